Context: an optimization exercise on an open-source flow, tuned for small area and a short achievable clock period. The choices shown serve that exercise and are no tape-out recipe.
Function was checked by simulation only, so behaviour that the tests miss may differ from the original.
The runs stand in the order in which they began. Some may have run side by side, so a run need not build on the results above it, and the first need not be the original design.
Some runs may be left out. An edit can pass the tests and still lose a function that they never use.

### design/flow/run.sh
#!/bin/bash
# synth_recipe.tcl (not shown) runs the flow's synth.tcl, then flattens the netlist and writes it again
# the make line also repeats each setting of config.mk as NAME=value (left out here)
make -C /OpenROAD-flow-scripts/flow DESIGN_CONFIG=/design/flow/config.mk WORK_HOME=/design/flow/orfs CLKGATE_MAP_FILE= SYNTH_SCRIPT=/design/flow/synth_recipe.tcl finish
### design/flow/config.mk
export PLATFORM = sky130hd
export DESIGN_NAME = nr_temporal
export DESIGN_NICKNAME = nr_temporal
export VERILOG_FILES = /design/flow/design.v
export SDC_FILE = /design/flow/constraint.sdc
export NUM_CORES = 4
export LEC_CHECK = 0
export CAP_MARGIN = 20
export CORE_MARGIN = 2
export CORE_UTILIZATION = 40
export SLEW_MARGIN = 20
### design/flow/constraint.sdc
create_clock -name core_clock -period 80.0 [get_ports {clk}]
set_input_delay 16.0000 -clock core_clock [delete_from_list [all_inputs] [get_ports {clk}]]
set_output_delay 16.0000 -clock core_clock [all_outputs]
set_load 0.01 [all_outputs]
### design/flow/design.v
module nr_temporal (
    input  wire        clk,
    input  wire        rst,
    input  wire        cfg_we,
    input  wire [5:0]  cfg_addr,
    input  wire [31:0] cfg_wdata,
    input  wire        in_valid,
    input  wire [15:0] in_cur,      
    input  wire [15:0] in_ref,      
    input  wire        in_ref_ok,   
    input  wire [1:0]  in_x,        
    input  wire [1:0]  in_y,        
    output reg         out_valid,
    output reg  [15:0] out_pix
);
    reg [15:0] noise [0:32];
    reg [6:0]  kw;
    reg [7:0]  mg_lo, mg_hi;
    reg        dither;
    reg [1:0]  bsel;      
    integer n;
    always @(posedge clk) begin
        if (rst) begin
            for (n = 0; n < 33; n = n + 1)
                noise[n] <= 16'd16;
            kw     <= 7'd16;
            mg_lo  <= 8'd32;
            mg_hi  <= 8'd64;
            dither <= 1'b0;
            bsel   <= 2'd2;
        end else if (cfg_we) begin
            if (cfg_addr <= 6'd32)
                noise[cfg_addr] <= cfg_wdata[15:0];
            else if (cfg_addr == 6'd33) begin
                if (cfg_wdata[6:0] != 7'd0 && cfg_wdata[6:0] <= 7'd64) begin
                    kw    <= cfg_wdata[6:0];
                    mg_lo <= cfg_wdata[15:8];
                    mg_hi <= cfg_wdata[23:16];
                end
            end else if (cfg_addr == 6'd34)
                dither <= cfg_wdata[0];
            else if (cfg_addr == 6'd35)
                bsel <= cfg_wdata[1:0];
        end
    end
    reg [3:0]  sh;
    reg [15:0] pmax;
    always @* begin
        case (bsel)
            2'd0:    begin sh = 4'd3;  pmax = 16'h00FF; end
            2'd1:    begin sh = 4'd5;  pmax = 16'h03FF; end
            2'd2:    begin sh = 4'd7;  pmax = 16'h0FFF; end
            default: begin sh = 4'd11; pmax = 16'hFFFF; end
        endcase
    end
    reg        s1_valid;
    reg [15:0] s1_c, s1_r;
    reg        s1_rok;
    reg [1:0]  s1_x, s1_y;
    always @(posedge clk) begin
        if (rst)
            s1_valid <= 1'b0;
        else
            s1_valid <= in_valid;
        s1_c   <= in_cur;
        s1_r   <= in_ref;
        s1_rok <= in_ref_ok;
        s1_x   <= in_x;
        s1_y   <= in_y;
    end
    wire signed [16:0] d1   = $signed({1'b0, s1_c}) - $signed({1'b0, s1_r});
    wire [16:0]        absd = d1[16] ? -d1 : d1;
    wire [20:0]        a1   = {absd, 4'b0000};
    wire [4:0]         knot  = s1_c >> sh;
    wire [15:0]        k_lo  = noise[knot];
    wire [15:0]        k_hi  = noise[knot + 6'd1];
    wire signed [16:0] step  = $signed({1'b0, k_hi}) - $signed({1'b0, k_lo});
    wire [15:0]        pfrac = s1_c & ((16'd1 << sh) - 16'd1);
    wire signed [28:0] prod  = step * $signed({1'b0, pfrac});
    wire signed [28:0] half  = $signed(29'd1 << (sh - 4'd1));
    wire signed [28:0] frac  = (prod + half) >>> sh;
    wire [15:0]        sig   = k_lo + frac[15:0];
    wire [23:0]        lo_p  = mg_lo * sig;
    wire [23:0]        hi_p  = mg_hi * sig;
    reg                s2_valid;
    reg signed [16:0]  s2_d;
    reg [20:0]         s2_a;
    reg [19:0]         s2_lo, s2_hi;
    reg [15:0]         s2_r;
    reg                s2_rok;
    reg [1:0]          s2_x, s2_y;
    always @(posedge clk) begin
        if (rst)
            s2_valid <= 1'b0;
        else
            s2_valid <= s1_valid;
        s2_d   <= d1;
        s2_a   <= a1;
        s2_lo  <= lo_p[23:4];
        s2_hi  <= hi_p[23:4];
        s2_r   <= s1_r;
        s2_rok <= s1_rok;
        s2_x   <= s1_x;
        s2_y   <= s1_y;
    end
    wire [6:0]  kspan = 7'd64 - kw;
    wire [26:0] num   = kspan * ({1'b0, s2_a} - {2'b00, s2_lo});
    wire [20:0] den   = {1'b0, s2_hi} - {1'b0, s2_lo};
    wire [26:0] quo   = num / den;
    reg [6:0] kk;
    always @* begin
        if (!s2_rok)
            kk = 7'd64;
        else if (s2_a <= {1'b0, s2_lo})
            kk = kw;
        else if (s2_a >= {1'b0, s2_hi})
            kk = 7'd64;
        else
            kk = kw + quo[6:0];
    end
    reg               s3_valid;
    reg [6:0]         s3_k;
    reg signed [16:0] s3_d;
    reg [15:0]        s3_r;
    reg [1:0]         s3_x, s3_y;
    always @(posedge clk) begin
        if (rst)
            s3_valid <= 1'b0;
        else
            s3_valid <= s2_valid;
        s3_k <= kk;
        s3_d <= s2_d;
        s3_r <= s2_r;
        s3_x <= s2_x;
        s3_y <= s2_y;
    end
    reg [3:0] m4;
    always @* begin
        case ({s3_y, s3_x})
            4'd0:  m4 = 4'd0;   4'd1:  m4 = 4'd8;   4'd2:  m4 = 4'd2;   4'd3:  m4 = 4'd10;
            4'd4:  m4 = 4'd12;  4'd5:  m4 = 4'd4;   4'd6:  m4 = 4'd14;  4'd7:  m4 = 4'd6;
            4'd8:  m4 = 4'd3;   4'd9:  m4 = 4'd11;  4'd10: m4 = 4'd1;   4'd11: m4 = 4'd9;
            4'd12: m4 = 4'd15;  4'd13: m4 = 4'd7;   4'd14: m4 = 4'd13;  default: m4 = 4'd5;
        endcase
    end
    wire signed [24:0] rnd   = dither ? $signed({19'd0, m4, 2'b10}) : 25'sd32;
    wire signed [24:0] blend = $signed({1'b0, s3_k}) * s3_d + rnd;
    wire signed [24:0] corr  = blend >>> 6;
    wire signed [25:0] yt    = $signed({10'd0, s3_r}) + corr;
    wire [15:0]        ycl   = (yt < 0) ? 16'd0 :
                               (yt > $signed({10'd0, pmax})) ? pmax : yt[15:0];
    always @(posedge clk) begin
        if (rst)
            out_valid <= 1'b0;
        else
            out_valid <= s3_valid;
        out_pix <= ycl;
    end
endmodule
==> results.sh, run 1 <==
export IMPL_fmax_mhz=13.4
export IMPL_clk_pin_slew_ns=0.07
export IMPL_grt_usage=0.228
export IMPL_final_area_sq_mm=0.105
export IMPL_cts_tree="built"
export IMPL_drtPass1Iterations=8
export IMPL_core_area_sq_mm=0.233
export IMPL_io_pins=96
export IMPL_required_ns=80.61
export IMPL_cp_arrival_ns=75.13
export IMPL_utilization=0.448
export IMPL_cp_slowest_cell="fa_1"
export IMPL_start_util=0.403
export IMPL_grt_pass1_wl_um=423000
export IMPL_hold_viol=0
export IMPL_regArea_sq_mm=0.0280
export IMPL_min_period_over_period=0.932
export IMPL_num_vias=71100
export IMPL_synth_area_leader_cell="edfxtp_1"
export IMPL_dieArea_sq_mm=0.239
export IMPL_postRouteAntennaNets=0
export IMPL_status="no timing/DRC/antenna violations"
export IMPL_cts_sinks=1005
export IMPL_htree_levels=3
export IMPL_synth_main_ff_cell="edfxtp_1"
export IMPL_fin_nets=11200
export IMPL_antenna_found_initial=7
export IMPL_ys_warn_count=1
export IMPL_slew_headroom=0.217
export IMPL_drive_above_1_share=0.105
export IMPL_netlist_area_leader_share=0.250
export IMPL_ys_ff_latch=1005
export IMPL_cp_start_kind="register"
export IMPL_path_class="register to register"
export IMPL_cts_buffers=105
export IMPL_cpPeakStageDelay_ns=0.61
export IMPL_io_buffers=87
export IMPL_ys_types=106
export IMPL_clock_latency_ns=0.77
export IMPL_syn_area_per_cell_sq_um=10.0
export IMPL_holdBufCountCts=0
export IMPL_worst_slew_pin_slew_ns=1.17
export IMPL_period_needed_ns=74.52
export IMPL_dp_cells=12700
export IMPL_hold_class="register to register"
export IMPL_maxCapViolCount=0
export IMPL_drc=0
export IMPL_fin_cells=13000
export IMPL_hold_slack_ns=0.327
export IMPL_synth_edf_count=784
export IMPL_drt_wl_total_um=273000
export IMPL_multi_input_area_sq_mm=0.0624
export IMPL_place_gp_congestion=0.917
export IMPL_worstPathMaxFanout=18
export IMPL_die_y_um=489
export IMPL_syn2layout_area_growth_pct=11.2
export IMPL_worst_clock_skew_ns=0.0793
export IMPL_ys_seq_area_frac=0.297
export IMPL_crit_top_cell="o21ai_0"
export IMPL_cts_buffer_depth=3
export IMPL_row_count=177
export IMPL_finalSetupViolCount=0
export IMPL_slew_violations=0
export IMPL_die_x_um=489
export IMPL_synthTopCellsByArea="edfxtp_1, fa_1, ha_1"
export IMPL_endpoint_kind="register"
export IMPL_grt_pass1_vias=72100
export IMPL_synth_async_reset_ratio=0
export IMPL_grt_remaining_overflow=0
export IMPL_syn_area_sq_mm=0.0940
export IMPL_syn_inst=9362
export IMPL_grt_max_degree=101
export IMPL_wl_per_cell_um=21.1
export IMPL_cts_root_buf="clkbuf_16"
export IMPL_nFillCells=21900
export IMPL_drt_iter0_drc=5326
export IMPL_vias_per_cell=5.49
export IMPL_placed_cell_area_sq_mm=0.101
export IMPL_place_hpwl_um=204000
-- synthesized netlist by cell type (all sizes together) (258+ instances only) --
| master | count |
|---|---|
| a21oi | 358 |
| and2 | 770 |
| clkbuf | 349 |
| edfxtp | 784 |
| fa | 621 |
| ha | 760 |
| inv | 990 |
| mux2i | 259 |
| mux4 | 268 |
| nand2 | 693 |
| nor2 | 656 |
| o21ai | 363 |
| xnor2 | 258 |
-- kinds of logic after synthesis --
| family | share of synthesized area |
|---|---|
| other cells | 0.0000799 |
| mux | 0.107 |
| xor+xnor | 0.0364 |
| compound gates | 0.115 |
| simple gates | 0.154 |
| buf+inv | 0.0567 |
| flops | 0.297 |
| fa+ha+maj | 0.233 |
-- timing repair --
item                       in CTS  in global routing
setup endpoints to repair       0                  7
hold endpoints to repair        0                  0
setup buffers                   0                  6
gates resized for setup         0                 57
-- routing by layer --
| layer | GRT usage | vias up | part of all wire | routed length [um] |
|---|---|---|---|---|
| met5 | 0 | - | 0.00013 | 35 |
| met4 | 0.0901 | 6 | 0.042 | 11500 |
| met3 | 0.0336 | 441 | 0.062 | 17000 |
| met2 | 0.387 | 2167 | 0.48 | 131000 |
| met1 | 0.291 | 35400 | 0.42 | 114000 |
| li1 | - | 33100 | - | - |
-- state kept, by name (all words and copies together), names as in the netlist, 7 cells and up --
| signal | cells |
|---|---|
| s2_hi | 20 |
| s1_c | 16 |
| s3_d | 17 |
| out_pix | 16 |
| noise | 784 |
| s2_d | 16 |
| s1_r | 16 |
| s2_lo | 20 |
| kw | 7 |
| s3_r | 16 |
| mg_lo | 8 |
| s2_a | 17 |
| s2_r | 16 |
| mg_hi | 8 |
| s3_k | 7 |
-- path summary, 6_finish.rpt --
check | startpoint | end | slack (ns) | cells past startpoint
setup / recovery | s2_lo[0]$_DFF_P_ | s3_k[6]$_SDFF_PN1_ | 5.48 | 337
setup reg to reg | s2_lo[0]$_DFF_P_ | s3_k[6]$_SDFF_PN1_ | 5.48 | 337
hold / removal | s2_r[12]$_DFF_P_ | s3_r[12]$_DFF_P_ | 0.33 | 0
hold reg to reg | s2_r[12]$_DFF_P_ | s3_r[12]$_DFF_P_ | 0.33 | 0
-- final cells by class --
type / count / share of cell area
diodes: 2 / 0.0000479
clock buffers: 134 / 0.0267
clock inverters: 66 / 0.00726
inverters: 994 / 0.0357
multi-input cells: 7247 / 0.597
flip-flops and latches: 1005 / 0.267
well taps: 3132 / 0.0375
repair buffers: 371 / 0.0285
-- per-stage QoR --
step / setup WS [ns] / TNS, ns
CTS: 1.25 / 0
floorplan: 9.53 / 0
global route: -0.0167 / -0.0167
finish: 5.48 / 0
global placement: 3.09 / 0
detailed placement: 1.67 / 0
-- cells in the final DEF, fill, tap and decap left out, types with 72 or more instances in the layout --
cell type	instances
inv_1	986
edfxtp_1	784
and2_1	765
ha_1	758
nand2_1	690
nor2_1	635
fa_1	621
a21oi_1	351
o21ai_0	320
conb_1	303
buf_4	279
mux4_2	268
mux2i_1	257
xnor2_1	248
dfxtp_1	219
nor3_1	184
o21a_1	169
a21o_1	133
xor2_1	124
nor2b_1	115
mux2_2	111
clkbuf_16	106
nand3_1	97
or3_1	81
a211oi_1	77
a221oi_1	75
o21bai_1	72
-- worst max-delay path, delay by kind of cell, from the launching register on --
| kind | cells | cell delay, ns |
|---|---|---|
| AOI/OAI and AO/OA | 184 | 38.48 |
| and+or+nand+nor | 87 | 17.37 |
| adders and majority gates | 35 | 11.39 |
| buffers and inverters | 21 | 2.87 |
| muxes | 7 | 2.45 |
| xor gates and xnor gates | 3 | 1.22 |
| DFF | 1 | 0.38 |
Power of run 1 is not shown: default switching activity piles up to over one toggle a cycle in this logic, so the estimate is an artifact.
==> inputs of run 2 (changes only) <==
==> design/flow/design.v (replaced) <==
module nr_temporal (
    input  wire        clk,
    input  wire        rst,
    input  wire        cfg_we,
    input  wire [5:0]  cfg_addr,
    input  wire [31:0] cfg_wdata,
    input  wire        in_valid,
    input  wire [15:0] in_cur,      
    input  wire [15:0] in_ref,      
    input  wire        in_ref_ok,   
    input  wire [1:0]  in_x,        
    input  wire [1:0]  in_y,        
    output reg         out_valid,
    output reg  [15:0] out_pix
);
    reg [16*17-1:0] nz_e;      
    reg [16*16-1:0] nz_o;      
    reg [6:0]  kw;
    reg [7:0]  mg_lo, mg_hi;
    reg        dither;
    reg [1:0]  bsel;      
    integer n;
    always @(posedge clk) begin
        if (rst) begin
            for (n = 0; n < 17; n = n + 1)
                nz_e[16*n +: 16] <= 16'd16;
            for (n = 0; n < 16; n = n + 1)
                nz_o[16*n +: 16] <= 16'd16;
            kw     <= 7'd16;
            mg_lo  <= 8'd32;
            mg_hi  <= 8'd64;
            dither <= 1'b0;
            bsel   <= 2'd2;
        end else if (cfg_we) begin
            for (n = 0; n < 17; n = n + 1)
                if (cfg_addr == 2 * n)
                    nz_e[16*n +: 16] <= cfg_wdata[15:0];
            for (n = 0; n < 16; n = n + 1)
                if (cfg_addr == 2 * n + 1)
                    nz_o[16*n +: 16] <= cfg_wdata[15:0];
            if (cfg_addr == 6'd33) begin
                if (cfg_wdata[6:0] != 7'd0 && cfg_wdata[6:0] <= 7'd64) begin
                    kw    <= cfg_wdata[6:0];
                    mg_lo <= cfg_wdata[15:8];
                    mg_hi <= cfg_wdata[23:16];
                end
            end else if (cfg_addr == 6'd34)
                dither <= cfg_wdata[0];
            else if (cfg_addr == 6'd35)
                bsel <= cfg_wdata[1:0];
        end
    end
    reg        p0_v;
    reg [15:0] p0_c, p0_r;
    reg [3:0]  p0_xy;
    always @(posedge clk) begin
        if (rst)
            p0_v <= 1'b0;
        else
            p0_v <= in_valid;
        p0_c  <= in_cur;
        p0_r  <= in_ref_ok ? in_ref : in_cur;
        p0_xy <= {in_y, in_x};
    end
    wire signed [16:0] d0   = $signed({1'b0, p0_c}) - $signed({1'b0, p0_r});
    wire [15:0]        ad0  = d0[16] ? -d0[15:0] : d0[15:0];
    reg [4:0]  knot;
    reg [10:0] pf;
    always @* begin
        case (bsel)
            2'd0:    begin knot = p0_c[7:3];   pf = {p0_c[2:0],  8'd0}; end
            2'd1:    begin knot = p0_c[9:5];   pf = {p0_c[4:0],  6'd0}; end
            2'd2:    begin knot = p0_c[11:7];  pf = {p0_c[6:0],  4'd0}; end
            default: begin knot = p0_c[15:11]; pf = p0_c[10:0];         end
        endcase
    end
    wire [4:0]  ie   = knot[4:1] + knot[0];    
    wire [15:0] kev  = nz_e[16*ie +: 16];
    wire [15:0] kod  = nz_o[16*knot[4:1] +: 16];
    wire [15:0] k_lo = knot[0] ? kod : kev;
    wire [15:0] k_hi = knot[0] ? kev : kod;
    wire signed [16:0] step = $signed({1'b0, k_hi}) - $signed({1'b0, k_lo});
    wire signed [28:0] prod = step * $signed({1'b0, pf});
    wire signed [28:0] frac = (prod + 29'sd1024) >>> 11;
    wire [15:0]        sig  = k_lo + frac[15:0];
    reg        p1_v;
    reg [15:0] p1_sig, p1_ad, p1_r;
    reg        p1_neg;
    reg [3:0]  p1_xy;
    always @(posedge clk) begin
        if (rst)
            p1_v <= 1'b0;
        else
            p1_v <= p0_v;
        p1_sig <= sig;
        p1_ad  <= ad0;
        p1_neg <= d0[16];
        p1_r   <= p0_r;
        p1_xy  <= p0_xy;
    end
    wire [23:0] lo_p = mg_lo * p1_sig;
    wire [23:0] hi_p = mg_hi * p1_sig;
    wire [19:0] glo  = lo_p[23:4];
    wire [19:0] ghi  = hi_p[23:4];
    wire [20:0] a2   = {1'b0, p1_ad, 4'b0000};
    wire [20:0] xa   = a2 - {1'b0, glo};
    wire [20:0] dn   = {1'b0, ghi} - {1'b0, glo};
    wire        le_lo = (a2 <= {1'b0, glo});
    wire        ge_hi = (a2 >= {1'b0, ghi});
    reg        p2_v;
    reg [19:0] p2_x, p2_den;
    reg        p2_low, p2_high;
    reg [15:0] p2_ad, p2_r;
    reg        p2_neg;
    reg [3:0]  p2_xy;
    always @(posedge clk) begin
        if (rst)
            p2_v <= 1'b0;
        else
            p2_v <= p1_v;
        p2_x    <= xa[19:0];
        p2_den  <= dn[19:0];
        p2_low  <= le_lo;
        p2_high <= ge_hi;
        p2_ad   <= p1_ad;
        p2_neg  <= p1_neg;
        p2_r    <= p1_r;
        p2_xy   <= p1_xy;
    end
    wire [5:0]  kspan = 7'd64 - kw;
    wire [25:0] num   = kspan * p2_x;
    wire [20:0] t5  = num[25:5] - {1'b0, p2_den};
    wire        q5  = ~t5[20];
    wire [24:0] r5  = {q5 ? t5[19:0] : num[24:5], num[4:0]};
    wire [20:0] t4  = r5[24:4] - {1'b0, p2_den};
    wire        q4  = ~t4[20];
    wire [23:0] r4  = {q4 ? t4[19:0] : r5[23:4], r5[3:0]};
    wire [20:0] t3  = r4[23:3] - {1'b0, p2_den};
    wire        q3  = ~t3[20];
    wire [22:0] r3  = {q3 ? t3[19:0] : r4[22:3], r4[2:0]};
    reg        p3_v;
    reg [22:0] p3_rem;
    reg [19:0] p3_den;
    reg [2:0]  p3_q;
    reg        p3_low, p3_high;
    reg [15:0] p3_ad, p3_r;
    reg        p3_neg;
    reg [3:0]  p3_xy;
    always @(posedge clk) begin
        if (rst)
            p3_v <= 1'b0;
        else
            p3_v <= p2_v;
        p3_rem  <= r3;
        p3_den  <= p2_den;
        p3_q    <= {q5, q4, q3};
        p3_low  <= p2_low;
        p3_high <= p2_high;
        p3_ad   <= p2_ad;
        p3_neg  <= p2_neg;
        p3_r    <= p2_r;
        p3_xy   <= p2_xy;
    end
    wire [20:0] t2  = p3_rem[22:2] - {1'b0, p3_den};
    wire        q2  = ~t2[20];
    wire [21:0] r2  = {q2 ? t2[19:0] : p3_rem[21:2], p3_rem[1:0]};
    wire [20:0] t1  = r2[21:1] - {1'b0, p3_den};
    wire        q1  = ~t1[20];
    wire [20:0] r1  = {q1 ? t1[19:0] : r2[20:1], r2[0]};
    wire [20:0] t0  = r1[20:0] - {1'b0, p3_den};
    wire        q0  = ~t0[20];
    reg [6:0] kk;
    always @* begin
        if (p3_low)
            kk = kw;
        else if (p3_high)
            kk = 7'd64;
        else
            kk = kw + {1'b0, p3_q, q2, q1, q0};
    end
    reg        p4_v;
    reg [6:0]  p4_k;
    reg [15:0] p4_ad, p4_r;
    reg        p4_neg;
    reg [3:0]  p4_xy;
    always @(posedge clk) begin
        if (rst)
            p4_v <= 1'b0;
        else
            p4_v <= p3_v;
        p4_k   <= kk;
        p4_ad  <= p3_ad;
        p4_neg <= p3_neg;
        p4_r   <= p3_r;
        p4_xy  <= p3_xy;
    end
    reg [3:0] m4;
    always @* begin
        case (p4_xy)
            4'd0:  m4 = 4'd0;   4'd1:  m4 = 4'd8;   4'd2:  m4 = 4'd2;   4'd3:  m4 = 4'd10;
            4'd4:  m4 = 4'd12;  4'd5:  m4 = 4'd4;   4'd6:  m4 = 4'd14;  4'd7:  m4 = 4'd6;
            4'd8:  m4 = 4'd3;   4'd9:  m4 = 4'd11;  4'd10: m4 = 4'd1;   4'd11: m4 = 4'd9;
            4'd12: m4 = 4'd15;  4'd13: m4 = 4'd7;   4'd14: m4 = 4'd13;  default: m4 = 4'd5;
        endcase
    end
    reg [15:0] pmax;
    always @* begin
        case (bsel)
            2'd0:    pmax = 16'h00FF;
            2'd1:    pmax = 16'h03FF;
            2'd2:    pmax = 16'h0FFF;
            default: pmax = 16'hFFFF;
        endcase
    end
    wire signed [16:0] dx    = $signed({p4_neg, p4_ad ^ {16{p4_neg}}});
    wire signed [24:0] rnd   = dither ? $signed({19'd0, m4, 2'b10}) : 25'sd32;
    wire signed [24:0] kneg  = p4_neg ? $signed({18'd0, p4_k}) : 25'sd0;
    wire signed [24:0] blend = $signed({1'b0, p4_k}) * dx + kneg + rnd;
    wire signed [24:0] corr  = blend >>> 6;
    wire signed [25:0] yt    = $signed({10'd0, p4_r}) + corr;
    wire [15:0]        ycl   = (yt < 0) ? 16'd0 :
                               (yt > $signed({10'd0, pmax})) ? pmax : yt[15:0];
    always @(posedge clk) begin
        if (rst)
            out_valid <= 1'b0;
        else
            out_valid <= p4_v;
        out_pix <= ycl;
    end
endmodule
==> run 2 against run 1 <==
Against the previous run: sequential share of layout area is 2.4 points lower; non-clock buffer count is 207 lower; die area is 30% lower; final cell count is 25% lower; clock skew is 0.026 ns lower; area after synthesis is 30% lower.
==> results.sh, run 2 <==
export IMPL_hold_class="register to register"
export IMPL_final_common_cell="nand2_1"
export IMPL_worst_clock_skew_ns=0.0532
export IMPL_cts_sinks=873
export IMPL_hold_viol=0
export IMPL_start_util=0.403
export IMPL_synth_area_leader_cell="dfxtp_1"
export IMPL_die_x_um=409
export IMPL_syn_inst=7618
export IMPL_largest_reg_flops=272
export IMPL_cp_arrival_ns=19.03
export IMPL_cp_start_kind="input pin"
export IMPL_worstPathMaxFanout=26
export IMPL_fin_tns_setup_ns=0
export IMPL_period_needed_ns=18.42
export IMPL_synthTopCellsByCount="nand2_1, dfxtp_1, inv_1"
export IMPL_holdBufCountCts=0
export IMPL_row_count=148
export IMPL_cts_buffers=93
export IMPL_regArea_sq_mm=0.0175
export IMPL_drt_wl_total_um=185000
export IMPL_nFillCells=16000
export IMPL_endpoint_kind="register"
export IMPL_required_ns=80.60
export IMPL_ys_types=85
export IMPL_cts_buffer_depth=3
export IMPL_worst_slew_pin_slew_ns=1.10
export IMPL_antenna_found_initial=2
export IMPL_place_gp_congestion=0.899
export IMPL_postRouteAntennaNets=0
export IMPL_ys_seq_area_frac=0.267
export IMPL_rsz0062_at_grt="false"
export IMPL_clock_latency_ns=0.74
export IMPL_drc=0
export IMPL_wl_per_cell_um=18.9
export IMPL_synthMostInstantiatedCell="nand2_1"
export IMPL_slew_violations=0
export IMPL_ys_ff_latch=873
export IMPL_path_class="input pin to register"
export IMPL_fin_nets=8611
export IMPL_slew_headroom=0.266
export IMPL_post_cts_resized=0
export IMPL_finalSetupViolCount=0
export IMPL_die_y_um=409
export IMPL_grt_max_degree=153
export IMPL_place_hpwl_um=134000
export IMPL_syn2layout_area_growth_pct=9.65
export IMPL_synth_async_reset_ratio=0
export IMPL_grt_remaining_overflow=0
export IMPL_synth_main_ff_cell="dfxtp_1"
export IMPL_vias_per_cell=5.32
export IMPL_min_period_over_period=0.230
export IMPL_grt_pass1_wl_um=292000
export IMPL_fmax_mhz=54.3
export IMPL_synthTopCellsByArea="dfxtp_1, fa_1, ha_1"
export IMPL_status="no timing/DRC/antenna violations"
export IMPL_drive_above_1_share=0.0678
export IMPL_grt_usage=0.220
export IMPL_syn_area_per_cell_sq_um=8.59
export IMPL_grt_pass1_vias=52000
export IMPL_top_regs="nz_e: 272 flops, nz_o: 256 flops, p3_rem: 23 flops"
export IMPL_netlist_area_leader_share=0.267
export IMPL_core_area_sq_mm=0.163
export IMPL_cts_root_buf="clkbuf_16"
export IMPL_io_buffers=87
export IMPL_layout_common_cells="nand2_1, dfxtp_1, inv_1"
export IMPL_cts_tree="built"
export IMPL_clk_pin_slew_ns=0.06
export IMPL_htree_levels=3
export IMPL_multi_input_area_sq_mm=0.0438
export IMPL_ys_warn_count=1
export IMPL_syn_area_sq_mm=0.0655
export IMPL_dieArea_sq_mm=0.167
export IMPL_io_pins=96
export IMPL_regMostFlops="nz_e"
export IMPL_drtPass1Iterations=6
export IMPL_num_vias=51900
export IMPL_cts_setup_buffers=0
export IMPL_maxCapViolCount=0
export IMPL_drt_iter0_drc=3443
export IMPL_synth_edf_count=0
-- run 2: cell types whose count changed after synthesis, sizes merged, moves of 341 or more --
cell | before | now
nor2 | 656 | 315
nand2 | 693 | 1583
and2 | 770 | 323
edfxtp | 784 | 0
a21oi | 358 | 731
dfxtp | 221 | 873
-- run 2: final cells by class --
type / instances / area share
antenna: 2 / 0.0000697
clock inverter: 51 / 0.0121
clock buffer: 121 / 0.0365
multi-input combinational: 5606 / 0.611
sequential: 873 / 0.244
timing repair buffer: 164 / 0.0193
tap: 2175 / 0.0379
inverter: 764 / 0.0400
-- run 2: per-layer routing --
| metal | global-route usage | vias to the layer above | share of wire |
|---|---|---|---|
| met2 | 0.380 | 1373 | 0.49 |
| met3 | 0.0268 | 261 | 0.051 |
| li1 | - | 24800 | - |
| met1 | 0.284 | 25400 | 0.43 |
| met5 | 0 | - | 0 |
| met4 | 0.0711 | 0 | 0.032 |
-- run 2: cell families after synthesis --
group / Yosys count / synth area share
AOI/OAI and AO/OA: 1318 / 0.120
xor gates and xnor gates: 318 / 0.0433
adders and majority gates: 1030 / 0.256
buffers and inverters: 1139 / 0.0661
DFF: 873 / 0.267
muxes: 255 / 0.0654
and+or+nand+nor: 2685 / 0.183
-- run 2: through the flow --
stage / cells / setup WS [ns] / instance area, sq um / util / hold WS [ns]
3_5_place_dp: 9582 / 60.98 / 68300 / 0.420 / 0.312
5_1_grt: 9754 / 61.52 / 71800 / 0.441 / 0.322
3_3_place_gp: 9582 / 60.98 / 68300 / 0.420 / 0.310
2_1_floorplan: 7618 / 61.79 / 65500 / - / 0.310
4_1_cts: 9754 / 61.74 / 71800 / 0.441 / 0.321
6_report: 9756 / 61.58 / 71800 / 0.441 / 0.320
-- run 2: worst paths after layout --
kind	start	end	slack, ns	cells after the start
hold / removal	p2_xy[0]$_DFF_P_	p3_xy[0]$_DFF_P_	0.32	0
setup reg to reg	bsel[0]$_SDFFE_PP0P_	p1_sig[15]$_DFF_P_	64.53	51
hold reg to reg	p2_xy[0]$_DFF_P_	p3_xy[0]$_DFF_P_	0.32	0
setup / recovery	cfg_addr[0]	kw[4]$_SDFFE_PP1P_	61.58	7
-- run 2: worst max-delay path, stage by stage --
cell	delay, ns
clkdlybuf4s50_1	0.47
buf_4	0.29
nand2b_1	0.26
nor3_1	0.58
and3_2	0.99
nor2b_1	0.11
a211o_1	0.29
Power of run 2 is left out for the same reason.
--- run 3: outline of the changes from run 2 ---
design/flow/design.v: 230 -> 6919 lines; modules unchanged: 0
  nr_temporal: edited, 230 -> 6919 lines, shown in part
==> module nr_temporal, changes in run 3, first 49 of 7016 lines <==
@@ -15,10 +15,18 @@
 );
     reg [16*17-1:0] nz_e;      
     reg [16*16-1:0] nz_o;      
-    reg [6:0]  kw;
+    reg [5:0]  kspan;     
     reg [7:0]  mg_lo, mg_hi;
     reg        dither;
     reg [1:0]  bsel;      
+    reg        cw_we;
+    reg [5:0]  cw_addr;
+    reg [23:0] cw_data;
+    always @(posedge clk) begin
+        cw_we   <= cfg_we & ~rst;
+        cw_addr <= cfg_addr;
+        cw_data <= cfg_wdata[23:0];
+    end
     integer n;
     always @(posedge clk) begin
         if (rst) begin
@@ -26,28 +34,28 @@
                 nz_e[16*n +: 16] <= 16'd16;
             for (n = 0; n < 16; n = n + 1)
                 nz_o[16*n +: 16] <= 16'd16;
-            kw     <= 7'd16;
+            kspan  <= 6'd48;
             mg_lo  <= 8'd32;
             mg_hi  <= 8'd64;
             dither <= 1'b0;
             bsel   <= 2'd2;
-        end else if (cfg_we) begin
+        end else if (cw_we) begin
             for (n = 0; n < 17; n = n + 1)
-                if (cfg_addr == 2 * n)
-                    nz_e[16*n +: 16] <= cfg_wdata[15:0];
+                if (cw_addr == 2 * n)
+                    nz_e[16*n +: 16] <= cw_data[15:0];
             for (n = 0; n < 16; n = n + 1)
-                if (cfg_addr == 2 * n + 1)
-                    nz_o[16*n +: 16] <= cfg_wdata[15:0];
-            if (cfg_addr == 6'd33) begin
-                if (cfg_wdata[6:0] != 7'd0 && cfg_wdata[6:0] <= 7'd64) begin
-                    kw    <= cfg_wdata[6:0];
-                    mg_lo <= cfg_wdata[15:8];
-                    mg_hi <= cfg_wdata[23:16];
+                if (cw_addr == 2 * n + 1)
+                    nz_o[16*n +: 16] <= cw_data[15:0];
+            if (cw_addr == 6'd33) begin
+                if (cw_data[6:0] != 7'd0 && cw_data[6:0] <= 7'd64) begin
==> run 3 against run 2 <==
Against the previous run: still clean on timing, DRC and antenna; non-clock buffer count decreased by 8; core utilization increased by 0.099 points; global-route usage decreased by 0.41 points; sequential share of layout area increased by 1.5 points; maximum frequency decreased by 2.7%; die area decreased by 11%; worst hold slack about the same; design area decreased by 11%; final cell count decreased by 13%; critical path type unchanged; largest cell class unchanged.
==> results.sh, run 3 <==
export IMPL_fin_tns_setup_ns=0
export IMPL_fin_ws_ns=61.06
export IMPL_cts_setup_buffers=0
export IMPL_place_gp_congestion=0.879
export IMPL_rsz0062_at_grt="false"
export IMPL_row_count=139
export IMPL_grt_remaining_overflow=0
export IMPL_worst_slew_pin_slew_ns=1.10
export IMPL_synth_area_leader_cell="dfxtp_1"
export IMPL_min_from="p2_c[11]$_DFF_P_"
export IMPL_cts_root_buf="clkbuf_16"
export IMPL_worstPathMaxFanout=124
export IMPL_min_period_over_period=0.237
export IMPL_hold_end="p3_c[11]$_DFF_P_"
export IMPL_synthTopCellsByCount="nand2_1, dfxtp_1, a21oi_1"
export IMPL_grt_max_degree=129
export IMPL_cts_buffer_depth=3
export IMPL_grt_usage=0.216
export IMPL_die_x_um=385
export IMPL_post_place_ws_ns=60.47
export IMPL_clock_latency_ns=0.74
export IMPL_cts_tree="built"
export IMPL_syn_area_sq_mm=0.0582
export IMPL_drtPass1Iterations=5
export IMPL_dp_cells=8316
export IMPL_cts_sinks=822
export IMPL_synth_async_reset_ratio=0
export IMPL_ys_seq_area_frac=0.283
export IMPL_fmax_mhz=52.8
export IMPL_grt_pass1_vias=45200
export IMPL_period_needed_ns=18.94
export IMPL_slew_headroom=0.264
export IMPL_r2r_cells=61
export IMPL_core_area_sq_mm=0.144
export IMPL_ys_warn_count=1
export IMPL_drive_above_1_share=0.0624
export IMPL_finalSetupViolCount=0
export IMPL_status="no timing/DRC/antenna violations"
export IMPL_netlist_area_leader_share=0.283
export IMPL_cp_start_kind="input pin"
export IMPL_layout_common_cells="nand2_1, dfxtp_1, a21oi_1"
export IMPL_ys_ff_latch=822
export IMPL_vias_per_cell=5.28
export IMPL_rrSetupSlack_ns=63.95
export IMPL_start_util=0.404
export IMPL_synthTopCellsByArea="dfxtp_1, fa_1, nand2_1"
export IMPL_htree_levels=3
export IMPL_hold_class="register to register"
export IMPL_die_y_um=385
export IMPL_ys_types=84
export IMPL_drt_wl_total_um=160000
export IMPL_syn_inst=6626
export IMPL_io_pins=96
export IMPL_hold_depth=0
export IMPL_syn2layout_area_growth_pct=9.56
export IMPL_clk_pin_slew_ns=0.06
export IMPL_slew_violations=0
export IMPL_regMostFlops="nz_e"
export IMPL_num_vias=44800
export IMPL_postRouteAntennaNets=0
export IMPL_drt_iter0_drc=3206
export IMPL_post_cts_resized=0
export IMPL_endpoint_kind="register"
export IMPL_drc=0
export IMPL_maxCapViolCount=0
export IMPL_fin_nets=7509
export IMPL_antenna_found_initial=2
export IMPL_holdBufCountCts=0
export IMPL_syn_area_per_cell_sq_um=8.78
export IMPL_path_class="input pin to register"
export IMPL_synthMostInstantiatedCell="nand2_1"
export IMPL_required_ns=80.49
export IMPL_final_common_cell="nand2_1"
export IMPL_worst_clock_skew_ns=0.0874
export IMPL_timing_rr_end="p3_j[5]$_DFF_P_"
export IMPL_grt_pass1_wl_um=254000
export IMPL_place_hpwl_um=114000
export IMPL_fin_cells=8480
export IMPL_top_regs="nz_e: 272 flops, nz_o: 256 flops, p2_num: 25 flops"
export IMPL_wl_per_cell_um=18.8
export IMPL_cts_buffers=89
export IMPL_synth_edf_count=0
export IMPL_dieArea_sq_mm=0.148
export IMPL_r2r_start="p2_den[2]$_DFF_P_"
export IMPL_largest_reg_flops=272
export IMPL_hold_viol=0
export IMPL_io_buffers=87
export IMPL_synth_main_ff_cell="dfxtp_1"
export IMPL_cp_arrival_ns=19.43
==> run 3: changes by cell type in the layout (fill, tap and decap cells not counted), moves of 47 or more <==
cell      previous run  this run
ha_1               516       344
inv_1              760       589
o21ai_0            193        41
a21oi_1            729       634
xnor2_1            185        92
nor2_1             300       221
and2_1             323       392
fa_1               512       581
dfxtp_1            872       807
xor2_1             125        68
mux4_2             132        80
a211oi_1            43        94
nand2_1           1582      1535
==> run 3: layer usage <==
metal  vias up  GRT usage  part of all wire
li1      21300          -                 -
met3       224     0.0244             0.053
met1     22200      0.291              0.44
met5         -          0                 0
met2      1123      0.363              0.48
met4         0     0.0652             0.029
==> run 3: layout make-up <==
type	count	area [sq um]
Clock buffer	126	2540
Inverter	594	2230
Timing Repair Buffer	156	1410
Tap cell	1903	2380
Multi-Input combinational cell	4841	38100
Sequential cell	822	16500
Clock inverter	36	549
Antenna cell	2	5.00
Fill cell	14000	80300
==> run 3: worst max path at each step <==
stage	slack (ns)	from	to
after global routing	60.88	rst	mg_hi[1]$_SDFFE_PP0P_
after CTS	61.16	rst	nz_o[228]$_SDFFE_PP1P_
after global placement	60.44	rst	kspan[1]$_SDFFE_PP0P_
after floorplan	62.92	in_ref_ok	p0_r[10]$_DFF_P_
after detailed placement	60.47	rst	nz_o[228]$_SDFFE_PP1P_
final	61.06	rst	nz_o[136]$_SDFFE_PP0P_
==> run 3: cells by family after synthesis <==
group | after synthesis | synth area share
buf+inv | 963 | 0.0626
simple gates | 2456 | 0.188
xor+xnor | 162 | 0.0248
compound gates | 1086 | 0.112
mux | 211 | 0.0555
flops | 822 | 0.283
fa+ha+maj | 926 | 0.274
==> run 3: critical path, cell delays in order <==
cell and delay (ns):
buf_8 0.52, buf_4 0.83, buf_4 0.90, buf_4 0.93, a21oi_1 0.09
==> run 3: through the flow <==
step           hold slack, ns  utilization  area (sq um)
2_1_floorplan           0.310            -         58200
3_3_place_gp            0.311        0.421         60600
3_5_place_dp            0.312        0.421         60600
4_1_cts                 0.308        0.442         63700
5_1_grt                 0.329        0.442         63700
6_report                0.320        0.442         63700
Power of run 3 is left out for the same reason.
==> inputs of run 4 (changes only) <==
--- a/design/flow/config.mk
+++ b/design/flow/config.mk
@@ -7,5 +7,6 @@
 export LEC_CHECK = 0
 export CAP_MARGIN = 20
 export CORE_MARGIN = 2
-export CORE_UTILIZATION = 40
+export CORE_UTILIZATION = 55
+export CTS_BUF_LIST = sky130_fd_sc_hd__clkbuf_4 sky130_fd_sc_hd__clkbuf_8
 export SLEW_MARGIN = 20
==> run 4 against run 3 <==
Against the previous run: still clean; critical path depth down 1; sequential share of layout area up 0.18 points; clock skew down 0.040 ns; design area down 0.69%; count of clock-buffer cells in the layout up 95; die area down 27%; wire length up 3.6%; worst setup slack better by 1.2 ns; worst hold slack better by 0.0014 ns; synthesized cell count unchanged; non-clock buffer count up 16; via count up 2.4%.
==> results.sh, run 4 <==
export IMPL_cts_buffers=143
export IMPL_synth_mux_area_frac=0.0555
export IMPL_ys_types=84
export IMPL_wl_per_cell_um=20.5
export IMPL_io_buffers=87
export IMPL_drt_wl_total_um=165000
export IMPL_syn2layout_area_growth_pct=8.80
export IMPL_dieArea_sq_mm=0.108
export IMPL_min_period_over_period=0.222
export IMPL_required_ns=80.77
export IMPL_syn_area_per_cell_sq_um=8.78
export IMPL_drtPass1Iterations=5
export IMPL_synth_compound_area_frac=0.112
export IMPL_postRouteAntennaNets=0
export IMPL_syn_area_sq_mm=0.0582
export IMPL_core_area_sq_mm=0.105
export IMPL_grt_pass1_wl_um=259000
export IMPL_largest_reg_flops=272
export IMPL_cts_buffer_depth=3
export IMPL_synthMostInstantiatedCell="nand2_1"
export IMPL_slew_headroom=0.230
export IMPL_r2r_cells=65
export IMPL_grt_max_degree=141
export IMPL_htree_levels=4
export IMPL_finalSetupViolCount=0
export IMPL_grt_remaining_overflow=0
export IMPL_cts_tree="built"
export IMPL_grt_usage=0.309
export IMPL_synth_edf_count=0
export IMPL_final_area_sq_mm=0.0633
export IMPL_clock_latency_ns=0.86
export IMPL_synth_simple_gate_area_frac=0.188
export IMPL_place_hpwl_um=117000
export IMPL_status="no timing/DRC/antenna violations"
export IMPL_hold_class="register to register"
export IMPL_synth_xor_area_frac=0.0248
export IMPL_worstPathMaxFanout=140
export IMPL_hold_depth=0
export IMPL_vias_per_cell=5.67
export IMPL_fin_tns_setup_ns=0
export IMPL_ys_warn_count=1
export IMPL_final_common_cell="nand2_1"
export IMPL_syn_inst=6626
export IMPL_row_count=119
export IMPL_drive_above_1_share=0.0796
export IMPL_cp_arrival_ns=18.54
export IMPL_ys_seq_area_frac=0.283
export IMPL_die_x_um=329
export IMPL_layout_common_cells="nand2_1, dfxtp_1, a21oi_1"
export IMPL_slew_violations=0
export IMPL_route_met3_wl_um=13300
export IMPL_drt_iter0_drc=4161
export IMPL_io_pins=96
export IMPL_drt_met1_wl_um=75200
export IMPL_worst_slew_pin_slew_ns=1.15
export IMPL_nFillCells=9532
export IMPL_synth_async_reset_ratio=0
export IMPL_synth_area_leader_cell="dfxtp_1"
export IMPL_placed_cell_area_sq_mm=0.0601
export IMPL_cts_setup_buffers=0
export IMPL_holdBufCountCts=0
export IMPL_met2_length_um=73100
export IMPL_synthTopCellsByCount="nand2_1, dfxtp_1, a21oi_1"
export IMPL_period_needed_ns=17.77
export IMPL_fmax_mhz=56.3
export IMPL_highest_layer="met5"
export IMPL_cts_root_buf="clkbuf_8"
export IMPL_maxCapViolCount=0
export IMPL_netlist_area_leader_share=0.283
export IMPL_synthAdderAreaFrac=0.274
export IMPL_place_gp_congestion=0.876
export IMPL_endpoint_kind="register"
export IMPL_rsz0062_at_grt="false"
export IMPL_die_y_um=329
export IMPL_clk_pin_slew_ns=0.06
export IMPL_antenna_found_initial=11
export IMPL_regMostFlops="nz_e"
export IMPL_synth_comb_area_leader="adder cells"
export IMPL_num_vias=45900
export IMPL_cts_sinks=822
export IMPL_hold_viol=0
export IMPL_ys_ff_latch=822
export IMPL_cp_start_kind="input pin"
export IMPL_synth_main_ff_cell="dfxtp_1"
export IMPL_fin_nets=7579
export IMPL_worst_clock_skew_ns=0.0469
export IMPL_synthTopCellsByArea="dfxtp_1, fa_1, nand2_1"
export IMPL_top_regs="nz_e: 272 flops, nz_o: 256 flops, p2_num: 25 flops"
export IMPL_start_util=0.553
export IMPL_grt_pass1_vias=44900
export IMPL_post_cts_resized=0
export IMPL_path_class="input pin to register"
export IMPL_drc=0
==> run 4: final timing paths <==
| kind | startpoint | to | slack [ns] |
|---|---|---|---|
| min | p2_c[5]$_DFF_P_ | p3_c[5]$_DFF_P_ | 0.32 |
| min reg2reg | p2_c[5]$_DFF_P_ | p3_c[5]$_DFF_P_ | 0.32 |
| max | rst | nz_o[244]$_SDFFE_PP1P_ | 62.23 |
| max reg2reg | p2_den[1]$_DFF_P_ | p3_j[5]$_DFF_P_ | 64.74 |
==> run 4: layout make-up <==
class                   count  area (sq um)  area share
clock buffers             221          2790      0.0440
well taps                1391          1740      0.0275
clock inverters            35           378     0.00597
multi-input cells        4841         38100       0.603
diodes                      5          12.5    0.000198
repair buffers            172          1530      0.0241
flip-flops and latches    822         16500       0.260
inverters                 594          2230      0.0353
==> run 4: routing by layer <==
metal | vias to the layer above | track usage
met5 | - | 0
li1 | 21400 | -
met1 | 22700 | 0.454
met4 | 6 | 0.0812
met2 | 1489 | 0.467
met3 | 238 | 0.0593
==> run 4: kinds of logic (layout without fill, tap and decap cells) <==
group	count (synthesis)	in the layout
buf+inv	963	1022
mux	211	211
other cells	0	5
simple gates	2456	2456
flops	822	822
compound gates	1086	1086
fa+ha+maj	926	926
xor+xnor	162	162
==> run 4: critical path, stage by stage <==
cell	delay [ns]
buf_8	0.57
buf_4	0.90
buf_4	0.62
nand3b_1	0.18
==> run 4: stage by stage <==
step / setup slack (ns) / utilization / hold WS (ns) / std cells
finish: 62.23 / 0.602 / 0.322 / 8081
global route: 62.17 / 0.602 / 0.327 / 8077
CTS: 62.19 / 0.602 / 0.317 / 8076
detailed placement: 61.51 / 0.572 / 0.312 / 7820
global placement: 61.49 / 0.572 / 0.310 / 7820
floorplan: 62.92 / - / 0.310 / 6626
Power of run 4 is left out for the same reason.
==> run 5: too many edits to list; what changed since run 4 <==
design/flow/design.v: 6919 -> 8633 lines; modules unchanged: 0
  nr_temporal: edited, 6919 -> 8633 lines, shown in part
==> module nr_temporal, changes in run 5, first 83 of 11312 lines <==
@@ -19,17 +19,19 @@
     reg [7:0]  mg_lo, mg_hi;
     reg        dither;
     reg [1:0]  bsel;      
+    reg        cw_rst;
     reg        cw_we;
     reg [5:0]  cw_addr;
     reg [23:0] cw_data;
     always @(posedge clk) begin
+        cw_rst  <= rst;
         cw_we   <= cfg_we & ~rst;
         cw_addr <= cfg_addr;
         cw_data <= cfg_wdata[23:0];
     end
     integer n;
     always @(posedge clk) begin
-        if (rst) begin
+        if (cw_rst) begin
             for (n = 0; n < 17; n = n + 1)
                 nz_e[16*n +: 16] <= 16'd16;
             for (n = 0; n < 16; n = n + 1)
@@ -85,75 +87,75 @@
     wire [15:0] kod  = nz_o[16*knot[4:1] +: 16];
     wire [15:0] k_lo = knot[0] ? kod : kev;
     wire [15:0] k_hi = knot[0] ? kev : kod;
-    wire s1_g1;
-    wire s1_p2;
-    wire s1_g3;
-    wire s1_p4;
-    wire s1_g5;
-    wire s1_p6;
-    wire s1_g7;
-    wire s1_p8;
-    wire s1_g9;
-    wire s1_p10;
-    wire s1_g11;
-    wire s1_p12;
-    wire s1_g13;
-    wire s1_p14;
-    wire s1_g15;
-    wire s1_p16;
-    wire s1_g17;
-    wire s1_p18;
-    wire s1_g19;
-    wire s1_p20;
-    wire s1_g21;
-    wire s1_p22;
-    wire s1_g23;
-    wire s1_p24;
-    wire s1_g25;
-    wire s1_p26;
-    wire s1_g27;
-    wire s1_p28;
-    wire s1_g29;
-    wire s1_p30;
-    wire s1_g31;
-    wire s1_p32;
-    wire s1_g33;
-    wire s1_p34;
+    wire s1_s1;
+    wire s1_c2;
+    wire s1_s3;
+    wire s1_c4;
+    wire s1_s5;
+    wire s1_c6;
+    wire s1_s7;
+    wire s1_c8;
+    wire s1_s9;
+    wire s1_c10;
+    wire s1_s11;
+    wire s1_c12;
+    wire s1_s13;
+    wire s1_c14;
+    wire s1_s15;
+    wire s1_c16;
+    wire s1_s17;
+    wire s1_c18;
+    wire s1_s19;
+    wire s1_c20;
+    wire s1_s21;
+    wire s1_c22;
+    wire s1_s23;
+    wire s1_c24;
--- a/design/flow/config.mk
+++ b/design/flow/config.mk
@@ -8,5 +8,6 @@
 export CAP_MARGIN = 20
 export CORE_MARGIN = 2
 export CORE_UTILIZATION = 55
-export CTS_BUF_LIST = sky130_fd_sc_hd__clkbuf_4 sky130_fd_sc_hd__clkbuf_8
+export CTS_CLUSTER_DIAMETER = 100
+export CTS_CLUSTER_SIZE = 25
 export SLEW_MARGIN = 20
==> run 5 against run 4 <==
Against the previous run: still clean; final cell count decreased by 3.2%; register-to-register slack improved by 0.05 ns; count of clock-buffer cells in the layout decreased by 175; first-iteration DRC count decreased by 17%; sequential share of layout area increased by 1.2 points; worst hold slack improved by 0.0099 ns; die area decreased by 1.4%; critical path depth decreased by 3; design area decreased by 4.3%; maximum frequency increased by 1.2%; critical path type is now register to primary output; critical endpoint is now out_pix[14].
==> results.sh, run 5 <==
export IMPL_largest_reg_flops=272
export IMPL_drc=0
export IMPL_grt_max_degree=218
export IMPL_syn2layout_area_growth_pct=5.65
export IMPL_cpPeakStageDelay_ns=0.59
export IMPL_endpoint_kind="primary output"
export IMPL_final_common_cell="nand2_1"
export IMPL_grt_pass1_vias=44000
export IMPL_period_needed_ns=17.55
export IMPL_postRouteAntennaNets=0
export IMPL_grt_pass1_wl_um=255000
export IMPL_cp_arrival_ns=1.55
export IMPL_num_vias=44300
export IMPL_clk_pin_slew_ns=0.09
export IMPL_holdBufCountCts=0
export IMPL_cts_setup_buffers=0
export IMPL_wl_per_cell_um=20.8
export IMPL_cp_top_family="buffers and inverters"
export IMPL_cts_buffer_depth=3
export IMPL_critical_path_cell_chain="clkdlybuf4s50_1"
export IMPL_row_count=118
export IMPL_cts_buffers=44
export IMPL_core_area_sq_mm=0.103
export IMPL_drtPass1Iterations=5
export IMPL_start_util=0.554
export IMPL_hold_viol=0
export IMPL_synth_main_ff_cell="dfxtp_1"
export IMPL_die_x_um=327
export IMPL_cp_slowest_cell="clkdlybuf4s50_1"
export IMPL_syn_inst=6619
export IMPL_grt_usage=0.304
export IMPL_synth_edf_count=0
export IMPL_regMostFlops="nz_e"
export IMPL_drive_above_1_share=0.0509
export IMPL_post_cts_resized=0
export IMPL_ys_warn_count=1
export IMPL_grt_remaining_overflow=0
export IMPL_fin_ws_ns=62.45
export IMPL_synthTopCellsByArea="dfxtp_1, fa_1, nand2_1"
export IMPL_synthTopCellsByCount="nand2_1, dfxtp_1, a21oi_1"
export IMPL_cp_start_kind="register"
export IMPL_place_hpwl_um=116000
export IMPL_placed_cell_area_sq_mm=0.0592
export IMPL_required_ns=64.00
export IMPL_antenna_found_initial=4
export IMPL_vias_per_cell=5.66
export IMPL_synth_async_reset_ratio=0
export IMPL_critPathBufInv=1
export IMPL_rsz0062_at_grt="false"
export IMPL_hold_class="register to register"
export IMPL_synth_area_leader_cell="dfxtp_1"
export IMPL_synthMostInstantiatedCell="nand2_1"
export IMPL_post_place_ws_ns=62.48
export IMPL_worst_slew_pin_slew_ns=1.11
export IMPL_slew_headroom=0.258
export IMPL_diodes=0
export IMPL_syn_area_per_cell_sq_um=8.66
export IMPL_worst_clock_skew_ns=0.0510
export IMPL_drt_iter0_drc=3459
export IMPL_io_pins=96
export IMPL_fin_tns_setup_ns=0
export IMPL_drt_wl_total_um=163000
export IMPL_top_regs="nz_e: 272 flops, nz_o: 256 flops, p2_num: 25 flops"
export IMPL_utilization=0.585
export IMPL_ys_types=83
export IMPL_cts_root_buf="clkbuf_16"
export IMPL_slew_violations=0
export IMPL_io_buffers=87
export IMPL_maxCapViolCount=0
export IMPL_fmax_mhz=57.0
export IMPL_finalSetupViolCount=0
export IMPL_clock_latency_ns=0.70
export IMPL_htree_levels=2
export IMPL_cts_tree="built"
export IMPL_netlist_area_leader_share=0.287
export IMPL_worstPathMaxFanout=1
export IMPL_path_class="register to primary output"
export IMPL_place_gp_congestion=0.860
export IMPL_ys_ff_latch=823
export IMPL_fin_nets=7351
export IMPL_ys_seq_area_frac=0.287
export IMPL_layout_common_cells="nand2_1, dfxtp_1, a21oi_1"
export IMPL_die_y_um=327
export IMPL_final_area_sq_mm=0.0606
export IMPL_min_period_over_period=0.219
export IMPL_dieArea_sq_mm=0.107
export IMPL_cts_sinks=823
export IMPL_status="no timing/DRC/antenna violations"
export IMPL_syn_area_sq_mm=0.0573
==> run 5: cell count changes after synthesis, moves of 31 or more <==
cell and delta:
xnor2_1 +99, clkbuf_1 +31, a311oi_1 -34, nand3_1 +47, a22oi_1 +115, a21oi_1 -38, and2_1 -145, a211oi_1 -43
o21ai_0 +73, nor2_1 -59, mux2i_1 +64, fa_1 -91
==> run 5: kinds of logic (layout without fill, tap and decap cells) <==
group                    after synthesis  count (layout)  share of synthesized area
XOR/XNOR                             271             271                     0.0414
adder cells (fa/ha/maj)              840             840                      0.247
AND/OR/NAND/NOR                     2255            2255                      0.171
buffers and inverters                983             810                     0.0649
multiplexers                         248             248                     0.0602
AO/OA/AOI/OAI                       1199            1199                      0.128
flip-flops                           823             823                      0.287
==> run 5: layout make-up <==
type / count / area, sq um
multi-input combinational: 4813 / 37300
inverter: 577 / 2170
tap: 1380 / 1730
clock inverter: 13 / 255
sequential: 823 / 16500
timing repair buffer: 174 / 1530
fill: 9440 / 42900
clock buffer: 46 / 1120
==> run 5: through the flow <==
| stage | instances | hold slack [ns] |
|---|---|---|
| after global routing | 7826 | 0.334 |
| after global placement | 7766 | 0.311 |
| final | 7826 | 0.331 |
| after CTS | 7826 | 0.325 |
| after floorplan | 6619 | 0.310 |
| after detailed placement | 7767 | 0.312 |
==> run 5: worst paths after layout <==
path / startpoint / end / slack, ns / depth (start not counted)
setup reg to reg: p2_den[0]$_DFF_P_ / p3_j[5]$_DFF_P_ / 64.79 / 67
hold reg to reg: p2_c[6]$_DFF_P_ / p3_c[6]$_DFF_P_ / 0.33 / 0
hold / removal: p2_c[6]$_DFF_P_ / p3_c[6]$_DFF_P_ / 0.33 / 0
setup / recovery: out_pix[14]$_DFF_P_ / out_pix[14] / 62.45 / 1
==> run 5: layer usage <==
metal	vias to the layer above	part of all wire	global-route usage
met5	-	0.00016	0
met4	4	0.033	0.0949
met3	214	0.050	0.0364
met2	1090	0.49	0.523
met1	21800	0.42	0.400
li1	21300	-	-
Power of run 5 is left out for the same reason.
==> inputs of run 6 (changes only) <==
==> design/flow/flow/run.sh (new file) <==
#!/bin/bash
# The standard layout (standard.sh: standard synthesis and the ORFS
# flow to the final layout), with the input and output port buffers made of
# plain buffers (sky130_fd_sc_hd__buf_2) instead of the resizer's default
# pick. Every port still gets its own buffer.
set -o pipefail
export BUFFER_PORTS_ARGS="-buffer_cell sky130_fd_sc_hd__buf_2"
bash standard.sh finish > standard.log 2>&1
==> design/flow/standard.sh (new file) <==
#!/bin/bash
# synth_recipe.tcl (not shown) runs the flow's synth.tcl, then flattens the netlist and writes it again
# the make line also repeats each setting of config.mk as NAME=value (left out here)
make -C /OpenROAD-flow-scripts/flow DESIGN_CONFIG=/design/flow/config.mk WORK_HOME=/design/flow/orfs CLKGATE_MAP_FILE= SYNTH_SCRIPT=/design/flow/synth_recipe.tcl "${@:-finish}"
removed: design/flow/run.sh
==> run 6 against run 5 <==
Against the previous run: still clean on timing, DRC and antenna; sequential cell count stayed put; global-route usage about the same; core utilization shrank 0.42 points; clock skew fell by 0.016 ns; synthesized cell count is the same; via count grew 0.46%; wire length is 0.31% lower; design area decreased by 0.72%; non-clock buffer count rose by 12; area after synthesis stayed put; critical endpoint unchanged; highest routed layer is now met4.
==> results.sh, run 6 <==
export IMPL_place_hpwl_um=116000
export IMPL_htree_levels=2
export IMPL_rsz0062_at_grt="false"
export IMPL_cp_top_family="flip-flops"
export IMPL_r2r_start="p2_den[0]$_DFF_P_"
export IMPL_synthTopCellsByArea="dfxtp_1, fa_1, nand2_1"
export IMPL_slew_violations=0
export IMPL_worst_slew_pin_slew_ns=1.12
export IMPL_fin_tns_setup_ns=0
export IMPL_critical_path_cell_chain="buf_2"
export IMPL_cpPeakStageDelay_ns=0.31
export IMPL_cp_arrival_ns=1.12
export IMPL_worstSetupEndpoint="out_pix[14]"
export IMPL_clk_pin_slew_ns=0.09
export IMPL_holdBufCountCts=0
export IMPL_top_regs="nz_e: 272 flops, nz_o: 256 flops, p2_num: 25 flops"
export IMPL_final_common_cell="nand2_1"
export IMPL_synth_main_ff_cell="dfxtp_1"
export IMPL_hold_viol=0
export IMPL_syn_area_sq_mm=0.0573
export IMPL_diodes=0
export IMPL_r2r_cells=64
export IMPL_min_period_over_period=0.214
export IMPL_place_gp_congestion=0.898
export IMPL_cts_setup_buffers=0
export IMPL_dieArea_sq_mm=0.107
export IMPL_endpoint_kind="primary output"
export IMPL_antenna_found_initial=1
export IMPL_grt_pass1_vias=44300
export IMPL_synth_edf_count=0
export IMPL_drive_above_1_share=0.0655
export IMPL_syn_area_per_cell_sq_um=8.66
export IMPL_fmax_mhz=58.4
export IMPL_path_class="register to primary output"
export IMPL_start_util=0.554
export IMPL_row_count=118
export IMPL_hold_class="register to register"
export IMPL_timing_rr_end="p3_j[5]$_DFF_P_"
export IMPL_worstPathMaxFanout=1
export IMPL_io_pins=96
export IMPL_drtPass1Iterations=7
export IMPL_synthTopCellsByCount="nand2_1, dfxtp_1, a21oi_1"
export IMPL_grt_usage=0.304
export IMPL_io_buffers=87
export IMPL_synth_async_reset_ratio=0
export IMPL_period_needed_ns=17.12
export IMPL_vias_per_cell=5.68
export IMPL_drc=0
export IMPL_cts_tree="built"
export IMPL_post_cts_resized=0
export IMPL_maxCapViolCount=0
export IMPL_setup_worst_path_start="out_pix[14]$_DFF_P_"
export IMPL_cts_sinks=823
export IMPL_cp_slowest_cell="dfxtp_1"
export IMPL_fin_nets=7362
export IMPL_netlist_area_leader_share=0.287
export IMPL_largest_reg_flops=272
export IMPL_ys_warn_count=1
export IMPL_ys_ff_latch=823
export IMPL_finalSetupViolCount=0
export IMPL_grt_max_degree=96
export IMPL_worst_clock_skew_ns=0.0352
export IMPL_wl_per_cell_um=20.7
export IMPL_syn2layout_area_growth_pct=4.89
export IMPL_cts_buffers=43
export IMPL_rrSetupSlack_ns=64.71
export IMPL_core_area_sq_mm=0.103
export IMPL_grt_remaining_overflow=0
export IMPL_syn_inst=6619
export IMPL_required_ns=64.00
export IMPL_regMostFlops="nz_e"
export IMPL_postRouteAntennaNets=0
export IMPL_grt_pass1_wl_um=256000
export IMPL_clock_latency_ns=0.67
export IMPL_cts_root_buf="clkbuf_16"
export IMPL_synth_area_leader_cell="dfxtp_1"
export IMPL_cts_buffer_depth=3
export IMPL_drt_iter0_drc=3750
export IMPL_die_x_um=327
export IMPL_critPathBufInv=1
export IMPL_synthMostInstantiatedCell="nand2_1"
export IMPL_ys_types=83
export IMPL_cp_start_kind="register"
export IMPL_die_y_um=327
export IMPL_num_vias=44500
export IMPL_slew_headroom=0.246
export IMPL_drt_wl_total_um=162000
export IMPL_layout_common_cells="nand2_1, dfxtp_1, a21oi_1"
export IMPL_ys_seq_area_frac=0.287
export IMPL_status="no timing/DRC/antenna violations"
export IMPL_path_depth=1
run 6: cell counts after synthesis:
Identical to the previous run, type by type.
run 6: cell type report:
cell class                 count  area (sq um)
multi-input combinational   4813         37300
inverter                     577          2170
clock inverter                10           200
tap                         1380          1730
timing repair buffer         186          1180
fill                        9405         43400
sequential                   823         16500
clock buffer                  47          1120
run 6: metal layers:
layer | wire (um) | up-vias | share of wire | track usage
met3 | 9060 | 202 | 0.056 | 0.0302
met5 | 0 | - | 0 | 0
met4 | 4960 | 0 | 0.031 | 0.0888
li1 | - | 21300 | - | -
met1 | 69500 | 21800 | 0.43 | 0.408
met2 | 78800 | 1291 | 0.49 | 0.520
run 6: worst min path at each step:
stage | start | to | depth (start not counted)
global route | p2_e[9]$_DFF_P_ | p3_e[9]$_DFF_P_ | 0
CTS | p2_e[9]$_DFF_P_ | p3_e[9]$_DFF_P_ | 0
detailed placement | p1_c[0]$_DFF_P_ | p2_c[0]$_DFF_P_ | 0
global placement | p2_e[2]$_DFF_P_ | p3_e[2]$_DFF_P_ | 0
finish | p2_e[9]$_DFF_P_ | p3_e[9]$_DFF_P_ | 0
floorplan | p0_xy[0]$_DFF_P_ | p1_xy[0]$_DFF_P_ | 0
run 6: cell families (layout without fill, tap and decap cells):
family | after synthesis | in the layout | share of synthesized area
simple gates | 2255 | 2255 | 0.171
compound gates | 1199 | 1199 | 0.128
buf+inv | 983 | 820 | 0.0649
fa+ha+maj | 840 | 840 | 0.247
flops | 823 | 823 | 0.287
xor+xnor | 271 | 271 | 0.0414
mux | 248 | 248 | 0.0602
run 6: through the flow:
step	cells	setup slack, ns	hold WS (ns)	util	area (sq um)
3_5_place_dp	7779	63.19	0.312	0.568	58800
2_1_floorplan	6619	62.92	0.310	-	57300
4_1_cts	7836	62.82	0.325	0.581	60100
3_3_place_gp	7779	63.19	0.311	0.568	58800
5_1_grt	7836	62.81	0.332	0.581	60100
6_report	7836	62.88	0.324	0.581	60100
Power of run 6 is left out for the same reason.
==> inputs of run 7 (changes only) <==
--- a/design/flow/design.v
+++ b/design/flow/design.v
@@ -3140,321 +3140,97 @@
     wire s2_c987;
     wire s2_s988;
     wire s2_c989;
-    wire s2_g990;
-    wire s2_p991;
-    wire s2_g992;
-    wire s2_p993;
-    wire s2_g994;
-    wire s2_p995;
-    wire s2_g996;
-    wire s2_p997;
-    wire s2_g998;
-    wire s2_p999;
-    wire s2_g1000;
-    wire s2_p1001;
-    wire s2_g1002;
-    wire s2_p1003;
-    wire s2_g1004;
-    wire s2_p1005;
-    wire s2_g1006;
-    wire s2_p1007;
-    wire s2_g1008;
-    wire s2_p1009;
-    wire s2_g1010;
-    wire s2_p1011;
-    wire s2_g1012;
-    wire s2_p1013;
-    wire s2_g1014;
-    wire s2_p1015;
-    wire s2_g1016;
-    wire s2_p1017;
-    wire s2_g1018;
-    wire s2_p1019;
-    wire s2_g1020;
-    wire s2_p1021;
-    wire s2_g1022;
-    wire s2_p1023;
-    wire s2_g1024;
-    wire s2_p1025;
-    wire s2_g1026;
-    wire s2_p1027;
-    wire s2_g1028;
-    wire s2_p1029;
-    wire s2_g1030;
-    wire s2_p1031;
-    wire s2_G1032;
-    wire s2_P1033;
-    wire s2_G1034;
-    wire s2_P1035;
-    wire s2_G1036;
-    wire s2_P1037;
-    wire s2_G1038;
-    wire s2_P1039;
-    wire s2_G1040;
-    wire s2_P1041;
-    wire s2_G1042;
-    wire s2_P1043;
-    wire s2_G1044;
-    wire s2_P1045;
-    wire s2_G1046;
-    wire s2_P1047;
-    wire s2_G1048;
-    wire s2_P1049;
-    wire s2_G1050;
-    wire s2_P1051;
-    wire s2_G1052;
-    wire s2_P1053;
-    wire s2_G1054;
-    wire s2_P1055;
-    wire s2_G1056;
-    wire s2_P1057;
-    wire s2_G1058;
-    wire s2_P1059;
-    wire s2_G1060;
-    wire s2_P1061;
-    wire s2_G1062;
-    wire s2_P1063;
-    wire s2_G1064;
-    wire s2_P1065;
-    wire s2_G1066;
-    wire s2_P1067;
-    wire s2_G1068;
-    wire s2_P1069;
-    wire s2_G1070;
-    wire s2_P1071;
-    wire s2_G1072;
-    wire s2_P1073;
-    wire s2_G1074;
-    wire s2_P1075;
-    wire s2_G1076;
-    wire s2_P1077;
-    wire s2_G1078;
-    wire s2_P1079;
-    wire s2_G1080;
-    wire s2_P1081;
-    wire s2_G1082;
-    wire s2_P1083;
-    wire s2_G1084;
-    wire s2_P1085;
-    wire s2_G1086;
-    wire s2_P1087;
-    wire s2_G1088;
-    wire s2_P1089;
-    wire s2_G1090;
-    wire s2_P1091;
-    wire s2_G1092;
-    wire s2_P1093;
-    wire s2_G1094;
-    wire s2_P1095;
-    wire s2_G1096;
-    wire s2_P1097;
-    wire s2_G1098;
-    wire s2_P1099;
-    wire s2_G1100;
-    wire s2_P1101;
-    wire s2_G1102;
-    wire s2_P1103;
-    wire s2_G1104;
-    wire s2_P1105;
-    wire s2_G1106;
-    wire s2_P1107;
-    wire s2_G1108;
-    wire s2_P1109;
-    wire s2_G1110;
-    wire s2_P1111;
-    wire s2_G1112;
-    wire s2_P1113;
-    wire s2_G1114;
-    wire s2_P1115;
-    wire s2_y1116;
-    wire s2_y1117;
-    wire s2_y1118;
-    wire s2_y1119;
-    wire s2_y1120;
-    wire s2_y1121;
-    wire s2_y1122;
-    wire s2_y1123;
-    wire s2_y1124;
-    wire s2_y1125;
-    wire s2_y1126;
-    wire s2_y1127;
-    wire s2_y1128;
-    wire s2_y1129;
-    wire s2_y1130;
-    wire s2_y1131;
-    wire s2_y1132;
-    wire s2_y1133;
-    wire s2_y1134;
-    wire s2_y1135;
-    wire [21:0] s2_x1136;
-    wire s2_low1137;
-    wire s2_g1138;
-    wire s2_p1139;
-    wire s2_g1140;
-    wire s2_p1141;
-    wire s2_g1142;
-    wire s2_p1143;
-    wire s2_g1144;
-    wire s2_p1145;
-    wire s2_g1146;
-    wire s2_p1147;
-    wire s2_g1148;
-    wire s2_p1149;
-    wire s2_g1150;
-    wire s2_p1151;
-    wire s2_g1152;
-    wire s2_p1153;
-    wire s2_g1154;
-    wire s2_p1155;
-    wire s2_g1156;
-    wire s2_p1157;
-    wire s2_g1158;
-    wire s2_p1159;
-    wire s2_g1160;
-    wire s2_p1161;
-    wire s2_g1162;
-    wire s2_p1163;
-    wire s2_g1164;
-    wire s2_p1165;
-    wire s2_g1166;
-    wire s2_p1167;
-    wire s2_g1168;
-    wire s2_p1169;
-    wire s2_g1170;
-    wire s2_p1171;
-    wire s2_g1172;
-    wire s2_p1173;
-    wire s2_g1174;
-    wire s2_p1175;
-    wire s2_g1176;
-    wire s2_p1177;
-    wire s2_g1178;
-    wire s2_p1179;
-    wire s2_g1180;
-    wire s2_p1181;
-    wire s2_g1182;
-    wire s2_p1183;
-    wire s2_g1184;
-    wire s2_G1185;
-    wire s2_P1186;
-    wire s2_G1187;
-    wire s2_P1188;
-    wire s2_G1189;
-    wire s2_P1190;
-    wire s2_G1191;
-    wire s2_P1192;
-    wire s2_G1193;
-    wire s2_P1194;
-    wire s2_G1195;
-    wire s2_P1196;
-    wire s2_G1197;
-    wire s2_P1198;
-    wire s2_G1199;
-    wire s2_P1200;
-    wire s2_G1201;
-    wire s2_P1202;
-    wire s2_G1203;
-    wire s2_P1204;
-    wire s2_G1205;
-    wire s2_P1206;
-    wire s2_G1207;
-    wire s2_P1208;
-    wire s2_G1209;
-    wire s2_P1210;
-    wire s2_G1211;
-    wire s2_P1212;
-    wire s2_G1213;
-    wire s2_P1214;
-    wire s2_G1215;
-    wire s2_P1216;
-    wire s2_G1217;
-    wire s2_P1218;
-    wire s2_G1219;
-    wire s2_P1220;
-    wire s2_G1221;
-    wire s2_P1222;
-    wire s2_G1223;
-    wire s2_P1224;
-    wire s2_G1225;
-    wire s2_P1226;
-    wire s2_G1227;
-    wire s2_P1228;
-    wire s2_G1229;
-    wire s2_P1230;
-    wire s2_G1231;
-    wire s2_P1232;
-    wire s2_G1233;
-    wire s2_P1234;
-    wire s2_G1235;
-    wire s2_P1236;
-    wire s2_G1237;
-    wire s2_P1238;
-    wire s2_G1239;
-    wire s2_P1240;
-    wire s2_G1241;
-    wire s2_P1242;
-    wire s2_G1243;
-    wire s2_P1244;
-    wire s2_G1245;
-    wire s2_P1246;
-    wire s2_G1247;
-    wire s2_P1248;
-    wire s2_G1249;
-    wire s2_P1250;
-    wire s2_G1251;
-    wire s2_P1252;
-    wire s2_G1253;
-    wire s2_P1254;
-    wire s2_G1255;
-    wire s2_P1256;
-    wire s2_G1257;
-    wire s2_P1258;
-    wire s2_G1259;
-    wire s2_P1260;
-    wire s2_G1261;
-    wire s2_P1262;
-    wire s2_G1263;
-    wire s2_P1264;
-    wire s2_G1265;
-    wire s2_P1266;
-    wire s2_G1267;
-    wire s2_P1268;
-    wire s2_G1269;
-    wire s2_P1270;
-    wire s2_G1271;
-    wire s2_P1272;
-    wire s2_G1273;
-    wire s2_P1274;
-    wire s2_G1275;
-    wire s2_P1276;
-    wire s2_G1277;
-    wire s2_P1278;
-    wire s2_G1279;
-    wire s2_P1280;
-    wire s2_y1281;
-    wire s2_y1282;
-    wire s2_y1283;
-    wire s2_y1284;
-    wire s2_y1285;
-    wire s2_y1286;
-    wire s2_y1287;
-    wire s2_y1288;
-    wire s2_y1289;
-    wire s2_y1290;
-    wire s2_y1291;
-    wire s2_y1292;
-    wire s2_y1293;
-    wire s2_y1294;
-    wire s2_y1295;
-    wire s2_y1296;
-    wire s2_y1297;
-    wire s2_y1298;
-    wire s2_y1299;
-    wire s2_y1300;
-    wire s2_y1301;
-    wire s2_y1302;
-    wire s2_y1303;
-    wire s2_high1304;
+    wire s2_s990;
+    wire s2_c991;
+    wire s2_s992;
+    wire s2_c993;
+    wire s2_s994;
+    wire s2_c995;
+    wire s2_s996;
+    wire s2_c997;
+    wire s2_s998;
+    wire s2_c999;
+    wire s2_s1000;
+    wire s2_c1001;
+    wire s2_s1002;
+    wire s2_c1003;
+    wire s2_s1004;
+    wire s2_c1005;
+    wire s2_s1006;
+    wire s2_c1007;
+    wire s2_s1008;
+    wire s2_c1009;
+    wire s2_s1010;
+    wire s2_c1011;
+    wire s2_s1012;
+    wire s2_c1013;
+    wire s2_s1014;
+    wire s2_c1015;
+    wire s2_s1016;
+    wire s2_c1017;
+    wire s2_s1018;
+    wire s2_c1019;
+    wire s2_s1020;
+    wire s2_c1021;
+    wire s2_s1022;
+    wire s2_c1023;
+    wire s2_s1024;
+    wire s2_c1025;
+    wire s2_s1026;
+    wire s2_c1027;
+    wire s2_s1028;
+    wire s2_c1029;
+    wire s2_s1030;
+    wire s2_c1031;
+    wire [21:0] s2_x1032;
+    wire s2_low1033;
+    wire s2_s1034;
+    wire s2_c1035;
+    wire s2_s1036;
+    wire s2_c1037;
+    wire s2_s1038;
+    wire s2_c1039;
+    wire s2_s1040;
+    wire s2_c1041;
+    wire s2_s1042;
+    wire s2_c1043;
+    wire s2_s1044;
+    wire s2_c1045;
+    wire s2_s1046;
+    wire s2_c1047;
+    wire s2_s1048;
+    wire s2_c1049;
+    wire s2_s1050;
+    wire s2_c1051;
+    wire s2_s1052;
+    wire s2_c1053;
+    wire s2_s1054;
+    wire s2_c1055;
+    wire s2_s1056;
+    wire s2_c1057;
+    wire s2_s1058;
+    wire s2_c1059;
+    wire s2_s1060;
+    wire s2_c1061;
+    wire s2_s1062;
+    wire s2_c1063;
+    wire s2_s1064;
+    wire s2_c1065;
+    wire s2_s1066;
+    wire s2_c1067;
+    wire s2_s1068;
+    wire s2_c1069;
+    wire s2_s1070;
+    wire s2_c1071;
+    wire s2_s1072;
+    wire s2_c1073;
+    wire s2_s1074;
+    wire s2_c1075;
+    wire s2_s1076;
+    wire s2_c1077;
+    wire s2_s1078;
+    wire s2_c1079;
+    wire s2_high1080;
     assign s2_a1 = mg_lo[0] & p1_sig[0];
     assign s2_a2 = mg_lo[0] & p1_sig[1];
     assign s2_a3 = mg_lo[0] & p1_sig[2];
@@ -4444,321 +4220,97 @@
     assign s2_c987 = (s2_s910 & s2_c947) | (s2_s948 & (s2_s910 ^ s2_c947));
     assign s2_s988 = s2_c911 ^ s2_c949;
     assign s2_c989 = s2_c911 & s2_c949;
-    assign s2_g990 = s2_s912 & s2_s950;
-    assign s2_p991 = s2_s912 ^ s2_s950;
-    assign s2_g992 = s2_c951 & s2_s952;
-    assign s2_p993 = s2_c951 ^ s2_s952;
-    assign s2_g994 = s2_c953 & s2_s954;
-    assign s2_p995 = s2_c953 ^ s2_s954;
-    assign s2_g996 = s2_c955 & s2_s956;
-    assign s2_p997 = s2_c955 ^ s2_s956;
-    assign s2_g998 = s2_c957 & s2_s958;
-    assign s2_p999 = s2_c957 ^ s2_s958;
-    assign s2_g1000 = s2_c959 & s2_s960;
-    assign s2_p1001 = s2_c959 ^ s2_s960;
-    assign s2_g1002 = s2_c961 & s2_s962;
-    assign s2_p1003 = s2_c961 ^ s2_s962;
-    assign s2_g1004 = s2_c963 & s2_s964;
-    assign s2_p1005 = s2_c963 ^ s2_s964;
-    assign s2_g1006 = s2_c965 & s2_s966;
-    assign s2_p1007 = s2_c965 ^ s2_s966;
-    assign s2_g1008 = s2_c967 & s2_s968;
-    assign s2_p1009 = s2_c967 ^ s2_s968;
-    assign s2_g1010 = s2_c969 & s2_s970;
-    assign s2_p1011 = s2_c969 ^ s2_s970;
-    assign s2_g1012 = s2_c971 & s2_s972;
-    assign s2_p1013 = s2_c971 ^ s2_s972;
-    assign s2_g1014 = s2_c973 & s2_s974;
-    assign s2_p1015 = s2_c973 ^ s2_s974;
-    assign s2_g1016 = s2_c975 & s2_s976;
-    assign s2_p1017 = s2_c975 ^ s2_s976;
-    assign s2_g1018 = s2_c977 & s2_s978;
-    assign s2_p1019 = s2_c977 ^ s2_s978;
-    assign s2_g1020 = s2_c979 & s2_s980;
-    assign s2_p1021 = s2_c979 ^ s2_s980;
-    assign s2_g1022 = s2_c981 & s2_s982;
-    assign s2_p1023 = s2_c981 ^ s2_s982;
-    assign s2_g1024 = s2_c983 & s2_s984;
-    assign s2_p1025 = s2_c983 ^ s2_s984;
-    assign s2_g1026 = s2_c985 & s2_s986;
-    assign s2_p1027 = s2_c985 ^ s2_s986;
-    assign s2_g1028 = s2_c987 & s2_s988;
-    assign s2_p1029 = s2_c987 ^ s2_s988;
-    assign s2_g1030 = 1'b1 & s2_c989;
-    assign s2_p1031 = 1'b1 ^ s2_c989;
-    assign s2_G1032 = s2_g992 | (s2_p993 & s2_g990);
-    assign s2_P1033 = s2_p993 & s2_p991;
-    assign s2_G1034 = s2_g996 | (s2_p997 & s2_g994);
-    assign s2_P1035 = s2_p997 & s2_p995;
-    assign s2_G1036 = s2_g1000 | (s2_p1001 & s2_g998);
-    assign s2_P1037 = s2_p1001 & s2_p999;
-    assign s2_G1038 = s2_g1004 | (s2_p1005 & s2_g1002);
-    assign s2_P1039 = s2_p1005 & s2_p1003;
-    assign s2_G1040 = s2_g1008 | (s2_p1009 & s2_g1006);
-    assign s2_P1041 = s2_p1009 & s2_p1007;
-    assign s2_G1042 = s2_g1012 | (s2_p1013 & s2_g1010);
-    assign s2_P1043 = s2_p1013 & s2_p1011;
-    assign s2_G1044 = s2_g1016 | (s2_p1017 & s2_g1014);
-    assign s2_P1045 = s2_p1017 & s2_p1015;
-    assign s2_G1046 = s2_g1020 | (s2_p1021 & s2_g1018);
-    assign s2_P1047 = s2_p1021 & s2_p1019;
-    assign s2_G1048 = s2_g1024 | (s2_p1025 & s2_g1022);
-    assign s2_P1049 = s2_p1025 & s2_p1023;
-    assign s2_G1050 = s2_g1028 | (s2_p1029 & s2_g1026);
-    assign s2_P1051 = s2_p1029 & s2_p1027;
-    assign s2_G1052 = s2_g994 | (s2_p995 & s2_G1032);
-    assign s2_P1053 = s2_p995 & s2_P1033;
-    assign s2_G1054 = s2_G1034 | (s2_P1035 & s2_G1032);
-    assign s2_P1055 = s2_P1035 & s2_P1033;
-    assign s2_G1056 = s2_g1002 | (s2_p1003 & s2_G1036);
-    assign s2_P1057 = s2_p1003 & s2_P1037;
-    assign s2_G1058 = s2_G1038 | (s2_P1039 & s2_G1036);
-    assign s2_P1059 = s2_P1039 & s2_P1037;
-    assign s2_G1060 = s2_g1010 | (s2_p1011 & s2_G1040);
-    assign s2_P1061 = s2_p1011 & s2_P1041;
-    assign s2_G1062 = s2_G1042 | (s2_P1043 & s2_G1040);
-    assign s2_P1063 = s2_P1043 & s2_P1041;
-    assign s2_G1064 = s2_g1018 | (s2_p1019 & s2_G1044);
-    assign s2_P1065 = s2_p1019 & s2_P1045;
-    assign s2_G1066 = s2_G1046 | (s2_P1047 & s2_G1044);
-    assign s2_P1067 = s2_P1047 & s2_P1045;
-    assign s2_G1068 = s2_g1026 | (s2_p1027 & s2_G1048);
-    assign s2_P1069 = s2_p1027 & s2_P1049;
-    assign s2_G1070 = s2_G1050 | (s2_P1051 & s2_G1048);
-    assign s2_P1071 = s2_P1051 & s2_P1049;
-    assign s2_G1072 = s2_g998 | (s2_p999 & s2_G1054);
-    assign s2_P1073 = s2_p999 & s2_P1055;
-    assign s2_G1074 = s2_G1036 | (s2_P1037 & s2_G1054);
-    assign s2_P1075 = s2_P1037 & s2_P1055;
-    assign s2_G1076 = s2_G1056 | (s2_P1057 & s2_G1054);
-    assign s2_P1077 = s2_P1057 & s2_P1055;
-    assign s2_G1078 = s2_G1058 | (s2_P1059 & s2_G1054);
-    assign s2_P1079 = s2_P1059 & s2_P1055;
-    assign s2_G1080 = s2_g1014 | (s2_p1015 & s2_G1062);
-    assign s2_P1081 = s2_p1015 & s2_P1063;
-    assign s2_G1082 = s2_G1044 | (s2_P1045 & s2_G1062);
-    assign s2_P1083 = s2_P1045 & s2_P1063;
-    assign s2_G1084 = s2_G1064 | (s2_P1065 & s2_G1062);
-    assign s2_P1085 = s2_P1065 & s2_P1063;
-    assign s2_G1086 = s2_G1066 | (s2_P1067 & s2_G1062);
-    assign s2_P1087 = s2_P1067 & s2_P1063;
-    assign s2_G1088 = s2_g1030 | (s2_p1031 & s2_G1070);
-    assign s2_P1089 = s2_p1031 & s2_P1071;
-    assign s2_G1090 = s2_g1006 | (s2_p1007 & s2_G1078);
-    assign s2_P1091 = s2_p1007 & s2_P1079;
-    assign s2_G1092 = s2_G1040 | (s2_P1041 & s2_G1078);
-    assign s2_P1093 = s2_P1041 & s2_P1079;
-    assign s2_G1094 = s2_G1060 | (s2_P1061 & s2_G1078);
-    assign s2_P1095 = s2_P1061 & s2_P1079;
-    assign s2_G1096 = s2_G1062 | (s2_P1063 & s2_G1078);
-    assign s2_P1097 = s2_P1063 & s2_P1079;
-    assign s2_G1098 = s2_G1080 | (s2_P1081 & s2_G1078);
-    assign s2_P1099 = s2_P1081 & s2_P1079;
-    assign s2_G1100 = s2_G1082 | (s2_P1083 & s2_G1078);
-    assign s2_P1101 = s2_P1083 & s2_P1079;
-    assign s2_G1102 = s2_G1084 | (s2_P1085 & s2_G1078);
-    assign s2_P1103 = s2_P1085 & s2_P1079;
-    assign s2_G1104 = s2_G1086 | (s2_P1087 & s2_G1078);
-    assign s2_P1105 = s2_P1087 & s2_P1079;
-    assign s2_G1106 = s2_g1022 | (s2_p1023 & s2_G1104);
-    assign s2_P1107 = s2_p1023 & s2_P1105;
-    assign s2_G1108 = s2_G1048 | (s2_P1049 & s2_G1104);
-    assign s2_P1109 = s2_P1049 & s2_P1105;
-    assign s2_G1110 = s2_G1068 | (s2_P1069 & s2_G1104);
-    assign s2_P1111 = s2_P1069 & s2_P1105;
-    assign s2_G1112 = s2_G1070 | (s2_P1071 & s2_G1104);
-    assign s2_P1113 = s2_P1071 & s2_P1105;
-    assign s2_G1114 = s2_G1088 | (s2_P1089 & s2_G1104);
-    assign s2_P1115 = s2_P1089 & s2_P1105;
-    assign s2_y1116 = s2_p993 ^ s2_g990;
-    assign s2_y1117 = s2_p995 ^ s2_G1032;
-    assign s2_y1118 = s2_p997 ^ s2_G1052;
-    assign s2_y1119 = s2_p999 ^ s2_G1054;
-    assign s2_y1120 = s2_p1001 ^ s2_G1072;
-    assign s2_y1121 = s2_p1003 ^ s2_G1074;
-    assign s2_y1122 = s2_p1005 ^ s2_G1076;
-    assign s2_y1123 = s2_p1007 ^ s2_G1078;
-    assign s2_y1124 = s2_p1009 ^ s2_G1090;
-    assign s2_y1125 = s2_p1011 ^ s2_G1092;
-    assign s2_y1126 = s2_p1013 ^ s2_G1094;
-    assign s2_y1127 = s2_p1015 ^ s2_G1096;
-    assign s2_y1128 = s2_p1017 ^ s2_G1098;
-    assign s2_y1129 = s2_p1019 ^ s2_G1100;
-    assign s2_y1130 = s2_p1021 ^ s2_G1102;
-    assign s2_y1131 = s2_p1023 ^ s2_G1104;
-    assign s2_y1132 = s2_p1025 ^ s2_G1106;
-    assign s2_y1133 = s2_p1027 ^ s2_G1108;
-    assign s2_y1134 = s2_p1029 ^ s2_G1110;
-    assign s2_y1135 = s2_p1031 ^ s2_G1112;
-    assign s2_x1136 = {s2_y871, s2_y870, s2_y869, s2_y868, s2_y867, s2_y866, s2_y865, s2_y864, s2_y863, s2_y862, s2_y861, s2_y860, s2_y859, s2_y858, s2_y857, s2_y856, s2_y855, s2_y854, s2_y853, s2_y852, s2_y851, s2_p718};
-    assign s2_low1137 = s2_x1136[21] | (s2_x1136 == 22'd0);
-    assign s2_g1138 = s2_p718 & ~s2_p991;
-    assign s2_p1139 = s2_p718 ^ ~s2_p991;
-    assign s2_g1140 = s2_y851 & ~s2_y1116;
-    assign s2_p1141 = s2_y851 ^ ~s2_y1116;
-    assign s2_g1142 = s2_y852 & ~s2_y1117;
-    assign s2_p1143 = s2_y852 ^ ~s2_y1117;
-    assign s2_g1144 = s2_y853 & ~s2_y1118;
-    assign s2_p1145 = s2_y853 ^ ~s2_y1118;
-    assign s2_g1146 = s2_y854 & ~s2_y1119;
-    assign s2_p1147 = s2_y854 ^ ~s2_y1119;
-    assign s2_g1148 = s2_y855 & ~s2_y1120;
-    assign s2_p1149 = s2_y855 ^ ~s2_y1120;
-    assign s2_g1150 = s2_y856 & ~s2_y1121;
-    assign s2_p1151 = s2_y856 ^ ~s2_y1121;
-    assign s2_g1152 = s2_y857 & ~s2_y1122;
-    assign s2_p1153 = s2_y857 ^ ~s2_y1122;
-    assign s2_g1154 = s2_y858 & ~s2_y1123;
-    assign s2_p1155 = s2_y858 ^ ~s2_y1123;
-    assign s2_g1156 = s2_y859 & ~s2_y1124;
-    assign s2_p1157 = s2_y859 ^ ~s2_y1124;
-    assign s2_g1158 = s2_y860 & ~s2_y1125;
-    assign s2_p1159 = s2_y860 ^ ~s2_y1125;
-    assign s2_g1160 = s2_y861 & ~s2_y1126;
-    assign s2_p1161 = s2_y861 ^ ~s2_y1126;
-    assign s2_g1162 = s2_y862 & ~s2_y1127;
-    assign s2_p1163 = s2_y862 ^ ~s2_y1127;
-    assign s2_g1164 = s2_y863 & ~s2_y1128;
-    assign s2_p1165 = s2_y863 ^ ~s2_y1128;
-    assign s2_g1166 = s2_y864 & ~s2_y1129;
-    assign s2_p1167 = s2_y864 ^ ~s2_y1129;
-    assign s2_g1168 = s2_y865 & ~s2_y1130;
-    assign s2_p1169 = s2_y865 ^ ~s2_y1130;
-    assign s2_g1170 = s2_y866 & ~s2_y1131;
-    assign s2_p1171 = s2_y866 ^ ~s2_y1131;
-    assign s2_g1172 = s2_y867 & ~s2_y1132;
-    assign s2_p1173 = s2_y867 ^ ~s2_y1132;
-    assign s2_g1174 = s2_y868 & ~s2_y1133;
-    assign s2_p1175 = s2_y868 ^ ~s2_y1133;
-    assign s2_g1176 = s2_y869 & ~s2_y1134;
-    assign s2_p1177 = s2_y869 ^ ~s2_y1134;
-    assign s2_g1178 = s2_y870 & ~s2_y1135;
-    assign s2_p1179 = s2_y870 ^ ~s2_y1135;
-    assign s2_g1180 = s2_y871 & ~s2_y1135;
-    assign s2_p1181 = s2_y871 ^ ~s2_y1135;
-    assign s2_g1182 = s2_y871 & ~s2_y1135;
-    assign s2_p1183 = s2_y871 ^ ~s2_y1135;
-    assign s2_g1184 = s2_g1138 | (s2_p1139 & 1'b1);
-    assign s2_G1185 = s2_g1140 | (s2_p1141 & s2_g1184);
-    assign s2_P1186 = s2_p1141 & s2_p1139;
-    assign s2_G1187 = s2_g1144 | (s2_p1145 & s2_g1142);
-    assign s2_P1188 = s2_p1145 & s2_p1143;
-    assign s2_G1189 = s2_g1148 | (s2_p1149 & s2_g1146);
-    assign s2_P1190 = s2_p1149 & s2_p1147;
-    assign s2_G1191 = s2_g1152 | (s2_p1153 & s2_g1150);
-    assign s2_P1192 = s2_p1153 & s2_p1151;
-    assign s2_G1193 = s2_g1156 | (s2_p1157 & s2_g1154);
-    assign s2_P1194 = s2_p1157 & s2_p1155;
-    assign s2_G1195 = s2_g1160 | (s2_p1161 & s2_g1158);
-    assign s2_P1196 = s2_p1161 & s2_p1159;
-    assign s2_G1197 = s2_g1164 | (s2_p1165 & s2_g1162);
-    assign s2_P1198 = s2_p1165 & s2_p1163;
-    assign s2_G1199 = s2_g1168 | (s2_p1169 & s2_g1166);
-    assign s2_P1200 = s2_p1169 & s2_p1167;
-    assign s2_G1201 = s2_g1172 | (s2_p1173 & s2_g1170);
-    assign s2_P1202 = s2_p1173 & s2_p1171;
-    assign s2_G1203 = s2_g1176 | (s2_p1177 & s2_g1174);
-    assign s2_P1204 = s2_p1177 & s2_p1175;
-    assign s2_G1205 = s2_g1180 | (s2_p1181 & s2_g1178);
-    assign s2_P1206 = s2_p1181 & s2_p1179;
-    assign s2_G1207 = s2_g1142 | (s2_p1143 & s2_G1185);
-    assign s2_P1208 = s2_p1143 & s2_P1186;
-    assign s2_G1209 = s2_G1187 | (s2_P1188 & s2_G1185);
-    assign s2_P1210 = s2_P1188 & s2_P1186;
-    assign s2_G1211 = s2_g1150 | (s2_p1151 & s2_G1189);
-    assign s2_P1212 = s2_p1151 & s2_P1190;
-    assign s2_G1213 = s2_G1191 | (s2_P1192 & s2_G1189);
-    assign s2_P1214 = s2_P1192 & s2_P1190;
-    assign s2_G1215 = s2_g1158 | (s2_p1159 & s2_G1193);
-    assign s2_P1216 = s2_p1159 & s2_P1194;
-    assign s2_G1217 = s2_G1195 | (s2_P1196 & s2_G1193);
-    assign s2_P1218 = s2_P1196 & s2_P1194;
-    assign s2_G1219 = s2_g1166 | (s2_p1167 & s2_G1197);
-    assign s2_P1220 = s2_p1167 & s2_P1198;
-    assign s2_G1221 = s2_G1199 | (s2_P1200 & s2_G1197);
-    assign s2_P1222 = s2_P1200 & s2_P1198;
-    assign s2_G1223 = s2_g1174 | (s2_p1175 & s2_G1201);
-    assign s2_P1224 = s2_p1175 & s2_P1202;
-    assign s2_G1225 = s2_G1203 | (s2_P1204 & s2_G1201);
-    assign s2_P1226 = s2_P1204 & s2_P1202;
-    assign s2_G1227 = s2_g1182 | (s2_p1183 & s2_G1205);
-    assign s2_P1228 = s2_p1183 & s2_P1206;
-    assign s2_G1229 = s2_g1146 | (s2_p1147 & s2_G1209);
-    assign s2_P1230 = s2_p1147 & s2_P1210;
-    assign s2_G1231 = s2_G1189 | (s2_P1190 & s2_G1209);
-    assign s2_P1232 = s2_P1190 & s2_P1210;
-    assign s2_G1233 = s2_G1211 | (s2_P1212 & s2_G1209);
-    assign s2_P1234 = s2_P1212 & s2_P1210;
-    assign s2_G1235 = s2_G1213 | (s2_P1214 & s2_G1209);
-    assign s2_P1236 = s2_P1214 & s2_P1210;
-    assign s2_G1237 = s2_g1162 | (s2_p1163 & s2_G1217);
-    assign s2_P1238 = s2_p1163 & s2_P1218;
-    assign s2_G1239 = s2_G1197 | (s2_P1198 & s2_G1217);
-    assign s2_P1240 = s2_P1198 & s2_P1218;
-    assign s2_G1241 = s2_G1219 | (s2_P1220 & s2_G1217);
-    assign s2_P1242 = s2_P1220 & s2_P1218;
-    assign s2_G1243 = s2_G1221 | (s2_P1222 & s2_G1217);
-    assign s2_P1244 = s2_P1222 & s2_P1218;
-    assign s2_G1245 = s2_g1178 | (s2_p1179 & s2_G1225);
-    assign s2_P1246 = s2_p1179 & s2_P1226;
-    assign s2_G1247 = s2_G1205 | (s2_P1206 & s2_G1225);
-    assign s2_P1248 = s2_P1206 & s2_P1226;
-    assign s2_G1249 = s2_G1227 | (s2_P1228 & s2_G1225);
-    assign s2_P1250 = s2_P1228 & s2_P1226;
-    assign s2_G1251 = s2_g1154 | (s2_p1155 & s2_G1235);
-    assign s2_P1252 = s2_p1155 & s2_P1236;
-    assign s2_G1253 = s2_G1193 | (s2_P1194 & s2_G1235);
-    assign s2_P1254 = s2_P1194 & s2_P1236;
-    assign s2_G1255 = s2_G1215 | (s2_P1216 & s2_G1235);
-    assign s2_P1256 = s2_P1216 & s2_P1236;
-    assign s2_G1257 = s2_G1217 | (s2_P1218 & s2_G1235);
-    assign s2_P1258 = s2_P1218 & s2_P1236;
-    assign s2_G1259 = s2_G1237 | (s2_P1238 & s2_G1235);
-    assign s2_P1260 = s2_P1238 & s2_P1236;
-    assign s2_G1261 = s2_G1239 | (s2_P1240 & s2_G1235);
-    assign s2_P1262 = s2_P1240 & s2_P1236;
-    assign s2_G1263 = s2_G1241 | (s2_P1242 & s2_G1235);
-    assign s2_P1264 = s2_P1242 & s2_P1236;
-    assign s2_G1265 = s2_G1243 | (s2_P1244 & s2_G1235);
-    assign s2_P1266 = s2_P1244 & s2_P1236;
-    assign s2_G1267 = s2_g1170 | (s2_p1171 & s2_G1265);
-    assign s2_P1268 = s2_p1171 & s2_P1266;
-    assign s2_G1269 = s2_G1201 | (s2_P1202 & s2_G1265);
-    assign s2_P1270 = s2_P1202 & s2_P1266;
-    assign s2_G1271 = s2_G1223 | (s2_P1224 & s2_G1265);
-    assign s2_P1272 = s2_P1224 & s2_P1266;
-    assign s2_G1273 = s2_G1225 | (s2_P1226 & s2_G1265);
-    assign s2_P1274 = s2_P1226 & s2_P1266;
-    assign s2_G1275 = s2_G1245 | (s2_P1246 & s2_G1265);
-    assign s2_P1276 = s2_P1246 & s2_P1266;
-    assign s2_G1277 = s2_G1247 | (s2_P1248 & s2_G1265);
-    assign s2_P1278 = s2_P1248 & s2_P1266;
-    assign s2_G1279 = s2_G1249 | (s2_P1250 & s2_G1265);
-    assign s2_P1280 = s2_P1250 & s2_P1266;
-    assign s2_y1281 = s2_p1139 ^ 1'b1;
-    assign s2_y1282 = s2_p1141 ^ s2_g1184;
-    assign s2_y1283 = s2_p1143 ^ s2_G1185;
-    assign s2_y1284 = s2_p1145 ^ s2_G1207;
-    assign s2_y1285 = s2_p1147 ^ s2_G1209;
-    assign s2_y1286 = s2_p1149 ^ s2_G1229;
-    assign s2_y1287 = s2_p1151 ^ s2_G1231;
-    assign s2_y1288 = s2_p1153 ^ s2_G1233;
-    assign s2_y1289 = s2_p1155 ^ s2_G1235;
-    assign s2_y1290 = s2_p1157 ^ s2_G1251;
-    assign s2_y1291 = s2_p1159 ^ s2_G1253;
-    assign s2_y1292 = s2_p1161 ^ s2_G1255;
-    assign s2_y1293 = s2_p1163 ^ s2_G1257;
-    assign s2_y1294 = s2_p1165 ^ s2_G1259;
-    assign s2_y1295 = s2_p1167 ^ s2_G1261;
-    assign s2_y1296 = s2_p1169 ^ s2_G1263;
-    assign s2_y1297 = s2_p1171 ^ s2_G1265;
-    assign s2_y1298 = s2_p1173 ^ s2_G1267;
-    assign s2_y1299 = s2_p1175 ^ s2_G1269;
-    assign s2_y1300 = s2_p1177 ^ s2_G1271;
-    assign s2_y1301 = s2_p1179 ^ s2_G1273;
-    assign s2_y1302 = s2_p1181 ^ s2_G1275;
-    assign s2_y1303 = s2_p1183 ^ s2_G1277;
-    assign s2_high1304 = ~s2_y1303;
+    assign s2_s990 = s2_s912 ^ s2_s950;
+    assign s2_c991 = s2_s912 & s2_s950;
+    assign s2_s992 = s2_c951 ^ s2_s952 ^ s2_c991;
+    assign s2_c993 = (s2_c951 & s2_s952) | (s2_c991 & (s2_c951 ^ s2_s952));
+    assign s2_s994 = s2_c953 ^ s2_s954 ^ s2_c993;
+    assign s2_c995 = (s2_c953 & s2_s954) | (s2_c993 & (s2_c953 ^ s2_s954));
+    assign s2_s996 = s2_c955 ^ s2_s956 ^ s2_c995;
+    assign s2_c997 = (s2_c955 & s2_s956) | (s2_c995 & (s2_c955 ^ s2_s956));
+    assign s2_s998 = s2_c957 ^ s2_s958 ^ s2_c997;
+    assign s2_c999 = (s2_c957 & s2_s958) | (s2_c997 & (s2_c957 ^ s2_s958));
+    assign s2_s1000 = s2_c959 ^ s2_s960 ^ s2_c999;
+    assign s2_c1001 = (s2_c959 & s2_s960) | (s2_c999 & (s2_c959 ^ s2_s960));
+    assign s2_s1002 = s2_c961 ^ s2_s962 ^ s2_c1001;
+    assign s2_c1003 = (s2_c961 & s2_s962) | (s2_c1001 & (s2_c961 ^ s2_s962));
+    assign s2_s1004 = s2_c963 ^ s2_s964 ^ s2_c1003;
+    assign s2_c1005 = (s2_c963 & s2_s964) | (s2_c1003 & (s2_c963 ^ s2_s964));
+    assign s2_s1006 = s2_c965 ^ s2_s966 ^ s2_c1005;
+    assign s2_c1007 = (s2_c965 & s2_s966) | (s2_c1005 & (s2_c965 ^ s2_s966));
+    assign s2_s1008 = s2_c967 ^ s2_s968 ^ s2_c1007;
+    assign s2_c1009 = (s2_c967 & s2_s968) | (s2_c1007 & (s2_c967 ^ s2_s968));
+    assign s2_s1010 = s2_c969 ^ s2_s970 ^ s2_c1009;
+    assign s2_c1011 = (s2_c969 & s2_s970) | (s2_c1009 & (s2_c969 ^ s2_s970));
+    assign s2_s1012 = s2_c971 ^ s2_s972 ^ s2_c1011;
+    assign s2_c1013 = (s2_c971 & s2_s972) | (s2_c1011 & (s2_c971 ^ s2_s972));
+    assign s2_s1014 = s2_c973 ^ s2_s974 ^ s2_c1013;
+    assign s2_c1015 = (s2_c973 & s2_s974) | (s2_c1013 & (s2_c973 ^ s2_s974));
+    assign s2_s1016 = s2_c975 ^ s2_s976 ^ s2_c1015;
+    assign s2_c1017 = (s2_c975 & s2_s976) | (s2_c1015 & (s2_c975 ^ s2_s976));
+    assign s2_s1018 = s2_c977 ^ s2_s978 ^ s2_c1017;
+    assign s2_c1019 = (s2_c977 & s2_s978) | (s2_c1017 & (s2_c977 ^ s2_s978));
+    assign s2_s1020 = s2_c979 ^ s2_s980 ^ s2_c1019;
+    assign s2_c1021 = (s2_c979 & s2_s980) | (s2_c1019 & (s2_c979 ^ s2_s980));
+    assign s2_s1022 = s2_c981 ^ s2_s982 ^ s2_c1021;
+    assign s2_c1023 = (s2_c981 & s2_s982) | (s2_c1021 & (s2_c981 ^ s2_s982));
+    assign s2_s1024 = s2_c983 ^ s2_s984 ^ s2_c1023;
+    assign s2_c1025 = (s2_c983 & s2_s984) | (s2_c1023 & (s2_c983 ^ s2_s984));
+    assign s2_s1026 = s2_c985 ^ s2_s986 ^ s2_c1025;
+    assign s2_c1027 = (s2_c985 & s2_s986) | (s2_c1025 & (s2_c985 ^ s2_s986));
+    assign s2_s1028 = s2_c987 ^ s2_s988 ^ s2_c1027;
+    assign s2_c1029 = (s2_c987 & s2_s988) | (s2_c1027 & (s2_c987 ^ s2_s988));
+    assign s2_s1030 = 1'b1 ^ s2_c989 ^ s2_c1029;
+    assign s2_c1031 = (1'b1 & s2_c989) | (s2_c1029 & (1'b1 ^ s2_c989));
+    assign s2_x1032 = {s2_y871, s2_y870, s2_y869, s2_y868, s2_y867, s2_y866, s2_y865, s2_y864, s2_y863, s2_y862, s2_y861, s2_y860, s2_y859, s2_y858, s2_y857, s2_y856, s2_y855, s2_y854, s2_y853, s2_y852, s2_y851, s2_p718};
+    assign s2_low1033 = s2_x1032[21] | (s2_x1032 == 22'd0);
+    assign s2_s1034 = s2_p718 ^ ~s2_s990 ^ 1'b1;
+    assign s2_c1035 = (s2_p718 & ~s2_s990) | (1'b1 & (s2_p718 ^ ~s2_s990));
+    assign s2_s1036 = s2_y851 ^ ~s2_s992 ^ s2_c1035;
+    assign s2_c1037 = (s2_y851 & ~s2_s992) | (s2_c1035 & (s2_y851 ^ ~s2_s992));
+    assign s2_s1038 = s2_y852 ^ ~s2_s994 ^ s2_c1037;
+    assign s2_c1039 = (s2_y852 & ~s2_s994) | (s2_c1037 & (s2_y852 ^ ~s2_s994));
+    assign s2_s1040 = s2_y853 ^ ~s2_s996 ^ s2_c1039;
+    assign s2_c1041 = (s2_y853 & ~s2_s996) | (s2_c1039 & (s2_y853 ^ ~s2_s996));
+    assign s2_s1042 = s2_y854 ^ ~s2_s998 ^ s2_c1041;
+    assign s2_c1043 = (s2_y854 & ~s2_s998) | (s2_c1041 & (s2_y854 ^ ~s2_s998));
+    assign s2_s1044 = s2_y855 ^ ~s2_s1000 ^ s2_c1043;
+    assign s2_c1045 = (s2_y855 & ~s2_s1000) | (s2_c1043 & (s2_y855 ^ ~s2_s1000));
+    assign s2_s1046 = s2_y856 ^ ~s2_s1002 ^ s2_c1045;
+    assign s2_c1047 = (s2_y856 & ~s2_s1002) | (s2_c1045 & (s2_y856 ^ ~s2_s1002));
+    assign s2_s1048 = s2_y857 ^ ~s2_s1004 ^ s2_c1047;
+    assign s2_c1049 = (s2_y857 & ~s2_s1004) | (s2_c1047 & (s2_y857 ^ ~s2_s1004));
+    assign s2_s1050 = s2_y858 ^ ~s2_s1006 ^ s2_c1049;
+    assign s2_c1051 = (s2_y858 & ~s2_s1006) | (s2_c1049 & (s2_y858 ^ ~s2_s1006));
+    assign s2_s1052 = s2_y859 ^ ~s2_s1008 ^ s2_c1051;
+    assign s2_c1053 = (s2_y859 & ~s2_s1008) | (s2_c1051 & (s2_y859 ^ ~s2_s1008));
+    assign s2_s1054 = s2_y860 ^ ~s2_s1010 ^ s2_c1053;
+    assign s2_c1055 = (s2_y860 & ~s2_s1010) | (s2_c1053 & (s2_y860 ^ ~s2_s1010));
+    assign s2_s1056 = s2_y861 ^ ~s2_s1012 ^ s2_c1055;
+    assign s2_c1057 = (s2_y861 & ~s2_s1012) | (s2_c1055 & (s2_y861 ^ ~s2_s1012));
+    assign s2_s1058 = s2_y862 ^ ~s2_s1014 ^ s2_c1057;
+    assign s2_c1059 = (s2_y862 & ~s2_s1014) | (s2_c1057 & (s2_y862 ^ ~s2_s1014));
+    assign s2_s1060 = s2_y863 ^ ~s2_s1016 ^ s2_c1059;
+    assign s2_c1061 = (s2_y863 & ~s2_s1016) | (s2_c1059 & (s2_y863 ^ ~s2_s1016));
+    assign s2_s1062 = s2_y864 ^ ~s2_s1018 ^ s2_c1061;
+    assign s2_c1063 = (s2_y864 & ~s2_s1018) | (s2_c1061 & (s2_y864 ^ ~s2_s1018));
+    assign s2_s1064 = s2_y865 ^ ~s2_s1020 ^ s2_c1063;
+    assign s2_c1065 = (s2_y865 & ~s2_s1020) | (s2_c1063 & (s2_y865 ^ ~s2_s1020));
+    assign s2_s1066 = s2_y866 ^ ~s2_s1022 ^ s2_c1065;
+    assign s2_c1067 = (s2_y866 & ~s2_s1022) | (s2_c1065 & (s2_y866 ^ ~s2_s1022));
+    assign s2_s1068 = s2_y867 ^ ~s2_s1024 ^ s2_c1067;
+    assign s2_c1069 = (s2_y867 & ~s2_s1024) | (s2_c1067 & (s2_y867 ^ ~s2_s1024));
+    assign s2_s1070 = s2_y868 ^ ~s2_s1026 ^ s2_c1069;
+    assign s2_c1071 = (s2_y868 & ~s2_s1026) | (s2_c1069 & (s2_y868 ^ ~s2_s1026));
+    assign s2_s1072 = s2_y869 ^ ~s2_s1028 ^ s2_c1071;
+    assign s2_c1073 = (s2_y869 & ~s2_s1028) | (s2_c1071 & (s2_y869 ^ ~s2_s1028));
+    assign s2_s1074 = s2_y870 ^ ~s2_s1030 ^ s2_c1073;
+    assign s2_c1075 = (s2_y870 & ~s2_s1030) | (s2_c1073 & (s2_y870 ^ ~s2_s1030));
+    assign s2_s1076 = s2_y871 ^ ~s2_s1030 ^ s2_c1075;
+    assign s2_c1077 = (s2_y871 & ~s2_s1030) | (s2_c1075 & (s2_y871 ^ ~s2_s1030));
+    assign s2_s1078 = s2_y871 ^ ~s2_s1030 ^ s2_c1077;
+    assign s2_c1079 = (s2_y871 & ~s2_s1030) | (s2_c1077 & (s2_y871 ^ ~s2_s1030));
+    assign s2_high1080 = ~s2_s1078;
     wire s2n_a1;
     wire s2n_a2;
     wire s2n_a3;
@@ -5853,46 +5405,46 @@
     assign s2n_y461 = s2n_p320 ^ s2n_G431;
     assign s2n_y462 = s2n_p322 ^ s2n_G433;
     assign s2n_y463 = s2n_p324 ^ s2n_G435;
-    assign s2n_g464 = s2n_y443 & ~s2_p991;
-    assign s2n_p465 = s2n_y443 ^ ~s2_p991;
-    assign s2n_g466 = s2n_y444 & ~s2_y1116;
-    assign s2n_p467 = s2n_y444 ^ ~s2_y1116;
-    assign s2n_g468 = s2n_y445 & ~s2_y1117;
-    assign s2n_p469 = s2n_y445 ^ ~s2_y1117;
-    assign s2n_g470 = s2n_y446 & ~s2_y1118;
-    assign s2n_p471 = s2n_y446 ^ ~s2_y1118;
-    assign s2n_g472 = s2n_y447 & ~s2_y1119;
-    assign s2n_p473 = s2n_y447 ^ ~s2_y1119;
-    assign s2n_g474 = s2n_y448 & ~s2_y1120;
-    assign s2n_p475 = s2n_y448 ^ ~s2_y1120;
-    assign s2n_g476 = s2n_y449 & ~s2_y1121;
-    assign s2n_p477 = s2n_y449 ^ ~s2_y1121;
-    assign s2n_g478 = s2n_y450 & ~s2_y1122;
-    assign s2n_p479 = s2n_y450 ^ ~s2_y1122;
-    assign s2n_g480 = s2n_y451 & ~s2_y1123;
-    assign s2n_p481 = s2n_y451 ^ ~s2_y1123;
-    assign s2n_g482 = s2n_y452 & ~s2_y1124;
-    assign s2n_p483 = s2n_y452 ^ ~s2_y1124;
-    assign s2n_g484 = s2n_y453 & ~s2_y1125;
-    assign s2n_p485 = s2n_y453 ^ ~s2_y1125;
-    assign s2n_g486 = s2n_y454 & ~s2_y1126;
-    assign s2n_p487 = s2n_y454 ^ ~s2_y1126;
-    assign s2n_g488 = s2n_y455 & ~s2_y1127;
-    assign s2n_p489 = s2n_y455 ^ ~s2_y1127;
-    assign s2n_g490 = s2n_y456 & ~s2_y1128;
-    assign s2n_p491 = s2n_y456 ^ ~s2_y1128;
-    assign s2n_g492 = s2n_y457 & ~s2_y1129;
-    assign s2n_p493 = s2n_y457 ^ ~s2_y1129;
-    assign s2n_g494 = s2n_y458 & ~s2_y1130;
-    assign s2n_p495 = s2n_y458 ^ ~s2_y1130;
-    assign s2n_g496 = s2n_y459 & ~s2_y1131;
-    assign s2n_p497 = s2n_y459 ^ ~s2_y1131;
-    assign s2n_g498 = s2n_y460 & ~s2_y1132;
-    assign s2n_p499 = s2n_y460 ^ ~s2_y1132;
-    assign s2n_g500 = s2n_y461 & ~s2_y1133;
-    assign s2n_p501 = s2n_y461 ^ ~s2_y1133;
-    assign s2n_g502 = s2n_y462 & ~s2_y1134;
-    assign s2n_p503 = s2n_y462 ^ ~s2_y1134;
+    assign s2n_g464 = s2n_y443 & ~s2_s990;
+    assign s2n_p465 = s2n_y443 ^ ~s2_s990;
+    assign s2n_g466 = s2n_y444 & ~s2_s992;
+    assign s2n_p467 = s2n_y444 ^ ~s2_s992;
+    assign s2n_g468 = s2n_y445 & ~s2_s994;
+    assign s2n_p469 = s2n_y445 ^ ~s2_s994;
+    assign s2n_g470 = s2n_y446 & ~s2_s996;
+    assign s2n_p471 = s2n_y446 ^ ~s2_s996;
+    assign s2n_g472 = s2n_y447 & ~s2_s998;
+    assign s2n_p473 = s2n_y447 ^ ~s2_s998;
+    assign s2n_g474 = s2n_y448 & ~s2_s1000;
+    assign s2n_p475 = s2n_y448 ^ ~s2_s1000;
+    assign s2n_g476 = s2n_y449 & ~s2_s1002;
+    assign s2n_p477 = s2n_y449 ^ ~s2_s1002;
+    assign s2n_g478 = s2n_y450 & ~s2_s1004;
+    assign s2n_p479 = s2n_y450 ^ ~s2_s1004;
+    assign s2n_g480 = s2n_y451 & ~s2_s1006;
+    assign s2n_p481 = s2n_y451 ^ ~s2_s1006;
+    assign s2n_g482 = s2n_y452 & ~s2_s1008;
+    assign s2n_p483 = s2n_y452 ^ ~s2_s1008;
+    assign s2n_g484 = s2n_y453 & ~s2_s1010;
+    assign s2n_p485 = s2n_y453 ^ ~s2_s1010;
+    assign s2n_g486 = s2n_y454 & ~s2_s1012;
+    assign s2n_p487 = s2n_y454 ^ ~s2_s1012;
+    assign s2n_g488 = s2n_y455 & ~s2_s1014;
+    assign s2n_p489 = s2n_y455 ^ ~s2_s1014;
+    assign s2n_g490 = s2n_y456 & ~s2_s1016;
+    assign s2n_p491 = s2n_y456 ^ ~s2_s1016;
+    assign s2n_g492 = s2n_y457 & ~s2_s1018;
+    assign s2n_p493 = s2n_y457 ^ ~s2_s1018;
+    assign s2n_g494 = s2n_y458 & ~s2_s1020;
+    assign s2n_p495 = s2n_y458 ^ ~s2_s1020;
+    assign s2n_g496 = s2n_y459 & ~s2_s1022;
+    assign s2n_p497 = s2n_y459 ^ ~s2_s1022;
+    assign s2n_g498 = s2n_y460 & ~s2_s1024;
+    assign s2n_p499 = s2n_y460 ^ ~s2_s1024;
+    assign s2n_g500 = s2n_y461 & ~s2_s1026;
+    assign s2n_p501 = s2n_y461 ^ ~s2_s1026;
+    assign s2n_g502 = s2n_y462 & ~s2_s1028;
+    assign s2n_p503 = s2n_y462 ^ ~s2_s1028;
     assign s2n_g504 = s2n_y463 & 1'b1;
     assign s2n_p505 = s2n_y463 ^ 1'b1;
     assign s2n_g506 = s2n_g464 | (s2n_p465 & 1'b1);
@@ -6023,7 +5575,7 @@
     assign s2n_m631 = s2n_G589 ? s2n_y610 : s2n_y462;
     wire [24:0] num2 = {s2n_m631, s2n_m630, s2n_m629, s2n_m628, s2n_m627, s2n_m626, s2n_m625, s2n_m624, s2n_m623, s2n_m622, s2n_m621, s2n_m620, s2n_m619, s2n_m618, s2n_m617, s2n_m616, s2n_m615, s2n_m614, s2n_m613, s2n_m612, s2n_y442, s2n_y441, s2n_y440, s2n_y439, s2n_p274};
     wire [0:0] q2 = {s2n_G589};
-    wire [19:0] den2 = {s2_y1134, s2_y1133, s2_y1132, s2_y1131, s2_y1130, s2_y1129, s2_y1128, s2_y1127, s2_y1126, s2_y1125, s2_y1124, s2_y1123, s2_y1122, s2_y1121, s2_y1120, s2_y1119, s2_y1118, s2_y1117, s2_y1116, s2_p991};
+    wire [19:0] den2 = {s2_s1028, s2_s1026, s2_s1024, s2_s1022, s2_s1020, s2_s1018, s2_s1016, s2_s1014, s2_s1012, s2_s1010, s2_s1008, s2_s1006, s2_s1004, s2_s1002, s2_s1000, s2_s998, s2_s996, s2_s994, s2_s992, s2_s990};
     reg        p2_v;
     reg [24:0] p2_num;
     reg [0:0] p2_q;
@@ -6040,8 +5592,8 @@
         p2_num  <= num2;
         p2_q    <= q2;
         p2_den  <= den2;
-        p2_low  <= s2_low1137;
-        p2_high <= s2_high1304;
+        p2_low  <= s2_low1033;
+        p2_high <= s2_high1080;
         p2_c    <= p1_c;
         p2_e    <= p1_e;
         p2_xy   <= p1_xy;
@@ -7727,9 +7279,9 @@
     assign s3_m839 = s3_G798 ? s3_y818 : s3_m670;
     assign s3_m840 = s3_G798 ? s3_y819 : s3_m671;
     wire [5:0] q3 = {p2_q[0], s3_G126, s3_G294, s3_G462, s3_G630, s3_G798};
-    wire [5:0] j3 = p2_low ? kspan : p2_high ? 6'd0 : kspan - q3;
     reg        p3_v;
-    reg [5:0]  p3_j;
+    reg [5:0]  p3_q;
+    reg        p3_low, p3_high;
     reg [15:0] p3_c;
     reg [16:0] p3_e;
     reg [3:0]  p3_xy;
@@ -7738,7 +7290,9 @@
             p3_v <= 1'b0;
         else
             p3_v <= p2_v;
-        p3_j  <= j3;
+        p3_q    <= q3;
+        p3_low  <= p2_low;
+        p3_high <= p2_high;
         p3_c  <= p2_c;
         p3_e  <= p2_e;
         p3_xy <= p2_xy;
@@ -7753,6 +7307,7 @@
         endcase
     end
     wire [5:0] rnd = dither ? {m4, 2'b10} : 6'd32;
+    wire [5:0] j4 = p3_low ? kspan : p3_high ? 6'd0 : kspan - p3_q;
     wire s4_n1;
     wire s4_a2;
     wire s4_n3;
@@ -8188,272 +7743,272 @@
     wire s4_c433;
     wire s4_s434;
     wire s4_c435;
-    assign s4_n1 = ~p3_j[0];
-    assign s4_a2 = p3_j[1] & s4_n1;
-    assign s4_n3 = ~p3_j[1];
-    assign s4_a4 = p3_j[0] & p3_e[0];
-    assign s4_x5 = s4_a4 ^ p3_j[1];
-    assign s4_a6 = p3_j[0] & p3_e[1];
+    assign s4_n1 = ~j4[0];
+    assign s4_a2 = j4[1] & s4_n1;
+    assign s4_n3 = ~j4[1];
+    assign s4_a4 = j4[0] & p3_e[0];
+    assign s4_x5 = s4_a4 ^ j4[1];
+    assign s4_a6 = j4[0] & p3_e[1];
     assign s4_a7 = s4_a2 & p3_e[0];
     assign s4_o8 = s4_a6 | s4_a7;
-    assign s4_x9 = s4_o8 ^ p3_j[1];
-    assign s4_a10 = p3_j[0] & p3_e[2];
+    assign s4_x9 = s4_o8 ^ j4[1];
+    assign s4_a10 = j4[0] & p3_e[2];
     assign s4_a11 = s4_a2 & p3_e[1];
     assign s4_o12 = s4_a10 | s4_a11;
-    assign s4_x13 = s4_o12 ^ p3_j[1];
-    assign s4_a14 = p3_j[0] & p3_e[3];
+    assign s4_x13 = s4_o12 ^ j4[1];
+    assign s4_a14 = j4[0] & p3_e[3];
     assign s4_a15 = s4_a2 & p3_e[2];
     assign s4_o16 = s4_a14 | s4_a15;
-    assign s4_x17 = s4_o16 ^ p3_j[1];
-    assign s4_a18 = p3_j[0] & p3_e[4];
+    assign s4_x17 = s4_o16 ^ j4[1];
+    assign s4_a18 = j4[0] & p3_e[4];
     assign s4_a19 = s4_a2 & p3_e[3];
     assign s4_o20 = s4_a18 | s4_a19;
-    assign s4_x21 = s4_o20 ^ p3_j[1];
-    assign s4_a22 = p3_j[0] & p3_e[5];
+    assign s4_x21 = s4_o20 ^ j4[1];
+    assign s4_a22 = j4[0] & p3_e[5];
     assign s4_a23 = s4_a2 & p3_e[4];
     assign s4_o24 = s4_a22 | s4_a23;
-    assign s4_x25 = s4_o24 ^ p3_j[1];
-    assign s4_a26 = p3_j[0] & p3_e[6];
+    assign s4_x25 = s4_o24 ^ j4[1];
+    assign s4_a26 = j4[0] & p3_e[6];
     assign s4_a27 = s4_a2 & p3_e[5];
     assign s4_o28 = s4_a26 | s4_a27;
-    assign s4_x29 = s4_o28 ^ p3_j[1];
-    assign s4_a30 = p3_j[0] & p3_e[7];
+    assign s4_x29 = s4_o28 ^ j4[1];
+    assign s4_a30 = j4[0] & p3_e[7];
     assign s4_a31 = s4_a2 & p3_e[6];
     assign s4_o32 = s4_a30 | s4_a31;
-    assign s4_x33 = s4_o32 ^ p3_j[1];
-    assign s4_a34 = p3_j[0] & p3_e[8];
+    assign s4_x33 = s4_o32 ^ j4[1];
+    assign s4_a34 = j4[0] & p3_e[8];
     assign s4_a35 = s4_a2 & p3_e[7];
     assign s4_o36 = s4_a34 | s4_a35;
-    assign s4_x37 = s4_o36 ^ p3_j[1];
-    assign s4_a38 = p3_j[0] & p3_e[9];
+    assign s4_x37 = s4_o36 ^ j4[1];
+    assign s4_a38 = j4[0] & p3_e[9];
     assign s4_a39 = s4_a2 & p3_e[8];
     assign s4_o40 = s4_a38 | s4_a39;
-    assign s4_x41 = s4_o40 ^ p3_j[1];
-    assign s4_a42 = p3_j[0] & p3_e[10];
+    assign s4_x41 = s4_o40 ^ j4[1];
+    assign s4_a42 = j4[0] & p3_e[10];
     assign s4_a43 = s4_a2 & p3_e[9];
     assign s4_o44 = s4_a42 | s4_a43;
-    assign s4_x45 = s4_o44 ^ p3_j[1];
-    assign s4_a46 = p3_j[0] & p3_e[11];
+    assign s4_x45 = s4_o44 ^ j4[1];
+    assign s4_a46 = j4[0] & p3_e[11];
     assign s4_a47 = s4_a2 & p3_e[10];
     assign s4_o48 = s4_a46 | s4_a47;
-    assign s4_x49 = s4_o48 ^ p3_j[1];
-    assign s4_a50 = p3_j[0] & p3_e[12];
+    assign s4_x49 = s4_o48 ^ j4[1];
+    assign s4_a50 = j4[0] & p3_e[12];
     assign s4_a51 = s4_a2 & p3_e[11];
     assign s4_o52 = s4_a50 | s4_a51;
-    assign s4_x53 = s4_o52 ^ p3_j[1];
-    assign s4_a54 = p3_j[0] & p3_e[13];
+    assign s4_x53 = s4_o52 ^ j4[1];
+    assign s4_a54 = j4[0] & p3_e[13];
     assign s4_a55 = s4_a2 & p3_e[12];
     assign s4_o56 = s4_a54 | s4_a55;
-    assign s4_x57 = s4_o56 ^ p3_j[1];
-    assign s4_a58 = p3_j[0] & p3_e[14];
+    assign s4_x57 = s4_o56 ^ j4[1];
+    assign s4_a58 = j4[0] & p3_e[14];
     assign s4_a59 = s4_a2 & p3_e[13];
     assign s4_o60 = s4_a58 | s4_a59;
-    assign s4_x61 = s4_o60 ^ p3_j[1];
-    assign s4_a62 = p3_j[0] & p3_e[15];
+    assign s4_x61 = s4_o60 ^ j4[1];
+    assign s4_a62 = j4[0] & p3_e[15];
     assign s4_a63 = s4_a2 & p3_e[14];
     assign s4_o64 = s4_a62 | s4_a63;
-    assign s4_x65 = s4_o64 ^ p3_j[1];
-    assign s4_a66 = p3_j[0] & p3_e[16];
+    assign s4_x65 = s4_o64 ^ j4[1];
+    assign s4_a66 = j4[0] & p3_e[16];
     assign s4_a67 = s4_a2 & p3_e[15];
     assign s4_o68 = s4_a66 | s4_a67;
-    assign s4_x69 = s4_o68 ^ p3_j[1];
-    assign s4_a70 = p3_j[0] & p3_e[16];
+    assign s4_x69 = s4_o68 ^ j4[1];
+    assign s4_a70 = j4[0] & p3_e[16];
     assign s4_a71 = s4_a2 & p3_e[16];
     assign s4_o72 = s4_a70 | s4_a71;
-    assign s4_x73 = s4_o72 ^ p3_j[1];
-    assign s4_a74 = p3_j[0] & p3_e[16];
+    assign s4_x73 = s4_o72 ^ j4[1];
+    assign s4_a74 = j4[0] & p3_e[16];
     assign s4_a75 = s4_a2 & p3_e[16];
     assign s4_o76 = s4_a74 | s4_a75;
-    assign s4_x77 = s4_o76 ^ p3_j[1];
+    assign s4_x77 = s4_o76 ^ j4[1];
     assign s4_n78 = ~s4_x77;
-    assign s4_x79 = p3_j[2] ^ p3_j[1];
-    assign s4_n80 = ~p3_j[2];
-    assign s4_n81 = ~p3_j[1];
+    assign s4_x79 = j4[2] ^ j4[1];
+    assign s4_n80 = ~j4[2];
+    assign s4_n81 = ~j4[1];
     assign s4_a82 = s4_n80 & s4_n81;
-    assign s4_a83 = p3_j[3] & s4_a82;
-    assign s4_n84 = ~p3_j[3];
-    assign s4_a85 = p3_j[2] & p3_j[1];
+    assign s4_a83 = j4[3] & s4_a82;
+    assign s4_n84 = ~j4[3];
+    assign s4_a85 = j4[2] & j4[1];
     assign s4_a86 = s4_n84 & s4_a85;
     assign s4_o87 = s4_a83 | s4_a86;
     assign s4_a88 = s4_x79 & p3_e[0];
-    assign s4_x89 = s4_a88 ^ p3_j[3];
+    assign s4_x89 = s4_a88 ^ j4[3];
     assign s4_a90 = s4_x79 & p3_e[1];
     assign s4_a91 = s4_o87 & p3_e[0];
     assign s4_o92 = s4_a90 | s4_a91;
-    assign s4_x93 = s4_o92 ^ p3_j[3];
+    assign s4_x93 = s4_o92 ^ j4[3];
     assign s4_a94 = s4_x79 & p3_e[2];
     assign s4_a95 = s4_o87 & p3_e[1];
     assign s4_o96 = s4_a94 | s4_a95;
-    assign s4_x97 = s4_o96 ^ p3_j[3];
+    assign s4_x97 = s4_o96 ^ j4[3];
     assign s4_a98 = s4_x79 & p3_e[3];
     assign s4_a99 = s4_o87 & p3_e[2];
     assign s4_o100 = s4_a98 | s4_a99;
-    assign s4_x101 = s4_o100 ^ p3_j[3];
+    assign s4_x101 = s4_o100 ^ j4[3];
     assign s4_a102 = s4_x79 & p3_e[4];
     assign s4_a103 = s4_o87 & p3_e[3];
     assign s4_o104 = s4_a102 | s4_a103;
-    assign s4_x105 = s4_o104 ^ p3_j[3];
+    assign s4_x105 = s4_o104 ^ j4[3];
     assign s4_a106 = s4_x79 & p3_e[5];
     assign s4_a107 = s4_o87 & p3_e[4];
     assign s4_o108 = s4_a106 | s4_a107;
-    assign s4_x109 = s4_o108 ^ p3_j[3];
+    assign s4_x109 = s4_o108 ^ j4[3];
     assign s4_a110 = s4_x79 & p3_e[6];
     assign s4_a111 = s4_o87 & p3_e[5];
     assign s4_o112 = s4_a110 | s4_a111;
-    assign s4_x113 = s4_o112 ^ p3_j[3];
+    assign s4_x113 = s4_o112 ^ j4[3];
     assign s4_a114 = s4_x79 & p3_e[7];
     assign s4_a115 = s4_o87 & p3_e[6];
     assign s4_o116 = s4_a114 | s4_a115;
-    assign s4_x117 = s4_o116 ^ p3_j[3];
+    assign s4_x117 = s4_o116 ^ j4[3];
     assign s4_a118 = s4_x79 & p3_e[8];
     assign s4_a119 = s4_o87 & p3_e[7];
     assign s4_o120 = s4_a118 | s4_a119;
-    assign s4_x121 = s4_o120 ^ p3_j[3];
+    assign s4_x121 = s4_o120 ^ j4[3];
     assign s4_a122 = s4_x79 & p3_e[9];
     assign s4_a123 = s4_o87 & p3_e[8];
     assign s4_o124 = s4_a122 | s4_a123;
-    assign s4_x125 = s4_o124 ^ p3_j[3];
+    assign s4_x125 = s4_o124 ^ j4[3];
     assign s4_a126 = s4_x79 & p3_e[10];
     assign s4_a127 = s4_o87 & p3_e[9];
     assign s4_o128 = s4_a126 | s4_a127;
-    assign s4_x129 = s4_o128 ^ p3_j[3];
+    assign s4_x129 = s4_o128 ^ j4[3];
     assign s4_a130 = s4_x79 & p3_e[11];
     assign s4_a131 = s4_o87 & p3_e[10];
     assign s4_o132 = s4_a130 | s4_a131;
-    assign s4_x133 = s4_o132 ^ p3_j[3];
+    assign s4_x133 = s4_o132 ^ j4[3];
     assign s4_a134 = s4_x79 & p3_e[12];
     assign s4_a135 = s4_o87 & p3_e[11];
     assign s4_o136 = s4_a134 | s4_a135;
-    assign s4_x137 = s4_o136 ^ p3_j[3];
+    assign s4_x137 = s4_o136 ^ j4[3];
     assign s4_a138 = s4_x79 & p3_e[13];
     assign s4_a139 = s4_o87 & p3_e[12];
     assign s4_o140 = s4_a138 | s4_a139;
-    assign s4_x141 = s4_o140 ^ p3_j[3];
+    assign s4_x141 = s4_o140 ^ j4[3];
     assign s4_a142 = s4_x79 & p3_e[14];
     assign s4_a143 = s4_o87 & p3_e[13];
     assign s4_o144 = s4_a142 | s4_a143;
-    assign s4_x145 = s4_o144 ^ p3_j[3];
+    assign s4_x145 = s4_o144 ^ j4[3];
     assign s4_a146 = s4_x79 & p3_e[15];
     assign s4_a147 = s4_o87 & p3_e[14];
     assign s4_o148 = s4_a146 | s4_a147;
-    assign s4_x149 = s4_o148 ^ p3_j[3];
+    assign s4_x149 = s4_o148 ^ j4[3];
     assign s4_a150 = s4_x79 & p3_e[16];
     assign s4_a151 = s4_o87 & p3_e[15];
     assign s4_o152 = s4_a150 | s4_a151;
-    assign s4_x153 = s4_o152 ^ p3_j[3];
+    assign s4_x153 = s4_o152 ^ j4[3];
     assign s4_a154 = s4_x79 & p3_e[16];
     assign s4_a155 = s4_o87 & p3_e[16];
     assign s4_o156 = s4_a154 | s4_a155;
-    assign s4_x157 = s4_o156 ^ p3_j[3];
+    assign s4_x157 = s4_o156 ^ j4[3];
     assign s4_a158 = s4_x79 & p3_e[16];
     assign s4_a159 = s4_o87 & p3_e[16];
     assign s4_o160 = s4_a158 | s4_a159;
-    assign s4_x161 = s4_o160 ^ p3_j[3];
+    assign s4_x161 = s4_o160 ^ j4[3];
     assign s4_n162 = ~s4_x161;
-    assign s4_x163 = p3_j[4] ^ p3_j[3];
-    assign s4_n164 = ~p3_j[4];
-    assign s4_n165 = ~p3_j[3];
+    assign s4_x163 = j4[4] ^ j4[3];
+    assign s4_n164 = ~j4[4];
+    assign s4_n165 = ~j4[3];
     assign s4_a166 = s4_n164 & s4_n165;
-    assign s4_a167 = p3_j[5] & s4_a166;
-    assign s4_n168 = ~p3_j[5];
-    assign s4_a169 = p3_j[4] & p3_j[3];
+    assign s4_a167 = j4[5] & s4_a166;
+    assign s4_n168 = ~j4[5];
+    assign s4_a169 = j4[4] & j4[3];
     assign s4_a170 = s4_n168 & s4_a169;
     assign s4_o171 = s4_a167 | s4_a170;
     assign s4_a172 = s4_x163 & p3_e[0];
-    assign s4_x173 = s4_a172 ^ p3_j[5];
+    assign s4_x173 = s4_a172 ^ j4[5];
     assign s4_a174 = s4_x163 & p3_e[1];
     assign s4_a175 = s4_o171 & p3_e[0];
     assign s4_o176 = s4_a174 | s4_a175;
-    assign s4_x177 = s4_o176 ^ p3_j[5];
+    assign s4_x177 = s4_o176 ^ j4[5];
     assign s4_a178 = s4_x163 & p3_e[2];
     assign s4_a179 = s4_o171 & p3_e[1];
     assign s4_o180 = s4_a178 | s4_a179;
-    assign s4_x181 = s4_o180 ^ p3_j[5];
+    assign s4_x181 = s4_o180 ^ j4[5];
     assign s4_a182 = s4_x163 & p3_e[3];
     assign s4_a183 = s4_o171 & p3_e[2];
     assign s4_o184 = s4_a182 | s4_a183;
-    assign s4_x185 = s4_o184 ^ p3_j[5];
+    assign s4_x185 = s4_o184 ^ j4[5];
     assign s4_a186 = s4_x163 & p3_e[4];
     assign s4_a187 = s4_o171 & p3_e[3];
     assign s4_o188 = s4_a186 | s4_a187;
-    assign s4_x189 = s4_o188 ^ p3_j[5];
+    assign s4_x189 = s4_o188 ^ j4[5];
     assign s4_a190 = s4_x163 & p3_e[5];
     assign s4_a191 = s4_o171 & p3_e[4];
     assign s4_o192 = s4_a190 | s4_a191;
-    assign s4_x193 = s4_o192 ^ p3_j[5];
+    assign s4_x193 = s4_o192 ^ j4[5];
     assign s4_a194 = s4_x163 & p3_e[6];
     assign s4_a195 = s4_o171 & p3_e[5];
     assign s4_o196 = s4_a194 | s4_a195;
-    assign s4_x197 = s4_o196 ^ p3_j[5];
+    assign s4_x197 = s4_o196 ^ j4[5];
     assign s4_a198 = s4_x163 & p3_e[7];
     assign s4_a199 = s4_o171 & p3_e[6];
     assign s4_o200 = s4_a198 | s4_a199;
-    assign s4_x201 = s4_o200 ^ p3_j[5];
+    assign s4_x201 = s4_o200 ^ j4[5];
     assign s4_a202 = s4_x163 & p3_e[8];
     assign s4_a203 = s4_o171 & p3_e[7];
     assign s4_o204 = s4_a202 | s4_a203;
-    assign s4_x205 = s4_o204 ^ p3_j[5];
+    assign s4_x205 = s4_o204 ^ j4[5];
     assign s4_a206 = s4_x163 & p3_e[9];
     assign s4_a207 = s4_o171 & p3_e[8];
     assign s4_o208 = s4_a206 | s4_a207;
-    assign s4_x209 = s4_o208 ^ p3_j[5];
+    assign s4_x209 = s4_o208 ^ j4[5];
     assign s4_a210 = s4_x163 & p3_e[10];
     assign s4_a211 = s4_o171 & p3_e[9];
     assign s4_o212 = s4_a210 | s4_a211;
-    assign s4_x213 = s4_o212 ^ p3_j[5];
+    assign s4_x213 = s4_o212 ^ j4[5];
     assign s4_a214 = s4_x163 & p3_e[11];
     assign s4_a215 = s4_o171 & p3_e[10];
     assign s4_o216 = s4_a214 | s4_a215;
-    assign s4_x217 = s4_o216 ^ p3_j[5];
+    assign s4_x217 = s4_o216 ^ j4[5];
     assign s4_a218 = s4_x163 & p3_e[12];
     assign s4_a219 = s4_o171 & p3_e[11];
     assign s4_o220 = s4_a218 | s4_a219;
-    assign s4_x221 = s4_o220 ^ p3_j[5];
+    assign s4_x221 = s4_o220 ^ j4[5];
     assign s4_a222 = s4_x163 & p3_e[13];
     assign s4_a223 = s4_o171 & p3_e[12];
     assign s4_o224 = s4_a222 | s4_a223;
-    assign s4_x225 = s4_o224 ^ p3_j[5];
+    assign s4_x225 = s4_o224 ^ j4[5];
     assign s4_a226 = s4_x163 & p3_e[14];
     assign s4_a227 = s4_o171 & p3_e[13];
     assign s4_o228 = s4_a226 | s4_a227;
-    assign s4_x229 = s4_o228 ^ p3_j[5];
+    assign s4_x229 = s4_o228 ^ j4[5];
     assign s4_a230 = s4_x163 & p3_e[15];
     assign s4_a231 = s4_o171 & p3_e[14];
     assign s4_o232 = s4_a230 | s4_a231;
-    assign s4_x233 = s4_o232 ^ p3_j[5];
+    assign s4_x233 = s4_o232 ^ j4[5];
     assign s4_a234 = s4_x163 & p3_e[16];
     assign s4_a235 = s4_o171 & p3_e[15];
     assign s4_o236 = s4_a234 | s4_a235;
-    assign s4_x237 = s4_o236 ^ p3_j[5];
+    assign s4_x237 = s4_o236 ^ j4[5];
     assign s4_a238 = s4_x163 & p3_e[16];
     assign s4_a239 = s4_o171 & p3_e[16];
     assign s4_o240 = s4_a238 | s4_a239;
-    assign s4_x241 = s4_o240 ^ p3_j[5];
+    assign s4_x241 = s4_o240 ^ j4[5];
     assign s4_a242 = s4_x163 & p3_e[16];
     assign s4_a243 = s4_o171 & p3_e[16];
     assign s4_o244 = s4_a242 | s4_a243;
-    assign s4_x245 = s4_o244 ^ p3_j[5];
+    assign s4_x245 = s4_o244 ^ j4[5];
     assign s4_n246 = ~s4_x245;
-    assign s4_n247 = ~p3_j[5];
-    assign s4_a248 = p3_j[5] & p3_e[0];
-    assign s4_a249 = p3_j[5] & p3_e[1];
-    assign s4_a250 = p3_j[5] & p3_e[2];
-    assign s4_a251 = p3_j[5] & p3_e[3];
-    assign s4_a252 = p3_j[5] & p3_e[4];
-    assign s4_a253 = p3_j[5] & p3_e[5];
-    assign s4_a254 = p3_j[5] & p3_e[6];
-    assign s4_a255 = p3_j[5] & p3_e[7];
-    assign s4_a256 = p3_j[5] & p3_e[8];
-    assign s4_a257 = p3_j[5] & p3_e[9];
-    assign s4_a258 = p3_j[5] & p3_e[10];
-    assign s4_a259 = p3_j[5] & p3_e[11];
-    assign s4_a260 = p3_j[5] & p3_e[12];
-    assign s4_a261 = p3_j[5] & p3_e[13];
-    assign s4_a262 = p3_j[5] & p3_e[14];
-    assign s4_a263 = p3_j[5] & p3_e[15];
-    assign s4_a264 = p3_j[5] & p3_e[16];
-    assign s4_a265 = p3_j[5] & p3_e[16];
-    assign s4_a266 = p3_j[5] & p3_e[16];
+    assign s4_n247 = ~j4[5];
+    assign s4_a248 = j4[5] & p3_e[0];
+    assign s4_a249 = j4[5] & p3_e[1];
+    assign s4_a250 = j4[5] & p3_e[2];
+    assign s4_a251 = j4[5] & p3_e[3];
+    assign s4_a252 = j4[5] & p3_e[4];
+    assign s4_a253 = j4[5] & p3_e[5];
+    assign s4_a254 = j4[5] & p3_e[6];
+    assign s4_a255 = j4[5] & p3_e[7];
+    assign s4_a256 = j4[5] & p3_e[8];
+    assign s4_a257 = j4[5] & p3_e[9];
+    assign s4_a258 = j4[5] & p3_e[10];
+    assign s4_a259 = j4[5] & p3_e[11];
+    assign s4_a260 = j4[5] & p3_e[12];
+    assign s4_a261 = j4[5] & p3_e[13];
+    assign s4_a262 = j4[5] & p3_e[14];
+    assign s4_a263 = j4[5] & p3_e[15];
+    assign s4_a264 = j4[5] & p3_e[16];
+    assign s4_a265 = j4[5] & p3_e[16];
+    assign s4_a266 = j4[5] & p3_e[16];
     assign s4_n267 = ~s4_a266;
     assign s4_s268 = s4_x21 ^ s4_x97;
     assign s4_c269 = s4_x21 & s4_x97;
@@ -8499,8 +8054,8 @@
     assign s4_c309 = s4_x13 & s4_x89;
     assign s4_s310 = s4_x17 ^ s4_x93;
     assign s4_c311 = s4_x17 & s4_x93;
-    assign s4_s312 = s4_x173 ^ p3_j[5] ^ rnd[4];
-    assign s4_c313 = (s4_x173 & p3_j[5]) | (rnd[4] & (s4_x173 ^ p3_j[5]));
+    assign s4_s312 = s4_x173 ^ j4[5] ^ rnd[4];
+    assign s4_c313 = (s4_x173 & j4[5]) | (rnd[4] & (s4_x173 ^ j4[5]));
     assign s4_s314 = s4_x177 ^ rnd[5] ^ s4_c269;
     assign s4_c315 = (s4_x177 & rnd[5]) | (s4_c269 & (s4_x177 ^ rnd[5]));
     assign s4_s316 = s4_a248 ^ p3_c[0] ^ s4_c271;
@@ -8535,12 +8090,12 @@
     assign s4_c345 = (p3_c[14] & s4_c301) | (s4_c303 & (p3_c[14] ^ s4_c301));
     assign s4_s346 = p3_c[15] ^ 1'b1 ^ s4_c305;
     assign s4_c347 = (p3_c[15] & 1'b1) | (s4_c305 & (p3_c[15] ^ 1'b1));
-    assign s4_s348 = s4_x5 ^ p3_j[1];
-    assign s4_c349 = s4_x5 & p3_j[1];
+    assign s4_s348 = s4_x5 ^ j4[1];
+    assign s4_c349 = s4_x5 & j4[1];
     assign s4_s350 = s4_x9 ^ rnd[1];
     assign s4_c351 = s4_x9 & rnd[1];
-    assign s4_s352 = p3_j[3] ^ rnd[2] ^ s4_s308;
-    assign s4_c353 = (p3_j[3] & rnd[2]) | (s4_s308 & (p3_j[3] ^ rnd[2]));
+    assign s4_s352 = j4[3] ^ rnd[2] ^ s4_s308;
+    assign s4_c353 = (j4[3] & rnd[2]) | (s4_s308 & (j4[3] ^ rnd[2]));
     assign s4_s354 = rnd[3] ^ s4_c309 ^ s4_s310;
     assign s4_c355 = (rnd[3] & s4_c309) | (s4_s310 & (rnd[3] ^ s4_c309));
     assign s4_s356 = s4_s268 ^ s4_c311 ^ s4_s312;
==> design/flow/config.mk (replaced) <==
export PLATFORM = sky130hd
export DESIGN_NAME = nr_temporal
export DESIGN_NICKNAME = nr_temporal
export VERILOG_FILES = /design/flow/design.v
export SDC_FILE = /design/flow/constraint.sdc
export NUM_CORES = 4
export LEC_CHECK = 0
export CAP_MARGIN = 10
export CORE_MARGIN = 2
export CORE_UTILIZATION = 55
export CTS_CLUSTER_DIAMETER = 80
export CTS_CLUSTER_SIZE = 30
export SLEW_MARGIN = 10
==> run 7 against run 6 <==
Against the previous run: critical endpoint is now out_valid; die area shrank 0.22%; non-clock buffer count shrank 12; global-route usage grew 0.24 points; worst hold slack gained 0.010 ns; still clean on timing, DRC and antenna; core utilization grew 0.23 points; sequential share of layout area is essentially flat; clock skew grew 0.039 ns; maximum frequency shrank 0.14%; via count grew 0.42%; register-to-register slack gained 0.62 ns.
==> results.sh, run 7 <==
export IMPL_syn2layout_area_growth_pct=5.40
export IMPL_dp_cells=7796
export IMPL_io_buffers=87
export IMPL_multi_input_area_sq_mm=0.0370
export IMPL_largest_reg_flops=272
export IMPL_start_util=0.554
export IMPL_hold_class="register to register"
export IMPL_synth_async_reset_ratio=0
export IMPL_worst_clock_skew_ns=0.0737
export IMPL_drt_iter0_drc=3677
export IMPL_antenna_found_initial=7
export IMPL_r2r_cells=57
export IMPL_ys_types=81
export IMPL_min_period_over_period=0.214
export IMPL_fin_nets=7377
export IMPL_place_hpwl_um=117000
export IMPL_synthMostInstantiatedCell="nand2_1"
export IMPL_holdBufCountCts=0
export IMPL_drt_wl_total_um=164000
export IMPL_synth_area_leader_cell="dfxtp_1"
export IMPL_io_pins=96
export IMPL_rsz0062_at_grt="false"
export IMPL_core_area_sq_mm=0.103
export IMPL_timing_rr_end="p3_q[0]$_DFF_P_"
export IMPL_ys_ff_latch=825
export IMPL_fmax_mhz=58.3
export IMPL_cts_sinks=825
export IMPL_diodes=0
export IMPL_slew_headroom=0.243
export IMPL_syn_area_per_cell_sq_um=8.58
export IMPL_critical_path_cell_chain="buf_2"
export IMPL_vias_per_cell=5.68
export IMPL_grt_pass1_vias=43900
export IMPL_path_class="register to primary output"
export IMPL_cp_top_family="flip-flops"
export IMPL_top_regs="nz_e: 272 flops, nz_o: 256 flops, p2_num: 25 flops"
export IMPL_cts_root_buf="clkbuf_16"
export IMPL_required_ns=64.00
export IMPL_htree_levels=2
export IMPL_hold_viol=0
export IMPL_cts_buffer_depth=3
export IMPL_die_x_um=327
export IMPL_grt_usage=0.306
export IMPL_synthTopCellsByArea="dfxtp_1, fa_1, nand2_1"
export IMPL_layout_common_cells="nand2_1, dfxtp_1, a21oi_1"
export IMPL_clock_latency_ns=0.70
export IMPL_cts_buffers=45
export IMPL_drtPass1Iterations=5
export IMPL_critPathBufInv=1
export IMPL_ys_warn_count=1
export IMPL_cp_slowest_cell="dfxtp_1"
export IMPL_row_count=118
export IMPL_grt_max_degree=203
export IMPL_synth_main_ff_cell="dfxtp_1"
export IMPL_worstPathMaxFanout=1
export IMPL_ys_seq_area_frac=0.289
export IMPL_cts_setup_buffers=0
export IMPL_grt_remaining_overflow=0
export IMPL_status="no timing/DRC/antenna violations"
export IMPL_hold_depth=0
export IMPL_fin_cells=7877
export IMPL_rrSetupSlack_ns=65.33
export IMPL_synth_edf_count=0
export IMPL_cpPeakStageDelay_ns=0.31
export IMPL_period_needed_ns=17.14
export IMPL_cp_start_kind="register"
export IMPL_regMostFlops="nz_e"
export IMPL_regArea_sq_mm=0.0165
export IMPL_r2r_start="p2_den[0]$_DFF_P_"
export IMPL_place_gp_congestion=0.909
export IMPL_syn_area_sq_mm=0.0572
export IMPL_die_y_um=327
export IMPL_slew_violations=0
export IMPL_synthTopCellsByCount="nand2_1, dfxtp_1, a21oi_1"
export IMPL_cp_arrival_ns=1.14
export IMPL_drc=0
export IMPL_final_common_cell="nand2_1"
export IMPL_nFillCells=9448
export IMPL_post_cts_resized=0
export IMPL_finalSetupViolCount=0
export IMPL_num_vias=44700
export IMPL_clk_pin_slew_ns=0.11
export IMPL_grt_pass1_wl_um=255000
export IMPL_wl_per_cell_um=20.8
export IMPL_postRouteAntennaNets=0
export IMPL_netlist_area_leader_share=0.289
export IMPL_fin_tns_setup_ns=0
export IMPL_endpoint_kind="primary output"
export IMPL_dieArea_sq_mm=0.107
export IMPL_path_depth=1
export IMPL_worst_slew_pin_slew_ns=1.13
export IMPL_syn_inst=6665
export IMPL_min_from="p0_xy[0]$_DFF_P_"
export IMPL_maxCapViolCount=0
export IMPL_cts_tree="built"
export IMPL_hold_end="p1_xy[0]$_DFF_P_"
export IMPL_drive_above_1_share=0.0688
## run 7: cell count changes in the layout (fill, tap and decap cells not counted), moves of 31 or more
cell      change
a221oi_1     -31
mux2i_1      -66
nand3_1      -44
a21oi_1      +49
nand2_1      +79
a311oi_1     +32
a211oi_1     +40
## run 7: per-layer routing
layer	track usage	share of wire	vias up
met2	0.515	0.48	1261
met1	0.408	0.43	22000
met5	0	0.000073	-
met3	0.0315	0.053	244
met4	0.116	0.040	2
li1	-	-	21300
## run 7: final cells by class
class,instances,area share
multi-input cells,4823,0.613
flip-flops and latches,825,0.274
inverters,594,0.0370
well taps,1380,0.0286
clock buffers,48,0.0195
repair buffers,174,0.0185
clock inverters,33,0.00901
## run 7: worst max-delay path by stage
stage	from	end	slack, ns
2_1_floorplan	in_ref_ok	p0_r[0]$_DFF_P_	62.92
3_3_place_gp	in_ref_ok	p0_r[13]$_DFF_P_	63.16
3_5_place_dp	in_ref_ok	p0_r[13]$_DFF_P_	63.17
4_1_cts	out_valid$_SDFF_PP0_	out_valid	62.82
5_1_grt	out_valid$_SDFF_PP0_	out_valid	62.83
6_report	out_valid$_SDFF_PP0_	out_valid	62.86
## run 7: logic make-up (layout without fill, tap and decap cells)
| family | count (synthesis) | after routing | synth area share |
|---|---|---|---|
| DFF | 825 | 825 | 0.289 |
| xor gates and xnor gates | 268 | 268 | 0.0410 |
| muxes | 184 | 184 | 0.0485 |
| buffers and inverters | 1017 | 849 | 0.0674 |
| adders and majority gates | 835 | 835 | 0.249 |
| and+or+nand+nor | 2307 | 2307 | 0.175 |
| AOI/OAI and AO/OA | 1229 | 1229 | 0.131 |
## run 7: metrics by stage
stage               setup slack [ns]  cell area (sq um)  hold WS [ns]   util
finish                         62.86              60300         0.335  0.583
global route                   62.83              60300         0.342  0.583
CTS                            62.82              60300         0.336  0.583
detailed placement             63.17              58600         0.312  0.567
global placement               63.16              58600         0.311  0.567
floorplan                      62.92              57200         0.310      -
Power of run 7 is left out for the same reason.
==> inputs of run 8 (changes only) <==
--- a/design/flow/config.mk
+++ b/design/flow/config.mk
@@ -7,7 +7,7 @@
 export LEC_CHECK = 0
 export CAP_MARGIN = 10
 export CORE_MARGIN = 2
-export CORE_UTILIZATION = 55
-export CTS_CLUSTER_DIAMETER = 80
-export CTS_CLUSTER_SIZE = 30
+export CORE_UTILIZATION = 65
+export CTS_CLUSTER_DIAMETER = 100
+export CTS_CLUSTER_SIZE = 25
 export SLEW_MARGIN = 10
==> run 8 against run 7 <==
Against the previous run: via count rose by 1.7%; maximum frequency increased by 0.21%; sequential share of layout area up 0.35 points; critical endpoint unchanged.
==> results.sh, run 8 <==
export IMPL_min_period_over_period=0.214
export IMPL_synth_main_ff_cell="dfxtp_1"
export IMPL_grt_util_met1=0.457
export IMPL_post_cts_resized=0
export IMPL_die_x_um=301
export IMPL_min_from="p2_e[6]$_DFF_P_"
export IMPL_grt_usage=0.353
export IMPL_top_regs="nz_e: 272 flops, nz_o: 256 flops, p2_num: 25 flops"
export IMPL_synth_async_reset_ratio=0
export IMPL_path_class="register to primary output"
export IMPL_synthMostInstantiatedCell="nand2_1"
export IMPL_fmax_mhz=58.5
export IMPL_rsz0062_at_grt="false"
export IMPL_worst_clock_skew_ns=0.0737
export IMPL_grt_max_degree=105
export IMPL_r2r_start="p2_den[1]$_DFF_P_"
export IMPL_ys_seq_area_frac=0.289
export IMPL_finalSetupViolCount=0
export IMPL_syn_inst=6665
export IMPL_hold_depth=0
export IMPL_grt_util_met2=0.585
export IMPL_grt_remaining_overflow=0
export IMPL_vias_per_cell=5.96
export IMPL_drive_above_1_share=0.0653
export IMPL_htree_levels=2
export IMPL_critPathBufInv=1
export IMPL_postRouteAntennaNets=0
export IMPL_hold_end="p3_e[6]$_DFF_P_"
export IMPL_slew_violations=0
export IMPL_cts_setup_buffers=0
export IMPL_fin_tns_setup_ns=0
export IMPL_hold_viol=0
export IMPL_grt_use_met3=0.0491
export IMPL_regMostFlops="nz_e"
export IMPL_num_vias=45500
export IMPL_wl_per_cell_um=20.9
export IMPL_required_ns=64.00
export IMPL_holdBufCountCts=0
export IMPL_grt_busiest_layer="met2"
export IMPL_cts_buffer_depth=3
export IMPL_ys_warn_count=1
export IMPL_clk_pin_slew_ns=0.10
export IMPL_synth_area_leader_cell="dfxtp_1"
export IMPL_r2r_cells=53
export IMPL_drt_iter0_drc=4372
export IMPL_synthTopCellsByCount="nand2_1, dfxtp_1, a21oi_1"
export IMPL_place_hpwl_um=114000
export IMPL_clock_latency_ns=0.66
export IMPL_netlist_area_leader_share=0.289
export IMPL_io_pins=96
export IMPL_rrSetupSlack_ns=65.04
export IMPL_endpoint_kind="primary output"
export IMPL_largest_reg_flops=272
export IMPL_cpPeakStageDelay_ns=0.32
export IMPL_io_buffers=87
export IMPL_grt_pass1_vias=45400
export IMPL_cts_sinks=825
export IMPL_core_area_sq_mm=0.0870
export IMPL_timing_rr_end="p3_q[0]$_DFF_P_"
export IMPL_fin_nets=7382
export IMPL_row_count=108
export IMPL_ys_ff_latch=825
export IMPL_ys_types=81
export IMPL_drc=0
export IMPL_period_needed_ns=17.10
export IMPL_start_util=0.657
export IMPL_dieArea_sq_mm=0.0904
export IMPL_cts_buffers=41
export IMPL_drtPass1Iterations=6
export IMPL_worstPathMaxFanout=1
export IMPL_cts_tree="built"
export IMPL_cp_top_family="flip-flops"
export IMPL_synthTopCellsByArea="dfxtp_1, fa_1, nand2_1"
export IMPL_critical_path_cell_chain="buf_2"
export IMPL_synth_edf_count=0
export IMPL_slew_headroom=0.138
export IMPL_grt_pass1_wl_um=251000
export IMPL_antenna_found_initial=3
export IMPL_die_y_um=301
export IMPL_place_gp_congestion=0.926
export IMPL_diodes=0
export IMPL_cp_start_kind="register"
export IMPL_cp_arrival_ns=1.10
export IMPL_hold_class="register to register"
export IMPL_drt_wl_total_um=159000
export IMPL_syn_area_sq_mm=0.0572
export IMPL_maxCapViolCount=0
export IMPL_cts_root_buf="clkbuf_16"
export IMPL_cp_slowest_cell="dfxtp_1"
export IMPL_layout_common_cells="nand2_1, dfxtp_1, a21oi_1"
export IMPL_syn2layout_area_growth_pct=4.08
export IMPL_syn_area_per_cell_sq_um=8.58
export IMPL_worst_slew_pin_slew_ns=1.28
export IMPL_final_common_cell="nand2_1"
export IMPL_status="no timing/DRC/antenna violations"
-- run 8: per-layer routing --
metal	wire length (um)	vias up	part of all wire
met5	13	-	0.000082
met4	8610	2	0.054
met3	12200	389	0.076
met2	75400	1773	0.47
met1	63200	22100	0.40
li1	-	21300	-
-- run 8: layout make-up --
cell class              instances  area [sq um]
multi-input cells            4823         37000
fillers                      7307         27500
flip-flops and latches        825         16500
inverters                     594          2230
well taps                    1155          1450
repair buffers                183          1160
clock buffers                  44          1070
clock inverters                 9           156
-- run 8: cell families (layout without fill, tap and decap cells) --
group	Yosys count	in the layout	share of synthesized area
xor+xnor	268	268	0.0410
compound gates	1229	1229	0.131
flops	825	825	0.289
fa+ha+maj	835	835	0.249
mux	184	184	0.0485
buf+inv	1017	830	0.0674
simple gates	2307	2307	0.175
-- run 8: through the flow --
step / std cells / setup WS, ns / cell area [sq um] / utilization / hold slack, ns
detailed placement: 7580 / 63.18 / 58300 / 0.670 / 0.312
CTS: 7633 / 62.87 / 59500 / 0.684 / 0.323
global route: 7633 / 62.85 / 59500 / 0.684 / 0.330
floorplan: 6665 / 62.92 / 57200 / - / 0.310
global placement: 7580 / 63.19 / 58300 / 0.670 / 0.310
finish: 7633 / 62.90 / 59500 / 0.684 / 0.322
-- run 8: worst max-delay path by stage --
stage,slack (ns),from,cells past startpoint,end
after floorplan,62.92,in_ref_ok,3,p0_r[0]$_DFF_P_
after global placement,63.19,in_ref_ok,2,p0_r[14]$_DFF_P_
after detailed placement,63.18,in_ref_ok,2,p0_r[14]$_DFF_P_
after CTS,62.87,out_valid$_SDFF_PP0_,1,out_valid
after global routing,62.85,out_valid$_SDFF_PP0_,1,out_valid
final,62.90,out_valid$_SDFF_PP0_,1,out_valid
Power of run 8 is left out for the same reason.
==> inputs of run 9 (changes only) <==
--- a/design/flow/config.mk
+++ b/design/flow/config.mk
@@ -10,4 +10,6 @@
 export CORE_UTILIZATION = 65
 export CTS_CLUSTER_DIAMETER = 100
 export CTS_CLUSTER_SIZE = 25
+export GPL_ROUTABILITY_DRIVEN = 0
+export GPL_TIMING_DRIVEN = 0
 export SLEW_MARGIN = 10
==> run 9 against run 8 <==
Against the previous run: still clean on timing, DRC and antenna; clock skew down 0.025 ns; synthesized cell count stayed put; wire length rose by 10%; sequential share of layout area is 0.42 points lower; maximum frequency hardly changed; area after synthesis is the same; register-to-register slack improved by 0.21 ns; first-iteration DRC count is 12% higher; critical path depth unchanged; critical endpoint is now out_pix[1]; largest cell class unchanged; highest routed layer unchanged.
==> results.sh, run 9 <==
export IMPL_cts_tree="built"
export IMPL_period_needed_ns=17.12
export IMPL_fmax_mhz=58.4
export IMPL_grt_pass1_wl_um=271000
export IMPL_core_area_sq_mm=0.0870
export IMPL_cp_start_kind="register"
export IMPL_cts_root_buf="clkbuf_16"
export IMPL_grt_remaining_overflow=0
export IMPL_finalSetupViolCount=0
export IMPL_io_pins=96
export IMPL_worstPathMaxFanout=1
export IMPL_ys_types=81
export IMPL_endpoint_kind="primary output"
export IMPL_maxCapViolCount=0
export IMPL_synth_edf_count=0
export IMPL_netlist_area_leader_share=0.289
export IMPL_drt_iter0_drc=4886
export IMPL_final_common_cell="nand2_1"
export IMPL_regMostFlops="nz_e"
export IMPL_cp_arrival_ns=1.12
export IMPL_drive_above_1_share=0.0455
export IMPL_critPathBufInv=1
export IMPL_cts_setup_buffers=0
export IMPL_cts_buffers=43
export IMPL_synth_async_reset_ratio=0
export IMPL_slew_violations=0
export IMPL_start_util=0.657
export IMPL_critical_path_cell_chain="buf_2"
export IMPL_io_buffers=86
export IMPL_wl_per_cell_um=22.1
export IMPL_hold_class="register to register"
export IMPL_postRouteAntennaNets=0
export IMPL_drtPass1Iterations=7
export IMPL_status="no timing/DRC/antenna violations"
export IMPL_vias_per_cell=6.05
export IMPL_rsz0062_at_grt="false"
export IMPL_ys_warn_count=1
export IMPL_synthTopCellsByArea="dfxtp_1, fa_1, nand2_1"
export IMPL_ys_ff_latch=825
export IMPL_die_x_um=301
export IMPL_min_period_over_period=0.214
export IMPL_dieArea_sq_mm=0.0904
export IMPL_row_count=108
export IMPL_r2r_cells=58
export IMPL_grt_pass1_vias=47100
export IMPL_path_class="register to primary output"
export IMPL_nFillCells=7157
export IMPL_slew_headroom=0.101
export IMPL_post_cts_resized=0
export IMPL_worst_slew_pin_slew_ns=1.34
export IMPL_cts_buffer_depth=3
export IMPL_cp_slowest_cell="dfxtp_1"
export IMPL_top_regs="nz_e: 272 flops, nz_o: 256 flops, p2_num: 25 flops"
export IMPL_synthMostInstantiatedCell="nand2_1"
export IMPL_hold_depth=0
export IMPL_worst_clock_skew_ns=0.0489
export IMPL_required_ns=64.00
export IMPL_clk_pin_slew_ns=0.09
export IMPL_layout_common_cells="nand2_1, dfxtp_1, a21oi_1"
export IMPL_antenna_found_initial=4
export IMPL_fin_tns_setup_ns=0
export IMPL_hold_viol=0
export IMPL_synth_area_leader_cell="dfxtp_1"
export IMPL_ys_seq_area_frac=0.289
export IMPL_grt_usage=0.389
export IMPL_path_depth=1
export IMPL_syn_inst=6665
export IMPL_clock_latency_ns=0.66
export IMPL_die_y_um=301
export IMPL_syn_area_per_cell_sq_um=8.58
export IMPL_place_hpwl_um=140000
export IMPL_synth_main_ff_cell="dfxtp_1"
export IMPL_syn_area_sq_mm=0.0572
export IMPL_cpPeakStageDelay_ns=0.36
export IMPL_drt_wl_total_um=176000
export IMPL_htree_levels=2
export IMPL_drc=0
export IMPL_holdBufCountCts=0
export IMPL_fin_nets=7710
export IMPL_cts_sinks=825
export IMPL_grt_max_degree=26
export IMPL_cp_top_family="flip-flops"
export IMPL_syn2layout_area_growth_pct=5.53
export IMPL_synthTopCellsByCount="nand2_1, dfxtp_1, a21oi_1"
export IMPL_largest_reg_flops=272
export IMPL_num_vias=48200
-- run 9: cell counts after synthesis --
Identical to the previous run, type by type.
-- run 9: cell families (layout without fill, tap and decap cells) --
family	count (synthesis)	count (layout)	share of synthesized area
xor gates and xnor gates	268	268	0.0410
DFF	825	825	0.289
buffers and inverters	1017	1158	0.0674
AOI/OAI and AO/OA	1229	1229	0.131
adders and majority gates	835	835	0.249
and+or+nand+nor	2307	2307	0.175
other	0	2	0
muxes	184	184	0.0485
-- run 9: area by class of cell --
type	count	area [sq um]	share of cell area
inverters	594	2230	0.0369
plain buffers	423	1630	0.0269
well taps	1155	1450	0.0239
multi-input cells	4823	36800	0.610
clock inverters	12	208	0.00344
repair buffers	86	430	0.00713
flip-flops and latches	825	16500	0.274
diodes	2	5.00	0.0000829
clock buffers	43	1080	0.0178
-- run 9: layer usage --
layer	GRT usage	up-vias	routed length (um)
met5	0	-	30
met4	0.225	6	12400
met3	0.0714	569	16600
met2	0.635	2432	80900
met1	0.484	23300	66200
li1	-	21900	-
-- run 9: metrics by stage --
stage | utilization | setup WS (ns) | hold WS [ns] | area (sq um) | std cells
5_1_grt | 0.694 | 62.81 | 0.311 | 60400 | 7961
4_1_cts | 0.694 | 62.83 | 0.320 | 60400 | 7961
2_1_floorplan | - | 62.92 | 0.310 | 57200 | 6665
3_3_place_gp | 0.679 | 62.79 | 0.310 | 59100 | 7906
3_5_place_dp | 0.679 | 62.73 | 0.312 | 59100 | 7906
6_report | 0.694 | 62.88 | 0.321 | 60400 | 7963
-- run 9: worst paths after layout --
path	from	to	slack (ns)
max reg2reg	p2_den[1]$_DFF_P_	p3_q[0]$_DFF_P_	65.25
min reg2reg	p1_c[3]$_DFF_P_	p2_c[3]$_DFF_P_	0.32
min	p1_c[3]$_DFF_P_	p2_c[3]$_DFF_P_	0.32
max	out_pix[1]$_DFF_P_	out_pix[1]	62.88
-- run 9: worst register-to-register path, delay by kind of cell (launching register included) --
| family | cells | cell delay (ns) |
|---|---|---|
| AOI/OAI and AO/OA | 38 | 9.21 |
| buffers and inverters | 8 | 1.86 |
| adders and majority gates | 5 | 1.60 |
| muxes | 3 | 0.87 |
| and+or+nand+nor | 4 | 0.60 |
| DFF | 1 | 0.47 |
Power of run 9 is left out for the same reason.
==> inputs of run 10 (changes only) <==
==> design/flow/config.mk (replaced) <==
export PLATFORM = sky130hd
export DESIGN_NAME = nr_temporal
export DESIGN_NICKNAME = nr_temporal
export VERILOG_FILES = /design/flow/design.v
export SDC_FILE = /design/flow/constraint.sdc
export NUM_CORES = 4
export LEC_CHECK = 0
export CAP_MARGIN = 5
export CORE_MARGIN = 2
export CORE_UTILIZATION = 75
export CTS_CLUSTER_DIAMETER = 100
export CTS_CLUSTER_SIZE = 25
export SLEW_MARGIN = 5
==> run 10 against run 9 <==
Against the previous run: sequential share of layout area rose by 0.53 points; non-clock buffer count fell by 330; design area fell by 1.8%; critical endpoint is now out_pix[2]; die area fell by 13%; sequential cell count did not move; synthesized cell count did not move; final cell count fell by 6.4%; area after synthesis did not move; largest cell class unchanged.
==> results.sh, run 10 <==
export IMPL_status="no timing/DRC/antenna violations"
export IMPL_cpPeakStageDelay_ns=0.33
export IMPL_cts_buffer_depth=3
export IMPL_grt_max_degree=222
export IMPL_ys_ff_latch=825
export IMPL_clock_latency_ns=0.63
export IMPL_num_vias=46400
export IMPL_synth_edf_count=0
export IMPL_cts_root_buf="clkbuf_16"
export IMPL_maxCapViolCount=0
export IMPL_min_period_over_period=0.213
export IMPL_min_from="p2_e[2]$_DFF_P_"
export IMPL_r2r_start="p2_den[0]$_DFF_P_"
export IMPL_start_util=0.756
export IMPL_diodes=0
export IMPL_drt_iter0_drc=4377
export IMPL_syn2layout_area_growth_pct=3.59
export IMPL_wl_per_cell_um=20.6
export IMPL_final_common_cell="nand2_1"
export IMPL_grt_pass1_vias=46200
export IMPL_row_count=101
export IMPL_hold_depth=0
export IMPL_synth_area_leader_cell="dfxtp_1"
export IMPL_ys_warn_count=1
export IMPL_cts_setup_buffers=0
export IMPL_cp_arrival_ns=1.07
export IMPL_path_class="register to primary output"
export IMPL_critPathBufInv=1
export IMPL_fin_tns_setup_ns=0
export IMPL_period_needed_ns=17.07
export IMPL_rsz0062_at_grt="false"
export IMPL_synth_async_reset_ratio=0
export IMPL_hold_end="p3_e[2]$_DFF_P_"
export IMPL_syn_area_sq_mm=0.0572
export IMPL_cts_buffers=41
export IMPL_post_cts_resized=0
export IMPL_layout_common_cells="nand2_1, dfxtp_1, a21oi_1"
export IMPL_place_gp_congestion=0.961
export IMPL_cts_sinks=825
export IMPL_worst_clock_skew_ns=0.0352
export IMPL_cp_top_family="flip-flops"
export IMPL_postRouteAntennaNets=0
export IMPL_regMostFlops="nz_e"
export IMPL_synthMostInstantiatedCell="nand2_1"
export IMPL_setup_worst_path_start="out_pix[2]$_DFF_P_"
export IMPL_holdBufCountCts=0
export IMPL_drtPass1Iterations=8
export IMPL_fmax_mhz=58.6
export IMPL_drc=0
export IMPL_finalSetupViolCount=0
export IMPL_cp_start_kind="register"
export IMPL_top_regs="nz_e: 272 flops, nz_o: 256 flops, p2_num: 25 flops"
export IMPL_grt_pass1_wl_um=245000
export IMPL_rrSetupSlack_ns=64.82
export IMPL_antenna_found_initial=0
export IMPL_die_x_um=280
export IMPL_grt_usage=0.393
export IMPL_clk_pin_slew_ns=0.10
export IMPL_dieArea_sq_mm=0.0785
export IMPL_hold_class="register to register"
export IMPL_netlist_area_leader_share=0.289
export IMPL_slew_headroom=0.136
export IMPL_die_y_um=280
export IMPL_synthTopCellsByCount="nand2_1, dfxtp_1, a21oi_1"
export IMPL_endpoint_kind="primary output"
export IMPL_io_buffers=87
export IMPL_hold_viol=0
export IMPL_timing_rr_end="p3_q[0]$_DFF_P_"
export IMPL_fin_nets=7378
export IMPL_r2r_cells=54
export IMPL_syn_area_per_cell_sq_um=8.58
export IMPL_worstPathMaxFanout=1
export IMPL_drive_above_1_share=0.0629
export IMPL_place_hpwl_um=110000
export IMPL_drt_wl_total_um=154000
export IMPL_grt_remaining_overflow=0
export IMPL_critical_path_cell_chain="buf_2"
export IMPL_core_area_sq_mm=0.0757
export IMPL_ys_seq_area_frac=0.289
export IMPL_worst_slew_pin_slew_ns=1.29
export IMPL_slew_violations=0
export IMPL_required_ns=64.00
export IMPL_syn_inst=6665
export IMPL_synth_main_ff_cell="dfxtp_1"
export IMPL_htree_levels=2
export IMPL_hold_slack_ns=0.315
export IMPL_io_pins=96
export IMPL_largest_reg_flops=272
export IMPL_vias_per_cell=6.22
export IMPL_cts_tree="built"
export IMPL_cp_slowest_cell="dfxtp_1"
export IMPL_ys_types=81
export IMPL_synthTopCellsByArea="dfxtp_1, fa_1, nand2_1"
[run 10: cell counts after synthesis]
Identical to the previous run, type by type.
[run 10: stage by stage]
step | worst slack (ns) | cell area, sq um | cells | util
finish | 62.93 | 59300 | 7451 | 0.783
global route | 62.88 | 59300 | 7451 | 0.783
CTS | 62.90 | 59300 | 7451 | 0.783
detailed placement | 63.16 | 58100 | 7399 | 0.767
global placement | 63.19 | 58100 | 7399 | 0.767
floorplan | 62.92 | 57200 | 6665 | -
[run 10: routing by layer]
layer / vias to the layer above / routed length (um) / track usage
met4: 0 / 8900 / 0.203
met2: 2234 / 73700 / 0.660
li1: 21200 / - / -
met3: 464 / 13800 / 0.0644
met1: 22400 / 57300 / 0.490
met5: - / 0 / 0
[run 10: worst max-delay path by stage]
stage	cells past startpoint	to	slack [ns]
6_report	1	out_pix[2]	62.93
5_1_grt	1	out_pix[2]	62.88
4_1_cts	1	out_pix[2]	62.90
3_5_place_dp	2	p0_r[6]$_DFF_P_	63.16
3_3_place_gp	2	p0_r[7]$_DFF_P_	63.19
2_1_floorplan	3	p0_r[0]$_DFF_P_	62.92
[run 10: cell type report]
cell class	instances	area, sq um
Inverter	594	2230
Timing Repair Buffer	179	1140
Clock inverter	8	134
Fill cell	5488	16400
Sequential cell	825	16500
Tap cell	978	1220
Clock buffer	44	1070
Multi-Input combinational cell	4823	36900
[run 10: kinds of logic after synthesis]
family          count (synthesis)  synth area share
flops                         825             0.289
buf+inv                      1017            0.0674
mux                           184            0.0485
compound gates               1229             0.131
simple gates                 2307             0.175
xor+xnor                      268            0.0410
fa+ha+maj                     835             0.249
Power of run 10 is left out for the same reason.
==> inputs of run 11 (changes only) <==
--- a/design/flow/flow/run.sh
+++ b/design/flow/flow/run.sh
@@ -5,4 +5,5 @@
 # pick. Every port still gets its own buffer.
 set -o pipefail
 export BUFFER_PORTS_ARGS="-buffer_cell sky130_fd_sc_hd__buf_2"
+export CTS_BUF_DISTANCE=400
 bash standard.sh finish > standard.log 2>&1
==> run 11 against run 10 <==
Against the previous run: still clean on timing, DRC and antenna; count of clock-buffer cells in the layout unchanged; maximum frequency unchanged; wire length unchanged; area after synthesis unchanged; largest cell class unchanged; highest routed layer unchanged.
==> results.sh, run 11 <==
export IMPL_holdBufCountCts=0
export IMPL_diodes=0
export IMPL_regMostFlops="nz_e"
export IMPL_syn2layout_area_growth_pct=3.59
export IMPL_path_depth=1
export IMPL_synth_edf_count=0
export IMPL_cp_top_family="flip-flops"
export IMPL_hold_class="register to register"
export IMPL_cts_setup_buffers=0
export IMPL_fmax_mhz=58.6
export IMPL_cp_slowest_cell="dfxtp_1"
export IMPL_syn_inst=6665
export IMPL_die_y_um=280
export IMPL_grt_pass1_vias=46200
export IMPL_cts_tree="built"
export IMPL_endpoint_kind="primary output"
export IMPL_drtPass1Iterations=8
export IMPL_min_period_over_period=0.213
export IMPL_antenna_found_initial=0
export IMPL_synthTopCellsByCount="nand2_1, dfxtp_1, a21oi_1"
export IMPL_place_hpwl_um=110000
export IMPL_synth_area_leader_cell="dfxtp_1"
export IMPL_status="no timing/DRC/antenna violations"
export IMPL_wl_per_cell_um=20.6
export IMPL_synthMostInstantiatedCell="nand2_1"
export IMPL_grt_usage=0.393
export IMPL_layout_common_cells="nand2_1, dfxtp_1, a21oi_1"
export IMPL_grt_max_degree=222
export IMPL_vias_per_cell=6.22
export IMPL_synthAdderAreaFrac=0.249
export IMPL_place_gp_congestion=0.961
export IMPL_row_count=101
export IMPL_dieArea_sq_mm=0.0785
export IMPL_largest_reg_flops=272
export IMPL_ys_ff_latch=825
export IMPL_synthTopCellsByArea="dfxtp_1, fa_1, nand2_1"
export IMPL_synth_comb_area_leader="adder cells"
export IMPL_grt_pass1_wl_um=245000
export IMPL_ys_seq_area_frac=0.289
export IMPL_core_area_sq_mm=0.0757
export IMPL_netlist_area_leader_share=0.289
export IMPL_synth_xor_area_frac=0.0410
export IMPL_drt_wl_total_um=154000
export IMPL_synth_main_ff_cell="dfxtp_1"
export IMPL_worst_slew_pin_slew_ns=1.29
export IMPL_hold_viol=0
export IMPL_slew_headroom=0.136
export IMPL_cp_arrival_ns=1.07
export IMPL_postRouteAntennaNets=0
export IMPL_cts_sinks=825
export IMPL_syn_area_per_cell_sq_um=8.58
export IMPL_path_class="register to primary output"
export IMPL_final_common_cell="nand2_1"
export IMPL_cts_buffer_depth=3
export IMPL_synth_async_reset_ratio=0
export IMPL_cp_start_kind="register"
export IMPL_ys_warn_count=1
export IMPL_fin_tns_setup_ns=0
export IMPL_num_vias=46400
export IMPL_drc=0
export IMPL_rsz0062_at_grt="false"
export IMPL_clk_pin_slew_ns=0.10
export IMPL_finalSetupViolCount=0
export IMPL_fin_nets=7378
export IMPL_utilization=0.783
export IMPL_synth_mux_area_frac=0.0485
export IMPL_clock_latency_ns=0.63
export IMPL_placed_cell_area_sq_mm=0.0581
export IMPL_r2r_cells=54
export IMPL_cts_buffers=41
export IMPL_synth_compound_area_frac=0.131
export IMPL_critPathBufInv=1
export IMPL_period_needed_ns=17.07
export IMPL_ys_types=81
export IMPL_drt_iter0_drc=4377
export IMPL_top_regs="nz_e: 272 flops, nz_o: 256 flops, p2_num: 25 flops"
export IMPL_worstPathMaxFanout=1
export IMPL_io_pins=96
export IMPL_drive_above_1_share=0.0629
export IMPL_cpPeakStageDelay_ns=0.33
export IMPL_required_ns=64.00
export IMPL_final_area_sq_mm=0.0593
export IMPL_hold_depth=0
export IMPL_slew_violations=0
export IMPL_synth_simple_gate_area_frac=0.175
export IMPL_post_cts_resized=0
export IMPL_maxCapViolCount=0
export IMPL_htree_levels=2
export IMPL_worst_clock_skew_ns=0.0352
export IMPL_grt_remaining_overflow=0
export IMPL_cts_root_buf="clkbuf_16"
export IMPL_io_buffers=87
export IMPL_start_util=0.756
export IMPL_hold_slack_ns=0.315
export IMPL_die_x_um=280
export IMPL_syn_area_sq_mm=0.0572
export IMPL_critical_path_cell_chain="buf_2"
[run 11: final timing paths]
| kind | start | endpoint | slack, ns |
|---|---|---|---|
| worst min register to register | p2_e[2]$_DFF_P_ | p3_e[2]$_DFF_P_ | 0.32 |
| worst max register to register | p2_den[0]$_DFF_P_ | p3_q[0]$_DFF_P_ | 64.82 |
| worst max-delay path | out_pix[2]$_DFF_P_ | out_pix[2] | 62.93 |
| worst min-delay path | p2_e[2]$_DFF_P_ | p3_e[2]$_DFF_P_ | 0.32 |
[run 11: final cells by class]
type	instances	area, sq um
fillers	5488	16400
clock inverters	8	134
inverters	594	2230
repair buffers	179	1140
clock buffers	44	1070
multi-input cells	4823	36900
well taps	978	1220
flip-flops and latches	825	16500
[run 11: cell families (layout without fill, tap and decap cells)]
kind of cell	count (synthesis)	in the layout
fa+ha+maj	835	835
buf+inv	1017	825
mux	184	184
flops	825	825
simple gates	2307	2307
compound gates	1229	1229
xor+xnor	268	268
[run 11: metrics by stage]
step                setup WS [ns]  instances
finish                      62.93       7451
global route                62.88       7451
CTS                         62.90       7451
detailed placement          63.16       7399
global placement            63.19       7399
floorplan                   62.92       6665
[run 11: layer usage]
| metal | track usage | vias up | routed length (um) |
|---|---|---|---|
| met5 | 0 | - | 0 |
| met4 | 0.203 | 0 | 8900 |
| met3 | 0.0644 | 464 | 13800 |
| met2 | 0.660 | 2234 | 73700 |
| met1 | 0.490 | 22400 | 57300 |
| li1 | - | 21200 | - |
Power of run 11 is left out for the same reason.
==> inputs of run 12 (changes only) <==
--- a/design/flow/flow/run.sh
+++ b/design/flow/flow/run.sh
@@ -5,5 +5,4 @@
 # pick. Every port still gets its own buffer.
 set -o pipefail
 export BUFFER_PORTS_ARGS="-buffer_cell sky130_fd_sc_hd__buf_2"
-export CTS_BUF_DISTANCE=400
 bash standard.sh finish > standard.log 2>&1
--- a/design/flow/config.mk
+++ b/design/flow/config.mk
@@ -8,6 +8,6 @@
 export CAP_MARGIN = 5
 export CORE_MARGIN = 2
 export CORE_UTILIZATION = 75
-export CTS_CLUSTER_DIAMETER = 100
-export CTS_CLUSTER_SIZE = 25
+export CTS_CLUSTER_DIAMETER = 60
+export CTS_CLUSTER_SIZE = 35
 export SLEW_MARGIN = 5
==> run 12 against run 11 <==
Against the previous run: sequential cell count unchanged; die area unchanged; register-to-register slack about the same; wire length increased by 0.68%; sequential share of layout area decreased by 0.50 points; worst setup slack got worse by 0.068 ns; design area increased by 1.8%; worst hold slack got worse by 0.0065 ns; count of clock-buffer cells in the layout increased by 12; highest routed layer unchanged.
==> results.sh, run 12 <==
export IMPL_status="no timing/DRC/antenna violations"
export IMPL_io_pins=96
export IMPL_start_util=0.756
export IMPL_slew_violations=0
export IMPL_core_area_sq_mm=0.0757
export IMPL_worst_clock_skew_ns=0.0791
export IMPL_layout_common_cells="nand2_1, dfxtp_1, a21oi_1"
export IMPL_cts_tree="built"
export IMPL_holdBufCountCts=0
export IMPL_rrSetupSlack_ns=64.81
export IMPL_fin_tns_setup_ns=0
export IMPL_cts_buffer_depth=3
export IMPL_syn_inst=6665
export IMPL_grt_max_degree=222
export IMPL_place_hpwl_um=110000
export IMPL_drt_wl_total_um=155000
export IMPL_cpPeakStageDelay_ns=0.33
export IMPL_final_common_cell="nand2_1"
export IMPL_rsz0062_at_grt="false"
export IMPL_grt_pass1_vias=46700
export IMPL_ys_ff_latch=825
export IMPL_antenna_found_initial=1
export IMPL_grt_pass1_wl_um=247000
export IMPL_cp_arrival_ns=1.14
export IMPL_diodes=0
export IMPL_die_y_um=280
export IMPL_hold_viol=0
export IMPL_post_cts_resized=0
export IMPL_cp_slowest_cell="dfxtp_1"
export IMPL_top_regs="nz_e: 272 flops, nz_o: 256 flops, p2_num: 25 flops"
export IMPL_regArea_sq_mm=0.0165
export IMPL_io_buffers=87
export IMPL_grt_usage=0.397
export IMPL_period_needed_ns=17.14
export IMPL_cts_root_buf="clkbuf_16"
export IMPL_dieArea_sq_mm=0.0785
export IMPL_synthTopCellsByArea="dfxtp_1, fa_1, nand2_1"
export IMPL_grt_remaining_overflow=0
export IMPL_row_count=101
export IMPL_ys_warn_count=1
export IMPL_syn2layout_area_growth_pct=5.47
export IMPL_synth_edf_count=0
export IMPL_hold_end="p3_q[5]$_DFF_P_"
export IMPL_nFillCells=5289
export IMPL_synth_async_reset_ratio=0
export IMPL_vias_per_cell=6.21
export IMPL_clk_pin_slew_ns=0.11
export IMPL_cp_start_kind="register"
export IMPL_critical_path_cell_chain="buf_2"
export IMPL_min_from="p2_q$_DFF_P_"
export IMPL_multi_input_area_sq_mm=0.0369
export IMPL_cp_top_family="flip-flops"
export IMPL_r2r_start="p2_den[1]$_DFF_P_"
export IMPL_ys_seq_area_frac=0.289
export IMPL_syn_area_per_cell_sq_um=8.58
export IMPL_postRouteAntennaNets=0
export IMPL_maxCapViolCount=0
export IMPL_wl_per_cell_um=20.6
export IMPL_synthMostInstantiatedCell="nand2_1"
export IMPL_htree_levels=2
export IMPL_hold_slack_ns=0.309
export IMPL_largest_reg_flops=272
export IMPL_cts_setup_buffers=0
export IMPL_cts_sinks=825
export IMPL_critPathBufInv=1
export IMPL_finalSetupViolCount=0
export IMPL_ys_types=81
export IMPL_place_gp_congestion=0.961
export IMPL_worstPathMaxFanout=1
export IMPL_worst_slew_pin_slew_ns=1.29
export IMPL_drc=0
export IMPL_endpoint_kind="primary output"
export IMPL_hold_class="register to register"
export IMPL_min_period_over_period=0.214
export IMPL_regMostFlops="nz_e"
export IMPL_cts_buffers=55
export IMPL_num_vias=46600
export IMPL_fin_nets=7392
export IMPL_synth_area_leader_cell="dfxtp_1"
export IMPL_drt_iter0_drc=4411
export IMPL_fmax_mhz=58.4
export IMPL_drtPass1Iterations=5
export IMPL_drive_above_1_share=0.0704
export IMPL_die_x_um=280
export IMPL_synthTopCellsByCount="nand2_1, dfxtp_1, a21oi_1"
export IMPL_timing_rr_end="p3_q[0]$_DFF_P_"
export IMPL_syn_area_sq_mm=0.0572
export IMPL_netlist_area_leader_share=0.289
export IMPL_synth_main_ff_cell="dfxtp_1"
export IMPL_clock_latency_ns=0.70
export IMPL_hold_depth=0
export IMPL_slew_headroom=0.136
export IMPL_r2r_cells=53
export IMPL_path_class="register to primary output"
export IMPL_required_ns=64.00
[run 12: how the worst max path moves through the flow]
stage	cells past startpoint	start	end	slack [ns]
finish	1	out_pix[14]$_DFF_P_	out_pix[14]	62.86
global placement	2	in_ref_ok	p0_r[7]$_DFF_P_	63.19
detailed placement	2	in_ref_ok	p0_r[6]$_DFF_P_	63.16
floorplan	3	in_ref_ok	p0_r[0]$_DFF_P_	62.92
CTS	1	out_pix[3]$_DFF_P_	out_pix[3]	62.84
global route	1	out_pix[14]$_DFF_P_	out_pix[14]	62.82
[run 12: routing by layer]
metal / vias to the layer above / track usage / part of all wire
li1: 21300 / - / -
met1: 22600 / 0.489 / 0.37
met2: 2202 / 0.662 / 0.48
met3: 509 / 0.0724 / 0.089
met4: 0 / 0.218 / 0.061
met5: - / 0.000625 / 0
[run 12: metrics by stage]
stage,setup WS (ns),cells,area (sq um),utilization
global route,62.82,7502,60300,0.797
detailed placement,63.16,7399,58100,0.767
global placement,63.19,7399,58100,0.767
floorplan,62.92,6665,57200,-
CTS,62.84,7502,60300,0.797
finish,62.86,7502,60300,0.797
[run 12: final cells by class]
class	instances	share of cell area
Sequential cell	825	0.274
Timing Repair Buffer	179	0.0189
Clock inverter	47	0.0148
Multi-Input combinational cell	4823	0.612
Clock buffer	56	0.0230
Inverter	594	0.0370
Tap cell	978	0.0203
[run 12: cell families (layout without fill, tap and decap cells)]
| logic type | after synthesis | count (layout) | synth area share |
|---|---|---|---|
| compound gates | 1229 | 1229 | 0.131 |
| xor+xnor | 268 | 268 | 0.0410 |
| fa+ha+maj | 835 | 835 | 0.249 |
| buf+inv | 1017 | 876 | 0.0674 |
| flops | 825 | 825 | 0.289 |
| mux | 184 | 184 | 0.0485 |
| simple gates | 2307 | 2307 | 0.175 |
Power of run 12 is left out for the same reason.
==> inputs of run 13 (changes only) <==
--- a/design/flow/config.mk
+++ b/design/flow/config.mk
@@ -9,5 +9,5 @@
 export CORE_MARGIN = 2
 export CORE_UTILIZATION = 75
 export CTS_CLUSTER_DIAMETER = 60
-export CTS_CLUSTER_SIZE = 35
+export CTS_CLUSTER_SIZE = 20
 export SLEW_MARGIN = 5
==> run 13 against run 12 <==
Against the previous run: sequential cell count did not move; design area fell by 0.35%; non-clock buffer count did not move; global-route usage rose by 0.061 points; sequential share of layout area rose by 0.096 points; wire length barely moved; highest routed layer is now met5; register-to-register slack barely moved; worst hold slack got worse by 0.0060 ns; maximum frequency barely moved; critical endpoint is now out_valid; worst setup slack improved by 0.017 ns; count of clock-buffer cells in the layout rose by 7; final cell count barely moved.
==> results.sh, run 13 <==
export IMPL_status="no timing/DRC/antenna violations"
export IMPL_synth_async_reset_ratio=0
export IMPL_drc=0
export IMPL_synthTopCellsByCount="nand2_1, dfxtp_1, a21oi_1"
export IMPL_path_class="register to primary output"
export IMPL_slew_headroom=0.120
export IMPL_drt_wl_total_um=155000
export IMPL_hold_class="register to register"
export IMPL_cp_start_kind="register"
export IMPL_netlist_area_leader_share=0.289
export IMPL_holdBufCountCts=0
export IMPL_hold_viol=0
export IMPL_cts_buffers=59
export IMPL_syn2layout_area_growth_pct=5.10
export IMPL_worst_clock_skew_ns=0.0728
export IMPL_worst_slew_pin_slew_ns=1.31
export IMPL_die_y_um=280
export IMPL_io_buffers=87
export IMPL_start_util=0.756
export IMPL_cts_tree="built"
export IMPL_synthMostInstantiatedCell="nand2_1"
export IMPL_cts_root_buf="clkbuf_16"
export IMPL_cts_setup_buffers=0
export IMPL_synthTopCellsByArea="dfxtp_1, fa_1, nand2_1"
export IMPL_post_cts_resized=0
export IMPL_fmax_mhz=58.4
export IMPL_maxCapViolCount=0
export IMPL_synth_edf_count=0
export IMPL_largest_reg_flops=272
export IMPL_cp_arrival_ns=1.12
export IMPL_fin_tns_setup_ns=0
export IMPL_htree_levels=2
export IMPL_io_pins=96
export IMPL_ys_warn_count=1
export IMPL_final_common_cell="nand2_1"
export IMPL_wl_per_cell_um=20.7
export IMPL_period_needed_ns=17.12
export IMPL_fin_nets=7396
export IMPL_cp_top_family="flip-flops"
export IMPL_grt_remaining_overflow=0
export IMPL_cts_buffer_depth=3
export IMPL_slew_violations=0
export IMPL_cp_slowest_cell="dfxtp_1"
export IMPL_ys_seq_area_frac=0.289
export IMPL_dieArea_sq_mm=0.0785
export IMPL_drtPass1Iterations=6
export IMPL_syn_inst=6665
export IMPL_critPathBufInv=1
export IMPL_place_hpwl_um=110000
export IMPL_top_regs="nz_e: 272 flops, nz_o: 256 flops, p2_num: 25 flops"
export IMPL_synth_main_ff_cell="dfxtp_1"
export IMPL_regMostFlops="nz_e"
export IMPL_synth_area_leader_cell="dfxtp_1"
export IMPL_drt_iter0_drc=4488
export IMPL_grt_max_degree=222
export IMPL_cts_sinks=825
export IMPL_required_ns=64.00
export IMPL_layout_common_cells="nand2_1, dfxtp_1, a21oi_1"
export IMPL_num_vias=46700
export IMPL_cpPeakStageDelay_ns=0.31
export IMPL_row_count=101
export IMPL_antenna_found_initial=4
export IMPL_grt_usage=0.397
export IMPL_endpoint_kind="primary output"
export IMPL_vias_per_cell=6.22
export IMPL_clk_pin_slew_ns=0.07
export IMPL_syn_area_per_cell_sq_um=8.58
export IMPL_rsz0062_at_grt="false"
export IMPL_worstPathMaxFanout=1
export IMPL_grt_pass1_vias=46900
export IMPL_core_area_sq_mm=0.0757
export IMPL_drive_above_1_share=0.0695
export IMPL_ys_types=81
export IMPL_syn_area_sq_mm=0.0572
export IMPL_critical_path_cell_chain="buf_2"
export IMPL_grt_pass1_wl_um=248000
export IMPL_finalSetupViolCount=0
export IMPL_place_gp_congestion=0.961
export IMPL_die_x_um=280
export IMPL_ys_ff_latch=825
export IMPL_clock_latency_ns=0.71
export IMPL_postRouteAntennaNets=0
export IMPL_min_period_over_period=0.214
==> run 13: cell counts after synthesis <==
Identical to the previous run, type by type.
==> run 13: cells by family (layout without fill, tap and decap cells) <==
logic type / after synthesis / after routing / share of synthesized area
buf+inv: 1017 / 871 / 0.0674
simple gates: 2307 / 2307 / 0.175
flops: 825 / 825 / 0.289
fa+ha+maj: 835 / 835 / 0.249
mux: 184 / 184 / 0.0485
xor+xnor: 268 / 268 / 0.0410
compound gates: 1229 / 1229 / 0.131
other cells: 0 / 1 / 0
==> run 13: worst reg2reg max path, delay by kind of cell (launching register included) <==
kind                     cells  cell delay [ns]
buffers and inverters        4             0.62
AO/OA/AOI/OAI               37            10.45
multiplexers                 3             1.15
adder cells (fa/ha/maj)      5             1.71
flip-flops                   1             0.48
AND/OR/NAND/NOR              4             0.68
==> run 13: stage by stage <==
step | cells | hold WS [ns] | setup slack, ns | utilization | cell area, sq um
6_report | 7498 | 0.303 | 62.88 | 0.794 | 60100
5_1_grt | 7497 | 0.291 | 62.83 | 0.794 | 60100
4_1_cts | 7497 | 0.295 | 62.84 | 0.794 | 60100
3_5_place_dp | 7399 | 0.312 | 63.16 | 0.767 | 58100
3_3_place_gp | 7399 | 0.310 | 63.19 | 0.767 | 58100
2_1_floorplan | 6665 | 0.310 | 62.92 | - | 57200
==> run 13: final cells by class <==
cell class / count / area, sq um
flip-flops and latches: 825 / 16500
inverters: 594 / 2230
fillers: 5322 / 15600
well taps: 978 / 1220
clock buffers: 63 / 1520
repair buffers: 179 / 1140
diodes: 1 / 2.50
clock inverters: 35 / 546
multi-input cells: 4823 / 36900
==> run 13: worst paths after layout <==
path | startpoint | end | slack, ns | cells after the start
worst min-delay path | p2_e[5]$_DFF_P_ | p3_e[5]$_DFF_P_ | 0.30 | 0
worst max register to register | p2_den[1]$_DFF_P_ | p3_q[0]$_DFF_P_ | 64.80 | 53
worst max-delay path | out_valid$_SDFF_PP0_ | out_valid | 62.88 | 1
worst min register to register | p2_e[5]$_DFF_P_ | p3_e[5]$_DFF_P_ | 0.30 | 0
==> run 13: per-layer routing <==
| metal | vias to the layer above | share of wire | global-route usage |
|---|---|---|---|
| met5 | - | 0.00019 | 0 |
| met4 | 4 | 0.063 | 0.233 |
| met3 | 532 | 0.090 | 0.0698 |
| met1 | 22600 | 0.37 | 0.489 |
| met2 | 2237 | 0.48 | 0.659 |
| li1 | 21300 | - | - |
Power of run 13 is left out for the same reason.
==> inputs of run 14 (changes only) <==
--- a/design/flow/config.mk
+++ b/design/flow/config.mk
@@ -8,6 +8,6 @@
 export CAP_MARGIN = 5
 export CORE_MARGIN = 2
 export CORE_UTILIZATION = 75
-export CTS_CLUSTER_DIAMETER = 60
-export CTS_CLUSTER_SIZE = 20
+export CTS_CLUSTER_DIAMETER = 150
+export CTS_CLUSTER_SIZE = 25
 export SLEW_MARGIN = 5
==> run 14 against run 13 <==
Against the previous run: die area did not move; core utilization is 1.4 points lower; count of clock-buffer cells in the layout fell by 23; worst hold slack improved by 0.024 ns; sequential cell count stayed put; sequential share of layout area up 0.50 points; global-route usage decreased by 0.40 points; wire length decreased by 1.1%; register-to-register slack better by 0.06 ns; first-iteration DRC count decreased by 1.8%; synthesized cell count is the same; critical path depth unchanged; critical endpoint is now out_pix[2].
==> results.sh, run 14 <==
export IMPL_ys_seq_area_frac=0.289
export IMPL_ys_ff_latch=825
export IMPL_status="no timing/DRC/antenna violations"
export IMPL_cp_arrival_ns=1.04
export IMPL_ys_warn_count=1
export IMPL_netlist_area_leader_share=0.289
export IMPL_synth_edf_count=0
export IMPL_hold_viol=0
export IMPL_drt_iter0_drc=4407
export IMPL_cts_tree="built"
export IMPL_holdBufCountCts=0
export IMPL_postRouteAntennaNets=0
export IMPL_slew_violations=0
export IMPL_top_regs="nz_e: 272 flops, nz_o: 256 flops, p2_num: 25 flops"
export IMPL_cp_start_kind="register"
export IMPL_antenna_found_initial=2
export IMPL_grt_usage=0.393
export IMPL_synth_main_ff_cell="dfxtp_1"
export IMPL_cp_top_family="flip-flops"
export IMPL_place_gp_congestion=0.961
export IMPL_cts_sinks=825
export IMPL_syn_area_sq_mm=0.0572
export IMPL_cts_buffers=38
export IMPL_drt_wl_total_um=153000
export IMPL_worst_slew_pin_slew_ns=1.28
export IMPL_row_count=101
export IMPL_fin_nets=7375
export IMPL_syn2layout_area_growth_pct=3.22
export IMPL_maxCapViolCount=0
export IMPL_finalSetupViolCount=0
export IMPL_cts_buffer_depth=3
export IMPL_path_class="register to primary output"
export IMPL_fin_tns_setup_ns=0
export IMPL_synthMostInstantiatedCell="nand2_1"
export IMPL_hold_class="register to register"
export IMPL_drc=0
export IMPL_syn_inst=6665
export IMPL_final_common_cell="nand2_1"
export IMPL_die_y_um=280
export IMPL_cpPeakStageDelay_ns=0.33
export IMPL_htree_levels=2
export IMPL_dieArea_sq_mm=0.0785
export IMPL_die_x_um=280
export IMPL_dp_cells=7399
export IMPL_cts_root_buf="clkbuf_16"
export IMPL_rsz0062_at_grt="false"
export IMPL_slew_headroom=0.141
export IMPL_grt_pass1_vias=46200
export IMPL_clk_pin_slew_ns=0.09
export IMPL_ys_types=81
export IMPL_io_pins=96
export IMPL_worstPathMaxFanout=1
export IMPL_grt_pass1_wl_um=245000
export IMPL_grt_max_degree=222
export IMPL_worst_clock_skew_ns=0.0240
export IMPL_io_buffers=87
export IMPL_layout_common_cells="nand2_1, dfxtp_1, a21oi_1"
export IMPL_fmax_mhz=58.7
export IMPL_nFillCells=5528
export IMPL_fin_ws_ns=62.96
export IMPL_drtPass1Iterations=8
export IMPL_post_cts_resized=0
export IMPL_wl_per_cell_um=20.6
export IMPL_critPathBufInv=1
export IMPL_endpoint_kind="primary output"
export IMPL_synthTopCellsByCount="nand2_1, dfxtp_1, a21oi_1"
export IMPL_min_period_over_period=0.213
export IMPL_clock_latency_ns=0.61
export IMPL_largest_reg_flops=272
export IMPL_vias_per_cell=6.21
export IMPL_period_needed_ns=17.04
export IMPL_cts_setup_buffers=0
export IMPL_critical_path_cell_chain="buf_2"
export IMPL_grt_remaining_overflow=0
export IMPL_core_area_sq_mm=0.0757
export IMPL_regMostFlops="nz_e"
export IMPL_post_place_ws_ns=63.16
export IMPL_required_ns=64.00
export IMPL_synthTopCellsByArea="dfxtp_1, fa_1, nand2_1"
export IMPL_synth_async_reset_ratio=0
export IMPL_synth_area_leader_cell="dfxtp_1"
export IMPL_num_vias=46200
export IMPL_drive_above_1_share=0.0613
export IMPL_place_hpwl_um=110000
export IMPL_fin_cells=7441
export IMPL_cp_slowest_cell="dfxtp_1"
export IMPL_syn_area_per_cell_sq_um=8.58
export IMPL_start_util=0.756
-- run 14: cell count changes in the layout (fill, tap and decap cells not counted), sizes merged --
| cell | before | now |
|---|---|---|
| bufinv | 6 | 0 |
| inv | 600 | 589 |
| clkinv | 17 | 6 |
| clkinvlp | 6 | 0 |
| clkbuf | 63 | 40 |
-- run 14: path summary, 6_finish.rpt --
check,start,to,slack [ns],cells after the start
worst max-delay path,out_pix[2]$_DFF_P_,out_pix[2],62.96,1
worst min-delay path,p2_c[11]$_DFF_P_,p3_c[11]$_DFF_P_,0.33,0
worst max register to register,p2_den[1]$_DFF_P_,p3_q[0]$_DFF_P_,64.86,53
worst min register to register,p2_c[11]$_DFF_P_,p3_c[11]$_DFF_P_,0.33,0
-- run 14: kinds of logic after synthesis --
family	Yosys count	synth area share
fa+ha+maj	835	0.249
flops	825	0.289
xor+xnor	268	0.0410
simple gates	2307	0.175
mux	184	0.0485
buf+inv	1017	0.0674
compound gates	1229	0.131
-- run 14: metrics by stage --
| stage | utilization | area, sq um | hold slack, ns |
|---|---|---|---|
| 3_3_place_gp | 0.767 | 58100 | 0.310 |
| 5_1_grt | 0.780 | 59100 | 0.332 |
| 4_1_cts | 0.780 | 59100 | 0.329 |
| 3_5_place_dp | 0.767 | 58100 | 0.312 |
| 6_report | 0.780 | 59100 | 0.326 |
| 2_1_floorplan | - | 57200 | 0.310 |
-- run 14: cell type report --
type,instances,area (sq um),share of cell area
Timing Repair Buffer,179,1140,0.0193
Clock buffer,40,980,0.0166
Inverter,594,2230,0.0378
Tap cell,978,1220,0.0207
Sequential cell,825,16500,0.280
Antenna cell,1,2.50,0.0000424
Multi-Input combinational cell,4823,36900,0.626
Clock inverter,1,8.76,0.000148
-- run 14: layer usage --
layer  wire length [um]  track usage  vias to the layer above
li1                   -            -                    21200
met1              56900        0.490                    22300
met2              73700        0.658                     2158
met3              13500       0.0646                      468
met4               9040        0.210                        2
met5                 13            0                        -
Power of run 14 is left out for the same reason.
==> inputs of run 15 (changes only) <==
--- a/design/flow/config.mk
+++ b/design/flow/config.mk
@@ -8,6 +8,6 @@
 export CAP_MARGIN = 5
 export CORE_MARGIN = 2
 export CORE_UTILIZATION = 75
-export CTS_CLUSTER_DIAMETER = 150
-export CTS_CLUSTER_SIZE = 25
+export CTS_CLUSTER_DIAMETER = 100
+export CTS_CLUSTER_SIZE = 30
 export SLEW_MARGIN = 5
==> run 15 against run 14 <==
Against the previous run: still clean; area after synthesis is the same; global-route usage fell by 0.13 points; non-clock buffer count unchanged; maximum frequency decreased by 0.15%; clock skew is 0.019 ns higher; worst hold slack got worse by 0.011 ns; critical path depth did not move; sequential share of layout area down 0.078 points; synthesized cell count unchanged.
==> results.sh, run 15 <==
export IMPL_core_area_sq_mm=0.0757
export IMPL_antenna_found_initial=1
export IMPL_syn_area_sq_mm=0.0572
export IMPL_cp_slowest_cell="dfxtp_1"
export IMPL_synth_async_reset_ratio=0
export IMPL_cts_buffers=37
export IMPL_dieArea_sq_mm=0.0785
export IMPL_drive_above_1_share=0.0629
export IMPL_cp_top_family="flip-flops"
export IMPL_holdBufCountCts=0
export IMPL_layout_common_cells="nand2_1, dfxtp_1, a21oi_1"
export IMPL_r2r_cells=54
export IMPL_grt_pass1_vias=46300
export IMPL_worstPathMaxFanout=1
export IMPL_drc=0
export IMPL_fin_nets=7374
export IMPL_row_count=101
export IMPL_cp_start_kind="register"
export IMPL_maxCapViolCount=0
export IMPL_cts_sinks=825
export IMPL_cts_tree="built"
export IMPL_synthTopCellsByArea="dfxtp_1, fa_1, nand2_1"
export IMPL_hold_viol=0
export IMPL_grt_usage=0.392
export IMPL_ys_seq_area_frac=0.289
export IMPL_regMostFlops="nz_e"
export IMPL_top_regs="nz_e: 272 flops, nz_o: 256 flops, p2_num: 25 flops"
export IMPL_critPathBufInv=1
export IMPL_cp_arrival_ns=1.07
export IMPL_path_class="register to primary output"
export IMPL_clk_pin_slew_ns=0.11
export IMPL_synth_edf_count=0
export IMPL_post_cts_resized=0
export IMPL_synthTopCellsByCount="nand2_1, dfxtp_1, a21oi_1"
export IMPL_worst_clock_skew_ns=0.0429
export IMPL_multi_input_area_sq_mm=0.0369
export IMPL_place_gp_congestion=0.961
export IMPL_drt_iter0_drc=4480
export IMPL_synthMostInstantiatedCell="nand2_1"
export IMPL_synth_main_ff_cell="dfxtp_1"
export IMPL_r2r_start="p2_den[0]$_DFF_P_"
export IMPL_regArea_sq_mm=0.0165
export IMPL_grt_max_degree=222
export IMPL_largest_reg_flops=272
export IMPL_vias_per_cell=6.21
export IMPL_syn_area_per_cell_sq_um=8.58
export IMPL_min_from="p2_e[2]$_DFF_P_"
export IMPL_endpoint_kind="primary output"
export IMPL_cts_buffer_depth=3
export IMPL_finalSetupViolCount=0
export IMPL_status="no timing/DRC/antenna violations"
export IMPL_hold_end="p3_e[2]$_DFF_P_"
export IMPL_start_util=0.756
export IMPL_drt_wl_total_um=153000
export IMPL_nFillCells=5474
export IMPL_place_hpwl_um=110000
export IMPL_htree_levels=2
export IMPL_fmax_mhz=58.6
export IMPL_netlist_area_leader_share=0.289
export IMPL_rrSetupSlack_ns=64.89
export IMPL_cts_root_buf="clkbuf_16"
export IMPL_syn_inst=6665
export IMPL_grt_pass1_wl_um=245000
export IMPL_period_needed_ns=17.07
export IMPL_synth_area_leader_cell="dfxtp_1"
export IMPL_syn2layout_area_growth_pct=3.51
export IMPL_ys_types=81
export IMPL_rsz0062_at_grt="false"
export IMPL_clock_latency_ns=0.63
export IMPL_hold_depth=0
export IMPL_die_y_um=280
export IMPL_fin_tns_setup_ns=0
export IMPL_min_period_over_period=0.213
export IMPL_critical_path_cell_chain="buf_2"
export IMPL_cts_setup_buffers=0
export IMPL_required_ns=64.00
export IMPL_drtPass1Iterations=6
export IMPL_postRouteAntennaNets=0
export IMPL_wl_per_cell_um=20.5
export IMPL_io_buffers=87
export IMPL_slew_headroom=0.150
export IMPL_diodes=0
export IMPL_ys_ff_latch=825
export IMPL_final_common_cell="nand2_1"
export IMPL_slew_violations=0
export IMPL_cpPeakStageDelay_ns=0.33
export IMPL_timing_rr_end="p3_q[0]$_DFF_P_"
export IMPL_num_vias=46200
export IMPL_ys_warn_count=1
export IMPL_hold_class="register to register"
export IMPL_io_pins=96
export IMPL_grt_remaining_overflow=0
export IMPL_worst_slew_pin_slew_ns=1.27
export IMPL_die_x_um=280
## run 15: cell count changes in the layout (fill, tap and decap cells not counted), sizes merged
| cell | change |
|---|---|
| diode | -1 |
| inv | +3 |
| clkinvlp | +1 |
| clkinv | +6 |
## run 15: cells by family after synthesis
logic type                 count (synthesis)  share of synthesized area
buffers and inverters                   1017                     0.0674
AOI/OAI and AO/OA                       1229                      0.131
adders and majority gates                835                      0.249
DFF                                      825                      0.289
and+or+nand+nor                         2307                      0.175
xor gates and xnor gates                 268                     0.0410
muxes                                    184                     0.0485
## run 15: how the worst max path moves through the flow
| stage | cells after the start | endpoint | startpoint |
|---|---|---|---|
| floorplan | 3 | p0_r[0]$_DFF_P_ | in_ref_ok |
| global placement | 2 | p0_r[7]$_DFF_P_ | in_ref_ok |
| detailed placement | 2 | p0_r[6]$_DFF_P_ | in_ref_ok |
| CTS | 1 | out_pix[2] | out_pix[2]$_DFF_P_ |
| global route | 1 | out_pix[2] | out_pix[2]$_DFF_P_ |
| finish | 1 | out_pix[2] | out_pix[2]$_DFF_P_ |
## run 15: routing by layer
metal / part of all wire / GRT usage / vias up
met3: 0.084 / 0.0656 / 472
met5: 0 / 0 / -
met1: 0.38 / 0.488 / 22400
met4: 0.058 / 0.207 / 0
met2: 0.48 / 0.657 / 2127
li1: - / - / 21200
## run 15: layout make-up
cell class,count,share of cell area
clock inverter,11,0.00300
inverter,594,0.0377
clock buffer,40,0.0165
timing repair buffer,179,0.0192
tap,978,0.0207
multi-input combinational,4823,0.624
sequential,825,0.279
## run 15: through the flow
stage / instances / hold WS, ns / util / worst slack, ns / area [sq um]
after floorplan: 6665 / 0.310 / - / 62.92 / 57200
after global placement: 7399 / 0.310 / 0.767 / 63.19 / 58100
after detailed placement: 7399 / 0.312 / 0.767 / 63.16 / 58100
after CTS: 7450 / 0.313 / 0.782 / 62.89 / 59200
after global routing: 7450 / 0.309 / 0.782 / 62.88 / 59200
final: 7450 / 0.315 / 0.782 / 62.93 / 59200
Power of run 15 is left out for the same reason.
==> inputs of run 16 (changes only) <==
--- a/design/flow/design.v
+++ b/design/flow/design.v
@@ -22,12 +22,11 @@
     reg        cw_rst;
     reg        cw_we;
     reg [5:0]  cw_addr;
-    reg [23:0] cw_data;
+    wire [23:0] cw_data;
     always @(posedge clk) begin
         cw_rst  <= rst;
         cw_we   <= cfg_we & ~rst;
         cw_addr <= cfg_addr;
-        cw_data <= cfg_wdata[23:0];
     end
     integer n;
     always @(posedge clk) begin
@@ -68,10 +67,12 @@
             p0_v <= 1'b0;
         else
             p0_v <= in_valid;
-        p0_c  <= in_cur;
-        p0_r  <= in_ref_ok ? in_ref : in_cur;
+        p0_c  <= cfg_we ? cfg_wdata[15:0] : in_cur;
+        p0_r  <= {in_ref_ok ? in_ref[15:8] : in_cur[15:8],
+                  cfg_we ? cfg_wdata[23:16] : in_ref_ok ? in_ref[7:0] : in_cur[7:0]};
         p0_xy <= {in_y, in_x};
     end
+    assign cw_data = {p0_r[7:0], p0_c};
     reg [4:0]  knot;
     reg [10:0] pf;
     always @* begin
@@ -3847,18 +3848,18 @@
     assign s2_c614 = (s2_c540 & s2_c574) | (s2_s575 & (s2_c540 ^ s2_c574));
     assign s2_s615 = s2_a420 ^ s2_a435 ^ s2_c576;
     assign s2_c616 = (s2_a420 & s2_a435) | (s2_c576 & (s2_a420 ^ s2_a435));
-    assign s2_s617 = s2_a2 ^ s2_a17;
-    assign s2_c618 = s2_a2 & s2_a17;
-    assign s2_s619 = s2_a33 ^ s2_s269 ^ s2_c618;
-    assign s2_c620 = (s2_a33 & s2_s269) | (s2_c618 & (s2_a33 ^ s2_s269));
-    assign s2_s621 = s2_c270 ^ s2_s271 ^ s2_c620;
-    assign s2_c622 = (s2_c270 & s2_s271) | (s2_c620 & (s2_c270 ^ s2_s271));
-    assign s2_s623 = s2_a310 ^ s2_a325;
-    assign s2_c624 = s2_a310 & s2_a325;
-    assign s2_s625 = s2_a341 ^ s2_s577 ^ s2_c624;
-    assign s2_c626 = (s2_a341 & s2_s577) | (s2_c624 & (s2_a341 ^ s2_s577));
-    assign s2_s627 = s2_c578 ^ s2_s579 ^ s2_c626;
-    assign s2_c628 = (s2_c578 & s2_s579) | (s2_c626 & (s2_c578 ^ s2_s579));
+    assign s2_s617 = s2_a310 ^ s2_a325;
+    assign s2_c618 = s2_a310 & s2_a325;
+    assign s2_s619 = s2_a341 ^ s2_s577 ^ s2_c618;
+    assign s2_c620 = (s2_a341 & s2_s577) | (s2_c618 & (s2_a341 ^ s2_s577));
+    assign s2_s621 = s2_c578 ^ s2_s579 ^ s2_c620;
+    assign s2_c622 = (s2_c578 & s2_s579) | (s2_c620 & (s2_c578 ^ s2_s579));
+    assign s2_s623 = s2_a2 ^ s2_a17;
+    assign s2_c624 = s2_a2 & s2_a17;
+    assign s2_s625 = s2_a33 ^ s2_s269 ^ s2_c624;
+    assign s2_c626 = (s2_a33 & s2_s269) | (s2_c624 & (s2_a33 ^ s2_s269));
+    assign s2_s627 = s2_c270 ^ s2_s271 ^ s2_c626;
+    assign s2_c628 = (s2_c270 & s2_s271) | (s2_c626 & (s2_c270 ^ s2_s271));
     assign s2_dm629 = p1_e[0] ^ p1_e[16];
     assign s2_dm630 = p1_e[1] ^ p1_e[16];
     assign s2_dm631 = p1_e[2] ^ p1_e[16];
@@ -3907,8 +3908,8 @@
     assign s2_c674 = s2_dm642 & ~s2_c306;
     assign s2_s675 = s2_dm643 ^ ~s2_a128;
     assign s2_c676 = s2_dm643 & ~s2_a128;
-    assign s2_s677 = ~s2_c622 ^ 1'b1;
-    assign s2_c678 = ~s2_c622 & 1'b1;
+    assign s2_s677 = ~s2_c628 ^ 1'b1;
+    assign s2_c678 = ~s2_c628 & 1'b1;
     assign s2_s679 = ~s2_c274 ^ ~s2_s275 ^ s2_c646;
     assign s2_c680 = (~s2_c274 & ~s2_s275) | (s2_c646 & (~s2_c274 ^ ~s2_s275));
     assign s2_s681 = ~s2_c276 ^ ~s2_s277;
@@ -4104,8 +4105,8 @@
     assign s2_y871 = s2_p760 ^ s2_G847;
     assign s2_s872 = s2_c580 ^ s2_s581;
     assign s2_c873 = s2_c580 & s2_s581;
-    assign s2_s874 = ~s2_c272 ^ ~s2_s273 ^ s2_c628;
-    assign s2_c875 = (~s2_c272 & ~s2_s273) | (s2_c628 & (~s2_c272 ^ ~s2_s273));
+    assign s2_s874 = ~s2_c272 ^ ~s2_s273 ^ s2_c622;
+    assign s2_c875 = (~s2_c272 & ~s2_s273) | (s2_c622 & (~s2_c272 ^ ~s2_s273));
     assign s2_s876 = s2_c582 ^ s2_s583 ^ ~s2_c274;
     assign s2_c877 = (s2_c582 & s2_s583) | (~s2_c274 & (s2_c582 ^ s2_s583));
     assign s2_s878 = s2_c584 ^ s2_s585;
@@ -4142,8 +4143,8 @@
     assign s2_c909 = s2_c614 & s2_s615;
     assign s2_s910 = s2_a436 ^ s2_c616;
     assign s2_c911 = s2_a436 & s2_c616;
-    assign s2_s912 = ~s2_c622 ^ 1'b1;
-    assign s2_c913 = ~s2_c622 & 1'b1;
+    assign s2_s912 = ~s2_c628 ^ 1'b1;
+    assign s2_c913 = ~s2_c628 & 1'b1;
     assign s2_s914 = ~s2_s275 ^ s2_c873 ^ s2_c875;
     assign s2_c915 = (~s2_s275 & s2_c873) | (s2_c875 & (~s2_s275 ^ s2_c873));
     assign s2_s916 = ~s2_c276 ^ ~s2_s277 ^ s2_c877;
--- a/design/flow/config.mk
+++ b/design/flow/config.mk
@@ -9,5 +9,5 @@
 export CORE_MARGIN = 2
 export CORE_UTILIZATION = 75
 export CTS_CLUSTER_DIAMETER = 100
-export CTS_CLUSTER_SIZE = 30
+export CTS_CLUSTER_SIZE = 25
 export SLEW_MARGIN = 5
==> run 16 against run 15 <==
Against the previous run: first-iteration DRC count shrank 12%; critical path depth unchanged; design area shrank 0.30%; critical endpoint is now out_pix[13]; largest cell class unchanged; worst setup slack improved by 0.0093 ns; global-route usage decreased by 0.87 points.
==> results.sh, run 16 <==
export IMPL_synth_area_leader_cell="dfxtp_1"
export IMPL_io_pins=96
export IMPL_start_util=0.761
export IMPL_timing_rr_end="p3_q[0]$_DFF_P_"
export IMPL_r2r_start="p2_den[1]$_DFF_P_"
export IMPL_cts_sinks=801
export IMPL_cpPeakStageDelay_ns=0.32
export IMPL_synthTopCellsByArea="dfxtp_1, fa_1, nand2_1"
export IMPL_synthTopCellsByCount="nand2_1, dfxtp_1, a21oi_1"
export IMPL_cts_buffer_depth=3
export IMPL_diodes=0
export IMPL_path_class="register to primary output"
export IMPL_htree_levels=2
export IMPL_cts_tree="built"
export IMPL_postRouteAntennaNets=0
export IMPL_grt_pass1_wl_um=236000
export IMPL_worst_slew_pin_slew_ns=1.26
export IMPL_die_y_um=279
export IMPL_ys_warn_count=1
export IMPL_netlist_area_leader_share=0.282
export IMPL_synth_async_reset_ratio=0
export IMPL_cp_slowest_cell="dfxtp_1"
export IMPL_post_cts_resized=0
export IMPL_fin_nets=7122
export IMPL_worst_clock_skew_ns=0.0250
export IMPL_row_count=100
export IMPL_ys_ff_latch=801
export IMPL_syn_area_per_cell_sq_um=8.92
export IMPL_drt_wl_total_um=148000
export IMPL_clock_latency_ns=0.63
export IMPL_drt_iter0_drc=3927
export IMPL_holdBufCountCts=0
export IMPL_slew_headroom=0.160
export IMPL_syn_inst=6371
export IMPL_critPathBufInv=1
export IMPL_cts_buffers=41
export IMPL_top_regs="nz_e: 272 flops, nz_o: 256 flops, p2_num: 25 flops"
export IMPL_hold_depth=0
export IMPL_rsz0062_at_grt="false"
export IMPL_cts_root_buf="clkbuf_16"
export IMPL_place_hpwl_um=105000
export IMPL_wl_per_cell_um=20.7
export IMPL_hold_class="register to register"
export IMPL_place_gp_congestion=0.958
export IMPL_min_from="p2_e[15]$_DFF_P_"
export IMPL_largest_reg_flops=272
export IMPL_grt_pass1_vias=45000
export IMPL_synth_edf_count=0
export IMPL_die_x_um=279
export IMPL_nFillCells=5187
export IMPL_ys_seq_area_frac=0.282
export IMPL_layout_common_cells="nand2_1, dfxtp_1, a21oi_1"
export IMPL_status="no timing/DRC/antenna violations"
export IMPL_grt_usage=0.383
export IMPL_cp_top_family="flip-flops"
export IMPL_fin_tns_setup_ns=0
export IMPL_cp_start_kind="register"
export IMPL_syn2layout_area_growth_pct=3.87
export IMPL_required_ns=64.00
export IMPL_clk_pin_slew_ns=0.09
export IMPL_hold_end="p3_e[15]$_DFF_P_"
export IMPL_num_vias=44500
export IMPL_synth_main_ff_cell="dfxtp_1"
export IMPL_vias_per_cell=6.19
export IMPL_drtPass1Iterations=8
export IMPL_grt_remaining_overflow=0
export IMPL_core_area_sq_mm=0.0747
export IMPL_endpoint_kind="primary output"
export IMPL_final_common_cell="nand2_1"
export IMPL_slew_violations=0
export IMPL_drive_above_1_share=0.0846
export IMPL_drc=0
export IMPL_maxCapViolCount=0
export IMPL_finalSetupViolCount=0
export IMPL_io_buffers=87
export IMPL_min_period_over_period=0.213
export IMPL_cts_setup_buffers=0
export IMPL_rrSetupSlack_ns=66.66
export IMPL_fmax_mhz=58.6
export IMPL_synthMostInstantiatedCell="nand2_1"
export IMPL_grt_max_degree=216
export IMPL_cp_arrival_ns=1.06
export IMPL_hold_viol=0
export IMPL_period_needed_ns=17.06
export IMPL_worstPathMaxFanout=1
export IMPL_ys_types=91
export IMPL_r2r_cells=55
export IMPL_syn_area_sq_mm=0.0568
export IMPL_regMostFlops="nz_e"
export IMPL_critical_path_cell_chain="buf_2"
export IMPL_dieArea_sq_mm=0.0780
export IMPL_antenna_found_initial=2
run 16: cell count changes after synthesis, moves of 27 or more:
| cell | delta |
|---|---|
| and2_1 | -61 |
| a31oi_1 | -36 |
| mux2i_1 | +27 |
| a211oi_1 | -67 |
| nor2_1 | +42 |
| mux4_2 | +69 |
| nand2_1 | -201 |
| a311oi_1 | -32 |
| clkbuf_1 | -36 |
run 16: kinds of logic (layout without fill, tap and decap cells):
kind of cell    after synthesis  count (layout)  share of synthesized area
compound gates             1090            1090                      0.114
flops                       801             801                      0.282
fa+ha+maj                   835             835                      0.250
buf+inv                     989             837                     0.0661
mux                         303             303                     0.0864
simple gates               2069            2069                      0.157
xor+xnor                    284             284                     0.0440
run 16: area by class of cell:
| class | count | area (sq um) | share of cell area |
|---|---|---|---|
| clock buffers | 43 | 1050 | 0.0179 |
| clock inverters | 11 | 153 | 0.00259 |
| inverters | 599 | 2250 | 0.0381 |
| multi-input cells | 4581 | 37100 | 0.629 |
| flip-flops and latches | 801 | 16100 | 0.272 |
| well taps | 969 | 1210 | 0.0205 |
| repair buffers | 184 | 1180 | 0.0199 |
run 16: worst max-delay path by stage:
stage	cells after the start	slack (ns)	end	from
2_1_floorplan	3	62.81	p0_r[8]$_DFF_P_	in_ref_ok
5_1_grt	1	62.90	out_pix[13]	out_pix[13]$_DFF_P_
6_report	1	62.94	out_pix[13]	out_pix[13]$_DFF_P_
4_1_cts	1	62.91	out_pix[13]	out_pix[13]$_DFF_P_
3_3_place_gp	2	62.89	p0_c[8]$_DFF_P_	cfg_we
3_5_place_dp	2	62.89	p0_c[8]$_DFF_P_	cfg_we
run 16: through the flow:
stage | hold WS (ns) | worst slack (ns) | cells | util | area (sq um)
2_1_floorplan | 0.310 | 62.81 | 6371 | - | 56800
3_3_place_gp | 0.310 | 62.89 | 7134 | 0.774 | 57800
3_5_place_dp | 0.312 | 62.89 | 7134 | 0.774 | 57800
4_1_cts | 0.326 | 62.91 | 7188 | 0.790 | 59000
5_1_grt | 0.325 | 62.90 | 7188 | 0.790 | 59000
6_report | 0.325 | 62.94 | 7188 | 0.790 | 59000
run 16: routing by layer:
layer	GRT usage	up-vias	routed length [um]
li1	-	20400	-
met1	0.460	21700	55100
met2	0.650	1907	71700
met3	0.0550	503	11100
met4	0.246	2	10500
met5	0	-	12
Power of run 16 is left out for the same reason.
==> inputs of run 17 (changes only) <==
--- a/design/flow/config.mk
+++ b/design/flow/config.mk
@@ -8,6 +8,6 @@
 export CAP_MARGIN = 5
 export CORE_MARGIN = 2
 export CORE_UTILIZATION = 75
-export CTS_CLUSTER_DIAMETER = 100
+export CTS_CLUSTER_DIAMETER = 150
 export CTS_CLUSTER_SIZE = 25
 export SLEW_MARGIN = 5
==> run 17 against run 16 <==
Against the previous run: global-route usage decreased by 0.055 points; non-clock buffer count unchanged; die area unchanged; via count increased by 0.29%; critical path type unchanged; critical endpoint is now out_valid; largest cell class unchanged.
==> results.sh, run 17 <==
export IMPL_slew_violations=0
export IMPL_vias_per_cell=6.21
export IMPL_antenna_found_initial=1
export IMPL_rrSetupSlack_ns=66.60
export IMPL_synth_async_reset_ratio=0
export IMPL_cts_root_buf="clkbuf_16"
export IMPL_drive_above_1_share=0.0831
export IMPL_regMostFlops="nz_e"
export IMPL_nFillCells=5212
export IMPL_place_gp_congestion=0.958
export IMPL_syn_area_per_cell_sq_um=8.92
export IMPL_critical_path_cell_chain="buf_2"
export IMPL_drt_iter0_drc=3908
export IMPL_layout_common_cells="nand2_1, dfxtp_1, a21oi_1"
export IMPL_ys_types=91
export IMPL_diodes=0
export IMPL_largest_reg_flops=272
export IMPL_cts_buffer_depth=3
export IMPL_slew_headroom=0.213
export IMPL_cp_arrival_ns=1.07
export IMPL_row_count=100
export IMPL_worst_clock_skew_ns=0.0501
export IMPL_fin_ws_ns=62.93
export IMPL_die_x_um=279
export IMPL_io_pins=96
export IMPL_worstPathMaxFanout=1
export IMPL_holdBufCountCts=0
export IMPL_netlist_area_leader_share=0.282
export IMPL_syn_area_sq_mm=0.0568
export IMPL_cp_slowest_cell="dfxtp_1"
export IMPL_path_class="register to primary output"
export IMPL_drtPass1Iterations=6
export IMPL_synthMostInstantiatedCell="nand2_1"
export IMPL_post_place_ws_ns=62.89
export IMPL_drc=0
export IMPL_status="no timing/DRC/antenna violations"
export IMPL_synth_edf_count=0
export IMPL_ys_ff_latch=801
export IMPL_dieArea_sq_mm=0.0780
export IMPL_syn_inst=6371
export IMPL_start_util=0.761
export IMPL_required_ns=64.00
export IMPL_fmax_mhz=58.6
export IMPL_cts_sinks=801
export IMPL_cts_buffers=38
export IMPL_grt_max_degree=216
export IMPL_htree_levels=2
export IMPL_critPathBufInv=1
export IMPL_min_period_over_period=0.213
export IMPL_grt_pass1_vias=45000
export IMPL_cts_tree="built"
export IMPL_drt_wl_total_um=148000
export IMPL_cts_setup_buffers=0
export IMPL_top_regs="nz_e: 272 flops, nz_o: 256 flops, p2_num: 25 flops"
export IMPL_postRouteAntennaNets=0
export IMPL_synth_area_leader_cell="dfxtp_1"
export IMPL_synthTopCellsByCount="nand2_1, dfxtp_1, a21oi_1"
export IMPL_post_cts_resized=0
export IMPL_maxCapViolCount=0
export IMPL_wl_per_cell_um=20.6
export IMPL_hold_class="register to register"
export IMPL_finalSetupViolCount=0
export IMPL_synthTopCellsByArea="dfxtp_1, fa_1, nand2_1"
export IMPL_cpPeakStageDelay_ns=0.31
export IMPL_utilization=0.788
export IMPL_die_y_um=279
export IMPL_clk_pin_slew_ns=0.10
export IMPL_place_hpwl_um=105000
export IMPL_ys_warn_count=1
export IMPL_fin_nets=7119
export IMPL_period_needed_ns=17.07
export IMPL_grt_usage=0.383
export IMPL_cp_start_kind="register"
export IMPL_worst_slew_pin_slew_ns=1.18
export IMPL_final_common_cell="nand2_1"
export IMPL_rsz0062_at_grt="false"
export IMPL_fin_tns_setup_ns=0
export IMPL_endpoint_kind="primary output"
export IMPL_grt_remaining_overflow=0
export IMPL_ys_seq_area_frac=0.282
export IMPL_synth_main_ff_cell="dfxtp_1"
export IMPL_io_buffers=87
export IMPL_clock_latency_ns=0.64
export IMPL_hold_viol=0
export IMPL_syn2layout_area_growth_pct=3.59
export IMPL_num_vias=44600
export IMPL_cp_top_family="flip-flops"
export IMPL_core_area_sq_mm=0.0747
export IMPL_grt_pass1_wl_um=236000
run 17: cell counts after synthesis:
No cell type changed its count.
run 17: cell families (layout without fill, tap and decap cells):
logic type,Yosys count,in the layout,share of synthesized area
adders and majority gates,835,835,0.250
muxes,303,303,0.0864
buffers and inverters,989,827,0.0661
DFF,801,801,0.282
xor gates and xnor gates,284,284,0.0440
and+or+nand+nor,2069,2069,0.157
AOI/OAI and AO/OA,1090,1090,0.114
run 17: layout make-up:
cell class / count / area [sq um] / area share
multi-input cells: 4581 / 37100 / 0.631
repair buffers: 184 / 1180 / 0.0200
inverters: 599 / 2250 / 0.0382
well taps: 969 / 1210 / 0.0206
flip-flops and latches: 801 / 16100 / 0.273
clock buffers: 39 / 955 / 0.0162
clock inverters: 5 / 91.3 / 0.00155
run 17: final timing paths:
check | from | to | cells after the start
setup / recovery | out_valid$_SDFF_PP0_ | out_valid | 1
hold / removal | p2_c[11]$_DFF_P_ | p3_c[11]$_DFF_P_ | 0
setup reg to reg | p2_den[1]$_DFF_P_ | p3_q[0]$_DFF_P_ | 55
hold reg to reg | p2_c[11]$_DFF_P_ | p3_c[11]$_DFF_P_ | 0
run 17: layer usage:
metal,track usage,part of all wire,vias up
met4,0.239,0.070,2
met1,0.460,0.37,21700
li1,-,-,20400
met2,0.653,0.49,1965
met3,0.0538,0.077,509
met5,0,0.000081,-
run 17: through the flow:
stage,instances,cell area (sq um),hold WS [ns]
after floorplan,6371,56800,0.310
after global placement,7134,57800,0.310
after detailed placement,7134,57800,0.312
after CTS,7178,58900,0.326
after global routing,7178,58900,0.327
final,7178,58900,0.325
Power of run 17 is left out for the same reason.
==> inputs of run 18 (changes only) <==
--- a/design/flow/config.mk
+++ b/design/flow/config.mk
@@ -7,7 +7,7 @@
 export LEC_CHECK = 0
 export CAP_MARGIN = 5
 export CORE_MARGIN = 2
-export CORE_UTILIZATION = 75
+export CORE_UTILIZATION = 85
 export CTS_CLUSTER_DIAMETER = 150
 export CTS_CLUSTER_SIZE = 25
 export SLEW_MARGIN = 5
==> run 18 against run 17 <==
Against the previous run: sequential share of layout area up 0.11 points; register-to-register slack lost 0.48 ns; non-clock buffer count fell by 13; global-route usage rose by 8.8 points; worst setup slack worse by 0.036 ns; clock skew increased by 0.014 ns; core utilization up 10 points; wire length is 9.9% higher; sequential cell count unchanged.
==> results.sh, run 18 <==
export IMPL_status="no timing/DRC/antenna violations"
export IMPL_core_area_sq_mm=0.0660
export IMPL_clock_latency_ns=0.67
export IMPL_worst_slew_pin_slew_ns=1.36
export IMPL_grt_usage=0.471
export IMPL_fmax_mhz=58.5
export IMPL_io_pins=96
export IMPL_hold_end="p3_e[5]$_DFF_P_"
export IMPL_synth_compound_area_frac=0.114
export IMPL_fin_nets=7106
export IMPL_timing_rr_end="p3_q[0]$_DFF_P_"
export IMPL_cts_root_buf="clkbuf_16"
export IMPL_ys_ff_latch=801
export IMPL_cp_slowest_cell="dfxtp_1"
export IMPL_place_gp_congestion=0.997
export IMPL_min_period_over_period=0.214
export IMPL_grt_max_degree=256
export IMPL_synth_async_reset_ratio=0
export IMPL_largest_reg_flops=272
export IMPL_worst_clock_skew_ns=0.0638
export IMPL_holdBufCountCts=0
export IMPL_syn2layout_area_growth_pct=3.19
export IMPL_syn_inst=6371
export IMPL_synthAdderAreaFrac=0.250
export IMPL_synth_xor_area_frac=0.0440
export IMPL_ys_warn_count=1
export IMPL_dieArea_sq_mm=0.0690
export IMPL_rrSetupSlack_ns=66.12
export IMPL_cts_setup_buffers=0
export IMPL_finalSetupViolCount=0
export IMPL_slew_headroom=0.0910
export IMPL_netlist_area_leader_share=0.282
export IMPL_r2r_start="p2_den[0]$_DFF_P_"
export IMPL_row_count=94
export IMPL_synthTopCellsByArea="dfxtp_1, fa_1, nand2_1"
export IMPL_htree_levels=2
export IMPL_clk_pin_slew_ns=0.11
export IMPL_cts_buffer_depth=3
export IMPL_num_vias=47300
export IMPL_grt_pass1_vias=49400
export IMPL_wl_per_cell_um=23.1
export IMPL_layout_common_cells="nand2_1, dfxtp_1, a21oi_1"
export IMPL_cp_arrival_ns=1.10
export IMPL_cts_tree="built"
export IMPL_path_class="register to primary output"
export IMPL_cp_start_kind="register"
export IMPL_drt_iter0_drc=5663
export IMPL_die_x_um=263
export IMPL_drtPass1Iterations=9
export IMPL_r2r_cells=56
export IMPL_drt_wl_total_um=163000
export IMPL_cp_top_family="flip-flops"
export IMPL_drive_above_1_share=0.0812
export IMPL_synth_comb_area_leader="adder cells"
export IMPL_required_ns=64.00
export IMPL_grt_pass1_wl_um=256000
export IMPL_synth_simple_gate_area_frac=0.157
export IMPL_top_regs="nz_e: 272 flops, nz_o: 256 flops, p2_num: 25 flops"
export IMPL_die_y_um=263
export IMPL_maxCapViolCount=0
export IMPL_regMostFlops="nz_e"
export IMPL_place_hpwl_um=110000
export IMPL_synth_mux_area_frac=0.0864
export IMPL_hold_viol=0
export IMPL_cts_sinks=801
export IMPL_critical_path_cell_chain="buf_2"
export IMPL_rsz0062_at_grt="false"
export IMPL_cpPeakStageDelay_ns=0.32
export IMPL_worstPathMaxFanout=1
export IMPL_grt_remaining_overflow=0
export IMPL_drc=0
export IMPL_start_util=0.861
export IMPL_io_buffers=87
export IMPL_fin_tns_setup_ns=0
export IMPL_synth_main_ff_cell="dfxtp_1"
export IMPL_min_from="p2_e[5]$_DFF_P_"
export IMPL_endpoint_kind="primary output"
export IMPL_critPathBufInv=1
export IMPL_postRouteAntennaNets=0
export IMPL_synth_area_leader_cell="dfxtp_1"
export IMPL_vias_per_cell=6.70
export IMPL_final_common_cell="nand2_1"
export IMPL_synthMostInstantiatedCell="nand2_1"
export IMPL_synth_edf_count=0
export IMPL_syn_area_per_cell_sq_um=8.92
export IMPL_hold_depth=0
export IMPL_hold_class="register to register"
export IMPL_period_needed_ns=17.10
export IMPL_hold_slack_ns=0.327
export IMPL_syn_area_sq_mm=0.0568
export IMPL_ys_seq_area_frac=0.282
export IMPL_synthTopCellsByCount="nand2_1, dfxtp_1, a21oi_1"
export IMPL_antenna_found_initial=2
export IMPL_ys_types=91
export IMPL_cts_buffers=38
export IMPL_post_cts_resized=0
export IMPL_slew_violations=0
[run 18: cell counts after synthesis]
No cell type changed its count.
[run 18: metal layers]
layer	wire length [um]	global-route usage
met4	15300	0.382
met1	52700	0.520
met3	18000	0.114
met5	13	0
met2	76800	0.780
[run 18: cell type report]
class,count,area [sq um]
repair buffers,171,1080
fillers,3198,7330
inverters,599,2250
clock inverters,4,57.6
flip-flops and latches,801,16100
clock buffers,40,980
diodes,2,5.00
well taps,864,1080
multi-input cells,4581,37100
[run 18: cells by family (layout without fill, tap and decap cells)]
family,Yosys count,count (layout)
adders and majority gates,835,835
DFF,801,801
other,0,2
buffers and inverters,989,814
and+or+nand+nor,2069,2069
xor gates and xnor gates,284,284
muxes,303,303
AOI/OAI and AO/OA,1090,1090
[run 18: per-stage QoR]
stage / utilization / cells / setup slack (ns) / area (sq um)
2_1_floorplan: - / 6371 / 62.81 / 56800
3_3_place_gp: 0.873 / 7016 / 62.93 / 57600
3_5_place_dp: 0.873 / 7016 / 62.90 / 57600
4_1_cts: 0.889 / 7060 / 62.89 / 58600
5_1_grt: 0.889 / 7061 / 62.88 / 58700
6_report: 0.889 / 7062 / 62.90 / 58700
[run 18: worst max-delay path by stage]
stage	start	endpoint	slack, ns	cells past startpoint
3_3_place_gp	cfg_we	p0_c[3]$_DFF_P_	62.93	2
4_1_cts	out_valid$_SDFF_PP0_	out_valid	62.89	1
6_report	out_valid$_SDFF_PP0_	out_valid	62.90	1
2_1_floorplan	in_ref_ok	p0_r[8]$_DFF_P_	62.81	3
5_1_grt	out_pix[9]$_DFF_P_	out_pix[9]	62.88	1
3_5_place_dp	cfg_we	p0_c[11]$_DFF_P_	62.90	2
Power of run 18 is left out for the same reason.
==> run 19: too many edits to list; what changed since run 18 <==
design/flow/design.v: 8189 -> 7608 lines; modules unchanged: 0
  nr_temporal: edited, 8189 -> 7589 lines, shown in part
  nr_fa: new, 10 lines
  nr_ha: new, 9 lines
==> module nr_temporal, changes in run 19, first 98 of 9725 lines <==
@@ -90,2054 +90,1939 @@
     wire [15:0] k_hi = knot[0] ? kev : kod;
     wire s1_s1;
     wire s1_c2;
-    wire s1_s3;
-    wire s1_c4;
-    wire s1_s5;
-    wire s1_c6;
+    wire s1_s4;
+    wire s1_c5;
     wire s1_s7;
     wire s1_c8;
-    wire s1_s9;
-    wire s1_c10;
-    wire s1_s11;
-    wire s1_c12;
+    wire s1_s10;
+    wire s1_c11;
     wire s1_s13;
     wire s1_c14;
-    wire s1_s15;
-    wire s1_c16;
-    wire s1_s17;
-    wire s1_c18;
+    wire s1_s16;
+    wire s1_c17;
     wire s1_s19;
     wire s1_c20;
-    wire s1_s21;
-    wire s1_c22;
-    wire s1_s23;
-    wire s1_c24;
+    wire s1_s22;
+    wire s1_c23;
     wire s1_s25;
     wire s1_c26;
-    wire s1_s27;
-    wire s1_c28;
-    wire s1_s29;
-    wire s1_c30;
+    wire s1_s28;
+    wire s1_c29;
     wire s1_s31;
     wire s1_c32;
-    wire s1_s33;
-    wire s1_c34;
-    wire s1_g35;
-    wire s1_p36;
-    wire s1_g37;
-    wire s1_p38;
-    wire s1_g39;
-    wire s1_p40;
-    wire s1_g41;
-    wire s1_p42;
-    wire s1_g43;
-    wire s1_p44;
-    wire s1_g45;
-    wire s1_p46;
-    wire s1_g47;
-    wire s1_p48;
-    wire s1_g49;
-    wire s1_p50;
-    wire s1_g51;
-    wire s1_p52;
-    wire s1_g53;
-    wire s1_p54;
-    wire s1_g55;
-    wire s1_p56;
-    wire s1_g57;
-    wire s1_p58;
-    wire s1_g59;
-    wire s1_p60;
-    wire s1_g61;
-    wire s1_p62;
-    wire s1_g63;
-    wire s1_p64;
-    wire s1_g65;
-    wire s1_p66;
-    wire s1_g67;
-    wire s1_p68;
-    wire s1_g69;
-    wire s1_G70;
-    wire s1_P71;
-    wire s1_G72;
-    wire s1_P73;
-    wire s1_G74;
-    wire s1_P75;
-    wire s1_G76;
-    wire s1_P77;
-    wire s1_G78;
-    wire s1_P79;
-    wire s1_G80;
-    wire s1_P81;
-    wire s1_G82;
-    wire s1_P83;
-    wire s1_G84;
-    wire s1_P85;
-    wire s1_G86;
==> module nr_fa as of run 19 <==
module nr_fa (
    input  wire a,
    input  wire b,
    input  wire c,
    output wire s,
    output wire co
);
    assign s  = a ^ b ^ c;
    assign co = (a & b) | (c & (a ^ b));
endmodule
==> module nr_ha as of run 19 <==
module nr_ha (
    input  wire a,
    input  wire b,
    output wire s,
    output wire co
);
    assign s  = a ^ b;
    assign co = a & b;
endmodule
--- a/design/flow/config.mk
+++ b/design/flow/config.mk
@@ -7,7 +7,8 @@
 export LEC_CHECK = 0
 export CAP_MARGIN = 5
 export CORE_MARGIN = 2
-export CORE_UTILIZATION = 85
+export CORE_UTILIZATION = 75
 export CTS_CLUSTER_DIAMETER = 150
 export CTS_CLUSTER_SIZE = 25
 export SLEW_MARGIN = 5
+export SYNTH_HIERARCHICAL = 1
==> run 19 against run 18 <==
Against the previous run: sequential share of layout area rose by 0.089 points; die area rose by 13%; final cell count decreased by 1.8%; register-to-register slack improved by 0.20 ns.
==> results.sh, run 19 <==
export IMPL_status="no timing/DRC/antenna violations"
export IMPL_place_hpwl_um=107000
export IMPL_path_class="register to primary output"
export IMPL_ys_seq_area_frac=0.283
export IMPL_cts_tree="built"
export IMPL_cts_root_buf="clkbuf_16"
export IMPL_syn_area_per_cell_sq_um=9.19
export IMPL_worstPathMaxFanout=1
export IMPL_hold_depth=0
export IMPL_synthTopCellsByArea="dfxtp_1, fa_1, nand2_1"
export IMPL_endpoint_kind="primary output"
export IMPL_cts_buffer_depth=3
export IMPL_fin_tns_setup_ns=0
export IMPL_io_buffers=87
export IMPL_grt_usage=0.388
export IMPL_wl_per_cell_um=21.9
export IMPL_hold_viol=0
export IMPL_grt_pass1_wl_um=238000
export IMPL_critical_path_cell_chain="buf_2"
export IMPL_maxCapViolCount=0
export IMPL_ys_warn_count=7
export IMPL_grt_remaining_overflow=0
export IMPL_drtPass1Iterations=6
export IMPL_cts_setup_buffers=0
export IMPL_grt_max_degree=231
export IMPL_start_util=0.759
export IMPL_critPathBufInv=1
export IMPL_syn_area_sq_mm=0.0566
export IMPL_largest_reg_flops=272
export IMPL_htree_levels=2
export IMPL_holdBufCountCts=0
export IMPL_postRouteAntennaNets=0
export IMPL_grt_pass1_vias=43900
export IMPL_netlist_area_leader_share=0.283
export IMPL_path_depth=1
export IMPL_period_needed_ns=17.10
export IMPL_post_cts_resized=0
export IMPL_drt_wl_total_um=152000
export IMPL_top_regs="nz_e: 272 flops, nz_o: 256 flops, p2_num: 25 flops"
export IMPL_fin_nets=6894
export IMPL_hold_class="register to register"
export IMPL_drt_iter0_drc=4352
export IMPL_synth_area_leader_cell="dfxtp_1"
export IMPL_cts_sinks=801
export IMPL_slew_headroom=0.116
export IMPL_cpPeakStageDelay_ns=0.35
export IMPL_clk_pin_slew_ns=0.11
export IMPL_regArea_sq_mm=0.0161
export IMPL_r2r_cells=49
export IMPL_vias_per_cell=6.39
export IMPL_multi_input_area_sq_mm=0.0382
export IMPL_drc=0
export IMPL_syn_inst=6156
export IMPL_nFillCells=5260
export IMPL_required_ns=64.00
export IMPL_regMostFlops="nz_e"
export IMPL_row_count=100
export IMPL_synth_async_reset_ratio=0
export IMPL_die_x_um=279
export IMPL_synthMostInstantiatedCell="nand2_1"
export IMPL_layout_common_cells="nand2_1, dfxtp_1, a21oi_1"
export IMPL_io_pins=96
export IMPL_die_y_um=279
export IMPL_finalSetupViolCount=0
export IMPL_syn2layout_area_growth_pct=3.30
export IMPL_fmax_mhz=58.5
export IMPL_antenna_found_initial=4
export IMPL_drive_above_1_share=0.0726
export IMPL_core_area_sq_mm=0.0746
export IMPL_cp_top_family="flip-flops"
export IMPL_slew_violations=0
export IMPL_final_common_cell="nand2_1"
export IMPL_worst_clock_skew_ns=0.0505
export IMPL_num_vias=44300
export IMPL_synthTopCellsByCount="nand2_1, dfxtp_1, a21oi_1"
export IMPL_ys_types=88
export IMPL_cp_arrival_ns=1.10
export IMPL_rsz0062_at_grt="false"
export IMPL_dieArea_sq_mm=0.0777
export IMPL_cp_start_kind="register"
export IMPL_synth_main_ff_cell="dfxtp_1"
export IMPL_cts_buffers=38
export IMPL_synth_edf_count=0
export IMPL_clock_latency_ns=0.64
export IMPL_worst_slew_pin_slew_ns=1.32
export IMPL_cp_slowest_cell="dfxtp_1"
export IMPL_place_gp_congestion=1.05
export IMPL_ys_ff_latch=801
export IMPL_min_period_over_period=0.214
## run 19: cell count changes after synthesis, moves of 29 or more
cell / before / now
and2_1: 214 / 421
clkbuf_1: 343 / 386
nor2_1: 211 / 139
nand2_1: 1396 / 1303
a311oi_1: 1 / 33
a31oi_1: 7 / 44
mux2i_1: 86 / 115
fa_1: 504 / 552
a22oi_1: 119 / 84
mux4_2: 138 / 73
nand3b_1: 36 / 7
o21ai_0: 106 / 77
a211oi_1: 24 / 98
inv_1: 590 / 216
## run 19: routing by layer
metal  GRT usage  up-vias  wire [um]
met5           0        -         19
met4       0.205        4       9060
li1            -    20100          -
met3      0.0617      407      12700
met2       0.644     2012      72500
met1       0.492    21800      57400
## run 19: cell families after synthesis
logic type                 count (synthesis)  share of synthesized area
and+or+nand+nor                         2092                      0.167
AOI/OAI and AO/OA                       1213                      0.133
adders and majority gates                857                      0.263
DFF                                      801                      0.283
buffers and inverters                    648                     0.0439
muxes                                    284                     0.0693
xor gates and xnor gates                 259                     0.0404
other                                      2                   0.000133
## run 19: cell type report
cell class,count,share of cell area
antenna,1,0.0000428
clock inverter,5,0.00180
multi-input combinational,4721,0.653
tap,969,0.0207
inverter,222,0.0143
timing repair buffer,174,0.0188
sequential,801,0.275
clock buffer,40,0.0166
## run 19: path summary, 6_finish.rpt
| kind | startpoint | slack (ns) | to |
|---|---|---|---|
| max | out_pix[14]$_DFF_P_ | 62.90 | out_pix[14] |
| min reg2reg | p0_xy[1]$_DFF_P_ | 0.31 | p1_xy[1]$_DFF_P_ |
| max reg2reg | p2_den[1]$_DFF_P_ | 66.32 | p3_q[0]$_DFF_P_ |
| min | p0_xy[1]$_DFF_P_ | 0.31 | p1_xy[1]$_DFF_P_ |
## run 19: stage by stage
step                hold WS (ns)  utilization  worst slack (ns)  std cells  area (sq um)
floorplan                  0.310            -             62.81       6170         56600
global placement           0.310        0.769             62.67       6887         57400
detailed placement         0.312        0.769             62.65       6887         57400
CTS                        0.307        0.784             62.88       6932         58500
global route               0.321        0.784             62.88       6933         58500
finish                     0.315        0.784             62.90       6933         58500
## run 19: worst reg2reg max path: cells and delay by family, from the launching register on
| family | cells | cell delay, ns |
|---|---|---|
| simple gates | 7 | 1.60 |
| compound gates | 30 | 7.73 |
| fa+ha+maj | 5 | 1.65 |
| buf+inv | 4 | 0.82 |
| flops | 1 | 0.48 |
| mux | 3 | 1.25 |
## run 19: per-module statistics from Yosys (local to each module, per instance)
| module | cells inside | cell area [sq um] |
|---|---|---|
| nr_ha | 1 | 12.5 |
| nr_temporal | 5556 | 45200 |
| nr_fa | 1 | 20.0 |
Power of run 19 is left out for the same reason.

## what the ideal ports hide
Ports are ideal in the flow. The routed layouts listed here were re-timed in OpenROAD. Step 1, drivers: a clkbuf_16 drives clk and a buf_2 each remaining input, both assumed. Step 2 times the ports against the registers' clock, not the clock port: input delays grow and output delays shrink by t, the midpoint of the rising clock arrivals with the driver on. Three values: ideal, step 1, step 2; two values: the first two.
| run | shift t [ns] | setup WS [ns] | latest minus earliest clock arrival (ns) | worst data-port slew with drivers (ns) |
|---|---|---|---|---|
| run 1 | 0.817 | 5.479 / 5.479 / 5.479 | 0.082 / 0.081 | 0.11 |
| run 2 | 0.795 | 61.576 / 61.580 / 60.785 | 0.068 / 0.068 | 0.14 |
| run 3 | 0.770 | 61.060 / 61.081 / 60.311 | 0.088 / 0.088 | 0.05 |
| run 4 | 0.902 | 62.228 / 62.229 / 61.349 | 0.051 / 0.050 | 0.07 |
| run 5 | 0.746 | 62.445 / 62.366 / 62.462 | 0.063 / 0.063 | 0.11 |
| run 6 | 0.730 | 62.884 / 62.806 / 63.185 | 0.043 / 0.043 | 0.09 |
| run 7 | 0.748 | 62.860 / 62.781 / 63.164 | 0.077 / 0.078 | 0.12 |
| run 8 | 0.702 | 62.897 / 62.821 / 63.164 | 0.076 / 0.076 | 0.04 |
| run 9 | 0.704 | 62.881 / 62.805 / 62.686 | 0.063 / 0.063 | 0.05 |
| run 10 | 0.682 | 62.932 / 62.863 / 63.136 | 0.035 / 0.035 | 0.05 |
| run 11 | 0.682 | 62.932 / 62.863 / 63.136 | 0.035 / 0.035 | 0.05 |
| run 12 | 0.730 | 62.864 / 62.792 / 63.183 | 0.079 / 0.079 | 0.05 |
| run 13 | 0.742 | 62.881 / 62.807 / 63.142 | 0.073 / 0.073 | 0.05 |
| run 14 | 0.667 | 62.957 / 62.885 / 63.127 | 0.024 / 0.024 | 0.05 |
| run 15 | 0.678 | 62.932 / 62.858 / 63.137 | 0.043 / 0.043 | 0.05 |
| run 16 | 0.690 | 62.941 / 62.866 / 62.891 | 0.031 / 0.032 | 0.05 |
| run 17 | 0.680 | 62.933 / 62.863 / 62.867 | 0.054 / 0.054 | 0.05 |
| run 18 | 0.713 | 62.897 / 62.827 / 62.662 | 0.063 / 0.064 | 0.09 |
| run 19 | 0.685 | 62.898 / 62.828 / 62.444 | 0.051 / 0.050 | 0.16 |
After both steps every run listed still meets setup and hold. The setup slack of run 4, which loses most, moves by +0.001 ns with the drivers and by -0.879 ns with both steps.
